Context: an optimization exercise on an open-source flow, tuned for small area and a short achievable clock period. The choices shown serve that exercise and are no tape-out recipe.
At most, simulation tests tie the RTL to the original design; equivalence was not proved.
Order is by start time. A run may have started before the one above it ended, and the first run may already hold edits.
The series may have gaps, and a smaller design here may also do less where the tests do not look.
No functional check of the RTL was part of runs 5 to 7, 10, 11, 18 and 20.
Power and IR drop assume default switching activity.

==> flow/design.v <==
module egress_arb (
    input  wire        clk,
    input  wire        rst,           
    input  wire [15:0] req,           
    input  wire [15:0] fits,          
    input  wire [79:0] flits,         
    input  wire        map_we,        
    input  wire [3:0]  map_idx,
    input  wire [3:0]  map_val,
    input  wire        commit,        
    input  wire [15:0] clr,           
    output wire        gnt,           
    output wire [3:0]  gnt_idx,       
    output reg  [3:0]  last_win,      
    output wire        busy,          
    output wire [15:0] in_backoff,
    output wire [15:0] capped,        
    output wire [63:0] act_map        
);
    localparam [2:0] PH_IDLE  = 3'd0;
    localparam [2:0] PH_CLOSE = 3'd2;
    localparam [2:0] PH_GRANT = 3'd5;
    reg  [3:0]  map_sh  [0:15];
    reg  [3:0]  map_act [0:15];
    reg  [3:0]  loss    [0:15];
    reg  [13:0] bo      [0:15];
    reg  [11:0] age     [0:15];
    reg  [2:0]  ph;
    reg  [5:0]  svc;
    reg  [3:0]  win;
    reg  [15:0] parts;
    reg         cmt_pend;
    integer i;
    wire [15:0] present;
    genvar g;
    generate
        for (g = 0; g < 16; g = g + 1) begin : g_pres
            assign present[g]    = req[g] & fits[g] & (bo[g] == 14'd0);
            assign in_backoff[g] = (bo[g] != 14'd0);
            assign act_map[4*g +: 4] = map_act[g];
        end
    endgenerate
    assign gnt     = (ph == PH_GRANT);
    assign gnt_idx = win;
    assign busy    = gnt | (svc != 6'd0);
    wire open_now = (ph == PH_IDLE) && !busy && (present != 16'd0);
    reg  [3:0]  best_idx;
    reg  [3:0]  best_in;
    reg  [11:0] best_age;
    reg         best_ok;
    always @(*) begin
        best_idx = 4'd0;
        best_in  = 4'd0;
        best_age = 12'd0;
        best_ok  = 1'b0;
        for (i = 0; i < 16; i = i + 1) begin
            if (present[i]) begin
                if (!best_ok || map_act[i] > best_in ||
                    (map_act[i] == best_in && age[i] > best_age)) begin
                    best_idx = i[3:0];
                    best_in  = map_act[i];
                    best_age = age[i];
                    best_ok  = 1'b1;
                end
            end
        end
    end
    wire [4:0] win_flits = flits[5*win +: 5];
    wire [4:0] win_pairs = (win_flits >> 1) + {4'd0, win_flits[0]};
    wire [5:0] win_svc   = (win_pairs == 5'd0) ? 6'd3 : ({1'b0, win_pairs} * 6'd3);
    wire cmt_apply = (commit | cmt_pend) && (ph == PH_IDLE) && !open_now;
    function [13:0] bo_len;
        input [3:0] n;
        begin
            bo_len = (14'd8 << n) - 14'd1;
        end
    endfunction
    always @(posedge clk) begin
        if (rst) begin
            ph       <= PH_IDLE;
            svc      <= 6'd0;
            win      <= 4'd0;
            parts    <= 16'd0;
            cmt_pend <= 1'b0;
            last_win <= 4'd0;
            for (i = 0; i < 16; i = i + 1) begin
                loss[i] <= 4'd0;
                bo[i]   <= 14'd0;
                age[i]  <= 12'd0;
                map_sh[i]  <= (i < 8) ? 4'd12 : i[3:0] - 4'd8;
                map_act[i] <= (i < 8) ? 4'd12 : i[3:0] - 4'd8;
            end
        end else begin
            case (ph)
                PH_IDLE:  if (open_now) ph <= 3'd1;
                PH_CLOSE: begin
                    if (present != 16'd0) begin
                        ph    <= 3'd3;
                        win   <= best_idx;
                        parts <= present;
                    end else begin
                        ph    <= PH_IDLE;
                    end
                end
                PH_GRANT: ph <= PH_IDLE;
                default:  ph <= ph + 3'd1;
            endcase
            if (ph == PH_GRANT)
                svc <= win_svc - 6'd1;
            else if (svc != 6'd0)
                svc <= svc - 6'd1;
            if (ph == PH_GRANT)
                last_win <= map_act[win];
            cmt_pend <= (commit | cmt_pend) & ~cmt_apply;
            for (i = 0; i < 16; i = i + 1) begin
                if (map_we && map_idx == i[3:0]) begin
                    map_sh[i] <= map_val;
                    if (cmt_apply) map_act[i] <= map_val;
                end else if (cmt_apply) begin
                    map_act[i] <= map_sh[i];
                end
            end
            for (i = 0; i < 16; i = i + 1) begin
                if (!req[i] || (ph == PH_GRANT && win == i[3:0]))
                    age[i] <= 12'd0;
                else if (age[i] != 12'hFFF)
                    age[i] <= age[i] + 12'd1;
                if (bo[i] != 14'd0)
                    bo[i] <= bo[i] - 14'd1;
                if (ph == PH_GRANT && parts[i]) begin
                    if (win == i[3:0]) begin
                        loss[i] <= 4'd0;
                    end else begin
                        loss[i] <= (loss[i] < 4'd10) ? loss[i] + 4'd1 : 4'd10;
                        bo[i]   <= bo_len((loss[i] < 4'd10) ? loss[i] + 4'd1 : 4'd10);
                    end
                end
                if (clr[i]) begin
                    loss[i] <= 4'd0;
                    bo[i]   <= 14'd0;
                end
            end
        end
    end
    reg [15:0] capped_r;
    always @(*) begin
        capped_r = 16'd0;
        for (i = 0; i < 16; i = i + 1)
            if (loss[i] >= 4'd10)
                capped_r[map_act[i]] = 1'b1;
    end
    assign capped = capped_r;
endmodule
==> flow/run.sh <==
#!/bin/bash
# synth_recipe.tcl (not shown) runs the flow's synth.tcl, then flattens the netlist and writes it again
# the make line also repeats each setting of config.mk as NAME=value (left out here)
make -C /OpenROAD-flow-scripts/flow DESIGN_CONFIG=/design/flow/config.mk WORK_HOME=/design/flow/orfs CLKGATE_MAP_FILE= SYNTH_SCRIPT=/design/flow/synth_recipe.tcl finish
==> flow/config.mk <==
export PLATFORM = sky130hd
export DESIGN_NAME = egress_arb
export DESIGN_NICKNAME = egress_arb
export VERILOG_FILES = /design/flow/design.v
export SDC_FILE = /design/flow/constraint.sdc
export NUM_CORES = 4
export LEC_CHECK = 0
export CAP_MARGIN = 20
export CORE_MARGIN = 2
export CORE_UTILIZATION = 40
export SLEW_MARGIN = 20
==> flow/constraint.sdc <==
create_clock -name core_clock -period 42.0 [get_ports {clk}]
set_input_delay 8.4000 -clock core_clock [delete_from_list [all_inputs] [get_ports {clk}]]
set_output_delay 8.4000 -clock core_clock [all_outputs]
set_load 0.01 [all_outputs]
==> summary.md, run 1 <==
| Metric | Value |
|---|---|
| Die Footprint | 124200 um2 |
| PD cells | 69.93 nW/um2 |
| CP delay by family, top | compound AO/OA/AOI/OAI gates |
| IO Port Bufs | 245 |
| Setup CP Type | primary input to register |
| Worst r2r src | bo[0][9] |
| Maximum VDD drop | 0.04586 mV |
| Count of cell types in the netlist | 105 |
| Boundary pin count | 246 |
| Max Root-Sink Buffers | 3 |
| Number of global-route vias before repair | 43961 |
| Slowest cell on the critical path | clkdlybuf4s50_1 |
| Yosys top cell area share | 26.47% |
| Synth top cells by count | nor2_1 (772), dfxtp_1 (642), nand2_1 (576), a21oi_1 (411), ha_1 (391) |
| YS warnings | 6 |
| Root Driver | clkbuf_16 |
| Pre-antenna DRT Iters | 9 |
| Period minus WS final | 40.23 ns |
| Crit path buf inv count | 22 |
| Slew headroom | 23.41% |
| Leakage | 0.02139 uW |
| Global-route wire length before repair | 261700 um |
| Final hold violation count | 0 |
| Path depth of the worst reg2reg path | 173 |
| Worst-path clk slew | 0.05 ns |
| Final Slew Violations | 0 |
| Tcrit/Tclk final | 95.80% |
| Total Wirelength | 172600 um |
| Gp weighted congestion | 1.014 |
| CP Capture Type | register |
| Outcome | no timing/DRC/antenna violations |
| Post-synth ARST share | 0% |
| Drt initial violations | 4895 |
| Initial Util | 40.43% |
| Worst Skew | 0.04086 ns |
| H-Tree Depth | 3 |
| Setup TNS | 0 ns |
| Hold path depth | 2 |
| Hold Slack | 0.4514 ns |
| Hold Crit Class | register to register |
| Synth Flop Type | dfxtp_1 |
| Reg2reg end | win[1] |
| Total grt overflow | 0 |
| Synth area leader | dfxtp_1 |
| CTS Sinks | 642 |
| Post-synth EDFFs | 0 |
| Routed Antenna Nets | 0 |
| CTS tree | built |
| Syn_area_per_cell | 7.625 um2 |
| Max cap viols | 0 |
| DR vias/cell | 5.913 |
| Largest net degree at the start of global routing | 73 |
| Maximum clock rate | 24.85 MHz |
| Hold_buf cts | 0 |
| Mapped Area | 48560 um2 |
| Hold_sp | parts[5] |
| Number of remaining DRC errors | 0 |
| Net count of the mapped netlist | 6901 |
| Via count | 48291 |
| Crit path required time | 42.56 ns |
| Count leader, synth | nor2_1 |
| Num CTS Buffers | 80 |
| Yosys reg bits | 642 |
| Final nets | 7024 |
| Row cnt | 127 |
| Slew @ Worst Pin | 1.145 ns |
| Most frequent cell on the critical path | ha_1 |
| Synth Instances | 6369 |
| Fraction of layout cells with a size suffix above 1 | 7.919% |
| CP arrival | 40.80 ns |
| Die H | 352.4 um |
| R2r setup slk | 9.04 ns |
| Core ar. | 120100 um2 |
| Hpwl dp | 131200 um |
| Top cells by area in the synthesized netlist | dfxtp_1 (26%), ha_1 (10%), nor2_1 (6.0%), nand2_1 (4.5%), a21oi_1 (4.2%) |
| Antenna violations before repair | 7 |
| Worst-path maximum fanout | 29 |
| CP max stage delay | 0.48 ns |
| Die Wd | 352.4 um |
| Final Setup Violations | 0 |
| Clock latency on the worst-skew pair | 0.69 ns |
| Total GRT Usage | 26.39% |
| Worst setup SP type | primary input |
| Post-synthesis sequential area ratio | 26.47% |
| P&R area growth vs syn | 15.48% |
| Hold Path End | parts[5] |
| Routed WL per cell | 21.13 um |
-- kinds of logic (layout without fill, tap and decap cells) --
kind of cell             count (synthesis)  count (layout)  share of synthesized area [%]
buffers and inverters                  643             823                          5.011
flip-flops                             642             642                          26.47
multiplexers                           250             250                          6.013
adder cells (fa/ha/maj)                392             392                          10.12
AND/OR/NAND/NOR                       2577            2577                          25.68
XOR/XNOR                               351             351                          6.330
other                                    0               1                              0
AO/OA/AOI/OAI                         1514            1519                          20.38
-- flip-flops by register name (all words and copies together), names as in the netlist, 3 cells and up --
register	flops
age	192
bo	224
last_win	4
loss	64
map_act	64
map_sh	64
parts	16
ph	3
svc	6
win	4
-- worst max path at each step --
stage           start     end  slack (ns)  cells after the start
6_report       req[0]  win[1]        1.77                    174
5_1_grt        req[0]  win[1]       -0.09                    177
4_1_cts        req[0]  win[1]        0.26                    171
3_5_place_dp   req[0]  win[1]       -1.03                    169
3_3_place_gp   req[0]  win[1]        -0.1                    173
2_1_floorplan  req[0]  win[1]        0.08                    185
-- report_power, final --
part	internal [uW]	switching, uW	total [uW]	leakage [uW]
clock	448	291	738	0.00136
sequential	701	129	830	0.00522
combinational	979	1370	2350	0.0148
-- layer usage --
metal	global-route usage, %	wire (um)	part of all wire, %	up-vias
met5	0	40	0.023	-
met4	10.91	7309	4.2	6
met3	4.699	12580	7.3	346
met2	40.12	73640	43	1622
met1	36.63	79040	46	22927
li1	-	-	-	23390
-- per-stage QoR --
| stage | setup WS (ns) | utilization [%] | total power [uW] | std cells | instance area (um2) |
|---|---|---|---|---|---|
| floorplan | 0.07730 | - | 2425 | 6369 | 48580 |
| global placement | -0.09646 | 43.75 | 3020 | 7985 | 52550 |
| detailed placement | -1.030 | 43.75 | 3050 | 7985 | 52550 |
| CTS | 0.2620 | 46.12 | 3816 | 8133 | 55400 |
| global route | -0.09293 | 46.68 | 4221 | 8166 | 56080 |
| finish | 1.765 | 46.68 | 3922 | 8167 | 56080 |
-- final cells by class --
| cell class | instances | area, um2 |
|---|---|---|
| Multi-Input combinational cell | 5089 | 33780 |
| Tap cell | 1612 | 2017 |
| Timing Repair Buffer | 365 | 3426 |
| Clock buffer | 106 | 2336 |
| Clock inverter | 38 | 480.5 |
| Inverter | 314 | 1180 |
| Sequential cell | 642 | 12860 |
| Antenna cell | 1 | 2.502 |
| Fill cell | 11984 | 64050 |
-- placed cells by master, fill, tap and decap left out, types with 98 or more instances in the layout --
| master | count |
|---|---|
| nor2_1 | 770 |
| dfxtp_1 | 638 |
| nand2_1 | 573 |
| a21oi_1 | 403 |
| ha_1 | 391 |
| inv_1 | 311 |
| o21ai_0 | 258 |
| nor3_1 | 256 |
| nand3_1 | 247 |
| clkdlybuf4s50_1 | 244 |
| xnor2_1 | 225 |
| a211oi_1 | 192 |
| mux2i_1 | 145 |
| xor2_1 | 126 |
| nand4_1 | 116 |
| buf_4 | 110 |
| a31oi_1 | 98 |
| a22oi_1 | 98 |
-- tightest hold or removal path: cells and delay by family (launching register included) --
family / cells / cell delay (ns)
DFF: 1 / 0.31
AOI/OAI and AO/OA: 1 / 0.05
and+or+nand+nor: 1 / 0.05
-- repair_timing --
action	CTS	global route
gates cloned	0	5
resized for setup	2	99
endpoints found under the setup margin	3	4
setup buffers	4	28
pin swaps	1	22
==> run 2, diff against run 1 <==
==> flow/design.v (replaced) <==
module egress_arb (
    input  wire        clk,
    input  wire        rst,           
    input  wire [15:0] req,           
    input  wire [15:0] fits,          
    input  wire [79:0] flits,         
    input  wire        map_we,        
    input  wire [3:0]  map_idx,
    input  wire [3:0]  map_val,
    input  wire        commit,        
    input  wire [15:0] clr,           
    output wire        gnt,           
    output wire [3:0]  gnt_idx,       
    output reg  [3:0]  last_win,      
    output wire        busy,          
    output wire [15:0] in_backoff,
    output wire [15:0] capped,        
    output wire [63:0] act_map        
);
    localparam integer KB = 6;        
    reg  [3:0]  map_sh  [0:15];
    reg  [3:0]  map_act [0:15];
    reg  [14:0] lf      [0:15];       
    reg  [12:0] age     [0:15];       
    reg         p1, p2, p3, p4, p5;   
    reg  [15:0] parts;                
    reg  [15:0] sel;                  
    reg  [3:0]  win;
    reg  [3:0]  win_in;
    reg  [4:0]  scnt;                 
    reg  [1:0]  ssub;
    reg         busy_r;
    reg         cmt_pend;
    integer i, b, ia, ba, ib, bb, iw, ic, bc, ac, ir;
    wire [15:0] present;
    reg  [15:0] inbo;
    always @(*)
        for (ir = 0; ir < 16; ir = ir + 1)
            inbo[ir] = |(lf[ir] & (lf[ir] - 15'd1));
    genvar g;
    generate
        for (g = 0; g < 16; g = g + 1) begin : g_pres
            assign present[g]        = req[g] & fits[g] & ~inbo[g];
            assign act_map[4*g +: 4] = map_act[g];
        end
    endgenerate
    assign in_backoff = inbo;
    assign gnt     = p5;
    assign gnt_idx = win;
    assign busy    = busy_r;
    wire idle     = ~(p1 | p2 | p3 | p4 | p5);
    wire any_pres = |present;
    wire open_now = idle & ~busy_r & any_pres;
    reg [15:0] ca;
    reg [3:0]  a_in;
    reg        anyb;
    always @(*) begin
        ca = parts;
        for (ba = 3; ba >= 0; ba = ba - 1) begin
            anyb = 1'b0;
            for (ia = 0; ia < 16; ia = ia + 1)
                anyb = anyb | (ca[ia] & map_act[ia][ba]);
            a_in[ba] = anyb;
            for (ia = 0; ia < 16; ia = ia + 1)
                ca[ia] = ca[ia] & (map_act[ia][ba] | ~anyb);
        end
        for (ba = 12; ba >= KB; ba = ba - 1) begin
            anyb = 1'b0;
            for (ia = 0; ia < 16; ia = ia + 1)
                anyb = anyb | (ca[ia] & age[ia][ba]);
            for (ia = 0; ia < 16; ia = ia + 1)
                ca[ia] = ca[ia] & (age[ia][ba] | ~anyb);
        end
    end
    reg [15:0] cb;
    reg [15:0] wb;
    reg [3:0]  wi;
    reg        anyz, anyc, taken;
    reg [15:0] lowz;
    always @(*) begin
        cb = sel;
        for (ib = 0; ib < 16; ib = ib + 1)
            lowz[ib] = (age[ib][KB-1:0] == {KB{1'b0}});
        anyz = 1'b0;
        for (ib = 0; ib < 16; ib = ib + 1)
            anyz = anyz | (cb[ib] & lowz[ib]);
        for (ib = 0; ib < 16; ib = ib + 1)
            cb[ib] = cb[ib] & (lowz[ib] | ~anyz);
        for (bb = KB - 1; bb >= 0; bb = bb - 1) begin
            anyc = 1'b0;
            for (ib = 0; ib < 16; ib = ib + 1)
                anyc = anyc | (cb[ib] & age[ib][bb]);
            for (ib = 0; ib < 16; ib = ib + 1)
                cb[ib] = cb[ib] & (age[ib][bb] | ~anyc);
        end
        taken = 1'b0;
        wb = 16'd0;
        wi = 4'd0;
        for (ib = 0; ib < 16; ib = ib + 1) begin
            wb[ib] = cb[ib] & ~taken;
            if (cb[ib] & ~taken) wi = ib[3:0];
            taken = taken | cb[ib];
        end
    end
    reg [4:0] win_flits;
    always @(*) begin
        win_flits = 5'd0;
        for (iw = 0; iw < 16; iw = iw + 1)
            win_flits = win_flits | (flits[5*iw +: 5] & {5{sel[iw]}});
    end
    wire scnt_gt2 = (scnt[4] | scnt[3] | scnt[2] | (scnt[1] & scnt[0]));
    wire cmt_any   = commit | cmt_pend;
    wire cmt_apply = cmt_any & idle & ~open_now;
    always @(posedge clk) begin
        if (rst) begin
            p1       <= 1'b0;
            p2       <= 1'b0;
            p3       <= 1'b0;
            p4       <= 1'b0;
            p5       <= 1'b0;
            scnt     <= 5'd0;
            ssub     <= 2'd0;
            busy_r   <= 1'b0;
            cmt_pend <= 1'b0;
            last_win <= 4'd0;
        end else begin
            p1 <= open_now;
            p2 <= p1;
            p3 <= p2 & any_pres;
            p4 <= p3;
            p5 <= p4;
            if (p5)
                last_win <= win_in;
            busy_r <= p4 | p5 | ssub[1] | scnt_gt2;
            if (p5) begin
                ssub <= 2'd2;
                scnt <= win_flits;
            end else if (ssub != 2'd0) begin
                ssub <= ssub - 2'd1;
            end else if (scnt_gt2) begin
                ssub <= 2'd2;
                scnt <= scnt - 5'd2;
            end
            cmt_pend <= cmt_any & ~cmt_apply;
        end
        if (p2)
            parts <= present;
        if (p3) begin
            sel    <= ca;
            win_in <= a_in;
        end
        if (p4) begin
            sel <= wb;
            win <= wi;
        end
    end
    reg [3:0]  sh_n;
    reg [13:0] lf_lo;
    reg        kill, lose;
    always @(posedge clk) begin
        for (i = 0; i < 16; i = i + 1) begin
            if (rst) begin
                map_sh[i]  <= (i < 8) ? 4'd12 : i[3:0] - 4'd8;
                map_act[i] <= (i < 8) ? 4'd12 : i[3:0] - 4'd8;
            end else begin
                sh_n = (map_we && map_idx == i[3:0]) ? map_val : map_sh[i];
                map_sh[i] <= sh_n;
                if (cmt_apply) map_act[i] <= sh_n;
            end
            if (rst || !req[i] || (p5 && sel[i]))
                age[i] <= 13'd0;
            else if (!age[i][12])
                age[i] <= age[i] + 13'd1;
            kill  = rst | clr[i] | (p5 & sel[i]);
            lose  = p5 & parts[i] & ~sel[i];
            lf_lo = {1'b0, lf[i][12:0]} + {13'd0, lose | inbo[i]};
            if (kill)
                lf[i] <= 15'd16;
            else if (lf[i][14])
                lf[i] <= {2'b10, lf_lo[12:0]};
            else
                lf[i] <= {lf[i][14:13] + {1'b0, lf_lo[13]}, lf_lo[12:0]};
        end
    end
    reg [3:0]  cap_lo [0:15];
    reg [3:0]  cap_hi [0:15];
    reg [15:0] capped_r;
    always @(*) begin
        for (ic = 0; ic < 16; ic = ic + 1)
            for (ac = 0; ac < 4; ac = ac + 1) begin
                cap_lo[ic][ac] = (lf[ic][14] | (lf[ic][13] & inbo[ic])) &
                               (map_act[ic][1:0] == ac[1:0]);
                cap_hi[ic][ac] = (map_act[ic][3:2] == ac[1:0]);
            end
        for (bc = 0; bc < 4; bc = bc + 1)
            for (ac = 0; ac < 4; ac = ac + 1) begin
                capped_r[4*bc+ac] = 1'b0;
                for (ic = 0; ic < 16; ic = ic + 1)
                    capped_r[4*bc+ac] = capped_r[4*bc+ac] | (cap_lo[ic][ac] & cap_hi[ic][bc]);
            end
    end
    assign capped = capped_r;
endmodule
==> run 2 against run 1 <==
Against the previous run: critical path type is now register to output port; sequential power decreased by 7.5%; clock skew decreased by 0.014 ns; clock power decreased by 11%; synthesized cell count decreased by 25%; setup slack improved by 26 ns; highest routed layer unchanged; flip-flop and latch count decreased by 8; largest power group is now sequential cells; final cell count decreased by 24%; wire length decreased by 3.4%; core utilization decreased by 0.29 points; sequential share of layout area increased by 6.9 points; first-iteration DRC count decreased by 4.0%.
==> summary.md, run 2 <==
| Metric | Value |
|---|---|
| Outcome | no timing/DRC/antenna violations (unchanged) |
| PD cells | 45.14 nW/um2 (was 69.93 nW/um2) |
| Synth area leader | dfxtp_1 (unchanged) |
| Synth top cells by count | nor2_1 (655), dfxtp_1 (594), nand2_1 (405), a21oi_1 (228), clkbuf_1 (210) (was nor2_1 (772), dfxtp_1 (642), nand2_1 (576), a21oi_1 (411), ha_1 (391)) |
| Fraction of layout cells with a size suffix above 1 | 5.268% (was 7.919%) |
| Post_cts resized | 0 (was 2) |
| Row cnt | 113 (was 127) |
| Largest net degree at the start of global routing | 50 (was 73) |
| Routed Antenna Nets | 0 (unchanged) |
| Crit path required time | 33.60 ns (was 42.56 ns) |
| Met1 Use GR | 42.16% (was 36.63%) |
| Met3 Track Usage GR | 7.390% (was 4.699%) |
| CTS tree | built (unchanged) |
| Final Setup Violations | 0 (unchanged) |
| Worst Skew | 0.02686 ns (was 0.04086 ns) |
| Net count of the mapped netlist | 5030 (was 6901) |
| Clock latency on the worst-skew pair | 0.66 ns (was 0.69 ns) |
| H-Tree Depth | 3 (unchanged) |
| CP arrival | 5.53 ns (was 40.80 ns) |
| Antenna violations before repair | 11 (was 7) |
| Most Crowded Layer GR | met2 (unchanged) |
| Drt initial violations | 4700 (was 4895) |
| Count of cell types in the netlist | 105 (unchanged) |
| Pre-antenna DRT Iters | 6 (was 9) |
| Total grt overflow | 0 (unchanged) |
| Met2 GRT Util | 50.51% (was 40.12%) |
| Hpwl dp | 128300 um (was 131200 um) |
| Top cells by area in the synthesized netlist | dfxtp_1 (31%), nor2_1 (6.4%), nand2_1 (4.0%), xor2_1 (3.5%), edfxtp_1 (3.1%) (was dfxtp_1 (26%), ha_1 (10%), nor2_1 (6.0%), nand2_1 (4.5%), a21oi_1 (4.2%)) |
| Worst setup SP type | register (was primary input) |
| Tcrit/Tclk final | 33.16% (was 95.80%) |
| Number of global-route vias before repair | 35876 (was 43961) |
| Total GRT Usage | 32.79% (was 26.39%) |
| Setup CP Type | register to output port (was primary input to register) |
| Syn_area_per_cell | 7.936 um2 (was 7.625 um2) |
| Hold_buf cts | 0 (unchanged) |
| CTS Sinks | 634 (was 642) |
| Most frequent cells in the layout | nor2_1 (654), dfxtp_1 (593), nand2_1 (404) (was nor2_1 (770), dfxtp_1 (638), nand2_1 (573)) |
| Yosys top cell area share | 31.17% (was 26.47%) |
| Max Root-Sink Buffers | 3 (unchanged) |
| Max cap viols | 0 (unchanged) |
| Die Footprint | 97860 um2 (was 124200 um2) |
| Boundary pin count | 246 (unchanged) |
| Hold Slack | 0.4638 ns (was 0.4514 ns) |
| Via count | 38786 (was 48291) |
| Synth Flop Type | dfxtp_1 (unchanged) |
| Total Wirelength | 166700 um (was 172600 um) |
| Dpl ws | 28.81 ns (was -1.030 ns) |
| Setup TNS | 0 ns (unchanged) |
| Core ar. | 94730 um2 (was 120100 um2) |
| Post-synth EDFFs | 40 (was 0) |
| Maximum VDD drop | 0.03092 mV (was 0.04586 mV) |
| IO Port Bufs | 245 (unchanged) |
| DR vias/cell | 6.217 (was 5.913) |
| Yosys reg bits | 634 (was 642) |
| Final WS setup | 28.07 ns (was 1.765 ns) |
| Synth Instances | 4807 (was 6369) |
| Count leader, synth | nor2_1 (unchanged) |
| Slew @ Worst Pin | 1.102 ns (was 1.145 ns) |
| Final nets | 5137 (was 7024) |
| Period minus WS final | 13.93 ns (was 40.23 ns) |
| CP Capture Type | output port (was register) |
| Maximum clock rate | 71.80 MHz (was 24.85 MHz) |
| Final Slew Violations | 0 (unchanged) |
| P&R area growth vs syn | 15.19% (was 15.48%) |
| Leakage | 0.01559 uW (was 0.02139 uW) |
| Routed WL per cell | 26.73 um (was 21.13 um) |
| Post-synthesis sequential area ratio | 34.32% (was 26.47%) |
| Max reg flops | 240 (was 224) |
| Number of remaining DRC errors | 0 (unchanged) |
| Worst-path maximum fanout | 6 (was 29) |
| Num CTS Buffers | 73 (was 80) |
| Gp weighted congestion | 1.067 (was 1.014) |
| Die Wd | 312.8 um (was 352.4 um) |
| Worst-path clk slew | 0.06 ns (was 0.05 ns) |
| Slew headroom | 24.63% (was 23.41%) |
| Final hold violation count | 0 (unchanged) |
| Biggest regs | lf x240, age x208 (was bo x224, age x192) |
| Unrepaired setup endpoints after global routing | false |
| Biggest register | lf (was bo) |
| Root Driver | clkbuf_16 (unchanged) |
| Post-synth ARST share | 0% (unchanged) |
| Post-CTS setup buffer count | 0 (was 4) |
| Mapped Area | 38150 um2 (was 48560 um2) |
| Most common cell after layout, fill and taps aside | nor2_1 (unchanged) |
| Initial Util | 40.27% (was 40.43%) |
| YS warnings | 7 (was 6) |
| Hold Crit Class | register to register (unchanged) |
| Die H | 312.8 um (was 352.4 um) |
| Global-route wire length before repair | 241000 um (was 261700 um) |
run 2: cell count changes in the layout (fill, tap and decap cells not counted), moves of 56 or more:
cell and change:
a211oi_1 -174, a21oi_1 -175, a31oi_1 -74, and2_1 +62, buf_4 -56, ha_1 -308
inv_1 -131, mux2_2 -58, mux2i_1 -89, nand2_1 -169, nor2_1 -116, nor3_1 -123
o21ai_0 -93, xnor2_1 -96
run 2: cell families after synthesis:
group | count (synthesis) | share of synthesized area (%)
buf+inv | 448 | 4.808
flops | 634 | 34.32
compound gates | 1163 | 22.04
mux | 56 | 1.469
simple gates | 2101 | 27.11
fa+ha+maj | 125 | 3.824
xor+xnor | 280 | 6.428
run 2: final timing paths:
check | startpoint | end | slack [ns] | depth (start not counted)
hold / removal | map_sh[0][3] | map_sh[0][3] | 0.46 | 1
setup reg to reg | parts[6] | sel[10] | 28.90 | 32
hold reg to reg | map_sh[0][3] | map_sh[0][3] | 0.46 | 1
setup / recovery | lf[9][2] | capped[5] | 28.07 | 17
run 2: per-stage QoR:
step / instances / area [um2] / util, % / total power, uW
finish: 6239 / 43940 / 46.39 / 1984
detailed placement: 6104 / 41480 / 43.79 / 1310
CTS: 6238 / 43940 / 46.38 / 1967
global route: 6238 / 43940 / 46.39 / 2040
floorplan: 4807 / 38150 / - / 1025
global placement: 6104 / 41480 / 43.79 / 1315
run 2: critical path, stage by stage (launching register included):
cell and delay (ns):
dfxtp_1 0.36, nor4_1 0.55, nand4b_1 0.22, maj3_1 0.39, nor3_1 0.14, nor2_1 0.06, o31ai_1 0.22, o2111ai_1 0.26
a21oi_1 0.50, nor2b_1 0.13, nor2b_1 0.20, a32oi_1 0.27, o221ai_1 0.14, nor3_1 0.36, o311ai_0 0.22, a221oi_1 0.24
nand2_1 0.11, clkdlybuf4s50_1 0.51
run 2: cell type report:
cell class,instances,area [um2]
fill,9420,50790
timing repair buffer,298,2848
clock inverter,35,342.8
sequential,634,13090
multi-input combinational,3725,23270
antenna,1,2.502
inverter,182,688.2
tap,1265,1583
clock buffer,99,2118
run 2: routing by layer:
| metal | share of wire, % | up-vias |
|---|---|---|
| li1 | - | 17771 |
| met1 | 41 | 18455 |
| met2 | 43 | 2043 |
| met3 | 9.6 | 511 |
| met4 | 6.6 | 6 |
| met5 | 0.020 | - |
run 2: where the power goes:
part / internal (uW) / total [uW] / switching, uW
clock network: 381 / 658 / 277
logic: 182 / 558 / 375
registers: 649 / 768 / 119
==> run 3, diff against run 2 <==
==> flow/design.v (replaced) <==
module egress_arb (
    input  wire        clk,
    input  wire        rst,           
    input  wire [15:0] req,           
    input  wire [15:0] fits,          
    input  wire [79:0] flits,         
    input  wire        map_we,        
    input  wire [3:0]  map_idx,
    input  wire [3:0]  map_val,
    input  wire        commit,        
    input  wire [15:0] clr,           
    output wire        gnt,           
    output wire [3:0]  gnt_idx,       
    output reg  [3:0]  last_win,      
    output wire        busy,          
    output wire [15:0] in_backoff,
    output wire [15:0] capped,        
    output wire [63:0] act_map        
);
    localparam integer KB = 8;        
    reg  [3:0]  map_sh  [0:15];
    reg  [3:0]  map_act [0:15];
    reg  [14:0] lf      [0:15];       
    reg  [15:0] inbo;                 
    reg  [12:0] age     [0:15];       
    reg         p1, p2, p3, p4, p5;   
    reg  [15:0] parts;                
    reg  [15:0] sel;                  
    reg  [3:0]  win;
    reg  [3:0]  win_in;
    reg  [4:0]  scnt;                 
    reg  [1:0]  ssub;
    reg         busy_r;
    reg         cmt_pend;
    wire [15:0] present = req & fits & ~inbo;
    genvar g;
    generate
        for (g = 0; g < 16; g = g + 1) begin : g_map
            assign act_map[4*g +: 4] = map_act[g];
        end
    endgenerate
    assign in_backoff = inbo;
    assign gnt     = p5;
    assign gnt_idx = win;
    assign busy    = busy_r;
    wire idle     = ~(p1 | p2 | p3 | p4 | p5);
    wire any_pres = |present;
    wire open_now = idle & ~busy_r & any_pres;
    function [17:0] step4;            
        input [15:0] c;
        input [31:0] d;
        integer k;
        reg a3, a2, a1;
        reg [1:0] mx;
        begin
            a3 = 1'b0; a2 = 1'b0; a1 = 1'b0;
            for (k = 0; k < 16; k = k + 1) begin
                a3 = a3 | (c[k] & (d[2*k +: 2] == 2'd3));
                a2 = a2 | (c[k] & (d[2*k +: 2] == 2'd2));
                a1 = a1 | (c[k] & (d[2*k +: 2] == 2'd1));
            end
            mx = a3 ? 2'd3 : a2 ? 2'd2 : a1 ? 2'd1 : 2'd0;
            step4[17:16] = mx;
            for (k = 0; k < 16; k = k + 1)
                step4[k] = c[k] & (d[2*k +: 2] == mx);
        end
    endfunction
    function [15:0] step2;            
        input [15:0] c;
        input [15:0] d;
        begin
            step2 = (|(c & d)) ? (c & d) : c;
        end
    endfunction
    reg  [31:0] dA [0:4];
    reg  [15:0] dA12;
    reg  [17:0] rA0, rA1, rA3, rA4;
    reg  [15:0] rA2;
    integer ia;
    always @(*) begin
        for (ia = 0; ia < 16; ia = ia + 1) begin
            dA[0][2*ia +: 2] = map_act[ia][3:2];
            dA[1][2*ia +: 2] = map_act[ia][1:0];
            dA12[ia]         = age[ia][12];
            dA[3][2*ia +: 2] = age[ia][11:10];
            dA[4][2*ia +: 2] = age[ia][9:8];
        end
        rA0 = step4(parts, dA[0]);
        rA1 = step4(rA0[15:0], dA[1]);
        rA2 = step2(rA1[15:0], dA12);
        rA3 = step4(rA2, dA[3]);
        rA4 = step4(rA3[15:0], dA[4]);
    end
    reg  [31:0] dB [0:3];
    reg  [15:0] dBz;
    reg  [15:0] rB0;
    reg  [17:0] rB1, rB2, rB3, rB4;
    reg  [15:0] wb;
    reg  [3:0]  wi;
    reg         taken;
    integer ib;
    always @(*) begin
        for (ib = 0; ib < 16; ib = ib + 1) begin
            dBz[ib]          = (age[ib][KB-1:0] == {KB{1'b0}});
            dB[0][2*ib +: 2] = age[ib][7:6];
            dB[1][2*ib +: 2] = age[ib][5:4];
            dB[2][2*ib +: 2] = age[ib][3:2];
            dB[3][2*ib +: 2] = age[ib][1:0];
        end
        rB0 = step2(sel, dBz);
        rB1 = step4(rB0, dB[0]);
        rB2 = step4(rB1[15:0], dB[1]);
        rB3 = step4(rB2[15:0], dB[2]);
        rB4 = step4(rB3[15:0], dB[3]);
        taken = 1'b0;
        wb = 16'd0;
        wi = 4'd0;
        for (ib = 0; ib < 16; ib = ib + 1) begin
            wb[ib] = rB4[ib] & ~taken;
            if (rB4[ib] & ~taken) wi = ib[3:0];
            taken = taken | rB4[ib];
        end
    end
    reg [4:0] win_flits;
    integer iw;
    always @(*) begin
        win_flits = 5'd0;
        for (iw = 0; iw < 16; iw = iw + 1)
            win_flits = win_flits | (flits[5*iw +: 5] & {5{sel[iw]}});
    end
    wire scnt_gt2 = (scnt[4] | scnt[3] | scnt[2] | (scnt[1] & scnt[0]));
    wire cmt_any   = commit | cmt_pend;
    wire cmt_apply = cmt_any & idle & ~open_now;
    always @(posedge clk) begin
        if (rst) begin
            p1       <= 1'b0;
            p2       <= 1'b0;
            p3       <= 1'b0;
            p4       <= 1'b0;
            p5       <= 1'b0;
            scnt     <= 5'd0;
            ssub     <= 2'd0;
            busy_r   <= 1'b0;
            cmt_pend <= 1'b0;
            last_win <= 4'd0;
        end else begin
            p1 <= open_now;
            p2 <= p1;
            p3 <= p2 & any_pres;
            p4 <= p3;
            p5 <= p4;
            if (p5)
                last_win <= win_in;
            busy_r <= p4 | p5 | ssub[1] | scnt_gt2;
            if (p5) begin
                ssub <= 2'd2;
                scnt <= win_flits;
            end else if (ssub != 2'd0) begin
                ssub <= ssub - 2'd1;
            end else if (scnt_gt2) begin
                ssub <= 2'd2;
                scnt <= scnt - 5'd2;
            end
            cmt_pend <= cmt_any & ~cmt_apply;
        end
        if (p2)
            parts <= present;
        if (p3) begin
            sel    <= rA4[15:0];
            win_in <= {rA0[17:16], rA1[17:16]};
        end
        if (p4) begin
            sel <= wb;
            win <= wi;
        end
    end
    wire [3:0] val_d1 = map_val | {4{rst}};
    wire [3:0] val_d0 = map_val & {4{~rst}};
    reg [3:0]  sh_n, sh_d;
    reg [14:0] lf_n;
    reg [13:0] lf_lo;
    reg        kill, lose;
    integer i, b;
    always @(posedge clk) begin
        for (i = 0; i < 16; i = i + 1) begin
            for (b = 0; b < 4; b = b + 1)
                sh_d[b] = (((i < 8) ? 4'd12 : i - 8) >> b) & 1 ? val_d1[b] : val_d0[b];
            sh_n = (rst || (map_we && map_idx == i[3:0])) ? sh_d : map_sh[i];
            map_sh[i] <= sh_n;
            if (rst || cmt_apply)
                map_act[i] <= sh_n;
            if (rst || !req[i] || (p5 && sel[i]))
                age[i] <= 13'd0;
            else if (!age[i][12])
                age[i] <= age[i] + 13'd1;
            kill  = rst | clr[i] | (p5 & sel[i]);
            lose  = p5 & parts[i] & ~sel[i];
            lf_lo = {1'b0, lf[i][12:0]} + {13'd0, lose | inbo[i]};
            if (lf[i][14])
                lf_n = {2'b10, lf_lo[12:0]};
            else
                lf_n = {lf[i][14:13] + {1'b0, lf_lo[13]}, lf_lo[12:0]};
            if (kill) begin
                lf[i]   <= 15'd16;
                inbo[i] <= 1'b0;
            end else begin
                lf[i]   <= lf_n;
                inbo[i] <= |(lf_n & (lf_n - 15'd1));
            end
        end
    end
    reg [3:0]  cap_lo [0:15];
    reg [3:0]  cap_hi [0:15];
    reg [15:0] capped_r;
    integer ic, ac, bc;
    always @(*) begin
        for (ic = 0; ic < 16; ic = ic + 1)
            for (ac = 0; ac < 4; ac = ac + 1) begin
                cap_lo[ic][ac] = (lf[ic][14] | (lf[ic][13] & inbo[ic])) &
                                 (map_act[ic][1:0] == ac[1:0]);
                cap_hi[ic][ac] = (map_act[ic][3:2] == ac[1:0]);
            end
        for (bc = 0; bc < 4; bc = bc + 1)
            for (ac = 0; ac < 4; ac = ac + 1) begin
                capped_r[4*bc+ac] = 1'b0;
                for (ic = 0; ic < 16; ic = ic + 1)
                    capped_r[4*bc+ac] = capped_r[4*bc+ac] |
                                        (cap_lo[ic][ac] & cap_hi[ic][bc]);
            end
    end
    assign capped = capped_r;
endmodule
==> run 3 against run 2 <==
Against the previous run: still clean; register-to-register slack better by 1.4 ns; die area rose by 11%; combinational power decreased by 49%; sequential power down 6.5%; wire length grew 14%; via count rose by 12%; critical path type unchanged; largest cell class unchanged; largest power group unchanged.
==> summary.md, run 3 <==
| Metric | Value |
|---|---|
| Outcome | no timing/DRC/antenna violations (unchanged) |
| Number of global-route vias before repair | 41130 (was 35876) |
| Slew @ Worst Pin | 1.152 ns (was 1.102 ns) |
| P&R area growth vs syn | 14.35% (was 15.19%) |
| DR vias/cell | 6.269 (was 6.217) |
| Final Slew Violations | 0 (unchanged) |
| Synth top cells by count | nor2_1 (728), dfxtp_1 (546), nand2_1 (522), nand3_1 (279), clkbuf_1 (224) (was nor2_1 (655), dfxtp_1 (594), nand2_1 (405), a21oi_1 (228), clkbuf_1 (210)) |
| Hpwl dp | 145800 um (was 128300 um) |
| Max reg flops | 240 (unchanged) |
| Pre-antenna DRT Iters | 19 (was 6) |
| Die Footprint | 109000 um2 (was 97860 um2) |
| Crit path buf inv count | 1 (unchanged) |
| Count leader, synth | nor2_1 (unchanged) |
| Synth Flop Type | dfxtp_1 (unchanged) |
| Final Setup Violations | 0 (unchanged) |
| Clock share of power | 40.9% (was 33.2%) |
| Setup CP Type | register to output port (unchanged) |
| Syn_area_per_cell | 7.854 um2 (was 7.936 um2) |
| CP cell instances | a21oi_1 > nor3b_1 > nor2b_1 > a31oi_1 > nand3_1 > or4_1 > clkdlybuf4s50_1 (was nor4_1 > nand4b_1 > maj3_1 > nor3_1 > nor2_1 > o31ai_1 > o2111ai_1 > a21oi_1 > nor2b_1 > nor2b_1 > a32oi_1 > o221ai_1 > nor3_1 > o311ai_0 > a221oi_1 > nand2_1 > clkdlybuf4s50_1) |
| Most common cell after layout, fill and taps aside | nor2_1 (unchanged) |
| Worst setup SP type | register (unchanged) |
| Via count | 43631 (was 38786) |
| Boundary pin count | 246 (unchanged) |
| Num CTS Buffers | 78 (was 73) |
| Final hold violation count | 0 (unchanged) |
| Initial Util | 40.38% (was 40.27%) |
| Die Wd | 330.2 um (was 312.8 um) |
| Net Sw Frac | 32.10% (was 38.88%) |
| CP delay by family, top | simple AND/OR/NAND/NOR gates (was compound AO/OA/AOI/OAI gates) |
| Top cells by area in the synthesized netlist | dfxtp_1 (26%), edfxtp_1 (7.3%), nor2_1 (6.4%), nand2_1 (4.6%), xor2_1 (4.4%) (was dfxtp_1 (31%), nor2_1 (6.4%), nand2_1 (4.0%), xor2_1 (3.5%), edfxtp_1 (3.1%)) |
| Setup TNS | 0 ns (unchanged) |
| Hold Crit Class | register to register (unchanged) |
| Net count of the mapped netlist | 5674 (was 5030) |
| Slew headroom | 22.46% (was 24.63%) |
| Slowest cell on the critical path | a21oi_1 (was nor4_1) |
| Biggest register | lf (unchanged) |
| Yosys top cell area share | 25.68% (was 31.17%) |
| YS warnings | 9 (was 7) |
| Routed Antenna Nets | 0 (unchanged) |
| Max Root-Sink Buffers | 3 (unchanged) |
| Worst-path clk slew | 0.06 ns (about the same) |
| Fraction of layout cells with a size suffix above 1 | 5.154% (was 5.268%) |
| Drt initial violations | 4882 (was 4700) |
| Hold_buf cts | 0 (unchanged) |
| Total GRT Usage | 33.76% (was 32.79%) |
| Power consumption | 1701 uW (was 1984 uW) |
| Biggest regs | lf x240, age x208 (unchanged) |
| Footprint of the multi-input gates | 26620 um2 (was 23270 um2) |
| Die H | 330.2 um (was 312.8 um) |
| Total grt overflow | 0 (unchanged) |
| Mapped Area | 42560 um2 (was 38150 um2) |
| Max cap viols | 0 (unchanged) |
| Count of cell types in the netlist | 109 (was 105) |
| Flop pwr share | 42.2% (was 38.7%) |
| IO Port Bufs | 245 (unchanged) |
| Synth Instances | 5419 (was 4807) |
| CP max stage delay | 0.68 ns (was 0.55 ns) |
| Total Wirelength | 190000 um (was 166700 um) |
| Root Driver | clkbuf_16 (unchanged) |
| Combinational share of power | 16.8% (was 28.1%) |
| Post_cts resized | 0 (unchanged) |
| Largest net degree at the start of global routing | 66 (was 50) |
| Gp weighted congestion | 1.050 (was 1.067) |
| Crit path required time | 33.60 ns (about the same) |
| Maximum VDD drop | 0.03641 mV (was 0.03092 mV) |
| P_int | 1155 uW (was 1212 uW) |
| Synth area leader | dfxtp_1 (unchanged) |
| Unrepaired setup endpoints after global routing | false (unchanged) |
| Number of remaining DRC errors | 0 (unchanged) |
| Post-CTS setup buffer count | 0 (unchanged) |
| Sw Pwr | 546.0 uW (was 771.3 uW) |
| CTS Sinks | 650 (was 634) |
| CP Capture Type | output port (unchanged) |
| Post-synth EDFFs | 104 (was 40) |
| Leakage | 0.01749 uW (was 0.01559 uW) |
| Maximum clock rate | 83.42 MHz (was 71.80 MHz) |
| PD cells | 34.95 nW/um2 (was 45.14 nW/um2) |
| Filler instances | 10491 (was 9420) |
| Tcrit/Tclk final | 28.54% (was 33.16%) |
| Post-synth ARST share | 0% (unchanged) |
| Row cnt | 119 (was 113) |
| Routed WL per cell | 27.30 um (was 26.73 um) |
| FF+latch area | 14050 um2 (was 13090 um2) |
| Global-route wire length before repair | 274000 um (was 241000 um) |
| Core ar. | 105400 um2 (was 94730 um2) |
| Worst Skew | 0.02980 ns (was 0.02686 ns) |
| CTS tree | built (unchanged) |
| H-Tree Depth | 3 (unchanged) |
| Period minus WS final | 11.99 ns (was 13.93 ns) |
| Clock latency on the worst-skew pair | 0.68 ns (was 0.66 ns) |
| Post-synthesis sequential area ratio | 33.02% (was 34.32%) |
| Most frequent cells in the layout | nor2_1 (728), dfxtp_1 (545), nand2_1 (522) (was nor2_1 (654), dfxtp_1 (593), nand2_1 (404)) |
| Worst-path maximum fanout | 4 (was 6) |
| Final nets | 5760 (was 5137) |
| CP arrival | 3.59 ns (was 5.53 ns) |
| Yosys reg bits | 650 (was 634) |
| Antenna violations before repair | 5 (was 11) |
## run 3: cell count changes after synthesis, moves of 41 or more
cell      delta
nand2_1    +117
nor2_1      +73
xor2_1      +61
dfxtp_1     -48
nand3_1     +82
nand3b_1    +60
buf_2       +41
edfxtp_1    +64
and3_1      +50
## run 3: kinds of logic (layout without fill, tap and decap cells)
group / count (synthesis) / in the layout / share of synthesized area (%)
simple gates: 2648 / 2648 / 31.35
other cells: 0 / 1 / 0
buf+inv: 476 / 625 / 4.571
fa+ha+maj: 153 / 153 / 4.274
mux: 80 / 80 / 1.887
compound gates: 1050 / 1050 / 17.45
xor+xnor: 362 / 362 / 7.449
flops: 650 / 650 / 33.02
## run 3: area by class of cell
cell class / count / area share [%]
flip-flops and latches: 650 / 28.88
repair buffers: 321 / 6.221
clock inverters: 35 / 0.8638
diodes: 1 / 0.005142
clock buffers: 108 / 4.512
well taps: 1391 / 3.576
multi-input cells: 4293 / 54.70
inverters: 161 / 1.242
## run 3: metal layers
metal  vias to the layer above  GRT usage, %  part of all wire (%)
met5                         -             0                 0.032
met4                         6         23.99                   8.2
met3                       708         7.062                   9.3
met2                      2436         52.00                    43
met1                     20716         42.00                    39
li1                      19765             -                     -
## run 3: power by group through the flow
stage	Combinational, uW	Clock (uW)	Sequential [uW]
5_1_grt	302	728	716
6_report	287	696	718
4_1_cts	279	707	713
2_1_floorplan	170	0	691
3_3_place_gp	277	0	726
3_5_place_dp	277	0	726
## run 3: worst paths after layout
check                       from          to  slack, ns  cells after the start
setup / recovery         inbo[8]  capped[14]      30.01                      7
hold / removal                p1          p2       0.46                      1
setup reg to reg  map_act[11][2]      sel[5]      30.33                     27
hold reg to reg               p1          p2       0.46                      1
## run 3: per-stage QoR
| stage | hold WS [ns] | instances | setup slack [ns] | util, % | instance area (um2) |
|---|---|---|---|---|---|
| after floorplan | 0.4287 | 5419 | 30.64 | - | 42560 |
| after global placement | 0.4358 | 6815 | 29.79 | 43.67 | 46040 |
| after detailed placement | 0.4494 | 6816 | 29.84 | 43.68 | 46050 |
| after CTS | 0.4622 | 6959 | 29.97 | 46.17 | 48670 |
| after global routing | 0.4698 | 6959 | 29.68 | 46.17 | 48670 |
| final | 0.4589 | 6960 | 30.01 | 46.17 | 48670 |
==> run 4, diff against run 3 <==
--- a/flow/config.mk
+++ b/flow/config.mk
@@ -8,4 +8,4 @@
 export CAP_MARGIN = 20
 export CORE_MARGIN = 2
-export CORE_UTILIZATION = 40
+export CORE_UTILIZATION = 65
 export SLEW_MARGIN = 20
==> run 4 against run 3 <==
Against the previous run: sequential share of layout area up 0.70 points; critical path depth up 1; first-iteration DRC count up 88%; setup slack worse by 0.24 ns; sequential power up 2%; via count up 11%; critical endpoint is now capped[8]; critical path type unchanged; clock-buffer cell count down 4; global-route usage up 22 points; final area down 2.3%; register-to-register slack worse by 0.55 ns; combinational power down 1%; wire length up 3.6%.
==> summary.md, run 4 <==
| Metric | Value |
|---|---|
| Outcome | no timing/DRC/antenna violations (unchanged) |
| IO Port Bufs | 245 (unchanged) |
| Synth Flop Type | dfxtp_1 (unchanged) |
| Worst r2r src | age[5][6] (was map_act[11][2]) |
| Count leader, synth | nor2_1 (unchanged) |
| Drt initial violations | 9175 (was 4882) |
| Syn_area_per_cell | 7.854 um2 (unchanged) |
| Hold Crit Class | register to register (unchanged) |
| Count of cell types in the netlist | 109 (unchanged) |
| Total grt overflow | 0 (unchanged) |
| Leakage | 0.01724 uW (was 0.01749 uW) |
| Slew @ Worst Pin | 1.287 ns (was 1.152 ns) |
| P_int | 1120 uW (was 1155 uW) |
| Post-synth ARST share | 0% (unchanged) |
| Post-synth EDFFs | 104 (unchanged) |
| CTS tree | built (unchanged) |
| Hpwl dp | 139100 um (was 145800 um) |
| Post-CTS setup buffer count | 0 (unchanged) |
| YS warnings | 9 (unchanged) |
| Net count of the mapped netlist | 5674 (unchanged) |
| Total Wirelength | 197000 um (was 190000 um) |
| Tcrit/Tclk final | 29.11% (was 28.54%) |
| Root Driver | clkbuf_16 (unchanged) |
| Net Sw Frac | 32.32% (was 32.10%) |
| Final Setup Violations | 0 (unchanged) |
| CP Capture Type | output port (unchanged) |
| Top cells by area in the synthesized netlist | dfxtp_1 (26%), edfxtp_1 (7.3%), nor2_1 (6.4%), nand2_1 (4.6%), xor2_1 (4.4%) (unchanged) |
| Core ar. | 64580 um2 (was 105400 um2) |
| H-Tree Depth | 3 (unchanged) |
| Boundary pin count | 246 (unchanged) |
| Gp weighted congestion | 1.189 (was 1.050) |
| Worst setup SP type | register (unchanged) |
| R2r setup slk | 29.78 ns (was 30.33 ns) |
| Yosys reg bits | 650 (unchanged) |
| Crit path buf inv count | 2 (was 1) |
| Clock latency on the worst-skew pair | 0.66 ns (was 0.68 ns) |
| Initial Util | 65.91% (was 40.38%) |
| Antenna violations before repair | 9 (was 5) |
| Synth area leader | dfxtp_1 (unchanged) |
| Most common cell after layout, fill and taps aside | nor2_1 (unchanged) |
| Worst-path clk slew | 0.06 ns (about the same) |
| Total GRT Usage | 56.19% (was 33.76%) |
| Unrepaired setup endpoints after global routing | false (unchanged) |
| Slowest cell on the critical path | a21oi_1 (unchanged) |
| Yosys top cell area share | 25.68% (unchanged) |
| Mapped Area | 42560 um2 (unchanged) |
| Synth Instances | 5419 (unchanged) |
| PD cells | 34.83 nW/um2 (was 34.95 nW/um2) |
| DR vias/cell | 7.569 (was 6.269) |
| Number of global-route vias before repair | 46200 (was 41130) |
| Routed WL per cell | 30.83 um (was 27.30 um) |
| Final nets | 5726 (was 5760) |
| Final WS setup | 29.77 ns (was 30.01 ns) |
| Final hold violation count | 0 (unchanged) |
| Max Root-Sink Buffers | 3 (unchanged) |
| Worst-path maximum fanout | 4 (unchanged) |
| CP arrival | 3.83 ns (was 3.59 ns) |
| CP max stage delay | 0.70 ns (was 0.68 ns) |
| Row cnt | 93 (was 119) |
| Routed Antenna Nets | 0 (unchanged) |
| Number of remaining DRC errors | 0 (unchanged) |
| Sw Pwr | 534.9 uW (was 546.0 uW) |
| P&R area growth vs syn | 11.67% (was 14.35%) |
| Setup CP Type | register to output port (unchanged) |
| Hold_sp | p1 (unchanged) |
| Pre-antenna DRT Iters | 13 (was 19) |
| Maximum VDD drop | 0.05122 mV (was 0.03641 mV) |
| CP cell instances | a21oi_1 > nor3_1 > buf_4 > a22oi_1 > o211ai_1 > a2111oi_0 > nand4_1 > clkdlybuf4s50_1 (was a21oi_1 > nor3b_1 > nor2b_1 > a31oi_1 > nand3_1 > or4_1 > clkdlybuf4s50_1) |
| Biggest register | lf (unchanged) |
| Slew headroom | 13.43% (was 22.46%) |
| Hold path depth | 1 (unchanged) |
| Setup TNS | 0 ns (unchanged) |
| Most frequent cells in the layout | nor2_1 (728), dfxtp_1 (544), nand2_1 (522) (was nor2_1 (728), dfxtp_1 (545), nand2_1 (522)) |
| Max cap viols | 0 (unchanged) |
| Period minus WS final | 12.23 ns (was 11.99 ns) |
| Die Footprint | 67550 um2 (was 109000 um2) |
| Die H | 259.9 um (was 330.2 um) |
| Crit path required time | 33.60 ns (about the same) |
| Biggest regs | lf x240, age x208 (unchanged) |
| Combinational share of power | 17.1% (was 16.8%) |
| Global-route wire length before repair | 286000 um (was 274000 um) |
| Post-synthesis sequential area ratio | 33.02% (unchanged) |
| Via count | 48351 (was 43631) |
| Fraction of layout cells with a size suffix above 1 | 4.326% (was 5.154%) |
| Dpl ws | 30.10 ns (was 29.84 ns) |
| Post_cts resized | 0 (unchanged) |
| Reg2reg end | win[1] (was sel[5]) |
| Die Wd | 259.9 um (was 330.2 um) |
| Synth top cells by count | nor2_1 (728), dfxtp_1 (546), nand2_1 (522), nand3_1 (279), clkbuf_1 (224) (unchanged) |
| CTS Sinks | 650 (unchanged) |
| Final Slew Violations | 0 (unchanged) |
| Path depth of the worst reg2reg path | 27 (unchanged) |
| Num CTS Buffers | 69 (was 78) |
| Hold_buf cts | 0 (unchanged) |
| Hold Path End | p2 (unchanged) |
| Worst Skew | 0.04844 ns (was 0.02980 ns) |
| CP delay by family, top | compound AO/OA/AOI/OAI gates (was simple AND/OR/NAND/NOR gates) |
| Flop pwr share | 44.1% (was 42.2%) |
| Max reg flops | 240 (unchanged) |
| Maximum clock rate | 81.79 MHz (was 83.42 MHz) |
| Largest net degree at the start of global routing | 67 (was 66) |
| Clock share of power | 38.8% (was 40.9%) |
run 4: final cells by class:
| cell class | instances | area [um2] |
|---|---|---|
| repair buffers | 296 | 2850 |
| well taps | 855 | 1070 |
| clock inverters | 21 | 299.0 |
| clock buffers | 104 | 2022 |
| flip-flops and latches | 650 | 14060 |
| diodes | 8 | 20.02 |
| multi-input cells | 4293 | 26610 |
| fillers | 4398 | 17050 |
| inverters | 161 | 604.3 |
run 4: worst register-to-register path, cell delays in order, from the launching register on:
cell and delay, ns:
dfxtp_1 0.86, nand2b_1 0.35, nand4b_1 0.34, nand4_1 0.19, or4_4 0.54, nor3_4 0.77, a22oi_1 0.33, a221oi_4 0.50
nor2_1 0.16, nor3_1 0.41, and2_1 0.91, nand2_1 0.44, o211ai_1 0.73, and2_1 0.34, a22o_1 0.18, nor2_1 0.05
nand3_1 0.57, nor3_1 0.35, and4b_1 0.29, or4_1 0.58, nor4_1 0.48, nand4_1 0.36, nor2_1 0.73, a32oi_1 0.23
a31oi_1 0.61, o311ai_0 0.28, a31oi_1 0.25, o211ai_1 0.11
run 4: through the flow:
step / instances / utilization [%] / hold WS [ns] / instance area, um2 / total power [uW]
final: 6388 / 73.60 / 0.4627 / 47530 / 1655
after global routing: 6380 / 73.57 / 0.4721 / 47510 / 1671
after CTS: 6378 / 73.50 / 0.4683 / 47470 / 1612
after detailed placement: 6253 / 69.90 / 0.4535 / 45140 / 989.5
after global placement: 6253 / 69.90 / 0.4367 / 45140 / 986.7
after floorplan: 5419 / - / 0.4287 / 42560 / 861.3
run 4: how the worst max path moves through the flow:
stage                         end  slack (ns)       from  cells after the start
finish                  capped[8]       29.77   inbo[12]                      8
global route               win[0]       29.33  age[0][1]                     27
CTS                     capped[8]       30.03   inbo[13]                      5
detailed placement  map_act[3][1]       30.10     req[5]                      9
global placement    map_act[3][1]       30.20     req[5]                      9
floorplan           map_act[0][0]       30.64     req[5]                      7
run 4: routing by layer:
layer	vias to the layer above	GRT usage [%]	share of wire, %
met5	-	2.350	0.068
met4	8	48.04	11
met3	1612	23.76	17
met2	4821	80.80	40
met1	22227	63.98	32
li1	19683	-	-
run 4: power by group through the flow:
stage          logic (uW)  registers (uW)  clock network [uW]
2_1_floorplan         170             691                   0
3_3_place_gp          256             731                   0
3_5_place_dp          258             731                   0
4_1_cts               264             718                 630
5_1_grt               291             723                 656
6_report              283             729                 643
run 4: kinds of logic after synthesis:
group	count (synthesis)	synth area share (%)
adders and majority gates	153	4.274
buffers and inverters	476	4.571
and+or+nand+nor	2648	31.35
DFF	650	33.02
xor gates and xnor gates	362	7.449
muxes	80	1.887
AOI/OAI and AO/OA	1050	17.45
==> run 5, diff against run 4 <==
--- a/flow/design.v
+++ b/flow/design.v
@@ -18,9 +18,10 @@
     output wire [63:0] act_map        
 );
-    localparam integer KB = 8;        
+    localparam integer KB = 7;        
     reg  [3:0]  map_sh  [0:15];
     reg  [3:0]  map_act [0:15];
-    reg  [14:0] lf      [0:15];       
+    reg  [13:0] lf      [0:15];       
     reg  [15:0] inbo;                 
+    reg  [15:0] cf;                   
     reg  [12:0] age     [0:15];       
     reg         p1, p2, p3, p4, p5;   
@@ -49,75 +50,66 @@
     function [17:0] step4;            
         input [15:0] c;
-        input [31:0] d;
+        input [63:0] e;
         integer k;
         reg a3, a2, a1;
-        reg [1:0] mx;
         begin
-            a3 = 1'b0; a2 = 1'b0; a1 = 1'b0;
-            for (k = 0; k < 16; k = k + 1) begin
-                a3 = a3 | (c[k] & (d[2*k +: 2] == 2'd3));
-                a2 = a2 | (c[k] & (d[2*k +: 2] == 2'd2));
-                a1 = a1 | (c[k] & (d[2*k +: 2] == 2'd1));
-            end
-            mx = a3 ? 2'd3 : a2 ? 2'd2 : a1 ? 2'd1 : 2'd0;
-            step4[17:16] = mx;
+            a3 = |(c & {e[63], e[59], e[55], e[51], e[47], e[43], e[39], e[35],
+                        e[31], e[27], e[23], e[19], e[15], e[11], e[7], e[3]});
+            a2 = |(c & {e[62], e[58], e[54], e[50], e[46], e[42], e[38], e[34],
+                        e[30], e[26], e[22], e[18], e[14], e[10], e[6], e[2]});
+            a1 = |(c & {e[61], e[57], e[53], e[49], e[45], e[41], e[37], e[33],
+                        e[29], e[25], e[21], e[17], e[13], e[9], e[5], e[1]});
+            step4[17] = a3 | a2;
+            step4[16] = a3 | (~a2 & a1);
             for (k = 0; k < 16; k = k + 1)
-                step4[k] = c[k] & (d[2*k +: 2] == mx);
+                step4[k] = c[k] & (e[4*k+3] | (e[4*k+2] & ~a3) |
+                                   (e[4*k+1] & ~a3 & ~a2) |
+                                   (e[4*k] & ~a3 & ~a2 & ~a1));
         end
     endfunction
-    function [15:0] step2;            
-        input [15:0] c;
-        input [15:0] d;
-        begin
-            step2 = (|(c & d)) ? (c & d) : c;
-        end
+    function [3:0] onehot4;
+        input [1:0] d;
+        onehot4 = 4'b0001 << d;
     endfunction
-    reg  [31:0] dA [0:4];
-    reg  [15:0] dA12;
-    reg  [17:0] rA0, rA1, rA3, rA4;
-    reg  [15:0] rA2;
-    integer ia;
+    reg  [63:0] eA [0:4];
+    reg  [9:0]  kA;
+    reg  [17:0] rA0, rA1, rA2, rA3, rA4;
+    integer ia, da;
     always @(*) begin
         for (ia = 0; ia < 16; ia = ia + 1) begin
-            dA[0][2*ia +: 2] = map_act[ia][3:2];
-            dA[1][2*ia +: 2] = map_act[ia][1:0];
-            dA12[ia]         = age[ia][12];
-            dA[3][2*ia +: 2] = age[ia][11:10];
-            dA[4][2*ia +: 2] = age[ia][9:8];
-        end
-        rA0 = step4(parts, dA[0]);
-        rA1 = step4(rA0[15:0], dA[1]);
-        rA2 = step2(rA1[15:0], dA12);
-        rA3 = step4(rA2, dA[3]);
-        rA4 = step4(rA3[15:0], dA[4]);
-    end
-    reg  [31:0] dB [0:3];
-    reg  [15:0] dBz;
-    reg  [15:0] rB0;
-    reg  [17:0] rB1, rB2, rB3, rB4;
+            kA = {map_act[ia], age[ia][12:KB]};
+            for (da = 0; da < 5; da = da + 1)
+                eA[da][4*ia +: 4] = onehot4(kA[9-2*da -: 2]);
+        end
+        rA0 = step4(parts, eA[0]);
+        rA1 = step4(rA0[15:0], eA[1]);
+        rA2 = step4(rA1[15:0], eA[2]);
+        rA3 = step4(rA2[15:0], eA[3]);
+        rA4 = step4(rA3[15:0], eA[4]);
+    end
+    reg  [63:0] eB [0:3];
+    reg  [7:0]  kB;
+    reg  [17:0] rB0, rB1, rB2, rB3;
     reg  [15:0] wb;
     reg  [3:0]  wi;
     reg         taken;
-    integer ib;
+    integer ib, db;
     always @(*) begin
         for (ib = 0; ib < 16; ib = ib + 1) begin
-            dBz[ib]          = (age[ib][KB-1:0] == {KB{1'b0}});
-            dB[0][2*ib +: 2] = age[ib][7:6];
-            dB[1][2*ib +: 2] = age[ib][5:4];
-            dB[2][2*ib +: 2] = age[ib][3:2];
-            dB[3][2*ib +: 2] = age[ib][1:0];
-        end
-        rB0 = step2(sel, dBz);
-        rB1 = step4(rB0, dB[0]);
-        rB2 = step4(rB1[15:0], dB[1]);
-        rB3 = step4(rB2[15:0], dB[2]);
-        rB4 = step4(rB3[15:0], dB[3]);
+            kB = {age[ib][KB-1:0] == {KB{1'b0}}, age[ib][KB-1:0]};
+            for (db = 0; db < 4; db = db + 1)
+                eB[db][4*ib +: 4] = onehot4(kB[7-2*db -: 2]);
+        end
+        rB0 = step4(sel, eB[0]);
+        rB1 = step4(rB0[15:0], eB[1]);
+        rB2 = step4(rB1[15:0], eB[2]);
+        rB3 = step4(rB2[15:0], eB[3]);
         taken = 1'b0;
         wb = 16'd0;
         wi = 4'd0;
         for (ib = 0; ib < 16; ib = ib + 1) begin
-            wb[ib] = rB4[ib] & ~taken;
-            if (rB4[ib] & ~taken) wi = ib[3:0];
-            taken = taken | rB4[ib];
+            wb[ib] = rB3[ib] & ~taken;
+            if (rB3[ib] & ~taken) wi = ib[3:0];
+            taken = taken | rB3[ib];
         end
     end
@@ -178,5 +170,5 @@
     wire [3:0] val_d0 = map_val & {4{~rst}};
     reg [3:0]  sh_n, sh_d;
-    reg [14:0] lf_n;
+    reg [13:0] lf_n;
     reg [13:0] lf_lo;
     reg        kill, lose;
@@ -197,14 +189,13 @@
             lose  = p5 & parts[i] & ~sel[i];
             lf_lo = {1'b0, lf[i][12:0]} + {13'd0, lose | inbo[i]};
-            if (lf[i][14])
-                lf_n = {2'b10, lf_lo[12:0]};
-            else
-                lf_n = {lf[i][14:13] + {1'b0, lf_lo[13]}, lf_lo[12:0]};
+            lf_n  = {lf[i][13] | lf_lo[13], lf_lo[12:0]};
             if (kill) begin
-                lf[i]   <= 15'd16;
+                lf[i]   <= 14'd16;
                 inbo[i] <= 1'b0;
+                cf[i]   <= 1'b0;
             end else begin
                 lf[i]   <= lf_n;
-                inbo[i] <= |(lf_n & (lf_n - 15'd1));
+                inbo[i] <= |(lf_n & (lf_n - 14'd1));
+                cf[i]   <= cf[i] | (lose & lf[i][13]);
             end
         end
@@ -217,6 +208,5 @@
         for (ic = 0; ic < 16; ic = ic + 1)
             for (ac = 0; ac < 4; ac = ac + 1) begin
-                cap_lo[ic][ac] = (lf[ic][14] | (lf[ic][13] & inbo[ic])) &
-                                 (map_act[ic][1:0] == ac[1:0]);
+                cap_lo[ic][ac] = cf[ic] & (map_act[ic][1:0] == ac[1:0]);
                 cap_hi[ic][ac] = (map_act[ic][3:2] == ac[1:0]);
             end
==> flow/flow/run.sh (new file) <==
#!/bin/bash
# Standard ORFS layout, with the combinational logic of the standard
# synthesis re-mapped by ABC for area (registers kept as synthesized), and
# small port buffers. Each tool's output goes to a log in this folder.
set -euo pipefail
W=$PWD
R=$W/orfs/results/$FLOW_PLATFORM/egress_arb/base
LIB=$FLOW_HOME/platforms/$FLOW_PLATFORM/lib/sky130_fd_sc_hd__tt_025C_1v80.lib
YOSYS=$FLOW_HOME/../tools/install/yosys/bin/yosys
[ -x "$YOSYS" ] || YOSYS=yosys

# 1. the standard synthesis, unchanged
bash standard.sh synth > $W/log_1_synth.txt 2>&1

# 2. re-map its combinational logic; registers stay as they are
python3 flow/mkmap.py $LIB $W/cells_map.v > $W/log_2_mkmap.txt 2>&1
cp $R/1_2_yosys.v $W/std_1_2_yosys.v
DU=""
for c in sky130_fd_sc_hd__probe_p_8 sky130_fd_sc_hd__probec_p_8 sky130_fd_sc_hd__lpflow_*; do
  DU="$DU -dont_use $c"
done
$YOSYS -p "read_liberty -lib $LIB; read_verilog $W/std_1_2_yosys.v; hierarchy -top $FLOW_TOP; \
  techmap -map $W/cells_map.v; techmap; opt -purge; \
  abc -liberty $LIB $DU -script $W/flow/area.abc; opt_clean -purge; \
  hilomap -singleton -hicell sky130_fd_sc_hd__conb_1 HI -locell sky130_fd_sc_hd__conb_1 LO; \
  insbuf -buf sky130_fd_sc_hd__buf_4 A X; splitnets; opt_clean -purge; \
  write_verilog -noattr -noexpr -nohex -nodec $W/resyn_1_2_yosys.v; stat -liberty $LIB" \
  > $W/log_3_resyn.txt 2>&1
cp $W/resyn_1_2_yosys.v $R/1_2_yosys.v
rm -f $R/1_synth.odb $R/1_synth.sdc

# 3. the rest of the standard layout
bash standard.sh finish "BUFFER_PORTS_ARGS=-buffer_cell sky130_fd_sc_hd__buf_2" \
  > $W/log_4_layout.txt 2>&1
==> flow/flow/area.abc (new file) <==
strash
&get -n
&fraig -x
&put
scorr
dc2
strash
&get -n
&dch -f
&nf -R 1000
&put
==> flow/flow/mkmap.py (new file) <==
# Writes a Yosys techmap file that turns each combinational cell of a
# Liberty library into the logic of its output functions.
# usage: python3 mkmap.py LIB.lib OUT.v
import re, sys
lib = open(sys.argv[1]).read()

def block(text, start):
    depth, i = 1, start
    while depth:
        c = text[i]
        if c == '{':
            depth += 1
        elif c == '}':
            depth -= 1
        i += 1
    return text[start:i]

out = []
for m in re.finditer(r'\n\s*cell\s*\(\s*"?(\w+)"?\s*\)\s*\{', lib):
    name, body = m.group(1), block(lib, m.end())
    if re.search(r'\b(ff|latch|statetable)\s*\(', body):
        continue
    pins = []
    for pm in re.finditer(r'\n\s*pin\s*\(\s*"?(\w+)"?\s*\)\s*\{', body):
        pb = block(body, pm.end())
        dm = re.search(r'direction\s*:\s*"?(\w+)"?', pb)
        fm = re.search(r'function\s*:\s*"([^"]*)"', pb)
        pins.append((pm.group(1), dm.group(1) if dm else None, fm.group(1) if fm else None))
    outs = [p for p in pins if p[1] == 'output']
    ins = [p for p in pins if p[1] == 'input']
    if not outs or any(p[2] is None for p in outs):
        continue
    ports = ["input %s" % p[0] for p in ins] + ["output %s" % p[0] for p in outs]
    lines = ["module \\%s (%s);" % (name, ", ".join(ports))]
    for p in outs:
        f = p[2].replace('!', '~').replace('+', '|').replace('*', '&')
        lines.append("  assign %s = %s;" % (p[0], f))
    lines.append("endmodule")
    out.append("\n".join(lines))
open(sys.argv[2], 'w').write("\n".join(out) + "\n")
print(len(out), "cells")
==> flow/standard.sh (new file) <==
#!/bin/bash
# synth_recipe.tcl (not shown) runs the flow's synth.tcl, then flattens the netlist and writes it again
# the make line also repeats each setting of config.mk as NAME=value (left out here)
make -C /OpenROAD-flow-scripts/flow DESIGN_CONFIG=/design/flow/config.mk WORK_HOME=/design/flow/orfs CLKGATE_MAP_FILE= SYNTH_SCRIPT=/design/flow/synth_recipe.tcl "${@:-finish}"
--- a/flow/config.mk
+++ b/flow/config.mk
@@ -8,4 +8,4 @@
 export CAP_MARGIN = 20
 export CORE_MARGIN = 2
-export CORE_UTILIZATION = 65
+export CORE_UTILIZATION = 40
 export SLEW_MARGIN = 20
removed: flow/run.sh
==> run 5 against run 4 <==
Against the previous run: largest power group unchanged; hold slack got worse by 0.0063 ns; global-route usage fell by 21 points; maximum frequency rose by 1.7%; die area rose by 32%; via count fell by 23%; critical path type is now register to register; setup slack improved by 0.20 ns; still clean on timing, DRC and antenna; largest cell class unchanged; sequential power fell by 2%; critical path depth rose by 30; final area fell by 15%.
==> summary.md, run 5 <==
| Metric | Value |
|---|---|
| Syn_area_per_cell | 7.757 um2 (was 7.854 um2) |
| Number of global-route vias before repair | 34120 (was 46200) |
| Total grt overflow | 0 (unchanged) |
| Initial Util | 40.27% (was 65.91%) |
| IO Port Bufs | 245 (unchanged) |
| Worst-path maximum fanout | 16 (was 4) |
| Row cnt | 108 (was 93) |
| CP max stage delay | 0.92 ns (was 0.70 ns) |
| CP arrival | 12.47 ns (was 3.83 ns) |
| Largest net degree at the start of global routing | 58 (was 67) |
| Outcome | no timing/DRC/antenna violations (unchanged) |
| Slew headroom | 21.09% (was 13.43%) |
| H-Tree Depth | 3 (unchanged) |
| Biggest register | lf (unchanged) |
| Worst Skew | 0.03121 ns (was 0.04844 ns) |
| Leakage | 0.01441 uW (was 0.01724 uW) |
| Slew @ Worst Pin | 1.184 ns (was 1.287 ns) |
| Drt initial violations | 4239 (was 9175) |
| Gp weighted congestion | 1.093 (was 1.189) |
| CTS tree | built (unchanged) |
| Slowest cell on the critical path | a2111oi_0 (was a21oi_1) |
| Period minus WS final | 12.02 ns (was 12.23 ns) |
| Maximum clock rate | 83.18 MHz (was 81.79 MHz) |
| Routed WL per cell | 26.97 um (was 30.83 um) |
| Hpwl dp | 127200 um (was 139100 um) |
| Hold_buf cts | 0 (unchanged) |
| Max reg flops | 224 (was 240) |
| Mapped Area | 34830 um2 (was 42560 um2) |
| Via count | 37378 (was 48351) |
| Max cap viols | 0 (unchanged) |
| Die Wd | 299.1 um (was 259.9 um) |
| Maximum VDD drop | 0.04117 mV (was 0.05122 mV) |
| Dpl ws | 30.28 ns (was 30.10 ns) |
| Setup TNS | 0 ns (unchanged) |
| Crit path required time | 42.44 ns (was 33.60 ns) |
| Total Wirelength | 163600 um (was 197000 um) |
| P&R area growth vs syn | 16.07% (was 11.67%) |
| Synth Instances | 4490 (was 5419) |
| Worst-path clk slew | 0.06 ns (about the same) |
| Boundary pin count | 246 (unchanged) |
| Global-route wire length before repair | 234200 um (was 286000 um) |
| Number of remaining DRC errors | 0 (unchanged) |
| Biggest regs | lf x224, age x208 (was lf x240, age x208) |
| Final nets | 4987 (was 5726) |
| Final Setup Violations | 0 (unchanged) |
| Most frequent cells in the layout | nor2_1 (656), dfxtp_1 (544), nand2_1 (506) (was nor2_1 (728), dfxtp_1 (544), nand2_1 (522)) |
| Max Root-Sink Buffers | 3 (unchanged) |
| Final WS setup | 29.98 ns (was 29.77 ns) |
| Routed Antenna Nets | 0 (unchanged) |
| Final core occ | 46.74% (was 73.60%) |
| Unrepaired setup endpoints after global routing | false (unchanged) |
| PD cells | 40.20 nW/um2 (was 34.83 nW/um2) |
| Clock latency on the worst-skew pair | 0.66 ns (about the same) |
| Setup CP Type | register to register (was register to output port) |
| Post_cts resized | 0 (unchanged) |
| Most common cell after layout, fill and taps aside | nor2_1 (unchanged) |
| YS warnings | 9 (unchanged) |
| Final Slew Violations | 0 (unchanged) |
| Hold Crit Class | register to register (unchanged) |
| Net count of the mapped netlist | 4630 (was 5674) |
| Root Driver | clkbuf_16 (unchanged) |
| Core ar. | 86480 um2 (was 64580 um2) |
| DR vias/cell | 6.162 (was 7.569) |
| Die H | 299.1 um (was 259.9 um) |
| Most frequent cell on the critical path | nand2_1 |
| Pre-antenna DRT Iters | 7 (was 13) |
| CP Capture Type | register (was output port) |
| Num CTS Buffers | 74 (was 69) |
| CTS Sinks | 650 (unchanged) |
| Antenna violations before repair | 12 (was 9) |
| Worst setup SP type | register (unchanged) |
| Final hold violation count | 0 (unchanged) |
| Total GRT Usage | 35.26% (was 56.19%) |
| Die Footprint | 89450 um2 (was 67550 um2) |
| Fraction of layout cells with a size suffix above 1 | 8.985% (was 4.326%) |
| Tcrit/Tclk final | 28.62% (was 29.11%) |
| Post-CTS setup buffer count | 0 (unchanged) |
[run 5: final timing paths]
kind | from | to | slack, ns | cells after the start
hold reg to reg | p1 | p2 | 0.46 | 1
setup reg to reg | sel[13] | sel[13] | 29.98 | 38
hold / removal | p1 | p2 | 0.46 | 1
setup / recovery | sel[13] | sel[13] | 29.98 | 38
[run 5: worst max-delay path, delay by kind of cell (launching register included)]
| kind | cells | cell delay [ns] |
|---|---|---|
| AND/OR/NAND/NOR | 23 | 5.66 |
| AO/OA/AOI/OAI | 12 | 4.13 |
| buffers and inverters | 3 | 1.13 |
| flip-flops | 1 | 0.87 |
[run 5: metal layers]
metal	share of wire, %	wire (um)	global-route usage [%]
met1	41	66600	45.66
met2	43	71040	54.19
met3	9.0	14780	7.357
met4	6.7	11020	21.02
met5	0.075	123	0
[run 5: through the flow]
| stage | hold slack [ns] | power (uW) | cells | instance area (um2) |
|---|---|---|---|---|
| floorplan | 0.4216 | 822.0 | 4490 | 34830 |
| global placement | 0.4436 | 941.5 | 5926 | 37830 |
| detailed placement | 0.4483 | 939.0 | 5926 | 37830 |
| CTS | 0.4595 | 1626 | 6063 | 40410 |
| global route | 0.4753 | 1675 | 6066 | 40430 |
| finish | 0.4564 | 1625 | 6066 | 40430 |
[run 5: power by group]
group          leakage [uW]  total [uW]  switching (uW)  internal (uW)
Combinational       0.00778         224             157           67.3
Clock               0.00127         688             283            405
Sequential          0.00536         713            53.5            659
[run 5: area by class of cell]
class	instances	area, um2
multi-input cells	3619	19890
clock buffers	95	2053
diodes	3	7.507
well taps	1155	1445
clock inverters	42	529.3
fillers	8738	46060
repair buffers	311	1724
inverters	191	716.9
flip-flops and latches	650	14060
==> run 6, diff against run 5 <==
==> flow/flow/run.sh (replaced) <==
#!/bin/bash
# Standard ORFS layout with small port buffers and timing repair aimed
# below the clock period. Each tool's output goes to a log in this folder.
set -euo pipefail
W=$PWD
R=$W/orfs/results/$FLOW_PLATFORM/egress_arb/base
LIB=$FLOW_HOME/platforms/$FLOW_PLATFORM/lib/sky130_fd_sc_hd__tt_025C_1v80.lib
YOSYS=$FLOW_HOME/../tools/install/yosys/bin/yosys
[ -x "$YOSYS" ] || YOSYS=yosys

# 1. the standard synthesis, unchanged
bash standard.sh synth > $W/log_1_synth.txt 2>&1

# 3. the rest of the standard layout
bash standard.sh finish "BUFFER_PORTS_ARGS=-buffer_cell sky130_fd_sc_hd__buf_2" \
  SETUP_SLACK_MARGIN=31.5 \
  > $W/log_4_layout.txt 2>&1
==> run 6 against run 5 <==
Against the previous run: still clean; core utilization up 1.2 points; global-route usage down 3.0 points; register-to-register slack better by 1.7 ns; sequential share of layout area down 5.0 points; maximum frequency up 11%; first-iteration DRC count up 12%; synthesized area up 15%; final area up 17%; wire length up 5.1%; largest cell class unchanged; highest routed layer unchanged.
==> summary.md, run 6 <==
| Metric | Value |
|---|---|
| Post-Layout Inst Area | 47310 um2 (was 40430 um2) |
| Post-synth EDFFs | 104 |
| CP cell instances | or2_4 > nor2_1 > nor4_2 > nand4_1 > buf_2 |
| Drt initial violations | 4745 (was 4239) |
| Biggest regs | lf x224, age x208 (unchanged) |
| Clock latency on the worst-skew pair | 0.67 ns (was 0.66 ns) |
| IO Port Bufs | 245 (unchanged) |
| Pre-antenna DRT Iters | 9 (was 7) |
| Syn_area_per_cell | 7.942 um2 (was 7.757 um2) |
| Number of remaining DRC errors | 0 (unchanged) |
| Mapped Area | 39990 um2 (was 34830 um2) |
| DR vias/cell | 6.125 (was 6.162) |
| Max Root-Sink Buffers | 3 (unchanged) |
| CP arrival | 2.44 ns (was 12.47 ns) |
| Global-route wire length before repair | 248000 um (was 234200 um) |
| Net count of the mapped netlist | 5274 (was 4630) |
| Placed cell area | 41750 um2 (was 37830 um2) |
| Root Driver | clkbuf_16 (unchanged) |
| P_int | 1169 uW (was 1132 uW) |
| P&R area growth vs syn | 18.32% (was 16.07%) |
| Antenna violations before repair | 4 (was 12) |
| Power consumption | 1701 uW (was 1625 uW) |
| Post-synthesis sequential area ratio | 35.14% |
| Gp weighted congestion | 1.041 (was 1.093) |
| Die Wd | 320.2 um (was 299.1 um) |
| Hpwl dp | 127500 um (was 127200 um) |
| Via count | 41059 (was 37378) |
| PD cells | 35.94 nW/um2 (was 40.20 nW/um2) |
| Most frequent cells in the layout | nor2_1 (722), dfxtp_1 (535), nand2_1 (389) (was nor2_1 (656), dfxtp_1 (544), nand2_1 (506)) |
| Setup TNS | 0 ns (unchanged) |
| Max reg flops | 224 (unchanged) |
| Tcrit/Tclk final | 25.80% (was 28.62%) |
| Final Slew Violations | 0 (unchanged) |
| Largest net degree at the start of global routing | 63 (was 58) |
| Final core occ | 47.93% (was 46.74%) |
| Combinational share of power | 19.1% (was 13.8%) |
| CTS tree | built (unchanged) |
| Synth Instances | 5035 (was 4490) |
| Worst-path clk slew | 0.06 ns (about the same) |
| Hold Crit Class | register to register (unchanged) |
| Slew @ Worst Pin | 1.100 ns (was 1.184 ns) |
| CTS Sinks | 650 (unchanged) |
| Routed Antenna Nets | 0 (unchanged) |
| YS warnings | 9 (unchanged) |
| Synth Flop Type | dfxtp_1 |
| Crit path required time | 33.60 ns (was 42.44 ns) |
| Maximum VDD drop | 0.04255 mV (was 0.04117 mV) |
| Boundary pin count | 246 (unchanged) |
| Count leader, synth | nor2_1 |
| Total Wirelength | 171900 um (was 163600 um) |
| Sw Pwr | 531.6 uW (was 493.3 uW) |
| Clock share of power | 40.4% (was 42.3%) |
| Die Footprint | 102500 um2 (was 89450 um2) |
| Fraction of layout cells with a size suffix above 1 | 17.26% (was 8.985%) |
| ANT cells | 0 (was 3) |
| CP Capture Type | output port (was register) |
| Yosys reg bits | 650 |
| Most common cell after layout, fill and taps aside | nor2_1 (unchanged) |
| CP delay by family, top | simple AND/OR/NAND/NOR gates (unchanged) |
| H-Tree Depth | 3 (unchanged) |
| Maximum clock rate | 92.29 MHz (was 83.18 MHz) |
| Synth area leader | dfxtp_1 |
| Worst Skew | 0.02673 ns (was 0.03121 ns) |
| Slew headroom | 26.08% (was 21.09%) |
| Crit path buf inv count | 1 (was 3) |
| CP max stage delay | 0.60 ns (was 0.92 ns) |
| Max cap viols | 0 (unchanged) |
| Net Sw Frac | 31.26% (was 30.35%) |
| Unrepaired setup endpoints after global routing | true (was false) |
| Outcome | no timing/DRC/antenna violations (unchanged) |
| Final Setup Violations | 0 (unchanged) |
| Top cells by area in the synthesized netlist | dfxtp_1 (27%), edfxtp_1 (7.8%), nor2_1 (6.9%), nand2_1 (3.9%), xor2_1 (3.8%) |
| Leakage | 0.01770 uW (was 0.01441 uW) |
| Total GRT Usage | 32.28% (was 35.26%) |
| Yosys top cell area share | 27.33% |
| Final hold violation count | 0 (unchanged) |
| Row cnt | 115 (was 108) |
| Number of global-route vias before repair | 37904 (was 34120) |
| Count of cell types in the netlist | 110 |
| Worst setup SP type | register (unchanged) |
| Initial Util | 40.51% (was 40.27%) |
| Slowest cell on the critical path | edfxtp_1 (was a2111oi_0) |
| Core ar. | 98710 um2 (was 86480 um2) |
| Final nets | 5593 (was 4987) |
| Die H | 320.2 um (was 299.1 um) |
| Total grt overflow | 0 (unchanged) |
| Period minus WS final | 10.84 ns (was 12.02 ns) |
| Routed WL per cell | 25.64 um (was 26.97 um) |
| Post-synth ARST share | 0% |
| Flop pwr share | 40.4% (was 43.8%) |
| Filler instances | 9754 (was 8738) |
| Synth top cells by count | nor2_1 (731), dfxtp_1 (546), nand2_1 (419), nand3_1 (281), a21oi_1 (215) |
| Worst-path maximum fanout | 6 (was 16) |
| Setup CP Type | register to output port (was register to register) |
| Num CTS Buffers | 77 (was 74) |
| Biggest register | lf (unchanged) |
-- run 6: final timing paths --
| path | start | end | slack, ns | cells after the start |
|---|---|---|---|---|
| setup / recovery | map_act[2][2] | capped[1] | 31.16 | 5 |
| hold / removal | p1 | p2 | 0.45 | 1 |
| setup reg to reg | map_act[12][1] | sel[12] | 31.66 | 51 |
| hold reg to reg | p1 | p2 | 0.45 | 1 |
-- run 6: kinds of logic after synthesis --
kind of cell	share of synthesized area, %
XOR/XNOR	7.293
adder cells (fa/ha/maj)	3.748
buffers and inverters	5.041
AND/OR/NAND/NOR	29.57
multiplexers	1.977
flip-flops	35.14
AO/OA/AOI/OAI	17.23
-- run 6: through the flow --
| step | setup slack [ns] | instances | hold slack (ns) |
|---|---|---|---|
| 2_1_floorplan | 31.54 | 5035 | 0.4287 |
| 3_3_place_gp | 30.61 | 6303 | 0.4334 |
| 3_5_place_dp | 30.57 | 6303 | 0.4440 |
| 4_1_cts | 31.24 | 6647 | 0.4576 |
| 5_1_grt | 31.17 | 6703 | 0.4703 |
| 6_report | 31.16 | 6703 | 0.4537 |
-- run 6: layout make-up --
type                    count  area (um2)  share of cell area [%]
clock buffers             106        2187                   4.623
clock inverters            35       416.7                  0.8806
inverters                 190       719.4                   1.521
flip-flops and latches    650       14070                   29.73
well taps                1287        1610                   3.403
multi-input cells        3904       24770                   52.35
repair buffers            531        3545                   7.492
-- run 6: per-layer routing --
layer | up-vias | global-route usage [%] | part of all wire, %
li1 | 18671 | - | -
met2 | 2266 | 51.05 | 44
met5 | - | 0 | 0.0081
met4 | 2 | 20.08 | 7.8
met1 | 19429 | 40.24 | 40
met3 | 691 | 6.662 | 8.7
-- run 6: repair_timing --
action,in CTS,in global routing
endpoints found under the setup margin,81,95
pin swaps,31,37
resized for setup,133,95
hold buffers,0,0
setup buffers,203,56
-- run 6: power by group through the flow --
stage	Clock [uW]	Combinational (uW)	Sequential, uW
after detailed placement	0	233	721
after global routing	722	338	688
final	688	325	688
after floorplan	0	153	690
after global placement	0	233	722
after CTS	699	297	687
==> run 7, diff against run 6 <==
--- a/flow/flow/run.sh
+++ b/flow/flow/run.sh
@@ -1,5 +1,6 @@
 #!/bin/bash
-# Standard ORFS layout with small port buffers and timing repair aimed
-# below the clock period. Each tool's output goes to a log in this folder.
+# Standard ORFS layout, with the combinational logic of the standard
+# synthesis re-mapped by ABC for area (registers kept as synthesized), and
+# small port buffers. Each tool's output goes to a log in this folder.
 set -euo pipefail
 W=$PWD
@@ -12,4 +13,21 @@
 bash standard.sh synth > $W/log_1_synth.txt 2>&1
 
+# 2. re-map its combinational logic; registers stay as they are
+python3 flow/mkmap.py $LIB $W/cells_map.v > $W/log_2_mkmap.txt 2>&1
+cp $R/1_2_yosys.v $W/std_1_2_yosys.v
+DU=""
+for c in sky130_fd_sc_hd__probe_p_8 sky130_fd_sc_hd__probec_p_8 sky130_fd_sc_hd__lpflow_*; do
+  DU="$DU -dont_use $c"
+done
+$YOSYS -p "read_liberty -lib $LIB; read_verilog $W/std_1_2_yosys.v; hierarchy -top $FLOW_TOP; \
+  techmap -map $W/cells_map.v; techmap; opt -purge; \
+  abc -liberty $LIB $DU -script $W/flow/area.abc; opt_clean -purge; \
+  hilomap -singleton -hicell sky130_fd_sc_hd__conb_1 HI -locell sky130_fd_sc_hd__conb_1 LO; \
+  insbuf -buf sky130_fd_sc_hd__buf_4 A X; splitnets; opt_clean -purge; \
+  write_verilog -noattr -noexpr -nohex -nodec $W/resyn_1_2_yosys.v; stat -liberty $LIB" \
+  > $W/log_3_resyn.txt 2>&1
+cp $W/resyn_1_2_yosys.v $R/1_2_yosys.v
+rm -f $R/1_synth.odb $R/1_synth.sdc
+
 # 3. the rest of the standard layout
 bash standard.sh finish "BUFFER_PORTS_ARGS=-buffer_cell sky130_fd_sc_hd__buf_2" \
==> run 7 against run 6 <==
Against the previous run: final cell count down 5.8%; global-route usage is 4.6 points higher; final area is 7.4% lower; register-to-register slack improved by 0.07 ns; synthesized cell count fell by 11%; sequential share of layout area increased by 2.4 points; first-iteration DRC count fell by 15%; critical path depth up 1; highest routed layer is now met4; still clean; sequential power about the same; hold slack gained 0.0035 ns; largest cell class unchanged; clock-buffer cell count unchanged; flip-flop and latch count is the same.
==> summary.md, run 7 <==
| Metric | Value |
|---|---|
| Unrepaired setup endpoints after global routing | true (unchanged) |
| Most frequent cells in the layout | nor2_1 (648), dfxtp_1 (539), nand2_1 (472) (was nor2_1 (722), dfxtp_1 (535), nand2_1 (389)) |
| Biggest register | lf (unchanged) |
| Most frequent cell on the critical path | a221o_1 |
| Mapped Area | 34830 um2 (was 39990 um2) |
| Global-route wire length before repair | 243500 um (was 248000 um) |
| Routed Antenna Nets | 0 (unchanged) |
| Net count of the mapped netlist | 4630 (was 5274) |
| Worst setup SP type | register (unchanged) |
| Max cap viols | 0 (unchanged) |
| Leakage | 0.01621 uW (was 0.01770 uW) |
| Largest net degree at the start of global routing | 57 (was 63) |
| Setup CP Type | register to output port (unchanged) |
| Core ar. | 86480 um2 (was 98710 um2) |
| Clock latency on the worst-skew pair | 0.65 ns (was 0.67 ns) |
| H-Tree Depth | 3 (unchanged) |
| P&R area growth vs syn | 25.84% (was 18.32%) |
| Initial Util | 40.27% (was 40.51%) |
| Boundary pin count | 246 (unchanged) |
| Drt initial violations | 4046 (was 4745) |
| DR vias/cell | 6.108 (was 6.125) |
| Slowest cell on the critical path | dfxtp_1 (was edfxtp_1) |
| Gp weighted congestion | 1.077 (was 1.041) |
| Hold Crit Class | register to register (unchanged) |
| CP arrival | 2.59 ns (was 2.44 ns) |
| CTS tree | built (unchanged) |
| Outcome | no timing/DRC/antenna violations (unchanged) |
| CP delay by family, top | compound AO/OA/AOI/OAI gates (was simple AND/OR/NAND/NOR gates) |
| IO Port Bufs | 245 (unchanged) |
| Via count | 38550 (was 41059) |
| CP Capture Type | output port (unchanged) |
| Power consumption | 1695 uW (was 1701 uW) |
| Hold_buf cts | 0 (unchanged) |
| Routed WL per cell | 27.04 um (was 25.64 um) |
| Syn_area_per_cell | 7.757 um2 (was 7.942 um2) |
| Tcrit/Tclk final | 26.16% (was 25.80%) |
| Die H | 299.1 um (was 320.2 um) |
| Worst-path maximum fanout | 7 (was 6) |
| Final nets | 5232 (was 5593) |
| Worst-path clk slew | 0.06 ns (about the same) |
| Final Setup Violations | 0 (unchanged) |
| Slew headroom | 17.83% (was 26.08%) |
| Final Slew Violations | 0 (unchanged) |
| Crit path buf inv count | 1 (unchanged) |
| Fraction of layout cells with a size suffix above 1 | 17.35% (was 17.26%) |
| Root Driver | clkbuf_16 (unchanged) |
| Most common cell after layout, fill and taps aside | nor2_1 (unchanged) |
| Worst Skew | 0.01484 ns (was 0.02673 ns) |
| Num CTS Buffers | 74 (was 77) |
| Number of remaining DRC errors | 0 (unchanged) |
| Pre-antenna DRT Iters | 8 (was 9) |
| Total grt overflow | 0 (unchanged) |
| CTS Sinks | 650 (unchanged) |
| Row cnt | 108 (was 115) |
| Max reg flops | 224 (unchanged) |
| Slew @ Worst Pin | 1.233 ns (was 1.100 ns) |
| Hpwl dp | 130400 um (was 127500 um) |
| Maximum VDD drop | 0.03593 mV (was 0.04255 mV) |
| Total Wirelength | 170700 um (was 171900 um) |
| Total GRT Usage | 36.85% (was 32.28%) |
| Die Footprint | 89450 um2 (was 102500 um2) |
| Die Wd | 299.1 um (was 320.2 um) |
| Period minus WS final | 10.99 ns (was 10.84 ns) |
| Number of global-route vias before repair | 35621 (was 37904) |
| CP cell instances | and3_4 > a221o_1 > nor4_2 > nand4_1 > a221o_1 > buf_2 (was or2_4 > nor2_1 > nor4_2 > nand4_1 > buf_2) |
| YS warnings | 9 (unchanged) |
| Maximum clock rate | 91.00 MHz (was 92.29 MHz) |
| Crit path required time | 33.60 ns (about the same) |
| Setup TNS | 0 ns (unchanged) |
| PD cells | 38.67 nW/um2 (was 35.94 nW/um2) |
| CP max stage delay | 0.45 ns (was 0.60 ns) |
| Antenna violations before repair | 2 (was 4) |
| Biggest regs | lf x224, age x208 (unchanged) |
| Synth Instances | 4490 (was 5035) |
| Final hold violation count | 0 (unchanged) |
| Max Root-Sink Buffers | 3 (unchanged) |
[run 7: repair_timing]
action                                  4_1_cts  5_1_grt
endpoints found under the setup margin       89       36
setup buffers                               222       40
pin swaps                                    46       45
gates resized for setup                     234      124
[run 7: per-stage QoR]
step	hold WS [ns]	setup slack (ns)	instances	instance area [um2]	util [%]
after detailed placement	0.4457	30.05	5909	37730	43.63
final	0.4572	31.01	6311	43830	50.68
after CTS	0.4588	30.93	6269	42940	49.65
after global placement	0.4420	30.09	5909	37730	43.62
after global routing	0.4746	30.94	6309	43820	50.67
after floorplan	0.4216	30.77	4490	34880	-
[run 7: layout make-up]
type	instances	area (um2)
flip-flops and latches	650	14060
well taps	1155	1445
repair buffers	556	3799
fillers	8483	42650
multi-input cells	3619	21250
clock buffers	106	2157
inverters	191	726.9
clock inverters	32	389.1
diodes	2	5.005
[run 7: worst paths after layout]
check | start | to | slack [ns] | depth (start not counted)
min reg2reg | map_sh[8][0] | map_sh[8][0] | 0.46 | 2
max reg2reg | sel[13] | win[1] | 31.73 | 36
max | cf[15] | capped[3] | 31.01 | 6
min | map_sh[8][0] | map_sh[8][0] | 0.46 | 2
[run 7: worst register-to-register path: cells and delay by family, from the launching register on]
kind / cells / cell delay [ns]
buffers and inverters: 3 / 0.56
and+or+nand+nor: 20 / 4.77
AOI/OAI and AO/OA: 13 / 3.93
DFF: 1 / 0.71
[run 7: power by group]
| part | leakage (uW) | internal (uW) | total, uW | switching, uW |
|---|---|---|---|---|
| clock network | 0.00124 | 404 | 682 | 278 |
| logic | 0.00960 | 112 | 324 | 212 |
| registers | 0.00536 | 659 | 689 | 30.5 |
| total | 0.0162 | 1170 | 1690 | 520 |
[run 7: layer usage]
metal  track usage, %  vias to the layer above  routed length (um)
met5                0                        -                   0
li1                 -                    17787                   -
met2            59.10                     1923               75730
met1            45.01                    18251               66820
met4            24.62                        0               14270
met3            7.103                      589               13840
==> run 8, diff against run 7 <==
--- a/flow/design.v
+++ b/flow/design.v
@@ -196,5 +196,6 @@
             end else begin
                 lf[i]   <= lf_n;
-                inbo[i] <= |(lf_n & (lf_n - 14'd1));
+                inbo[i] <= lose | (inbo[i] & (lf[i][13] ? ~lf_lo[13] :
+                                              |(lf[i][12:0] & lf_lo[12:0])));
                 cf[i]   <= cf[i] | (lose & lf[i][13]);
             end
==> run 8 against run 7 <==
Against the previous run: maximum frequency is 0.24% lower; flip-flop and latch count stayed put; first-iteration DRC count is 11% higher; wire length is 6.7% lower; highest routed layer is now met5; combinational power is 7.1% lower; global-route usage is 0.54 points lower; final area is 6.0% lower; largest cell class unchanged; sequential share of layout area is 2.1 points higher; synthesized cell count is 7.1% lower; clock skew is 0.012 ns higher; die area is 5.4% lower; clock-buffer cell count is 3 lower.
==> summary.md, run 8 <==
| Metric | Value |
|---|---|
| H-Tree Depth | 3 (unchanged) |
| Worst-path maximum fanout | 4 (was 7) |
| Net count of the mapped netlist | 4312 (was 4630) |
| Hold Path End | map_sh[8][1] (was map_sh[8][0]) |
| Reg2reg end | sel[14] (was win[1]) |
| P_int | 1119 uW (was 1175 uW) |
| Outcome | no timing/DRC/antenna violations (unchanged) |
| Row cnt | 105 (was 108) |
| Hold Crit Class | register to register (unchanged) |
| Drt initial violations | 4496 (was 4046) |
| Slew @ Worst Pin | 1.283 ns (was 1.233 ns) |
| R2r setup slk | 32.13 ns (was 31.73 ns) |
| Hold path depth | 2 (unchanged) |
| Most frequent cells in the layout | nor2_1 (617), dfxtp_1 (539), a21oi_1 (371) (was nor2_1 (648), dfxtp_1 (539), nand2_1 (472)) |
| Worst r2r src | age[14][2] (was sel[13]) |
| Biggest register | lf (unchanged) |
| Combinational share of power | 18.5% (was 19.1%) |
| Antenna violations before repair | 5 (was 2) |
| Routed Antenna Nets | 0 (unchanged) |
| Leakage | 0.01509 uW (was 0.01621 uW) |
| PD cells | 39.52 nW/um2 (was 38.67 nW/um2) |
| Total grt overflow | 0 (unchanged) |
| Setup CP Type | register to output port (unchanged) |
| Post-Layout Inst Area | 41180 um2 (was 43830 um2) |
| Pre-antenna DRT Iters | 8 (unchanged) |
| IO Port Bufs | 245 (unchanged) |
| Slowest cell on the critical path | edfxtp_1 (was dfxtp_1) |
| Via count | 36992 (was 38550) |
| Core ar. | 81720 um2 (was 86480 um2) |
| Setup TNS | 0 ns (unchanged) |
| DR vias/cell | 6.283 (was 6.108) |
| Mapped Area | 32910 um2 (was 34830 um2) |
| Worst Skew | 0.02686 ns (was 0.01484 ns) |
| CP cell instances | buf_6 > nor2b_1 > nand2_2 > o21ai_1 > nor4_2 > nand2_1 > buf_6 (was and3_4 > a221o_1 > nor4_2 > nand4_1 > a221o_1 > buf_2) |
| Hold_sp | map_sh[8][1] (was map_sh[8][0]) |
| Gp weighted congestion | 1.073 (was 1.077) |
| Die Footprint | 84590 um2 (was 89450 um2) |
| Syn_area_per_cell | 7.888 um2 (was 7.757 um2) |
| Die Wd | 290.8 um (was 299.1 um) |
| Clock share of power | 39.3% (was 40.2%) |
| Synth Instances | 4172 (was 4490) |
| Slew headroom | 14.47% (was 17.83%) |
| Tcrit/Tclk final | 26.23% (was 26.16%) |
| Fraction of layout cells with a size suffix above 1 | 17.39% (was 17.35%) |
| Max cap viols | 0 (unchanged) |
| Clock latency on the worst-skew pair | 0.64 ns (was 0.65 ns) |
| Power consumption | 1628 uW (was 1695 uW) |
| CP arrival | 2.61 ns (was 2.59 ns) |
| Number of global-route vias before repair | 33716 (was 35621) |
| Hpwl dp | 119000 um (was 130400 um) |
| Most frequent cell on the critical path | buf_6 (was a221o_1) |
| YS warnings | 9 (unchanged) |
| CP max stage delay | 0.44 ns (was 0.45 ns) |
| Hold Slack | 0.4553 ns (was 0.4572 ns) |
| Path depth of the worst reg2reg path | 40 (was 36) |
| Max reg flops | 224 (unchanged) |
| Total Wirelength | 159200 um (was 170700 um) |
| Flop pwr share | 42.2% (was 40.7%) |
| Boundary pin count | 246 (unchanged) |
| Placed cell area | 35930 um2 (was 37730 um2) |
| Final core occ | 50.39% (was 50.68%) |
| Unrepaired setup endpoints after global routing | true (unchanged) |
| Max Root-Sink Buffers | 3 (unchanged) |
| Crit path required time | 33.60 ns (about the same) |
| Sw Pwr | 509.0 uW (was 520.1 uW) |
| Worst setup SP type | register (unchanged) |
| CTS tree | built (unchanged) |
| Maximum clock rate | 90.79 MHz (was 91.00 MHz) |
| Routed WL per cell | 27.04 um (about the same) |
| Total GRT Usage | 36.31% (was 36.85%) |
| Most common cell after layout, fill and taps aside | nor2_1 (unchanged) |
| P&R area growth vs syn | 25.13% (was 25.84%) |
| Net Sw Frac | 31.27% (was 30.69%) |
| Number of remaining DRC errors | 0 (unchanged) |
| Global-route wire length before repair | 228300 um (was 243500 um) |
| Largest net degree at the start of global routing | 66 (was 57) |
| Final nets | 4894 (was 5232) |
| Die H | 290.8 um (was 299.1 um) |
| Num CTS Buffers | 74 (unchanged) |
| Worst-path clk slew | 0.06 ns (about the same) |
| Final Setup Violations | 0 (unchanged) |
| Initial Util | 40.27% (about the same) |
| Root Driver | clkbuf_16 (unchanged) |
| Biggest regs | lf x224, age x208 (unchanged) |
| Maximum VDD drop | 0.03118 mV (was 0.03593 mV) |
| CTS Sinks | 650 (unchanged) |
| Final Slew Violations | 0 (unchanged) |
| CP Capture Type | output port (unchanged) |
| Period minus WS final | 11.01 ns (was 10.99 ns) |
| Final hold violation count | 0 (unchanged) |
==> run 8: how the worst max path moves through the flow <==
stage | from | to | slack, ns
2_1_floorplan | fits[3] | map_act[0][0] | 30.86
3_3_place_gp | map_act[0][0] | capped[3] | 30.56
3_5_place_dp | req[7] | map_act[9][0] | 30.66
4_1_cts | map_act[3][0] | capped[1] | 30.97
5_1_grt | map_act[3][0] | capped[9] | 31.03
6_report | map_act[5][0] | capped[6] | 30.99
==> run 8: cell type report <==
type	count	area (um2)
Timing Repair Buffer	525	3521
Sequential cell	650	14060
Tap cell	1070	1339
Inverter	113	436.7
Clock buffer	103	2051
Fill cell	8129	40540
Clock inverter	33	299.0
Multi-Input combinational cell	3390	19460
Antenna cell	4	10.01
==> run 8: power groups by stage <==
stage          sequential [uW]  combinational, uW  clock (uW)
2_1_floorplan              700                115           0
4_1_cts                    685                278         649
3_5_place_dp               715                221           0
3_3_place_gp               715                223           0
5_1_grt                    687                314         673
6_report                   686                301         640
==> run 8: worst max-delay path: cells and delay by family (launching register included) <==
| kind | cells | cell delay, ns |
|---|---|---|
| compound gates | 1 | 0.35 |
| flops | 1 | 0.44 |
| simple gates | 4 | 0.88 |
| buf+inv | 2 | 0.31 |
==> run 8: timing repair <==
action | 4_1_cts | 5_1_grt
endpoints found under the setup margin | 94 | 36
setup buffers | 163 | 46
gates resized for setup | 218 | 98
hold buffers | 0 | 0
gates cloned | 0 | 0
pin swaps | 42 | 46
==> run 8: routing by layer <==
layer / part of all wire [%] / global-route usage (%) / vias up
met4: 7.8 / 23.71 / 2
met3: 10 / 9.047 / 597
met2: 43 / 55.61 / 2127
met1: 39 / 45.43 / 17398
met5: 0.0050 / 0 / -
li1: - / - / 16868
==> run 8: per-stage QoR <==
| step | cells | setup WS [ns] |
|---|---|---|
| final | 5888 | 30.99 |
| after global routing | 5884 | 31.03 |
| after CTS | 5838 | 30.97 |
| after detailed placement | 5539 | 30.66 |
| after global placement | 5538 | 30.56 |
| after floorplan | 4172 | 30.86 |
==> run 9, diff against run 8 <==
--- a/flow/flow/run.sh
+++ b/flow/flow/run.sh
@@ -32,4 +32,4 @@
 # 3. the rest of the standard layout
 bash standard.sh finish "BUFFER_PORTS_ARGS=-buffer_cell sky130_fd_sc_hd__buf_2" \
-  SETUP_SLACK_MARGIN=31.5 \
+  SETUP_SLACK_MARGIN=32.2 \
   > $W/log_4_layout.txt 2>&1
==> run 9 against run 8 <==
Against the previous run: wire length hardly changed; final area up 2.3%; core utilization is 1.2 points higher; largest power group unchanged; power increased by 2.4%; synthesized area unchanged; critical endpoint is now capped[1]; clock-buffer cell count increased by 3.
==> summary.md, run 9 <==
| Metric | Value |
|---|---|
| Total GRT Usage | 36.19% (was 36.31%) |
| Net count of the mapped netlist | 4312 (unchanged) |
| Biggest regs | lf x224, age x208 (unchanged) |
| Total Wirelength | 159100 um (was 159200 um) |
| Global-route wire length before repair | 228300 um (about the same) |
| Number of global-route vias before repair | 33940 (was 33716) |
| Met2 GRT Util | 54.84% (was 55.61%) |
| Hold_buf cts | 0 (unchanged) |
| Most frequent cells in the layout | nor2_1 (606), dfxtp_1 (537), a21oi_1 (371) (was nor2_1 (617), dfxtp_1 (539), a21oi_1 (371)) |
| Maximum clock rate | 90.49 MHz (was 90.79 MHz) |
| Die H | 290.8 um (unchanged) |
| Period minus WS final | 11.05 ns (was 11.01 ns) |
| Via count | 37351 (was 36992) |
| Hpwl dp | 118200 um (was 119000 um) |
| Final Slew Violations | 0 (unchanged) |
| Most Crowded Layer GR | met2 (unchanged) |
| Die Footprint | 84590 um2 (unchanged) |
| Core ar. | 81720 um2 (unchanged) |
| Final hold violation count | 0 (unchanged) |
| Synth Instances | 4172 (unchanged) |
| CP Capture Type | output port (unchanged) |
| Tcrit/Tclk final | 26.31% (was 26.23%) |
| CTS Sinks | 650 (unchanged) |
| Footprint of the multi-input gates | 19670 um2 (was 19460 um2) |
| Routed Antenna Nets | 0 (unchanged) |
| Mapped Area | 32910 um2 (unchanged) |
| Met3 Track Usage GR | 9.284% (was 9.047%) |
| Hold Slack | 0.4585 ns (was 0.4553 ns) |
| Maximum VDD drop | 0.03790 mV (was 0.03118 mV) |
| Worst-path clk slew | 0.06 ns (about the same) |
| Syn_area_per_cell | 7.888 um2 (unchanged) |
| Initial Util | 40.27% (unchanged) |
| Num CTS Buffers | 75 (was 74) |
| Fraction of layout cells with a size suffix above 1 | 18.38% (was 17.39%) |
| Largest net degree at the start of global routing | 46 (was 66) |
| Antenna violations before repair | 11 (was 5) |
| IO Port Bufs | 245 (unchanged) |
| Final nets | 4917 (was 4894) |
| Filler instances | 7970 (was 8129) |
| Final core occ | 51.57% (was 50.39%) |
| Row cnt | 105 (unchanged) |
| P&R area growth vs syn | 28.06% (was 25.13%) |
| H-Tree Depth | 3 (unchanged) |
| Gp weighted congestion | 1.101 (was 1.073) |
| Crit path required time | 33.60 ns (about the same) |
| FF+latch area | 14060 um2 (about the same) |
| Setup TNS | 0 ns (unchanged) |
| Power consumption | 1667 uW (was 1628 uW) |
| Slew headroom | 18.97% (was 14.47%) |
| Number of remaining DRC errors | 0 (unchanged) |
| Clock latency on the worst-skew pair | 0.67 ns (was 0.64 ns) |
| Unrepaired setup endpoints after global routing | true (unchanged) |
| Drt initial violations | 4782 (was 4496) |
| Max reg flops | 224 (unchanged) |
| Final WS setup | 30.95 ns (was 30.99 ns) |
| DR vias/cell | 6.319 (was 6.283) |
| Boundary pin count | 246 (unchanged) |
| Worst setup SP type | register (unchanged) |
| Met1 Use GR | 45.20% (was 45.43%) |
| Most common cell after layout, fill and taps aside | nor2_1 (unchanged) |
| PD cells | 39.56 nW/um2 (was 39.52 nW/um2) |
| Hold Crit Class | register to register (unchanged) |
| Pre-antenna DRT Iters | 9 (was 8) |
| Setup CP Type | register to output port (unchanged) |
| Slew @ Worst Pin | 1.208 ns (was 1.283 ns) |
| CP arrival | 2.65 ns (was 2.61 ns) |
| Total grt overflow | 0 (unchanged) |
| Die Wd | 290.8 um (unchanged) |
| Biggest register | lf (unchanged) |
| Worst-path maximum fanout | 5 (was 4) |
| Max Root-Sink Buffers | 3 (unchanged) |
| Leakage | 0.01550 uW (was 0.01509 uW) |
| Final Setup Violations | 0 (unchanged) |
| Dpl ws | 30.31 ns (was 30.66 ns) |
| Outcome | no timing/DRC/antenna violations (unchanged) |
| Root Driver | clkbuf_16 (unchanged) |
| YS warnings | 9 (unchanged) |
| Routed WL per cell | 26.91 um (was 27.04 um) |
| CTS tree | built (unchanged) |
| Max cap viols | 0 (unchanged) |
| Worst Skew | 0.03295 ns (was 0.02686 ns) |
-- run 9: metrics by stage --
step | cell area [um2] | std cells
6_report | 42140 | 5911
5_1_grt | 42140 | 5909
4_1_cts | 41100 | 5862
3_5_place_dp | 35960 | 5533
3_3_place_gp | 35950 | 5532
2_1_floorplan | 33030 | 4172
-- run 9: final timing paths --
check,start,to,slack (ns),cells past startpoint
max,map_act[10][0],capped[1],30.95,7
min,map_sh[12][1],map_sh[12][1],0.46,2
max reg2reg,sel[11],sel[14],32.42,37
min reg2reg,map_sh[12][1],map_sh[12][1],0.46,2
-- run 9: worst max-delay path: stages (launching register included) --
cell and delay (ns):
edfxtp_1 0.58, nor2b_1 0.43, nand2_1 0.21, nor3_1 0.25, nor4_1 0.10, nand4_1 0.11
a311o_1 0.16, buf_2 0.15
-- run 9: routing by layer --
layer	share of wire, %	vias to the layer above
met4	8.5	12
li1	-	16924
met5	0.045	-
met2	42	2145
met3	10	642
met1	39	17628
-- run 9: area by class of cell --
class                   instances  area share [%]
clock inverters                31          0.7511
repair buffers                546           9.984
diodes                          4         0.02375
clock buffers                 106           4.997
flip-flops and latches        650           33.37
well taps                    1070           3.177
inverters                     113           1.033
multi-input cells            3391           46.66
-- run 9: where the power goes --
| group | total (uW) | switching (uW) | internal, uW |
|---|---|---|---|
| clock network | 648 | 276 | 372 |
| logic | 332 | 210 | 122 |
| registers | 688 | 29.5 | 658 |
-- run 9: timing repair --
| action | in CTS | in global routing |
|---|---|---|
| endpoints found under the hold margin | 0 | 0 |
| cloned | 4 | 2 |
| endpoints found under the setup margin | 297 | 211 |
| setup buffers | 188 | 43 |
| resized for setup | 305 | 166 |
| pin swaps | 50 | 42 |
==> run 10, diff against run 9 <==
--- a/flow/design.v
+++ b/flow/design.v
@@ -48,72 +48,57 @@
     wire any_pres = |present;
     wire open_now = idle & ~busy_r & any_pres;
-    function [17:0] step4;            
-        input [15:0] c;
-        input [63:0] e;
-        integer k;
-        reg a3, a2, a1;
-        begin
-            a3 = |(c & {e[63], e[59], e[55], e[51], e[47], e[43], e[39], e[35],
-                        e[31], e[27], e[23], e[19], e[15], e[11], e[7], e[3]});
-            a2 = |(c & {e[62], e[58], e[54], e[50], e[46], e[42], e[38], e[34],
-                        e[30], e[26], e[22], e[18], e[14], e[10], e[6], e[2]});
-            a1 = |(c & {e[61], e[57], e[53], e[49], e[45], e[41], e[37], e[33],
-                        e[29], e[25], e[21], e[17], e[13], e[9], e[5], e[1]});
-            step4[17] = a3 | a2;
-            step4[16] = a3 | (~a2 & a1);
-            for (k = 0; k < 16; k = k + 1)
-                step4[k] = c[k] & (e[4*k+3] | (e[4*k+2] & ~a3) |
-                                   (e[4*k+1] & ~a3 & ~a2) |
-                                   (e[4*k] & ~a3 & ~a2 & ~a1));
-        end
-    endfunction
-    function [3:0] onehot4;
-        input [1:0] d;
-        onehot4 = 4'b0001 << d;
-    endfunction
-    reg  [63:0] eA [0:4];
-    reg  [9:0]  kA;
-    reg  [17:0] rA0, rA1, rA2, rA3, rA4;
-    integer ia, da;
-    always @(*) begin
-        for (ia = 0; ia < 16; ia = ia + 1) begin
-            kA = {map_act[ia], age[ia][12:KB]};
-            for (da = 0; da < 5; da = da + 1)
-                eA[da][4*ia +: 4] = onehot4(kA[9-2*da -: 2]);
-        end
-        rA0 = step4(parts, eA[0]);
-        rA1 = step4(rA0[15:0], eA[1]);
-        rA2 = step4(rA1[15:0], eA[2]);
-        rA3 = step4(rA2[15:0], eA[3]);
-        rA4 = step4(rA3[15:0], eA[4]);
-    end
-    reg  [63:0] eB [0:3];
-    reg  [7:0]  kB;
-    reg  [17:0] rB0, rB1, rB2, rB3;
-    reg  [15:0] wb;
-    reg  [3:0]  wi;
-    reg         taken;
-    integer ib, db;
-    always @(*) begin
-        for (ib = 0; ib < 16; ib = ib + 1) begin
-            kB = {age[ib][KB-1:0] == {KB{1'b0}}, age[ib][KB-1:0]};
-            for (db = 0; db < 4; db = db + 1)
-                eB[db][4*ib +: 4] = onehot4(kB[7-2*db -: 2]);
-        end
-        rB0 = step4(sel, eB[0]);
-        rB1 = step4(rB0[15:0], eB[1]);
-        rB2 = step4(rB1[15:0], eB[2]);
-        rB3 = step4(rB2[15:0], eB[3]);
+    reg [15:0] ca;
+    reg [3:0]  a_in;
+    reg        anyb;
+    always @(*) begin
+        ca = parts;
+        for (ba = 3; ba >= 0; ba = ba - 1) begin
+            anyb = 1'b0;
+            for (ia = 0; ia < 16; ia = ia + 1)
+                anyb = anyb | (ca[ia] & map_act[ia][ba]);
+            a_in[ba] = anyb;
+            for (ia = 0; ia < 16; ia = ia + 1)
+                ca[ia] = ca[ia] & (map_act[ia][ba] | ~anyb);
+        end
+        for (ba = 12; ba >= KB; ba = ba - 1) begin
+            anyb = 1'b0;
+            for (ia = 0; ia < 16; ia = ia + 1)
+                anyb = anyb | (ca[ia] & age[ia][ba]);
+            for (ia = 0; ia < 16; ia = ia + 1)
+                ca[ia] = ca[ia] & (age[ia][ba] | ~anyb);
+        end
+    end
+    reg [15:0] cb;
+    reg [15:0] wb;
+    reg [3:0]  wi;
+    reg        anyz, anyc, taken;
+    reg [15:0] lowz;
+    always @(*) begin
+        cb = sel;
+        for (ib = 0; ib < 16; ib = ib + 1)
+            lowz[ib] = (age[ib][KB-1:0] == {KB{1'b0}});
+        anyz = 1'b0;
+        for (ib = 0; ib < 16; ib = ib + 1)
+            anyz = anyz | (cb[ib] & lowz[ib]);
+        for (ib = 0; ib < 16; ib = ib + 1)
+            cb[ib] = cb[ib] & (lowz[ib] | ~anyz);
+        for (bb = KB - 1; bb >= 0; bb = bb - 1) begin
+            anyc = 1'b0;
+            for (ib = 0; ib < 16; ib = ib + 1)
+                anyc = anyc | (cb[ib] & age[ib][bb]);
+            for (ib = 0; ib < 16; ib = ib + 1)
+                cb[ib] = cb[ib] & (age[ib][bb] | ~anyc);
+        end
         taken = 1'b0;
         wb = 16'd0;
         wi = 4'd0;
         for (ib = 0; ib < 16; ib = ib + 1) begin
-            wb[ib] = rB3[ib] & ~taken;
-            if (rB3[ib] & ~taken) wi = ib[3:0];
-            taken = taken | rB3[ib];
+            wb[ib] = cb[ib] & ~taken;
+            if (cb[ib] & ~taken) wi = ib[3:0];
+            taken = taken | cb[ib];
         end
     end
     reg [4:0] win_flits;
-    integer iw;
+    integer iw, ia, ba, ib, bb;
     always @(*) begin
         win_flits = 5'd0;
@@ -159,6 +144,6 @@
             parts <= present;
         if (p3) begin
-            sel    <= rA4[15:0];
-            win_in <= {rA0[17:16], rA1[17:16]};
+            sel    <= ca;
+            win_in <= a_in;
         end
         if (p4) begin
--- a/flow/flow/run.sh
+++ b/flow/flow/run.sh
@@ -32,4 +32,4 @@
 # 3. the rest of the standard layout
 bash standard.sh finish "BUFFER_PORTS_ARGS=-buffer_cell sky130_fd_sc_hd__buf_2" \
-  SETUP_SLACK_MARGIN=32.2 \
+  SETUP_SLACK_MARGIN=31.5 \
   > $W/log_4_layout.txt 2>&1
==> run 10 against run 9 <==
Against the previous run: largest power group is now the clock network; maximum frequency down 0.68%; register-to-register slack worse by 0.59 ns; final cell count down 5.2%; clock power up 6.5%; largest cell class unchanged.
==> summary.md, run 10 <==
| Metric | Value |
|---|---|
| Setup TNS | 0 ns (unchanged) |
| Sw Pwr | 505.7 uW (was 515.3 uW) |
| Leakage | 0.01511 uW (was 0.01550 uW) |
| CP delay by family, top | compound AO/OA/AOI/OAI gates (was simple AND/OR/NAND/NOR gates) |
| Crit path buf inv count | 3 (was 1) |
| Placed cell area | 34530 um2 (was 35960 um2) |
| Boundary pin count | 246 (unchanged) |
| Worst-path maximum fanout | 3 (was 5) |
| Worst-path clk slew | 0.06 ns (about the same) |
| Die Footprint | 82140 um2 (was 84590 um2) |
| Filler instances | 7533 (was 7970) |
| Via count | 34576 (was 37351) |
| Most frequent cells in the layout | nor2_1 (614), dfxtp_1 (535), a21oi_1 (342) (was nor2_1 (606), dfxtp_1 (537), a21oi_1 (371)) |
| Post-Layout Inst Area | 40570 um2 (was 42140 um2) |
| Largest net degree at the start of global routing | 63 (was 46) |
| Worst Skew | 0.03276 ns (was 0.03295 ns) |
| Max Root-Sink Buffers | 3 (unchanged) |
| Clock latency on the worst-skew pair | 0.65 ns (was 0.67 ns) |
| Power consumption | 1681 uW (was 1667 uW) |
| Crit path required time | 33.60 ns (about the same) |
| Maximum clock rate | 89.87 MHz (was 90.49 MHz) |
| CP arrival | 2.73 ns (was 2.65 ns) |
| PD cells | 41.44 nW/um2 (was 39.56 nW/um2) |
| Hold Crit Class | register to register (unchanged) |
| Max reg flops | 224 (unchanged) |
| CP Capture Type | output port (unchanged) |
| Number of remaining DRC errors | 0 (unchanged) |
| H-Tree Depth | 3 (unchanged) |
| Biggest regs | lf x224, age x208 (unchanged) |
| IO Port Bufs | 245 (unchanged) |
| Routed WL per cell | 25.80 um (was 26.91 um) |
| Hold_buf cts | 0 (unchanged) |
| Worst setup SP type | register (unchanged) |
| Final Setup Violations | 0 (unchanged) |
| Flop pwr share | 40.9% (was 41.2%) |
| CP cell instances | buf_4 > nand3b_1 > buf_4 > nor3_1 > a221oi_2 > nand4_1 > a211o_1 > buf_2 (was nor2b_1 > nand2_1 > nor3_1 > nor4_1 > nand4_1 > a311o_1 > buf_2) |
| Hpwl dp | 108200 um (was 118200 um) |
| Num CTS Buffers | 74 (was 75) |
| Outcome | no timing/DRC/antenna violations (unchanged) |
| Die H | 286.6 um (was 290.8 um) |
| Total Wirelength | 144600 um (was 159100 um) |
| Total GRT Usage | 33.95% (was 36.19%) |
| Row cnt | 103 (was 105) |
| Syn_area_per_cell | 8.137 um2 (was 7.888 um2) |
| Slowest cell on the critical path | edfxtp_1 (unchanged) |
| Unrepaired setup endpoints after global routing | true (unchanged) |
| Global-route wire length before repair | 207600 um (was 228300 um) |
| Maximum VDD drop | 0.03483 mV (was 0.03790 mV) |
| P&R area growth vs syn | 26.98% (was 28.06%) |
| Max cap viols | 0 (unchanged) |
| Root Driver | clkbuf_16 (unchanged) |
| P_int | 1175 uW (was 1152 uW) |
| Final Slew Violations | 0 (unchanged) |
| Pre-antenna DRT Iters | 6 (was 9) |
| Initial Util | 40.44% (was 40.27%) |
| Slew @ Worst Pin | 0.9756 ns (was 1.208 ns) |
| Hold Slack | 0.4597 ns (was 0.4585 ns) |
| CP max stage delay | 0.46 ns (was 0.58 ns) |
| Net count of the mapped netlist | 4066 (was 4312) |
| Core ar. | 79000 um2 (was 81720 um2) |
| Number of global-route vias before repair | 31606 (was 33940) |
| Net Sw Frac | 30.08% (was 30.90%) |
| Mapped Area | 31950 um2 (was 32910 um2) |
| Routed Antenna Nets | 0 (unchanged) |
| Final hold violation count | 0 (unchanged) |
| CTS tree | built (unchanged) |
| Biggest register | lf (unchanged) |
| YS warnings | 7 (was 9) |
| Setup CP Type | register to output port (unchanged) |
| Slew headroom | 34.82% (was 18.97%) |
| Fraction of layout cells with a size suffix above 1 | 19.50% (was 18.38%) |
| Period minus WS final | 11.13 ns (was 11.05 ns) |
| Combinational share of power | 18.1% (was 19.9%) |
| Drt initial violations | 4421 (was 4782) |
| Synth Instances | 3926 (was 4172) |
| Gp weighted congestion | 1.046 (was 1.101) |
| Clock share of power | 41.1% (was 38.8%) |
| Final nets | 4633 (was 4917) |
| Total grt overflow | 0 (unchanged) |
| DR vias/cell | 6.168 (was 6.319) |
| Die Wd | 286.6 um (was 290.8 um) |
| Tcrit/Tclk final | 26.49% (was 26.31%) |
| Most common cell after layout, fill and taps aside | nor2_1 (unchanged) |
| CTS Sinks | 650 (unchanged) |
| Antenna violations before repair | 3 (was 11) |
| Most frequent cell on the critical path | buf_4 |
run 10: changes by cell type in the layout (fill, tap and decap cells not counted), moves of 30 or more:
cell / delta
o21a_1: +35
buf_6: -75
buf_4: +44
nand2b_1: -30
o22ai_1: -37
nand2_1: -51
o21ai_0: -104
run 10: repair_timing:
item                       in CTS  in global routing
resized for setup             167                173
pin swaps                      38                 63
gates cloned                    0                  5
setup endpoints to repair      35                 98
setup buffers                 172                 76
run 10: area by class of cell:
class                      instances  area [um2]  area share [%]
timing repair buffer             532        3608           8.895
sequential                       650       14070           34.68
clock buffer                      99        2130           5.249
multi-input combinational       3138       18560           45.76
antenna                            2       5.005         0.01234
tap                             1050        1314           3.238
inverter                          97       380.4          0.9376
clock inverter                    38       496.7           1.224
run 10: tightest hold or removal path, cell delays in order (launching register included):
cell and delay [ns]:
dfxtp_1 0.29, nand2_1 0.04, a21oi_1 0.07
run 10: layer usage:
| layer | GRT usage [%] | share of wire (%) | vias to the layer above |
|---|---|---|---|
| li1 | - | - | 15893 |
| met2 | 54.18 | 45 | 1876 |
| met4 | 22.87 | 8.1 | 2 |
| met1 | 41.97 | 39 | 16230 |
| met3 | 5.946 | 8.1 | 575 |
| met5 | 0 | 0.010 | - |
run 10: path summary, 6_finish.rpt:
kind	from	endpoint	slack [ns]	cells after the start
max	map_act[9][0]	capped[1]	30.87	8
min	map_sh[6][1]	map_sh[6][1]	0.46	2
max reg2reg	sel[1]	win[0]	31.83	50
min reg2reg	map_sh[6][1]	map_sh[6][1]	0.46	2
run 10: power by group through the flow:
stage	Clock, uW	Combinational (uW)	Sequential, uW
2_1_floorplan	0	118	702
3_5_place_dp	0	193	727
4_1_cts	699	261	687
6_report	690	304	687
3_3_place_gp	0	195	727
5_1_grt	725	316	688
run 10: through the flow:
step | std cells | setup slack, ns | util (%)
4_1_cts | 5523 | 30.94 | 49.67
3_3_place_gp | 5214 | 29.12 | 43.71
2_1_floorplan | 3926 | 30.77 | -
5_1_grt | 5606 | 30.87 | 51.35
3_5_place_dp | 5214 | 28.80 | 43.71
6_report | 5606 | 30.87 | 51.35
==> run 11, diff against run 10 <==
--- a/flow/design.v
+++ b/flow/design.v
@@ -187,21 +187,43 @@
         end
     end
-    reg [3:0]  cap_lo [0:15];
-    reg [3:0]  cap_hi [0:15];
+    function [15:0] capmap;
+        input [15:0] c;               
+        input [63:0] m;               
+        integer ic, ac, bc;
+        reg [3:0] lo [0:15];
+        reg [3:0] hi [0:15];
+        begin
+            for (ic = 0; ic < 16; ic = ic + 1)
+                for (ac = 0; ac < 4; ac = ac + 1) begin
+                    lo[ic][ac] = c[ic] & (m[4*ic +: 2] == ac[1:0]);
+                    hi[ic][ac] = (m[4*ic+2 +: 2] == ac[1:0]);
+                end
+            for (bc = 0; bc < 4; bc = bc + 1)
+                for (ac = 0; ac < 4; ac = ac + 1) begin
+                    capmap[4*bc+ac] = 1'b0;
+                    for (ic = 0; ic < 16; ic = ic + 1)
+                        capmap[4*bc+ac] = capmap[4*bc+ac] | (lo[ic][ac] & hi[ic][bc]);
+                end
+        end
+    endfunction
+    reg  [15:0] cf_n;
+    reg  [63:0] act_cur, sh_nxt;
+    integer iq;
+    always @(*) begin
+        for (iq = 0; iq < 16; iq = iq + 1) begin
+            cf_n[iq] = ~clr[iq] & ~(p5 & sel[iq]) &
+                       (cf[iq] | (p5 & parts[iq] & ~sel[iq] & lf[iq][13]));
+            act_cur[4*iq +: 4] = map_act[iq];
+            sh_nxt[4*iq +: 4]  = (map_we && map_idx == iq[3:0]) ? map_val : map_sh[iq];
+        end
+    end
+    wire [15:0] cap_act = capmap(cf_n, act_cur);
+    wire [15:0] cap_sh  = capmap(cf_n, sh_nxt);
     reg [15:0] capped_r;
-    integer ic, ac, bc;
-    always @(*) begin
-        for (ic = 0; ic < 16; ic = ic + 1)
-            for (ac = 0; ac < 4; ac = ac + 1) begin
-                cap_lo[ic][ac] = cf[ic] & (map_act[ic][1:0] == ac[1:0]);
-                cap_hi[ic][ac] = (map_act[ic][3:2] == ac[1:0]);
-            end
-        for (bc = 0; bc < 4; bc = bc + 1)
-            for (ac = 0; ac < 4; ac = ac + 1) begin
-                capped_r[4*bc+ac] = 1'b0;
-                for (ic = 0; ic < 16; ic = ic + 1)
-                    capped_r[4*bc+ac] = capped_r[4*bc+ac] |
-                                        (cap_lo[ic][ac] & cap_hi[ic][bc]);
-            end
+    always @(posedge clk) begin
+        if (rst)
+            capped_r <= 16'd0;
+        else
+            capped_r <= cmt_apply ? cap_sh : cap_act;
     end
     assign capped = capped_r;
--- a/flow/flow/run.sh
+++ b/flow/flow/run.sh
@@ -32,4 +32,4 @@
 # 3. the rest of the standard layout
 bash standard.sh finish "BUFFER_PORTS_ARGS=-buffer_cell sky130_fd_sc_hd__buf_2" \
-  SETUP_SLACK_MARGIN=31.5 \
+  SETUP_SLACK_MARGIN=32.2 \
   > $W/log_4_layout.txt 2>&1
==> run 11 against run 10 <==
Against the previous run: clock power increased by 5.2%; maximum frequency is 7.9% higher; final cell count is 17% higher; register-to-register slack better by 0.45 ns; via count increased by 26%; core utilization grew 3.5 points; flip-flop and latch count up 16; clock skew up 0.0052 ns; critical endpoint is now capped_r[10]; largest cell class unchanged; largest power group unchanged; highest routed layer unchanged.
==> summary.md, run 11 <==
| Metric | Value |
|---|---|
| Hold_sp | p1 (was map_sh[6][1]) |
| Net count of the mapped netlist | 4753 (was 4066) |
| H-Tree Depth | 3 (unchanged) |
| Number of global-route vias before repair | 39725 (was 31606) |
| Final hold violation count | 0 (unchanged) |
| Footprint of the multi-input gates | 24060 um2 (was 18560 um2) |
| Most common cell after layout, fill and taps aside | nor2_1 (unchanged) |
| CP Capture Type | register (was output port) |
| Drt initial violations | 6250 (was 4421) |
| Crit path required time | 42.55 ns (was 33.60 ns) |
| Outcome | no timing/DRC/antenna violations (unchanged) |
| Fraction of layout cells with a size suffix above 1 | 24.87% (was 19.50%) |
| Antenna violations before repair | 12 (was 3) |
| Initial Util | 40.52% (was 40.44%) |
| Leakage | 0.01774 uW (was 0.01511 uW) |
| Row cnt | 109 (was 103) |
| Dpl ws | 29.22 ns (was 28.80 ns) |
| Worst setup SP type | primary input (was register) |
| Biggest register | lf (unchanged) |
| Num CTS Buffers | 76 (was 74) |
| Die H | 303.7 um (was 286.6 um) |
| Setup TNS | 0 ns (unchanged) |
| Pre-antenna DRT Iters | 9 (was 6) |
| Final nets | 5451 (was 4633) |
| Wl on met1 | 80350 um (was 56710 um) |
| Final WS setup | 31.69 ns (was 30.87 ns) |
| Setup CP Type | primary input to register (was register to output port) |
| Path depth of the worst reg2reg path | 55 (was 50) |
| Met2 routed WL | 82270 um (was 64540 um) |
| Die Footprint | 92220 um2 (was 82140 um2) |
| Gp weighted congestion | 1.065 (was 1.046) |
| Total Wirelength | 207100 um (was 144600 um) |
| Total grt overflow | 0 (unchanged) |
| CP arrival | 10.86 ns (was 2.73 ns) |
| Most frequent cells in the layout | nor2_1 (676), dfxtp_1 (545), nor3_1 (338) (was nor2_1 (614), dfxtp_1 (535), a21oi_1 (342)) |
| CTS tree | built (unchanged) |
| Largest net degree at the start of global routing | 64 (was 63) |
| Final cell count without fillers | 6541 (was 5606) |
| Max reg flops | 224 (unchanged) |
| Worst-path clk slew | 0.06 ns (about the same) |
| Routed Antenna Nets | 0 (unchanged) |
| P_int | 1265 uW (was 1175 uW) |
| Post-Layout Inst Area | 48660 um2 (was 40570 um2) |
| Clock latency on the worst-skew pair | 0.69 ns (was 0.65 ns) |
| Worst r2r src | map_act[2][3] (was sel[1]) |
| Sw Pwr | 596.2 uW (was 505.7 uW) |
| Max Root-Sink Buffers | 3 (unchanged) |
| Synth Instances | 4613 (was 3926) |
| Post-placement cell count | 6059 (was 5214) |
| Final Slew Violations | 0 (unchanged) |
| Syn_area_per_cell | 7.787 um2 (was 8.137 um2) |
| Maximum VDD drop | 0.03977 mV (was 0.03483 mV) |
| Die Wd | 303.7 um (was 286.6 um) |
| Net Sw Frac | 32.03% (was 30.08%) |
| Root Driver | clkbuf_16 (unchanged) |
| Worst Skew | 0.03799 ns (was 0.03276 ns) |
| Hold_buf cts | 0 (unchanged) |
| Biggest regs | lf x224, age x208 (unchanged) |
| Clock share of power | 39.0% (was 41.1%) |
| YS warnings | 9 (was 7) |
| R2r setup slk | 32.28 ns (was 31.83 ns) |
| Unrepaired setup endpoints after global routing | true (unchanged) |
| Routed WL per cell | 31.67 um (was 25.80 um) |
| Total GRT Usage | 42.61% (was 33.95%) |
| Hold Crit Class | register to register (unchanged) |
| Placed cell area | 39230 um2 (was 34530 um2) |
| Worst-path maximum fanout | 14 (was 3) |
| Hold Path End | p2 (was map_sh[6][1]) |
| Global-route wire length before repair | 286600 um (was 207600 um) |
| Hold path depth | 1 (was 2) |
| Via count | 43732 (was 34576) |
| CTS Sinks | 666 (was 650) |
| Met3 WL post-DR | 29980 um (was 11680 um) |
| Filler instances | 8344 (was 7533) |
| Combinational share of power | 23.3% (was 18.1%) |
| FF+latch area | 14400 um2 (was 14070 um2) |
| Highest metal used | met5 (unchanged) |
| P&R area growth vs syn | 35.47% (was 26.98%) |
| Final Setup Violations | 0 (unchanged) |
| Boundary pin count | 246 (unchanged) |
| Flop pwr share | 37.7% (was 40.9%) |
| Reg2reg end | sel[5] (was win[0]) |
| Mapped Area | 35920 um2 (was 31950 um2) |
| DR vias/cell | 6.686 (was 6.168) |
| Hpwl dp | 153500 um (was 108200 um) |
| Max cap viols | 0 (unchanged) |
| Slew headroom | 26.83% (was 34.82%) |
| Slew @ Worst Pin | 1.096 ns (was 0.9756 ns) |
| Number of remaining DRC errors | 0 (unchanged) |
| Period minus WS final | 10.31 ns (was 11.13 ns) |
| IO Port Bufs | 245 (unchanged) |
| PD cells | 38.25 nW/um2 (was 41.44 nW/um2) |
| Tcrit/Tclk final | 24.56% (was 26.49%) |
| Maximum clock rate | 96.96 MHz (was 89.87 MHz) |
| Core ar. | 88650 um2 (was 79000 um2) |
[run 11: worst max-delay path, cell delays in order]
cell and delay, ns:
buf_6 0.22, nor2b_4 0.36, nand2_8 0.17, mux2i_4 0.33
nand2b_4 0.28, o22ai_1 0.11, or4_4 0.48, a2111oi_4 0.41
nor3_1 0.08
[run 11: through the flow]
step           util (%)  power, uW  hold slack, ns
3_5_place_dp      44.25      995.1          0.4618
2_1_floorplan         -      853.7          0.4325
6_report          54.89       1861          0.4773
4_1_cts           52.65       1807          0.4697
5_1_grt           54.89       1899          0.4979
3_3_place_gp      44.24      998.0          0.4358
[run 11: how the worst max path moves through the flow]
| stage | from | to |
|---|---|---|
| final | map_idx[1] | capped_r[10] |
| after global routing | map_idx[3] | capped_r[10] |
| after CTS | map_idx[3] | capped_r[0] |
| after detailed placement | map_act[5][3] | sel[5] |
| after global placement | sel[1] | sel[13] |
| after floorplan | map_idx[2] | capped_r[11] |
[run 11: timing repair]
| action | in CTS | in global routing |
|---|---|---|
| setup buffers | 240 | 82 |
| pin swaps | 107 | 120 |
| gates cloned | 12 | 4 |
| setup endpoints to repair | 322 | 182 |
| resized for setup | 638 | 295 |
[run 11: area by class of cell]
cell class / instances / share of cell area, %
Sequential cell: 666 / 29.59
Tap cell: 1165 / 2.995
Timing Repair Buffer: 673 / 11.32
Antenna cell: 4 / 0.02057
Clock inverter: 33 / 1.088
Clock buffer: 106 / 4.518
Multi-Input combinational cell: 3766 / 49.44
Inverter: 128 / 1.031
[run 11: layer usage]
| layer | up-vias | GRT usage, % |
|---|---|---|
| li1 | 18821 | - |
| met1 | 20838 | 55.67 |
| met3 | 786 | 15.92 |
| met5 | - | 0 |
| met2 | 3271 | 59.67 |
| met4 | 16 | 24.98 |
[run 11: power groups by stage]
stage	sequential [uW]	clock (uW)	combinational, uW
6_report	702	726	434
3_5_place_dp	733	0	262
5_1_grt	702	756	440
4_1_cts	699	730	378
2_1_floorplan	717	0	136
3_3_place_gp	734	0	264
==> run 12, diff against run 11 <==
--- a/flow/design.v
+++ b/flow/design.v
@@ -169,6 +169,6 @@
             if (rst || !req[i] || (p5 && sel[i]))
                 age[i] <= 13'd0;
-            else if (!age[i][12])
-                age[i] <= age[i] + 13'd1;
+            else
+                age[i] <= age[i] + {12'd0, ~age[i][12]};
             kill  = rst | clr[i] | (p5 & sel[i]);
             lose  = p5 & parts[i] & ~sel[i];
@@ -187,43 +187,21 @@
         end
     end
-    function [15:0] capmap;
-        input [15:0] c;               
-        input [63:0] m;               
-        integer ic, ac, bc;
-        reg [3:0] lo [0:15];
-        reg [3:0] hi [0:15];
-        begin
-            for (ic = 0; ic < 16; ic = ic + 1)
-                for (ac = 0; ac < 4; ac = ac + 1) begin
-                    lo[ic][ac] = c[ic] & (m[4*ic +: 2] == ac[1:0]);
-                    hi[ic][ac] = (m[4*ic+2 +: 2] == ac[1:0]);
-                end
-            for (bc = 0; bc < 4; bc = bc + 1)
-                for (ac = 0; ac < 4; ac = ac + 1) begin
-                    capmap[4*bc+ac] = 1'b0;
-                    for (ic = 0; ic < 16; ic = ic + 1)
-                        capmap[4*bc+ac] = capmap[4*bc+ac] | (lo[ic][ac] & hi[ic][bc]);
-                end
-        end
-    endfunction
-    reg  [15:0] cf_n;
-    reg  [63:0] act_cur, sh_nxt;
-    integer iq;
-    always @(*) begin
-        for (iq = 0; iq < 16; iq = iq + 1) begin
-            cf_n[iq] = ~clr[iq] & ~(p5 & sel[iq]) &
-                       (cf[iq] | (p5 & parts[iq] & ~sel[iq] & lf[iq][13]));
-            act_cur[4*iq +: 4] = map_act[iq];
-            sh_nxt[4*iq +: 4]  = (map_we && map_idx == iq[3:0]) ? map_val : map_sh[iq];
-        end
-    end
-    wire [15:0] cap_act = capmap(cf_n, act_cur);
-    wire [15:0] cap_sh  = capmap(cf_n, sh_nxt);
+    reg [3:0]  cap_lo [0:15];
+    reg [3:0]  cap_hi [0:15];
     reg [15:0] capped_r;
-    always @(posedge clk) begin
-        if (rst)
-            capped_r <= 16'd0;
-        else
-            capped_r <= cmt_apply ? cap_sh : cap_act;
+    integer ic, ac, bc;
+    always @(*) begin
+        for (ic = 0; ic < 16; ic = ic + 1)
+            for (ac = 0; ac < 4; ac = ac + 1) begin
+                cap_lo[ic][ac] = cf[ic] & (map_act[ic][1:0] == ac[1:0]);
+                cap_hi[ic][ac] = (map_act[ic][3:2] == ac[1:0]);
+            end
+        for (bc = 0; bc < 4; bc = bc + 1)
+            for (ac = 0; ac < 4; ac = ac + 1) begin
+                capped_r[4*bc+ac] = 1'b0;
+                for (ic = 0; ic < 16; ic = ic + 1)
+                    capped_r[4*bc+ac] = capped_r[4*bc+ac] |
+                                        (cap_lo[ic][ac] & cap_hi[ic][bc]);
+            end
     end
     assign capped = capped_r;
--- a/flow/flow/run.sh
+++ b/flow/flow/run.sh
@@ -32,4 +32,4 @@
 # 3. the rest of the standard layout
 bash standard.sh finish "BUFFER_PORTS_ARGS=-buffer_cell sky130_fd_sc_hd__buf_2" \
-  SETUP_SLACK_MARGIN=32.2 \
+  SETUP_SLACK_MARGIN=31.0 \
   > $W/log_4_layout.txt 2>&1
==> run 12 against run 11 <==
Against the previous run: hold slack got worse by 0.018 ns; via count decreased by 20%; core utilization decreased by 6.3 points; flip-flop and latch count decreased by 16; final area decreased by 20%; critical endpoint is now capped[1].
==> summary.md, run 12 <==
| Metric | Value |
|---|---|
| Total grt overflow | 0 (unchanged) |
| Slew headroom | 28.98% (was 26.83%) |
| Die Footprint | 83330 um2 (was 92220 um2) |
| Most frequent cells in the layout | nor2_1 (601), dfxtp_1 (544), nor3_1 (362) (was nor2_1 (676), dfxtp_1 (545), nor3_1 (338)) |
| Num CTS Buffers | 75 (was 76) |
| Hold path depth | 2 (was 1) |
| IO Port Bufs | 245 (unchanged) |
| Path depth of the worst reg2reg path | 47 (was 55) |
| Power consumption | 1588 uW (was 1861 uW) |
| Gp weighted congestion | 1.049 (was 1.065) |
| R2r setup slk | 31.62 ns (was 32.28 ns) |
| Hold Crit Class | register to register (unchanged) |
| Initial Util | 40.31% (was 40.52%) |
| Final Setup Violations | 0 (unchanged) |
| Final core occ | 48.59% (was 54.89%) |
| Highest metal used | met4 (was met5) |
| Worst-path clk slew | 0.06 ns (about the same) |
| Total GRT Usage | 33.84% (was 42.61%) |
| Fraction of layout cells with a size suffix above 1 | 13.73% (was 24.87%) |
| Die H | 288.7 um (was 303.7 um) |
| Filler instances | 8053 (was 8344) |
| Boundary pin count | 246 (unchanged) |
| Dpl ws | 29.31 ns (was 29.22 ns) |
| Unrepaired setup endpoints after global routing | true (unchanged) |
| Reg2reg end | sel[5] (unchanged) |
| Setup CP Type | register to output port (was primary input to register) |
| CP cell instances | nor3_1 > nor4_2 > nand3_1 > or4_4 > buf_2 (was buf_6 > nor2b_4 > nand2_8 > mux2i_4 > nand2b_4 > o22ai_1 > or4_4 > a2111oi_4 > nor3_1) |
| Final nets | 4565 (was 5451) |
| Number of global-route vias before repair | 31817 (was 39725) |
| Clock latency on the worst-skew pair | 0.64 ns (was 0.69 ns) |
| CTS tree | built (unchanged) |
| Mapped Area | 32420 um2 (was 35920 um2) |
| Max cap viols | 0 (unchanged) |
| Setup TNS | 0 ns (unchanged) |
| Hpwl dp | 108700 um (was 153500 um) |
| Worst Skew | 0.03366 ns (was 0.03799 ns) |
| Worst-path maximum fanout | 10 (was 14) |
| Maximum VDD drop | 0.03174 mV (was 0.03977 mV) |
| Tcrit/Tclk final | 26.26% (was 24.56%) |
| Final hold violation count | 0 (unchanged) |
| Net count of the mapped netlist | 4104 (was 4753) |
| Biggest regs | lf x224, age x208 (unchanged) |
| Most common cell after layout, fill and taps aside | nor2_1 (unchanged) |
| Met3 WL post-DR | 11590 um (was 29980 um) |
| Syn_area_per_cell | 8.178 um2 (was 7.787 um2) |
| Largest net degree at the start of global routing | 58 (was 64) |
| Synth Instances | 3964 (was 4613) |
| Pre-antenna DRT Iters | 7 (was 9) |
| Drt initial violations | 3996 (was 6250) |
| Slowest cell on the critical path | edfxtp_1 (was or4_4) |
| Met2 routed WL | 64860 um (was 82270 um) |
| Number of remaining DRC errors | 0 (unchanged) |
| Routed WL per cell | 26.25 um (was 31.67 um) |
| Row cnt | 104 (was 109) |
| CP arrival | 2.63 ns (was 10.86 ns) |
| Global-route wire length before repair | 210000 um (was 286600 um) |
| Biggest register | lf (unchanged) |
| H-Tree Depth | 3 (unchanged) |
| Max Root-Sink Buffers | 3 (unchanged) |
| Slew @ Worst Pin | 1.061 ns (was 1.096 ns) |
| YS warnings | 7 (was 9) |
| Via count | 34869 (was 43732) |
| Worst r2r src | map_act[12][3] (was map_act[2][3]) |
| Routed Antenna Nets | 0 (unchanged) |
| Antenna violations before repair | 1 (was 12) |
| PD cells | 40.63 nW/um2 (was 38.25 nW/um2) |
| Maximum clock rate | 90.66 MHz (was 96.96 MHz) |
| Total Wirelength | 145700 um (was 207100 um) |
| Core ar. | 80420 um2 (was 88650 um2) |
| Root Driver | clkbuf_16 (unchanged) |
| Final Slew Violations | 0 (unchanged) |
| Leakage | 0.01460 uW (was 0.01774 uW) |
| P&R area growth vs syn | 20.55% (was 35.47%) |
| CP Capture Type | output port (was register) |
| Outcome | no timing/DRC/antenna violations (unchanged) |
| Hold Path End | map_sh[15][1] (was p2) |
| Hold_sp | map_sh[15][1] (was p1) |
| Die Wd | 288.7 um (was 303.7 um) |
| Wl on met1 | 56890 um (was 80350 um) |
| CP max stage delay | 0.71 ns (was 0.48 ns) |
| CTS Sinks | 650 (was 666) |
| Crit path required time | 33.60 ns (was 42.55 ns) |
| Max reg flops | 224 (unchanged) |
| Worst setup SP type | register (was primary input) |
| DR vias/cell | 6.282 (was 6.686) |
| Period minus WS final | 11.03 ns (was 10.31 ns) |
| Final WS setup | 30.97 ns (was 31.69 ns) |
==> run 12: worst max path at each step <==
stage | slack [ns] | start | to | cells after the start
after floorplan | 30.86 | fits[3] | map_act[0][0] | 7
after global placement | 29.58 | map_act[6][3] | sel[11] | 43
after detailed placement | 29.31 | map_act[6][3] | sel[11] | 43
after CTS | 31.00 | map_act[14][0] | capped[3] | 6
after global routing | 30.93 | map_act[12][3] | sel[11] | 44
final | 30.97 | map_act[4][3] | capped[1] | 5
==> run 12: worst max-delay path, delay by kind of cell (launching register included) <==
kind                   cells  cell delay [ns]
AND/OR/NAND/NOR            4             1.13
flip-flops                 1             0.71
buffers and inverters      1             0.17
==> run 12: cell type report <==
| type | instances | area (um2) | area share [%] |
|---|---|---|---|
| Clock buffer | 106 | 2220 | 5.680 |
| Tap cell | 1060 | 1326 | 3.394 |
| Inverter | 99 | 377.9 | 0.9670 |
| Sequential cell | 650 | 14060 | 35.97 |
| Multi-Input combinational cell | 3165 | 17980 | 46.00 |
| Antenna cell | 4 | 10.01 | 0.02561 |
| Clock inverter | 33 | 412.9 | 1.057 |
| Timing Repair Buffer | 434 | 2699 | 6.906 |
==> run 12: metrics by stage <==
stage / hold slack (ns) / cells / instance area, um2
after CTS: 0.4609 / 5519 / 38670
after detailed placement: 0.4468 / 5258 / 34930
final: 0.4597 / 5551 / 39080
after floorplan: 0.4216 / 3964 / 32460
after global placement: 0.4390 / 5258 / 34930
after global routing: 0.4803 / 5547 / 39070
==> run 12: layer usage <==
layer	track usage, %	vias up
li1	-	15908
met1	41.24	16428
met2	54.28	1909
met3	6.185	624
met4	23.38	0
met5	0	-
==> run 12: repair_timing <==
action / CTS / global route
pin swaps: 13 / 10
resized for setup: 44 / 35
setup endpoints to repair: 31 / 28
gates cloned: 0 / 1
hold buffers: 0 / 0
setup buffers: 122 / 27
==> run 12: power breakdown <==
group          switching [uW]  internal (uW)  total (uW)
clock network             276            416         692
logic                     143           71.5         215
registers                26.8            654         681
==> run 13, diff against run 12 <==
--- a/flow/flow/run.sh
+++ b/flow/flow/run.sh
@@ -32,4 +32,4 @@
 # 3. the rest of the standard layout
 bash standard.sh finish "BUFFER_PORTS_ARGS=-buffer_cell sky130_fd_sc_hd__buf_2" \
-  SETUP_SLACK_MARGIN=31.0 \
+  SETUP_SLACK_MARGIN=31.5 \
   > $W/log_4_layout.txt 2>&1
==> run 13 against run 12 <==
Against the previous run: still clean on timing, DRC and antenna; register-to-register slack improved by 0.18 ns; via count is 1.5% higher; flip-flop and latch count unchanged; maximum frequency up 0.90%; sequential share of layout area down 1.5 points; sequential power about the same; first-iteration DRC count grew 3.9%; clock power is 2% higher; core utilization grew 2.2 points; power up 2.8%; hold slack worse by 0.0017 ns; largest cell class unchanged.
==> summary.md, run 13 <==
| Metric | Value |
|---|---|
| Outcome | no timing/DRC/antenna violations (unchanged) |
| YS warnings | 7 (unchanged) |
| CTS Sinks | 650 (unchanged) |
| Final Slew Violations | 0 (unchanged) |
| Sw Pwr | 466.4 uW (was 446.3 uW) |
| P&R area growth vs syn | 25.89% (was 20.55%) |
| Routed WL per cell | 26.73 um (was 26.25 um) |
| Footprint of the multi-input gates | 18800 um2 (was 17980 um2) |
| Post-Layout Inst Area | 40810 um2 (was 39080 um2) |
| Crit path required time | 33.60 ns (about the same) |
| Maximum clock rate | 91.48 MHz (was 90.66 MHz) |
| Hpwl dp | 110700 um (was 108700 um) |
| Leakage | 0.01539 uW (was 0.01460 uW) |
| Row cnt | 104 (unchanged) |
| H-Tree Depth | 3 (unchanged) |
| Hold Crit Class | register to register (unchanged) |
| Hold Path End | map_sh[12][0] (was map_sh[15][1]) |
| Period minus WS final | 10.93 ns (was 11.03 ns) |
| Reg2reg end | win[1] (was sel[5]) |
| Combinational share of power | 15.1% (was 13.5%) |
| Setup CP Type | register to output port (unchanged) |
| Biggest regs | lf x224, age x208 (unchanged) |
| Initial Util | 40.31% (unchanged) |
| FF+latch area | 14070 um2 (was 14060 um2) |
| Tcrit/Tclk final | 26.03% (was 26.26%) |
| Drt initial violations | 4150 (was 3996) |
| Final hold violation count | 0 (unchanged) |
| Slew @ Worst Pin | 1.125 ns (was 1.061 ns) |
| Worst setup SP type | register (unchanged) |
| Worst-path clk slew | 0.06 ns (about the same) |
| Die H | 288.7 um (unchanged) |
| Antenna violations before repair | 2 (was 1) |
| Most frequent cells in the layout | nor2_1 (594), dfxtp_1 (533), nor3_1 (349) (was nor2_1 (601), dfxtp_1 (544), nor3_1 (362)) |
| Core ar. | 80420 um2 (unchanged) |
| Root Driver | clkbuf_16 (unchanged) |
| Global-route wire length before repair | 214200 um (was 210000 um) |
| Hold Slack | 0.4580 ns (was 0.4597 ns) |
| Mapped Area | 32420 um2 (unchanged) |
| Fraction of layout cells with a size suffix above 1 | 18.54% (was 13.73%) |
| Clock latency on the worst-skew pair | 0.65 ns (was 0.64 ns) |
| Number of remaining DRC errors | 0 (unchanged) |
| CP arrival | 2.53 ns (was 2.63 ns) |
| P_int | 1166 uW (was 1142 uW) |
| Flop pwr share | 41.5% (was 42.9%) |
| Worst-path maximum fanout | 5 (was 10) |
| Max cap viols | 0 (unchanged) |
| Total grt overflow | 0 (unchanged) |
| Routed Antenna Nets | 0 (unchanged) |
| Worst Skew | 0.03100 ns (was 0.03366 ns) |
| Via count | 35384 (was 34869) |
| Path depth of the worst reg2reg path | 50 (was 47) |
| Max reg flops | 224 (unchanged) |
| Synth Instances | 3964 (unchanged) |
| Number of global-route vias before repair | 32398 (was 31817) |
| Final nets | 4663 (was 4565) |
| DR vias/cell | 6.267 (was 6.282) |
| Most common cell after layout, fill and taps aside | nor2_1 (unchanged) |
| Unrepaired setup endpoints after global routing | true (unchanged) |
| Post-placement cell count | 5257 (was 5258) |
| Worst r2r src | sel[8] (was map_act[12][3]) |
| Net count of the mapped netlist | 4104 (unchanged) |
| Clock share of power | 43.3% (was 43.6%) |
| CTS tree | built (unchanged) |
| Syn_area_per_cell | 8.178 um2 (unchanged) |
| Largest net degree at the start of global routing | 66 (was 58) |
| Hold path depth | 2 (unchanged) |
| Num CTS Buffers | 76 (was 75) |
| Hold_buf cts | 0 (unchanged) |
| Die Footprint | 83330 um2 (unchanged) |
| R2r setup slk | 31.80 ns (was 31.62 ns) |
| Final cell count without fillers | 5646 (was 5551) |
| Slew headroom | 24.70% (was 28.98%) |
| Max Root-Sink Buffers | 3 (unchanged) |
| Gp weighted congestion | 1.044 (was 1.049) |
| Biggest register | lf (unchanged) |
| IO Port Bufs | 245 (unchanged) |
| Placed cell area | 34930 um2 (about the same) |
| PD cells | 40.01 nW/um2 (was 40.63 nW/um2) |
| Boundary pin count | 246 (unchanged) |
| Total Wirelength | 150900 um (was 145700 um) |
| Total GRT Usage | 34.73% (was 33.84%) |
| Maximum VDD drop | 0.02887 mV (was 0.03174 mV) |
| Filler instances | 7805 (was 8053) |
| Die Wd | 288.7 um (unchanged) |
| Pre-antenna DRT Iters | 9 (was 7) |
| Setup TNS | 0 ns (unchanged) |
| Final Setup Violations | 0 (unchanged) |
| CP Capture Type | output port (unchanged) |
| Net Sw Frac | 28.57% (was 28.10%) |
| Hold_sp | map_sh[12][0] (was map_sh[15][1]) |
-- run 13: cell types whose count changed in the layout (fill, tap and decap cells not counted), sizes merged --
cell    delta
clkinv     +1
clkbuf     +5
a211oi     +1
buf       +95
inv        -5
and2       +1
diode      -3
-- run 13: power by group through the flow --
| stage | registers (uW) | logic [uW] | clock network (uW) |
|---|---|---|---|
| 2_1_floorplan | 690 | 102 | 0 |
| 3_3_place_gp | 707 | 171 | 0 |
| 3_5_place_dp | 707 | 169 | 0 |
| 4_1_cts | 677 | 217 | 717 |
| 5_1_grt | 679 | 258 | 740 |
| 6_report | 678 | 247 | 708 |
-- run 13: worst max-delay path by stage --
stage,startpoint,end,slack [ns]
floorplan,fits[3],map_act[0][0],30.86
global placement,map_act[6][3],sel[5],29.23
detailed placement,map_act[6][3],sel[11],29.01
CTS,map_act[15][1],capped[0],31.03
global route,map_act[13][0],capped[1],31.04
finish,map_act[14][0],capped[3],31.07
-- run 13: metrics by stage --
stage / utilization, % / setup WS, ns / power, uW
2_1_floorplan: - / 30.86 / 791.7
3_3_place_gp: 43.44 / 29.23 / 878.2
3_5_place_dp: 43.44 / 29.01 / 876.3
4_1_cts: 49.07 / 31.03 / 1610
5_1_grt: 50.74 / 31.04 / 1677
6_report: 50.75 / 31.07 / 1633
-- run 13: routing by layer --
| metal | wire (um) | vias up | global-route usage, % |
|---|---|---|---|
| met5 | 0 | - | 0 |
| met4 | 12610 | 0 | 24.19 |
| met3 | 12430 | 642 | 6.382 |
| met2 | 67630 | 1992 | 55.76 |
| met1 | 58270 | 16637 | 42.23 |
| li1 | - | 16113 | - |
-- run 13: worst max-delay path, cell delays in order, from the launching register on --
cell and delay [ns]:
edfxtp_1 0.54, nand3_4 0.18, nor3_2 0.05, or4_4 0.55, nor4_4 0.29, nand3_1 0.12
buf_2 0.17
-- run 13: repair_timing --
item,in CTS,in global routing
endpoints found under the setup margin,34,34
pin swaps,36,55
cloned,0,5
setup buffers,172,71
resized for setup,127,182
-- run 13: final cells by class --
type	instances	share of cell area (%)
multi-input combinational	3167	46.07
sequential	650	34.48
timing repair buffer	529	8.643
clock buffer	111	5.583
tap	1060	3.250
clock inverter	29	1.042
inverter	99	0.9259
antenna	1	0.006132
==> run 14, diff against run 13 <==
--- a/flow/flow/run.sh
+++ b/flow/flow/run.sh
@@ -32,4 +32,4 @@
 # 3. the rest of the standard layout
 bash standard.sh finish "BUFFER_PORTS_ARGS=-buffer_cell sky130_fd_sc_hd__buf_2" \
-  SETUP_SLACK_MARGIN=31.5 \
+  SETUP_SLACK_MARGIN=31.0 \
   > $W/log_4_layout.txt 2>&1
--- a/flow/config.mk
+++ b/flow/config.mk
@@ -8,4 +8,4 @@
 export CAP_MARGIN = 20
 export CORE_MARGIN = 2
-export CORE_UTILIZATION = 40
+export CORE_UTILIZATION = 50
 export SLEW_MARGIN = 20
==> run 14 against run 13 <==
Against the previous run: still clean on timing, DRC and antenna; sequential power grew 0.9%; wire length fell by 6.7%; synthesized area did not move; hold slack better by 0.0054 ns; maximum frequency fell by 0.75%; synthesized cell count did not move; register-to-register slack got worse by 0.20 ns; critical endpoint is now capped[0]; largest cell class unchanged.
==> summary.md, run 14 <==
| Metric | Value |
|---|---|
| IO Port Bufs | 245 (unchanged) |
| Initial Util | 50.47% (was 40.31%) |
| DR vias/cell | 6.661 (was 6.267) |
| Max cap viols | 0 (unchanged) |
| Routed WL per cell | 26.52 um (was 26.73 um) |
| Slew headroom | 28.13% (was 24.70%) |
| Global-route wire length before repair | 204700 um (was 214200 um) |
| Core ar. | 64230 um2 (was 80420 um2) |
| Combinational share of power | 13.5% (was 15.1%) |
| Final hold violation count | 0 (unchanged) |
| Outcome | no timing/DRC/antenna violations (unchanged) |
| Placed cell area | 34630 um2 (was 34930 um2) |
| Number of global-route vias before repair | 32109 (was 32398) |
| Crit path buf inv count | 1 (unchanged) |
| Filler instances | 5975 (was 7805) |
| Max Root-Sink Buffers | 3 (unchanged) |
| Net count of the mapped netlist | 4104 (unchanged) |
| Die Footprint | 66880 um2 (was 83330 um2) |
| H-Tree Depth | 3 (unchanged) |
| Final cell count without fillers | 5309 (was 5646) |
| Total GRT Usage | 40.65% (was 34.73%) |
| CP arrival | 2.61 ns (was 2.53 ns) |
| Root Driver | clkbuf_16 (unchanged) |
| Boundary pin count | 246 (unchanged) |
| Hold_buf cts | 0 (unchanged) |
| Pre-antenna DRT Iters | 12 (was 9) |
| Die H | 258.6 um (was 288.7 um) |
| Power consumption | 1571 uW (was 1633 uW) |
| Hpwl dp | 103200 um (was 110700 um) |
| Hold Crit Class | register to register (unchanged) |
| Sw Pwr | 449.3 uW (was 466.4 uW) |
| Gp weighted congestion | 1.135 (was 1.044) |
| Worst-path clk slew | 0.06 ns (about the same) |
| Total Wirelength | 140800 um (was 150900 um) |
| Setup CP Type | register to output port (unchanged) |
| Routed Antenna Nets | 0 (unchanged) |
| Worst-path maximum fanout | 5 (unchanged) |
| Setup TNS | 0 ns (unchanged) |
| Num CTS Buffers | 72 (was 76) |
| Flop pwr share | 43.5% (was 41.5%) |
| Maximum clock rate | 90.80 MHz (was 91.48 MHz) |
| CP max stage delay | 0.59 ns (was 0.55 ns) |
| Synth Instances | 3964 (unchanged) |
| CTS tree | built (unchanged) |
| Tcrit/Tclk final | 26.22% (was 26.03%) |
| Row cnt | 93 (was 104) |
| CTS Sinks | 650 (unchanged) |
| Slowest cell on the critical path | edfxtp_1 (was or4_4) |
| Post-placement cell count | 5047 (was 5257) |
| P&R area growth vs syn | 18.30% (was 25.89%) |
| Biggest regs | lf x224, age x208 (unchanged) |
| Via count | 35363 (was 35384) |
| Final nets | 4531 (was 4663) |
| Final Setup Violations | 0 (unchanged) |
| Period minus WS final | 11.01 ns (was 10.93 ns) |
| Crit path required time | 33.60 ns (about the same) |
| Final Slew Violations | 0 (unchanged) |
| Final core occ | 59.70% (was 50.75%) |
| Unrepaired setup endpoints after global routing | true (unchanged) |
| CP cell instances | nor2_1 > a22oi_1 > nand4_1 > or4_1 > buf_2 (was nand3_4 > nor3_2 > or4_4 > nor4_4 > nand3_1 > buf_2) |
| Syn_area_per_cell | 8.178 um2 (unchanged) |
| Mapped Area | 32420 um2 (unchanged) |
| Post-Layout Inst Area | 38350 um2 (was 40810 um2) |
| Number of remaining DRC errors | 0 (unchanged) |
| Clock latency on the worst-skew pair | 0.66 ns (was 0.65 ns) |
| Largest net degree at the start of global routing | 66 (unchanged) |
| CP delay by family, top | simple AND/OR/NAND/NOR gates (unchanged) |
| Worst Skew | 0.04993 ns (was 0.03100 ns) |
| Most common cell after layout, fill and taps aside | nor2_1 (unchanged) |
| Maximum VDD drop | 0.03307 mV (was 0.02887 mV) |
| CP Capture Type | output port (unchanged) |
| Biggest register | lf (unchanged) |
| Max reg flops | 224 (unchanged) |
| Drt initial violations | 4907 (was 4150) |
| Total grt overflow | 0 (unchanged) |
| Die Wd | 258.6 um (was 288.7 um) |
| Leakage | 0.01437 uW (was 0.01539 uW) |
| Worst setup SP type | register (unchanged) |
| Clock share of power | 43.0% (was 43.3%) |
| Net Sw Frac | 28.60% (was 28.57%) |
| PD cells | 40.96 nW/um2 (was 40.01 nW/um2) |
| Antenna violations before repair | 3 (was 2) |
| P_int | 1121 uW (was 1166 uW) |
| Slew @ Worst Pin | 1.074 ns (was 1.125 ns) |
| YS warnings | 7 (unchanged) |
| Most frequent cells in the layout | nor2_1 (601), dfxtp_1 (544), nor3_1 (362) (was nor2_1 (594), dfxtp_1 (533), nor3_1 (349)) |
| Fraction of layout cells with a size suffix above 1 | 12.67% (was 18.54%) |
## run 14: final cells by class
class | instances | area (um2) | area share [%]
repair buffers | 403 | 2440 | 6.362
inverters | 99 | 372.9 | 0.9723
flip-flops and latches | 650 | 14060 | 36.65
clock buffers | 104 | 2074 | 5.410
well taps | 855 | 1070 | 2.790
clock inverters | 29 | 451.7 | 1.178
diodes | 4 | 10.01 | 0.02610
multi-input cells | 3165 | 17870 | 46.61
## run 14: timing repair
| action | CTS | global route |
|---|---|---|
| setup endpoints to repair | 26 | 24 |
| pin swaps | 5 | 6 |
| gates resized for setup | 20 | 38 |
| gates cloned | 0 | 1 |
| setup buffers | 79 | 45 |
## run 14: routing by layer
metal / GRT usage, % / wire length (um)
met4: 28.10 / 11910
met1: 50.12 / 52440
met2: 63.11 / 61250
met5: 0 / 0
met3: 9.497 / 15200
## run 14: worst paths after layout
check	start	to	slack, ns	depth (start not counted)
max	map_act[11][3]	capped[0]	30.99	5
min	map_sh[15][0]	map_sh[15][0]	0.46	2
max reg2reg	age[12][4]	win[0]	31.60	47
min reg2reg	map_sh[15][0]	map_sh[15][0]	0.46	2
## run 14: through the flow
step	hold WS, ns	setup WS (ns)
final	0.4635	30.99
after global routing	0.4872	30.96
after CTS	0.4603	31.01
after detailed placement	0.4460	29.40
after global placement	0.4400	29.49
after floorplan	0.4216	30.86
## run 14: worst reg2reg max path, delay by kind of cell (launching register included)
kind / cells / cell delay [ns]
simple gates: 24 / 4.26
flops: 1 / 0.67
compound gates: 18 / 4.12
buf+inv: 5 / 1.06
## run 14: power by group through the flow
stage | Sequential (uW) | Combinational, uW | Clock (uW)
after floorplan | 690 | 102 | 0
after global routing | 684 | 220 | 706
final | 684 | 212 | 675
after global placement | 707 | 167 | 0
after CTS | 684 | 192 | 678
after detailed placement | 708 | 166 | 0
==> run 15, diff against run 14 <==
--- a/flow/flow/run.sh
+++ b/flow/flow/run.sh
@@ -2,5 +2,6 @@
 # Standard ORFS layout, with the combinational logic of the standard
 # synthesis re-mapped by ABC for area (registers kept as synthesized), and
-# small port buffers. Each tool's output goes to a log in this folder.
+# small port buffers, timing repair aimed near the clock period the
+# CAPPED outputs set, and a clock tree with larger sink clusters. Each tool's output goes to a log in this folder.
 set -euo pipefail
 W=$PWD
@@ -33,3 +34,4 @@
 bash standard.sh finish "BUFFER_PORTS_ARGS=-buffer_cell sky130_fd_sc_hd__buf_2" \
   SETUP_SLACK_MARGIN=31.0 \
+  "CTS_ARGS=-sink_clustering_enable -repair_clock_nets -sink_clustering_size 26 -sink_clustering_max_diameter 100 -dont_use_dummy_load" \
   > $W/log_4_layout.txt 2>&1
--- a/flow/config.mk
+++ b/flow/config.mk
@@ -8,4 +8,4 @@
 export CAP_MARGIN = 20
 export CORE_MARGIN = 2
-export CORE_UTILIZATION = 50
+export CORE_UTILIZATION = 40
 export SLEW_MARGIN = 20
==> run 15 against run 14 <==
Against the previous run: still clean; highest routed layer unchanged; sequential power about the same; clock skew grew 0.034 ns; die area up 25%.
==> summary.md, run 15 <==
| Metric | Value |
|---|---|
| Outcome | no timing/DRC/antenna violations (unchanged) |
| Worst Skew | 0.08362 ns (was 0.04993 ns) |
| YS warnings | 7 (unchanged) |
| Die Footprint | 83330 um2 (was 66880 um2) |
| Dpl ws | 29.31 ns (was 29.40 ns) |
| P&R area growth vs syn | 14.61% (was 18.30%) |
| Final Slew Violations | 0 (unchanged) |
| Setup TNS | 0 ns (unchanged) |
| Hold_sp | map_sh[14][0] (was map_sh[15][0]) |
| Biggest register | lf (unchanged) |
| Slew headroom | 27.01% (was 28.13%) |
| Mapped Area | 32420 um2 (unchanged) |
| Most frequent cells in the layout | nor2_1 (601), dfxtp_1 (543), nor3_1 (361) (was nor2_1 (601), dfxtp_1 (544), nor3_1 (362)) |
| Clock share of power | 28.5% (was 43.0%) |
| Final nets | 4512 (was 4531) |
| CTS Sinks | 650 (unchanged) |
| DR vias/cell | 6.289 (was 6.661) |
| Syn_area_per_cell | 8.178 um2 (unchanged) |
| Biggest regs | lf x224, age x208 (unchanged) |
| Drt initial violations | 4070 (was 4907) |
| Unrepaired setup endpoints after global routing | true (unchanged) |
| Period minus WS final | 11.11 ns (was 11.01 ns) |
| Tcrit/Tclk final | 26.46% (was 26.22%) |
| Die H | 288.7 um (was 258.6 um) |
| Slew @ Worst Pin | 1.091 ns (was 1.074 ns) |
| IO Port Bufs | 245 (unchanged) |
| Gp weighted congestion | 1.049 (was 1.135) |
| Global-route wire length before repair | 207800 um (was 204700 um) |
| Sw Pwr | 374.3 uW (was 449.3 uW) |
| Footprint of the multi-input gates | 17930 um2 (was 17870 um2) |
| Net Sw Frac | 30.02% (was 28.60%) |
| Root Driver | clkbuf_16 (unchanged) |
| Filler instances | 8212 (was 5975) |
| Max Root-Sink Buffers | 3 (unchanged) |
| Worst-path clk slew | 0.10 ns (was 0.06 ns) |
| Final Setup Violations | 0 (unchanged) |
| Clock latency on the worst-skew pair | 0.60 ns (was 0.66 ns) |
| P_int | 872.7 uW (was 1121 uW) |
| Total Wirelength | 144300 um (was 140800 um) |
| Worst r2r src | age[12][3] (was age[12][4]) |
| Die Wd | 288.7 um (was 258.6 um) |
| Final cell count without fillers | 5432 (was 5309) |
| Most common cell after layout, fill and taps aside | nor2_1 (unchanged) |
| Max cap viols | 0 (unchanged) |
| Setup CP Type | register to output port (unchanged) |
| Max reg flops | 224 (unchanged) |
| Fraction of layout cells with a size suffix above 1 | 11.74% (was 12.67%) |
| Pre-antenna DRT Iters | 7 (was 12) |
| Largest net degree at the start of global routing | 58 (was 66) |
| Row cnt | 104 (was 93) |
| Post-placement cell count | 5258 (was 5047) |
| Worst-path maximum fanout | 10 (was 5) |
| Routed WL per cell | 26.56 um (was 26.52 um) |
| Leakage | 0.01365 uW (was 0.01437 uW) |
| Final WS setup | 30.89 ns (was 30.99 ns) |
| Boundary pin count | 246 (unchanged) |
| Antenna violations before repair | 2 (was 3) |
| Number of global-route vias before repair | 31266 (was 32109) |
| Synth Instances | 3964 (unchanged) |
| Hpwl dp | 108700 um (was 103200 um) |
| Num CTS Buffers | 35 (was 72) |
| Hold_buf cts | 0 (unchanged) |
| Crit path required time | 33.60 ns (about the same) |
| Maximum VDD drop | 0.02964 mV (was 0.03307 mV) |
| Via count | 34164 (was 35363) |
| Hold Crit Class | register to register (unchanged) |
| Maximum clock rate | 89.99 MHz (was 90.80 MHz) |
| CP Launch Point | map_act[14][3] (was map_act[11][3]) |
| FF+latch area | 14060 um2 (about the same) |
| Number of remaining DRC errors | 0 (unchanged) |
| Total GRT Usage | 33.48% (was 40.65%) |
| Core ar. | 80420 um2 (was 64230 um2) |
| Worst setup SP type | register (unchanged) |
| PD cells | 33.57 nW/um2 (was 40.96 nW/um2) |
| Combinational share of power | 16.9% (was 13.5%) |
| Total grt overflow | 0 (unchanged) |
| CTS tree | built (unchanged) |
| Initial Util | 40.31% (was 50.47%) |
| CP Capture Type | output port (unchanged) |
| Flop pwr share | 54.6% (was 43.5%) |
| Net count of the mapped netlist | 4104 (unchanged) |
| Routed Antenna Nets | 0 (unchanged) |
| CP arrival | 2.71 ns (was 2.61 ns) |
| H-Tree Depth | 2 (was 3) |
| Final hold violation count | 0 (unchanged) |
| Final core occ | 46.20% (was 59.70%) |
run 15: cell types whose count changed in the layout (fill, tap and decap cells not counted), moves of 3 or more:
| cell | previous run | this run |
|---|---|---|
| inv_16 | 3 | 0 |
| bufinv_16 | 8 | 0 |
| nand3_1 | 130 | 126 |
| nand3_2 | 2 | 6 |
| clkbuf_16 | 74 | 35 |
| buf_6 | 0 | 3 |
| clkbuf_1 | 19 | 0 |
| clkinv_2 | 12 | 1 |
| clkbuf_8 | 11 | 0 |
| buf_4 | 157 | 174 |
run 15: repair_timing:
item | 4_1_cts | 5_1_grt
gates cloned | 0 | 1
setup buffers | 111 | 25
setup endpoints to repair | 30 | 27
resized for setup | 40 | 33
pin swaps | 12 | 4
run 15: layout make-up:
cell class / instances / area share, %
multi-input cells: 3165 / 48.27
flip-flops and latches: 650 / 37.84
repair buffers: 421 / 6.934
well taps: 1060 / 3.570
clock buffers: 35 / 2.357
inverters: 99 / 1.017
diodes: 2 / 0.01347
run 15: layer usage:
metal | GRT usage [%] | part of all wire [%] | vias up | wire (um)
met5 | 0 | 0 | - | 0
met4 | 23.07 | 8.3 | 0 | 11990
met3 | 5.197 | 7.6 | 570 | 10990
met2 | 53.75 | 44 | 1747 | 64110
met1 | 41.38 | 40 | 16141 | 57170
li1 | - | - | 15706 | -
run 15: stage by stage:
| stage | cell area (um2) | power [uW] | hold slack (ns) |
|---|---|---|---|
| floorplan | 32460 | 791.7 | 0.4216 |
| global placement | 34930 | 876.2 | 0.4390 |
| finish | 37150 | 1247 | 0.4651 |
| global route | 37150 | 1286 | 0.4886 |
| CTS | 36820 | 1241 | 0.4663 |
| detailed placement | 34930 | 874.9 | 0.4468 |
run 15: final timing paths:
check | depth (start not counted) | slack (ns) | to
worst max-delay path | 5 | 30.89 | capped[12]
worst max register to register | 46 | 31.48 | win[1]
worst min register to register | 2 | 0.47 | map_sh[14][0]
worst min-delay path | 2 | 0.47 | map_sh[14][0]
run 15: critical path: stages, from the launching register on:
cell      delay, ns
edfxtp_1       0.59
nand2_1        0.36
o22ai_1        0.16
nor4_2         0.48
nand4_1        0.30
buf_2          0.23
run 15: power by group through the flow:
| stage | Combinational, uW | Clock [uW] | Sequential [uW] |
|---|---|---|---|
| 3_3_place_gp | 167 | 0 | 709 |
| 6_report | 210 | 356 | 681 |
| 3_5_place_dp | 166 | 0 | 709 |
| 5_1_grt | 222 | 382 | 682 |
| 2_1_floorplan | 102 | 0 | 690 |
| 4_1_cts | 196 | 363 | 681 |
==> run 16, diff against run 15 <==
==> flow/flow/area.abc (replaced) <==
strash
&get -n
&fraig -x
&put
scorr
dc2
strash
&get -n
&deepsyn -T 200
&put
strash
&get -n
&dch -f
&nf -R 1000
&put
--- a/flow/config.mk
+++ b/flow/config.mk
@@ -8,4 +8,4 @@
 export CAP_MARGIN = 20
 export CORE_MARGIN = 2
-export CORE_UTILIZATION = 40
+export CORE_UTILIZATION = 55
 export SLEW_MARGIN = 20
==> run 16 against run 15 <==
Against the previous run: still clean; setup slack worse by 0.086 ns; non-clock buffer count up 31; final cell count down 8.1%; synthesized cell count down 4.3%; critical path type unchanged; largest power group unchanged.
==> summary.md, run 16 <==
| Metric | Value |
|---|---|
| CP Capture Type | output port (unchanged) |
| IO Port Bufs | 245 (unchanged) |
| Drt initial violations | 5342 (was 4070) |
| Fraction of layout cells with a size suffix above 1 | 13.42% (was 11.74%) |
| YS warnings | 7 (unchanged) |
| Crit path required time | 33.60 ns (about the same) |
| Number of global-route vias before repair | 33094 (was 31266) |
| Leakage | 0.01348 uW (was 0.01365 uW) |
| H-Tree Depth | 1 (was 2) |
| Net Sw Frac | 33.15% (was 30.02%) |
| Gp weighted congestion | 1.108 (was 1.049) |
| CP arrival | 2.80 ns (was 2.71 ns) |
| Worst Skew | 0.05994 ns (was 0.08362 ns) |
| Setup CP Type | register to output port (unchanged) |
| Max Root-Sink Buffers | 3 (unchanged) |
| Synth Instances | 3795 (was 3964) |
| Combinational share of power | 23.2% (was 16.9%) |
| Clock latency on the worst-skew pair | 0.66 ns (was 0.60 ns) |
| Biggest regs | lf x224, age x208 (unchanged) |
| Met1 Use GR | 56.47% (was 41.38%) |
| Filler instances | 4642 (was 8212) |
| Period minus WS final | 11.20 ns (was 11.11 ns) |
| Most frequent cells in the layout | dfxtp_1 (544), nor2_1 (484), a21oi_1 (351) (was nor2_1 (601), dfxtp_1 (543), nor3_1 (361)) |
| Final core occ | 64.10% (was 46.20%) |
| Most common cell after layout, fill and taps aside | dfxtp_1 (was nor2_1) |
| Biggest register | lf (unchanged) |
| Boundary pin count | 246 (unchanged) |
| Maximum clock rate | 89.29 MHz (was 89.99 MHz) |
| Net count of the mapped netlist | 3935 (was 4104) |
| Tcrit/Tclk final | 26.66% (was 26.46%) |
| Maximum VDD drop | 0.04834 mV (was 0.02964 mV) |
| Total grt overflow | 0 (unchanged) |
| Crit path buf inv count | 2 (was 1) |
| Die Wd | 243.5 um (was 288.7 um) |
| Final Setup Violations | 0 (unchanged) |
| Hold_buf cts | 0 (unchanged) |
| Setup TNS | 0 ns (unchanged) |
| Worst setup SP type | register (unchanged) |
| CP delay by family, top | simple AND/OR/NAND/NOR gates (unchanged) |
| PD cells | 37.05 nW/um2 (was 33.57 nW/um2) |
| CTS Sinks | 650 (unchanged) |
| Via count | 35267 (was 34164) |
| Hpwl dp | 106100 um (was 108700 um) |
| P_int | 898.6 uW (was 872.7 uW) |
| CP cell instances | buf_6 > nand2_4 > o31ai_1 > or4_4 > or4_4 > buf_6 (was nand2_1 > o22ai_1 > nor4_2 > nand4_1 > buf_2) |
| Number of remaining DRC errors | 0 (unchanged) |
| Clock share of power | 24.1% (was 28.5%) |
| Global-route wire length before repair | 206500 um (was 207800 um) |
| P&R area growth vs syn | 15.00% (was 14.61%) |
| Final Slew Violations | 0 (unchanged) |
| Pre-antenna DRT Iters | 9 (was 7) |
| Slew headroom | 25.25% (was 27.01%) |
| Largest net degree at the start of global routing | 66 (was 58) |
| Worst-path clk slew | 0.12 ns (was 0.10 ns) |
| Most Crowded Layer GR | met2 (unchanged) |
| Routed Antenna Nets | 0 (unchanged) |
| Routed WL per cell | 28.66 um (was 26.56 um) |
| Antenna violations before repair | 11 (was 2) |
| Hold Crit Class | register to register (unchanged) |
| Max cap viols | 0 (unchanged) |
| Slowest cell on the critical path | or4_4 (was edfxtp_1) |
| Met2 GRT Util | 71.35% (was 53.75%) |
| Flop pwr share | 52.7% (was 54.6%) |
| Final nets | 4368 (was 4512) |
| Outcome | no timing/DRC/antenna violations (unchanged) |
| DR vias/cell | 7.068 (was 6.289) |
| Root Driver | clkbuf_16 (unchanged) |
| Row cnt | 87 (was 104) |
| Slew @ Worst Pin | 1.120 ns (was 1.091 ns) |
| Sw Pwr | 445.6 uW (was 374.3 uW) |
| Initial Util | 55.74% (was 40.31%) |
| Mapped Area | 31550 um2 (was 32420 um2) |
| Worst-path maximum fanout | 5 (was 10) |
| CP max stage delay | 0.55 ns (was 0.59 ns) |
| Core ar. | 56600 um2 (was 80420 um2) |
| CTS tree | built (unchanged) |
| Total GRT Usage | 45.80% (was 33.48%) |
| Max reg flops | 224 (unchanged) |
| Met3 Track Usage GR | 14.00% (was 5.197%) |
| Die Footprint | 59290 um2 (was 83330 um2) |
| Die H | 243.5 um (was 288.7 um) |
| Unrepaired setup endpoints after global routing | true (unchanged) |
| Syn_area_per_cell | 8.313 um2 (was 8.178 um2) |
| Total Wirelength | 143000 um (was 144300 um) |
| Num CTS Buffers | 30 (was 35) |
| Final hold violation count | 0 (unchanged) |
## run 16: worst paths after layout
| kind | cells past startpoint | from | slack (ns) | to |
|---|---|---|---|---|
| max | 6 | map_act[11][1] | 30.80 | capped[14] |
| min | 1 | win_in[3] | 0.45 | last_win[3] |
| max reg2reg | 44 | sel[12] | 31.45 | win[1] |
| min reg2reg | 1 | win_in[3] | 0.45 | last_win[3] |
## run 16: metal layers
metal  share of wire [%]  wire (um)  up-vias
met5               0.043         61        -
met4                 7.0      10010       10
met3                  14      19950      658
met2                  43      61480     2863
met1                  36      51480    16611
li1                    -          -    15125
## run 16: worst reg2reg max path, delay by kind of cell (launching register included)
kind,cells,cell delay (ns)
buffers and inverters,7,1.58
AOI/OAI and AO/OA,19,4.52
and+or+nand+nor,18,3.79
DFF,1,0.39
## run 16: area by class of cell
type | count | area, um2 | share of cell area [%]
Antenna cell | 8 | 20.02 | 0.05518
Multi-Input combinational cell | 2936 | 17040 | 46.97
Inverter | 158 | 615.6 | 1.697
Tap cell | 756 | 945.9 | 2.607
Timing Repair Buffer | 452 | 2850 | 7.856
Sequential cell | 650 | 14060 | 38.75
Clock buffer | 30 | 750.7 | 2.069
## run 16: power groups by stage
| stage | clock (uW) | sequential (uW) | combinational, uW |
|---|---|---|---|
| after floorplan | 0 | 715 | 131 |
| after global placement | 0 | 750 | 199 |
| after detailed placement | 0 | 751 | 201 |
| after CTS | 321 | 708 | 274 |
| after global routing | 339 | 708 | 318 |
| final | 325 | 708 | 312 |
## run 16: what timing repair did
action                     4_1_cts  5_1_grt
gates resized for setup         71       59
setup endpoints to repair       34       35
setup buffers                  123       53
pin swaps                       15       17
## run 16: stage by stage
step | power [uW] | hold WS, ns | cells | instance area (um2) | setup slack [ns]
2_1_floorplan | 845.6 | 0.4275 | 3795 | 31580 | 31.12
3_3_place_gp | 948.8 | 0.4442 | 4776 | 33610 | 29.04
3_5_place_dp | 951.7 | 0.4510 | 4776 | 33620 | 28.83
4_1_cts | 1303 | 0.4453 | 4929 | 35560 | 30.85
5_1_grt | 1366 | 0.4556 | 4987 | 36270 | 30.84
6_report | 1344 | 0.4479 | 4990 | 36280 | 30.80
==> run 17, diff against run 16 <==
--- a/flow/config.mk
+++ b/flow/config.mk
@@ -8,4 +8,4 @@
 export CAP_MARGIN = 20
 export CORE_MARGIN = 2
-export CORE_UTILIZATION = 55
+export CORE_UTILIZATION = 50
 export SLEW_MARGIN = 20
==> run 17 against run 16 <==
Against the previous run: wire length is 9.9% lower; die area is 10% higher; critical path depth is 1 lower; clock-buffer cell count is 1 higher; combinational power is 22% lower; power is 6.3% lower; clock power is 2% higher; final area is 0.93% lower; hold slack worse by 0.0062 ns; global-route usage is 8.4 points lower; final cell count is 0.74% higher; largest power group unchanged.
==> summary.md, run 17 <==
| Metric | Value |
|---|---|
| Filler instances | 5878 (was 4642) |
| CP max stage delay | 0.54 ns (was 0.55 ns) |
| Drt initial violations | 4637 (was 5342) |
| Total grt overflow | 0 (unchanged) |
| Maximum clock rate | 90.15 MHz (was 89.29 MHz) |
| Initial Util | 50.37% (was 55.74%) |
| Mapped Area | 31600 um2 (was 31550 um2) |
| CP Launch Point | map_act[4][3] (was map_act[11][1]) |
| Gp weighted congestion | 1.116 (was 1.108) |
| Number of remaining DRC errors | 0 (unchanged) |
| Max reg flops | 224 (unchanged) |
| Worst-path maximum fanout | 7 (was 5) |
| Syn_area_per_cell | 8.333 um2 (was 8.313 um2) |
| Number of global-route vias before repair | 29387 (was 33094) |
| Worst-path clk slew | 0.10 ns (was 0.12 ns) |
| Final nets | 4321 (was 4368) |
| Core ar. | 62740 um2 (was 56600 um2) |
| Final hold violation count | 0 (unchanged) |
| Num CTS Buffers | 31 (was 30) |
| Worst Skew | 0.04270 ns (was 0.05994 ns) |
| PD cells | 35.03 nW/um2 (was 37.05 nW/um2) |
| Hpwl dp | 96360 um (was 106100 um) |
| Tcrit/Tclk final | 26.41% (was 26.66%) |
| Routed WL per cell | 25.62 um (was 28.66 um) |
| CTS tree | built (unchanged) |
| Worst r2r src | map_act[10][3] (was sel[12]) |
| CP cell instances | nand3_1 > o22ai_1 > nor4_2 > nand3_1 > buf_2 (was buf_6 > nand2_4 > o31ai_1 > or4_4 > or4_4 > buf_6) |
| Power consumption | 1259 uW (was 1344 uW) |
| Clock latency on the worst-skew pair | 0.65 ns (was 0.66 ns) |
| YS warnings | 7 (unchanged) |
| Post-Layout Inst Area | 35940 um2 (was 36280 um2) |
| Leakage | 0.01325 uW (was 0.01348 uW) |
| Largest net degree at the start of global routing | 66 (unchanged) |
| Worst setup SP type | register (unchanged) |
| Final Slew Violations | 0 (unchanged) |
| H-Tree Depth | 1 (unchanged) |
| Pre-antenna DRT Iters | 8 (was 9) |
| Slew @ Worst Pin | 1.029 ns (was 1.120 ns) |
| Post-placement cell count | 4861 (was 4776) |
| Biggest regs | lf x224, age x208 (unchanged) |
| Setup TNS | 0 ns (unchanged) |
| Biggest register | lf (unchanged) |
| Die Footprint | 65230 um2 (was 59290 um2) |
| Antenna violations before repair | 4 (was 11) |
| Root Driver | clkbuf_16 (unchanged) |
| Routed Antenna Nets | 0 (unchanged) |
| Crit path required time | 33.60 ns (about the same) |
| Placed cell area | 33750 um2 (was 33620 um2) |
| IO Port Bufs | 245 (unchanged) |
| Most frequent cell on the critical path | nand3_1 |
| DR vias/cell | 6.600 (was 7.068) |
| CP arrival | 2.69 ns (was 2.80 ns) |
| Net count of the mapped netlist | 3932 (was 3935) |
| Slowest cell on the critical path | edfxtp_1 (was or4_4) |
| Final cell count without fillers | 5027 (was 4990) |
| Fraction of layout cells with a size suffix above 1 | 11.87% (was 13.42%) |
| Die Wd | 255.4 um (was 243.5 um) |
| Slew headroom | 31.41% (was 25.25%) |
| Synth Instances | 3792 (was 3795) |
| Total GRT Usage | 37.45% (was 45.80%) |
| Final Setup Violations | 0 (unchanged) |
| Hold Crit Class | register to register (unchanged) |
| Crit path buf inv count | 1 (was 2) |
| Most common cell after layout, fill and taps aside | dfxtp_1 (unchanged) |
| Max cap viols | 0 (unchanged) |
| Max Root-Sink Buffers | 3 (unchanged) |
| Row cnt | 92 (was 87) |
| Period minus WS final | 11.09 ns (was 11.20 ns) |
| Global-route wire length before repair | 187000 um (was 206500 um) |
| Maximum VDD drop | 0.03340 mV (was 0.04834 mV) |
| Die H | 255.4 um (was 243.5 um) |
| Unrepaired setup endpoints after global routing | true (unchanged) |
| CP delay by family, top | simple AND/OR/NAND/NOR gates (unchanged) |
| Hold_sp | win_in[3] (unchanged) |
| CTS Sinks | 650 (unchanged) |
| Via count | 33177 (was 35267) |
| Total Wirelength | 128800 um (was 143000 um) |
| CP Capture Type | output port (unchanged) |
| Outcome | no timing/DRC/antenna violations (unchanged) |
| Setup CP Type | register to output port (unchanged) |
| Boundary pin count | 246 (unchanged) |
| Most frequent cells in the layout | dfxtp_1 (539), nor2_1 (530), a21oi_1 (329) (was dfxtp_1 (544), nor2_1 (484), a21oi_1 (351)) |
| P&R area growth vs syn | 13.74% (was 15.00%) |
-- run 17: area by class of cell --
type | count | area, um2 | area share (%)
antenna | 2 | 5.005 | 0.01392
inverter | 137 | 515.5 | 1.434
tap | 846 | 1059 | 2.945
timing repair buffer | 404 | 2471 | 6.875
multi-input combinational | 2957 | 17050 | 47.44
clock buffer | 31 | 775.7 | 2.158
sequential | 650 | 14060 | 39.13
-- run 17: timing repair --
| action | in CTS | in global routing |
|---|---|---|
| hold buffers | 0 | 0 |
| setup buffers | 57 | 73 |
| pin swaps | 4 | 13 |
| cloned | 2 | 1 |
| setup endpoints to repair | 29 | 31 |
| gates resized for setup | 34 | 50 |
-- run 17: worst paths after layout --
check | cells past startpoint | slack (ns) | end
max | 5 | 30.91 | capped[13]
min | 1 | 0.44 | last_win[3]
max reg2reg | 47 | 31.48 | sel[13]
min reg2reg | 1 | 0.44 | last_win[3]
-- run 17: worst reg2reg max path, delay by kind of cell, from the launching register on --
| kind | cells | cell delay (ns) |
|---|---|---|
| DFF | 1 | 0.56 |
| AOI/OAI and AO/OA | 27 | 6.49 |
| and+or+nand+nor | 14 | 2.34 |
| buffers and inverters | 6 | 1.04 |
-- run 17: routing by layer --
metal / global-route usage, % / wire length [um]
met2: 57.07 / 54370
met1: 49.58 / 51430
met5: 0 / 13
met3: 9.504 / 15680
met4: 17.97 / 7311
-- run 17: metrics by stage --
step	hold WS (ns)	util, %	setup WS, ns
after global placement	0.4497	53.80	28.86
after CTS	0.4371	56.00	30.96
after floorplan	0.4303	-	31.08
final	0.4416	57.29	30.91
after detailed placement	0.4534	53.80	28.71
after global routing	0.4657	57.29	30.82
-- run 17: power by group --
group / switching (uW) / internal, uW
clock: 199 / 131
combinational: 163 / 80.2
sequential: 29.6 / 656
==> run 18, diff against run 17 <==
--- a/flow/design.v
+++ b/flow/design.v
@@ -26,5 +26,4 @@
     reg  [12:0] age     [0:15];       
     reg         p1, p2, p3, p4, p5;   
-    reg  [15:0] parts;                
     reg  [15:0] sel;                  
     reg  [3:0]  win;
@@ -45,4 +44,10 @@
     assign gnt_idx = win;
     assign busy    = busy_r;
+    wire [15:0] parts;
+    generate
+        for (g = 0; g < 16; g = g + 1) begin : g_parts
+            assign parts[g] = lf[g][0] & ~inbo[g];
+        end
+    endgenerate
     wire idle     = ~(p1 | p2 | p3 | p4 | p5);
     wire any_pres = |present;
@@ -141,6 +146,4 @@
             cmt_pend <= cmt_any & ~cmt_apply;
         end
-        if (p2)
-            parts <= present;
         if (p3) begin
             sel    <= ca;
@@ -173,8 +176,8 @@
             kill  = rst | clr[i] | (p5 & sel[i]);
             lose  = p5 & parts[i] & ~sel[i];
-            lf_lo = {1'b0, lf[i][12:0]} + {13'd0, lose | inbo[i]};
-            lf_n  = {lf[i][13] | lf_lo[13], lf_lo[12:0]};
+            lf_lo = {1'b0, lf[i][12:0]} + {13'd0, inbo[i]};
+            lf_n  = {lf[i][13] | lf_lo[13], lf_lo[12:1], lf_lo[0] | (p2 & present[i])};
             if (kill) begin
-                lf[i]   <= 14'd16;
+                lf[i]   <= {13'd8, ((parts[i] & ~p5) | (p2 & present[i])) & ~rst};
                 inbo[i] <= 1'b0;
                 cf[i]   <= 1'b0;
==> run 18 against run 17 <==
Against the previous run: final cell count shrank 2.9%; critical path depth is the same; setup slack gained 0.0011 ns; wire length grew 12%.
==> summary.md, run 18 <==
| Metric | Value |
|---|---|
| Syn_area_per_cell | 8.384 um2 (was 8.333 um2) |
| Total Wirelength | 144700 um (was 128800 um) |
| Period minus WS final | 11.09 ns (about the same) |
| Slew headroom | 28.58% (was 31.41%) |
| YS warnings | 7 (unchanged) |
| PD cells | 34.05 nW/um2 (was 35.03 nW/um2) |
| Maximum clock rate | 90.15 MHz (about the same) |
| Most frequent cells in the layout | dfxtp_1 (539), nor2_1 (456), nor3_1 (331) (was dfxtp_1 (539), nor2_1 (530), a21oi_1 (329)) |
| Clock latency on the worst-skew pair | 0.61 ns (was 0.65 ns) |
| Die Footprint | 62940 um2 (was 65230 um2) |
| Worst Skew | 0.06263 ns (was 0.04270 ns) |
| Mapped Area | 30480 um2 (was 31600 um2) |
| CTS Sinks | 634 (was 650) |
| Most common cell after layout, fill and taps aside | dfxtp_1 (unchanged) |
| Max reg flops | 224 (unchanged) |
| Total GRT Usage | 44.11% (was 37.45%) |
| H-Tree Depth | 2 (was 1) |
| IO Port Bufs | 245 (unchanged) |
| Routed Antenna Nets | 0 (unchanged) |
| CP max stage delay | 0.64 ns (was 0.54 ns) |
| FF+latch area | 13580 um2 (was 14060 um2) |
| Hpwl dp | 108000 um (was 96360 um) |
| Hold_sp | win_in[2] (was win_in[3]) |
| Maximum VDD drop | 0.03892 mV (was 0.03340 mV) |
| Synth Instances | 3635 (was 3792) |
| Filler instances | 5176 (was 5878) |
| Tcrit/Tclk final | 26.41% (about the same) |
| Most Crowded Layer GR | met2 (unchanged) |
| Max cap viols | 0 (unchanged) |
| CP Capture Type | output port (unchanged) |
| Net count of the mapped netlist | 3775 (was 3932) |
| Hold Crit Class | register to register (unchanged) |
| Boundary pin count | 246 (unchanged) |
| Leakage | 0.01324 uW (was 0.01325 uW) |
| CP cell instances | or3b_1 > o32ai_4 > a211oi_1 > nand3_1 > buf_2 (was nand3_1 > o22ai_1 > nor4_2 > nand3_1 > buf_2) |
| DR vias/cell | 6.953 (was 6.600) |
| Placed cell area | 32820 um2 (was 33750 um2) |
| Worst-path maximum fanout | 6 (was 7) |
| Number of global-route vias before repair | 31769 (was 29387) |
| Final nets | 4238 (was 4321) |
| Row cnt | 90 (was 92) |
| Crit path buf inv count | 1 (unchanged) |
| Final WS setup | 30.91 ns (about the same) |
| Footprint of the multi-input gates | 17270 um2 (was 17050 um2) |
| Setup TNS | 0 ns (unchanged) |
| Biggest register | lf (unchanged) |
| Initial Util | 50.49% (was 50.37%) |
| Hold Slack | 0.4552 ns (was 0.4416 ns) |
| Met2 GRT Util | 70.32% (was 57.07%) |
| Max Root-Sink Buffers | 3 (unchanged) |
| Slowest cell on the critical path | edfxtp_1 (unchanged) |
| Outcome | no timing/DRC/antenna violations (unchanged) |
| Gp weighted congestion | 1.123 (was 1.116) |
| Core ar. | 60360 um2 (was 62740 um2) |
| Global-route wire length before repair | 207100 um (was 187000 um) |
| Antenna violations before repair | 2 (was 4) |
| Unrepaired setup endpoints after global routing | true (unchanged) |
| Dpl ws | 28.11 ns (was 28.71 ns) |
| Drt initial violations | 5153 (was 4637) |
| CP Launch Point | map_act[10][1] (was map_act[4][3]) |
| CP delay by family, top | compound AO/OA/AOI/OAI gates (was simple AND/OR/NAND/NOR gates) |
| P&R area growth vs syn | 18.30% (was 13.74%) |
| CP arrival | 2.69 ns (about the same) |
| Die H | 250.9 um (was 255.4 um) |
| Total grt overflow | 0 (unchanged) |
| CTS tree | built (unchanged) |
| Num CTS Buffers | 34 (was 31) |
| Root Driver | clkbuf_16 (unchanged) |
| Worst-path clk slew | 0.10 ns (about the same) |
| Worst setup SP type | register (unchanged) |
| Met3 Track Usage GR | 10.43% (was 9.504%) |
| Met1 Use GR | 51.93% (was 49.58%) |
| Routed WL per cell | 29.65 um (was 25.62 um) |
| Biggest regs | lf x224, age x208 (unchanged) |
| Fraction of layout cells with a size suffix above 1 | 15.87% (was 11.87%) |
| Via count | 33924 (was 33177) |
| Die Wd | 250.9 um (was 255.4 um) |
| Crit path required time | 33.60 ns (about the same) |
| Slew @ Worst Pin | 1.069 ns (was 1.029 ns) |
| Final Setup Violations | 0 (unchanged) |
| Post-Layout Inst Area | 36050 um2 (was 35940 um2) |
| Worst r2r src | map_act[11][3] (was map_act[10][3]) |
| Final hold violation count | 0 (unchanged) |
| Pre-antenna DRT Iters | 8 (unchanged) |
| Largest net degree at the start of global routing | 57 (was 66) |
| Power consumption | 1228 uW (was 1259 uW) |
| Final Slew Violations | 0 (unchanged) |
| Setup CP Type | register to output port (unchanged) |
| Number of remaining DRC errors | 0 (unchanged) |
## run 18: cell type report
| class | count | share of cell area (%) |
|---|---|---|
| multi-input cells | 2846 | 47.89 |
| flip-flops and latches | 634 | 37.68 |
| repair buffers | 452 | 7.944 |
| well taps | 782 | 2.714 |
| clock buffers | 34 | 2.360 |
| inverters | 129 | 1.388 |
| repair inverters | 1 | 0.02082 |
| diodes | 1 | 0.006941 |
## run 18: repair_timing
item | in CTS | in global routing
gates resized for setup | 103 | 147
pin swaps | 11 | 31
cloned | 1 | 6
endpoints found under the hold margin | 0 | 0
setup buffers | 109 | 57
hold buffers | 0 | 0
endpoints found under the setup margin | 90 | 32
## run 18: layer usage
metal / vias up / wire (um)
li1: 14716 / -
met2: 2318 / 63550
met3: 636 / 15850
met1: 16252 / 51730
met4: 2 / 13510
met5: - / 11
## run 18: through the flow
step | utilization [%] | instances
after floorplan | - | 3635
after global placement | 54.37 | 4671
after detailed placement | 54.38 | 4671
after CTS | 57.85 | 4815
after global routing | 59.73 | 4879
final | 59.73 | 4879
## run 18: worst paths after layout
path                                     to  slack, ns  cells past startpoint
worst max-delay path              capped[4]      30.91                      5
worst min register to register  last_win[2]       0.46                      1
worst min-delay path            last_win[2]       0.46                      1
worst max register to register       sel[7]      31.50                     47
## run 18: power by group
part           switching, uW  internal, uW  leakage, uW
registers               19.1           631      0.00521
logic                    152          80.0      0.00761
clock network            200           145     0.000419
==> run 19, diff against run 18 <==
--- a/flow/design.v
+++ b/flow/design.v
@@ -26,4 +26,5 @@
     reg  [12:0] age     [0:15];       
     reg         p1, p2, p3, p4, p5;   
+    reg  [15:0] parts;                
     reg  [15:0] sel;                  
     reg  [3:0]  win;
@@ -44,10 +45,4 @@
     assign gnt_idx = win;
     assign busy    = busy_r;
-    wire [15:0] parts;
-    generate
-        for (g = 0; g < 16; g = g + 1) begin : g_parts
-            assign parts[g] = lf[g][0] & ~inbo[g];
-        end
-    endgenerate
     wire idle     = ~(p1 | p2 | p3 | p4 | p5);
     wire any_pres = |present;
@@ -146,4 +141,6 @@
             cmt_pend <= cmt_any & ~cmt_apply;
         end
+        if (p2)
+            parts <= present;
         if (p3) begin
             sel    <= ca;
@@ -176,8 +173,8 @@
             kill  = rst | clr[i] | (p5 & sel[i]);
             lose  = p5 & parts[i] & ~sel[i];
-            lf_lo = {1'b0, lf[i][12:0]} + {13'd0, inbo[i]};
-            lf_n  = {lf[i][13] | lf_lo[13], lf_lo[12:1], lf_lo[0] | (p2 & present[i])};
+            lf_lo = {1'b0, lf[i][12:0]} + {13'd0, lose | inbo[i]};
+            lf_n  = {lf[i][13] | lf_lo[13], lf_lo[12:0]};
             if (kill) begin
-                lf[i]   <= {13'd8, ((parts[i] & ~p5) | (p2 & present[i])) & ~rst};
+                lf[i]   <= 14'd16;
                 inbo[i] <= 1'b0;
                 cf[i]   <= 1'b0;
--- a/flow/flow/run.sh
+++ b/flow/flow/run.sh
@@ -33,5 +33,5 @@
 # 3. the rest of the standard layout
 bash standard.sh finish "BUFFER_PORTS_ARGS=-buffer_cell sky130_fd_sc_hd__buf_2" \
-  SETUP_SLACK_MARGIN=31.0 \
-  "CTS_ARGS=-sink_clustering_enable -repair_clock_nets -sink_clustering_size 26 -sink_clustering_max_diameter 100 -dont_use_dummy_load" \
+  SETUP_SLACK_MARGIN=30.9 \
+  "CTS_ARGS=-sink_clustering_enable -repair_clock_nets -sink_clustering_size 30 -sink_clustering_max_diameter 100 -dont_use_dummy_load" \
   > $W/log_4_layout.txt 2>&1
==> run 19 against run 18 <==
Against the previous run: critical path type unchanged; clock skew increased by 0.012 ns; maximum frequency decreased by 1.1%; non-clock buffer count decreased by 72.
==> summary.md, run 19 <==
| Metric | Value |
|---|---|
| Outcome | no timing/DRC/antenna violations (unchanged) |
| Die Wd | 254.7 um (was 250.9 um) |
| Footprint of the multi-input gates | 16830 um2 (was 17270 um2) |
| Combinational share of power | 20.0% (was 18.9%) |
| Slew headroom | 21.93% (was 28.58%) |
| Clock latency on the worst-skew pair | 0.65 ns (was 0.61 ns) |
| Gp weighted congestion | 1.036 (was 1.123) |
| IO Port Bufs | 245 (unchanged) |
| Hold Crit Class | register to register (unchanged) |
| Drt initial violations | 4658 (was 5153) |
| Total Wirelength | 140800 um (was 144700 um) |
| Worst setup SP type | register (unchanged) |
| Period minus WS final | 11.22 ns (was 11.09 ns) |
| Final hold violation count | 0 (unchanged) |
| Unrepaired setup endpoints after global routing | true (unchanged) |
| Total GRT Usage | 41.82% (was 44.11%) |
| Routed WL per cell | 28.38 um (was 29.65 um) |
| FF+latch area | 14060 um2 (was 13580 um2) |
| Final core occ | 57.16% (was 59.73%) |
| CP arrival | 2.82 ns (was 2.69 ns) |
| H-Tree Depth | 1 (was 2) |
| Filler instances | 5574 (was 5176) |
| Worst-path clk slew | 0.11 ns (was 0.10 ns) |
| Die Footprint | 64890 um2 (was 62940 um2) |
| Total grt overflow | 0 (unchanged) |
| CTS Sinks | 650 (was 634) |
| Syn_area_per_cell | 8.360 um2 (was 8.384 um2) |
| Max Root-Sink Buffers | 3 (unchanged) |
| Reg2reg end | win[0] (was sel[7]) |
| Num CTS Buffers | 28 (was 34) |
| Most common cell after layout, fill and taps aside | dfxtp_1 (unchanged) |
| CP endpoint | capped[2] (was capped[4]) |
| Net Sw Frac | 32.02% (was 30.22%) |
| Core ar. | 61940 um2 (was 60360 um2) |
| Worst r2r src | sel[2] (was map_act[11][3]) |
| P_int | 864.7 uW (was 856.5 uW) |
| Maximum clock rate | 89.14 MHz (was 90.15 MHz) |
| Worst-path maximum fanout | 5 (was 6) |
| Worst Skew | 0.07486 ns (was 0.06263 ns) |
| Maximum VDD drop | 0.03783 mV (was 0.03892 mV) |
| CTS tree | built (unchanged) |
| Boundary pin count | 246 (unchanged) |
| CP Launch Point | map_act[2][0] (was map_act[10][1]) |
| Sw Pwr | 407.3 uW (was 371.0 uW) |
| Setup CP Type | register to output port (unchanged) |
| DR vias/cell | 6.868 (was 6.953) |
| Final nets | 4259 (was 4238) |
| Routed Antenna Nets | 0 (unchanged) |
| Die H | 254.7 um (was 250.9 um) |
| Synth Instances | 3760 (was 3635) |
| Power consumption | 1272 uW (was 1228 uW) |
| Pre-antenna DRT Iters | 9 (was 8) |
| Setup TNS | 0 ns (unchanged) |
| Max reg flops | 224 (unchanged) |
| Hold Slack | 0.4266 ns (was 0.4552 ns) |
| Leakage | 0.01288 uW (was 0.01324 uW) |
| Fraction of layout cells with a size suffix above 1 | 11.12% (was 15.87%) |
| P&R area growth vs syn | 12.62% (was 18.30%) |
| Global-route wire length before repair | 201900 um (was 207100 um) |
| Most frequent cells in the layout | dfxtp_1 (544), nor2_1 (511), nor3_1 (324) (was dfxtp_1 (539), nor2_1 (456), nor3_1 (331)) |
| Number of global-route vias before repair | 31469 (was 31769) |
| Slew @ Worst Pin | 1.169 ns (was 1.069 ns) |
| Hold path depth | 1 (unchanged) |
| Antenna violations before repair | 10 (was 2) |
| Row cnt | 91 (was 90) |
| Final Setup Violations | 0 (unchanged) |
| Biggest register | lf (unchanged) |
| Via count | 34060 (was 33924) |
| Final Slew Violations | 0 (unchanged) |
| Initial Util | 50.75% (was 50.49%) |
| Crit path required time | 33.60 ns (about the same) |
| R2r setup slk | 31.01 ns (was 31.50 ns) |
| Net count of the mapped netlist | 3900 (was 3775) |
| Clock share of power | 24.6% (was 28.1%) |
| Max cap viols | 0 (unchanged) |
| Flop pwr share | 55.4% (was 53.0%) |
| CP Capture Type | output port (unchanged) |
| Root Driver | clkbuf_16 (unchanged) |
| Biggest regs | lf x224, age x208 (unchanged) |
| Mapped Area | 31430 um2 (was 30480 um2) |
| Number of remaining DRC errors | 0 (unchanged) |
| Largest net degree at the start of global routing | 66 (was 57) |
| Hpwl dp | 107000 um (was 108000 um) |
| PD cells | 35.93 nW/um2 (was 34.05 nW/um2) |
| Path depth of the worst reg2reg path | 40 (was 47) |
| YS warnings | 7 (unchanged) |
| Tcrit/Tclk final | 26.71% (was 26.41%) |
==> run 19: repair_timing <==
action                     4_1_cts  5_1_grt
setup endpoints to repair       32       29
hold buffers                     0        0
pin swaps                        6        7
resized for setup               34       33
setup buffers                   50       54
==> run 19: metal layers <==
layer	up-vias	routed length, um	track usage, %
li1	14859	-	-
met1	16383	53690	53.72
met2	2374	61760	65.65
met3	442	17170	10.34
met4	2	8128	20.70
met5	-	9	0
==> run 19: area by class of cell <==
type,count,share of cell area [%]
Multi-Input combinational cell,2931,47.55
Sequential cell,650,39.71
Timing Repair Buffer,380,6.404
Tap cell,837,2.958
Clock buffer,28,1.979
Inverter,128,1.357
Antenna cell,5,0.03534
==> run 19: power by group through the flow <==
stage	clock [uW]	sequential [uW]	combinational, uW
after floorplan	0	705	121
after global routing	331	705	262
after detailed placement	0	732	193
after global placement	0	732	191
after CTS	313	707	222
final	313	705	254
==> run 19: through the flow <==
| stage | instance area [um2] | worst slack [ns] | cells |
|---|---|---|---|
| after floorplan | 31460 | 31.01 | 3760 |
| after global placement | 33590 | 29.60 | 4822 |
| after detailed placement | 33590 | 29.24 | 4822 |
| after CTS | 34820 | 30.89 | 4900 |
| after global routing | 35390 | 30.86 | 4956 |
| final | 35400 | 30.78 | 4959 |
==> run 19: worst min-delay path by stage <==
stage               start          end  slack [ns]
2_1_floorplan  lf[12][13]   lf[12][13]        0.43
3_3_place_gp    win_in[3]  last_win[3]        0.44
3_5_place_dp    win_in[0]  last_win[0]        0.45
4_1_cts         win_in[0]  last_win[0]        0.43
5_1_grt         win_in[0]  last_win[0]        0.44
6_report        win_in[0]  last_win[0]        0.43
==> run 19: critical path, cell delays in order (launching register included) <==
cell	delay, ns
edfxtp_1	0.52
clkinv_1	0.21
nand3_1	0.39
nor3_1	0.13
nor4_2	0.40
nand3_1	0.30
buf_2	0.24
==> run 20, diff against run 19 <==
--- a/flow/design.v
+++ b/flow/design.v
@@ -18,5 +18,5 @@
     output wire [63:0] act_map        
 );
-    localparam integer KB = 7;        
+    localparam integer KB = 8;        
     reg  [3:0]  map_sh  [0:15];
     reg  [3:0]  map_act [0:15];
==> run 20 against run 19 <==
Against the previous run: non-clock buffer count shrank 16; still clean on timing, DRC and antenna; wire length fell by 6.4%; first-iteration DRC count decreased by 0.97%; power fell by 0.88%; synthesized area rose by 1.3%; critical path type unchanged; hold slack better by 0.021 ns; final cell count rose by 1.1%; sequential power rose by 2%; largest power group unchanged; global-route usage is 3.5 points lower.
==> summary.md, run 20 <==
| Metric | Value |
|---|---|
| Antenna violations before repair | 6 (was 10) |
| Max reg flops | 224 (unchanged) |
| PD cells | 35.50 nW/um2 (was 35.93 nW/um2) |
| Worst-path clk slew | 0.11 ns (about the same) |
| Num CTS Buffers | 28 (unchanged) |
| Global-route wire length before repair | 192500 um (was 201900 um) |
| YS warnings | 7 (unchanged) |
| Hold Path End | last_win[2] (was last_win[0]) |
| Total GRT Usage | 38.33% (was 41.82%) |
| Slew headroom | 35.00% (was 21.93%) |
| Die Wd | 256.4 um (was 254.7 um) |
| Hold_buf cts | 0 (unchanged) |
| Row cnt | 92 (was 91) |
| Final Slew Violations | 0 (unchanged) |
| Outcome | no timing/DRC/antenna violations (unchanged) |
| Worst setup SP type | register (unchanged) |
| Hold Crit Class | register to register (unchanged) |
| CP arrival | 2.77 ns (was 2.82 ns) |
| Maximum clock rate | 89.55 MHz (was 89.14 MHz) |
| Reg2reg end | sel[13] (was win[0]) |
| DR vias/cell | 6.664 (was 6.868) |
| CP max stage delay | 0.68 ns (was 0.52 ns) |
| Crit path required time | 33.60 ns (about the same) |
| Pre-antenna DRT Iters | 12 (was 9) |
| Biggest regs | lf x224, age x208 (unchanged) |
| P&R area growth vs syn | 11.53% (was 12.62%) |
| Max Root-Sink Buffers | 3 (unchanged) |
| Routed Antenna Nets | 0 (unchanged) |
| Final core occ | 56.40% (was 57.16%) |
| Period minus WS final | 11.17 ns (was 11.22 ns) |
| Setup TNS | 0 ns (unchanged) |
| Synth Instances | 3824 (was 3760) |
| H-Tree Depth | 1 (unchanged) |
| CTS Sinks | 650 (unchanged) |
| CTS tree | built (unchanged) |
| Tcrit/Tclk final | 26.59% (was 26.71%) |
| Core ar. | 62970 um2 (was 61940 um2) |
| Number of global-route vias before repair | 30213 (was 31469) |
| Initial Util | 50.57% (was 50.75%) |
| Gp weighted congestion | 1.120 (was 1.036) |
| Die Footprint | 65720 um2 (was 64890 um2) |
| Worst r2r src | age[2][5] (was sel[2]) |
| Biggest register | lf (unchanged) |
| Mapped Area | 31840 um2 (was 31430 um2) |
| CP Capture Type | output port (unchanged) |
| Maximum VDD drop | 0.04037 mV (was 0.03783 mV) |
| Largest net degree at the start of global routing | 66 (unchanged) |
| Most frequent cells in the layout | dfxtp_1 (539), nor2_1 (530), nor3_1 (368) (was dfxtp_1 (544), nor2_1 (511), nor3_1 (324)) |
| Total grt overflow | 0 (unchanged) |
| IO Port Bufs | 245 (unchanged) |
| Hold_sp | win_in[2] (was win_in[0]) |
| Syn_area_per_cell | 8.327 um2 (was 8.360 um2) |
| Final nets | 4307 (was 4259) |
| Unrepaired setup endpoints after global routing | true (unchanged) |
| Net count of the mapped netlist | 3964 (was 3900) |
| Leakage | 0.01290 uW (was 0.01288 uW) |
| Die H | 256.4 um (was 254.7 um) |
| CP cell instances | clkinv_1 > nand2_1 > o22ai_1 > nor4_1 > nand2_1 > buf_2 (was clkinv_1 > nand3_1 > nor3_1 > nor4_2 > nand3_1 > buf_2) |
| Boundary pin count | 246 (unchanged) |
| Max cap viols | 0 (unchanged) |
| Routed WL per cell | 26.26 um (was 28.38 um) |
| Most common cell after layout, fill and taps aside | dfxtp_1 (unchanged) |
| Final Setup Violations | 0 (unchanged) |
| Worst Skew | 0.06279 ns (was 0.07486 ns) |
| Post-Layout Inst Area | 35510 um2 (was 35400 um2) |
| Final hold violation count | 0 (unchanged) |
| Clock latency on the worst-skew pair | 0.65 ns (about the same) |
| Total Wirelength | 131700 um (was 140800 um) |
| Slowest cell on the critical path | edfxtp_1 (unchanged) |
| Placed cell area | 33990 um2 (was 33590 um2) |
| Hpwl dp | 99610 um (was 107000 um) |
| Setup CP Type | register to output port (unchanged) |
| R2r setup slk | 31.26 ns (was 31.01 ns) |
| Slew @ Worst Pin | 0.9737 ns (was 1.169 ns) |
| Via count | 33427 (was 34060) |
| Worst-path maximum fanout | 8 (was 5) |
| Hold path depth | 1 (unchanged) |
| Root Driver | clkbuf_16 (unchanged) |
| Path depth of the worst reg2reg path | 45 (was 40) |
| Drt initial violations | 4613 (was 4658) |
| Fraction of layout cells with a size suffix above 1 | 10.16% (was 11.12%) |
| Filler instances | 5957 (was 5574) |
| Most frequent cell on the critical path | nand2_1 (was nand3_1) |
| Number of remaining DRC errors | 0 (unchanged) |
run 20: worst max path at each step:
| stage | startpoint | end | slack [ns] | cells after the start |
|---|---|---|---|---|
| 2_1_floorplan | sel[1] | sel[13] | 30.98 | 42 |
| 3_3_place_gp | sel[10] | sel[12] | 30.01 | 51 |
| 3_5_place_dp | sel[10] | sel[12] | 30.19 | 51 |
| 4_1_cts | map_act[14][0] | capped[0] | 30.90 | 6 |
| 5_1_grt | map_act[9][3] | sel[0] | 30.81 | 48 |
| 6_report | map_act[12][1] | capped[13] | 30.83 | 6 |
run 20: final cells by class:
cell class / count / area, um2 / area share [%]
multi-input combinational: 2974 / 16990 / 47.85
sequential: 650 / 14060 / 39.60
tap: 846 / 1059 / 2.981
inverter: 149 / 559.3 / 1.575
timing repair buffer: 364 / 2126 / 5.986
antenna: 5 / 12.51 / 0.03523
clock buffer: 28 / 700.7 / 1.973
run 20: stage by stage:
step / setup slack [ns] / hold WS, ns / power, uW / cells
after floorplan: 30.98 / 0.4309 / 825.7 / 3824
after global placement: 30.01 / 0.4400 / 926.8 / 4892
after detailed placement: 30.19 / 0.4491 / 924.5 / 4892
after CTS: 30.90 / 0.4470 / 1236 / 4946
after global routing: 30.81 / 0.4602 / 1294 / 5012
final: 30.83 / 0.4473 / 1261 / 5016
run 20: report_power, final:
group          internal, uW  total [uW]  switching [uW]
sequential              663         719            55.9
clock                   119         313             193
combinational          74.8         230             155
run 20: what timing repair did:
item | CTS | global route
setup endpoints to repair | 14 | 27
gates cloned | 1 | 0
setup buffers | 25 | 65
pin swaps | 1 | 5
gates resized for setup | 6 | 28
run 20: per-layer routing:
metal  part of all wire, %  track usage, %
met5                     0               0
met3                    11           9.015
met1                    39           49.25
met2                    43           59.15
met4                   6.8           21.82
run 20: worst max-delay path: cells and delay by family, from the launching register on:
family,cells,cell delay (ns)
DFF,1,0.68
and+or+nand+nor,3,0.87
AOI/OAI and AO/OA,1,0.13
buffers and inverters,2,0.43
==> run 21, diff against run 20 <==
--- a/flow/design.v
+++ b/flow/design.v
@@ -18,5 +18,5 @@
     output wire [63:0] act_map        
 );
-    localparam integer KB = 8;        
+    localparam integer KB = 7;        
     reg  [3:0]  map_sh  [0:15];
     reg  [3:0]  map_act [0:15];
--- a/flow/flow/run.sh
+++ b/flow/flow/run.sh
@@ -33,5 +33,5 @@
 # 3. the rest of the standard layout
 bash standard.sh finish "BUFFER_PORTS_ARGS=-buffer_cell sky130_fd_sc_hd__buf_2" \
-  SETUP_SLACK_MARGIN=30.9 \
-  "CTS_ARGS=-sink_clustering_enable -repair_clock_nets -sink_clustering_size 30 -sink_clustering_max_diameter 100 -dont_use_dummy_load" \
+  SETUP_SLACK_MARGIN=30.6 \
+  "CTS_ARGS=-sink_clustering_enable -repair_clock_nets -sink_clustering_size 26 -sink_clustering_max_diameter 100 -dont_use_dummy_load" \
   > $W/log_4_layout.txt 2>&1
==> run 21 against run 20 <==
Against the previous run: clock power rose by 12%; sequential share of layout area grew 0.34 points; maximum frequency decreased by 2.8%; non-clock buffer count fell by 49; final area down 0.92%; combinational power rose by 7%; critical path depth stayed put; power is 4.6% higher; sequential power increased by 0.7%; global-route usage fell by 1.0 points; setup slack got worse by 0.32 ns; final cell count decreased by 1.2%.
==> summary.md, run 21 <==
| Metric | Value |
|---|---|
| PD cells | 37.48 nW/um2 (was 35.50 nW/um2) |
| Net count of the mapped netlist | 3951 (was 3964) |
| Die Wd | 256 um (was 256.4 um) |
| Tcrit/Tclk final | 27.34% (was 26.59%) |
| Global-route wire length before repair | 186700 um (was 192500 um) |
| Die H | 256 um (was 256.4 um) |
| Met3 WL post-DR | 13570 um (was 15020 um) |
| Setup CP Type | register to output port (unchanged) |
| Hold Crit Class | register to register (unchanged) |
| Hpwl dp | 96780 um (was 99610 um) |
| Total Wirelength | 126700 um (was 131700 um) |
| Setup TNS | 0 ns (unchanged) |
| CTS Sinks | 650 (unchanged) |
| Synth Instances | 3811 (was 3824) |
| Dpl ws | 29.39 ns (was 30.19 ns) |
| Highest metal used | met5 (was met4) |
| Power consumption | 1319 uW (was 1261 uW) |
| Final Slew Violations | 0 (unchanged) |
| Routed WL per cell | 25.56 um (was 26.26 um) |
| CP Capture Type | output port (unchanged) |
| Slew headroom | 18.90% (was 35.00%) |
| Boundary pin count | 246 (unchanged) |
| Biggest register | lf (unchanged) |
| Total GRT Usage | 37.32% (was 38.33%) |
| Maximum clock rate | 87.07 MHz (was 89.55 MHz) |
| Routed Antenna Nets | 0 (unchanged) |
| Number of remaining DRC errors | 0 (unchanged) |
| H-Tree Depth | 2 (was 1) |
| Die Footprint | 65540 um2 (was 65720 um2) |
| Max cap viols | 0 (unchanged) |
| DR vias/cell | 6.553 (was 6.664) |
| Worst setup SP type | register (unchanged) |
| Max reg flops | 224 (unchanged) |
| CTS tree | built (unchanged) |
| Most frequent cells in the layout | dfxtp_1 (545), nor2_1 (536), nor3_1 (338) (was dfxtp_1 (539), nor2_1 (530), nor3_1 (368)) |
| Final hold violation count | 0 (unchanged) |
| Outcome | no timing/DRC/antenna violations (unchanged) |
| Root Driver | clkbuf_16 (unchanged) |
| Crit path required time | 33.60 ns (about the same) |
| Pre-antenna DRT Iters | 9 (was 12) |
| Unrepaired setup endpoints after global routing | false (was true) |
| IO Port Bufs | 245 (unchanged) |
| CP arrival | 3.08 ns (was 2.77 ns) |
| Drt initial violations | 4140 (was 4613) |
| YS warnings | 7 (unchanged) |
| Syn_area_per_cell | 8.332 um2 (was 8.327 um2) |
| Largest net degree at the start of global routing | 66 (unchanged) |
| Final cell count without fillers | 4958 (was 5016) |
| P&R area growth vs syn | 10.82% (was 11.53%) |
| Initial Util | 50.43% (was 50.57%) |
| Total grt overflow | 0 (unchanged) |
| Num CTS Buffers | 34 (was 28) |
| Hold_buf cts | 0 (unchanged) |
| Final nets | 4251 (was 4307) |
| Row cnt | 92 (unchanged) |
| Mapped Area | 31750 um2 (was 31840 um2) |
| Post-placement cell count | 4890 (was 4892) |
| Core ar. | 62970 um2 (unchanged) |
| Met2 routed WL | 54580 um (was 56330 um) |
| Clock latency on the worst-skew pair | 0.61 ns (was 0.65 ns) |
| Worst-path maximum fanout | 11 (was 8) |
| Leakage | 0.01285 uW (was 0.01290 uW) |
| Number of global-route vias before repair | 29570 (was 30213) |
| Hold path depth | 1 (unchanged) |
| Maximum VDD drop | 0.03688 mV (was 0.04037 mV) |
| Final Setup Violations | 0 (unchanged) |
| Path depth of the worst reg2reg path | 48 (was 45) |
| Gp weighted congestion | 1.049 (was 1.120) |
| Slew @ Worst Pin | 1.214 ns (was 0.9737 ns) |
| Final core occ | 55.88% (was 56.40%) |
| Antenna violations before repair | 4 (was 6) |
| Max Root-Sink Buffers | 3 (unchanged) |
| Most common cell after layout, fill and taps aside | dfxtp_1 (unchanged) |
| Wl on met1 | 51910 um (was 51330 um) |
| Worst Skew | 0.07848 ns (was 0.06279 ns) |
| Final WS setup | 30.52 ns (was 30.83 ns) |
| Biggest regs | lf x224, age x208 (unchanged) |
| Via count | 32488 (was 33427) |
| Fraction of layout cells with a size suffix above 1 | 8.932% (was 10.16%) |
| Worst-path clk slew | 0.10 ns (was 0.11 ns) |
| Period minus WS final | 11.48 ns (was 11.17 ns) |
==> run 21: layout make-up <==
cell class              instances  area (um2)
inverters                     130       489.2
flip-flops and latches        650       14060
fillers                      6003       27780
multi-input cells            2980       16940
clock buffers                  34       850.8
diodes                          3       7.507
well taps                     846        1059
repair buffers                315        1783
==> run 21: worst max-delay path, stage by stage, from the launching register on <==
cell	delay, ns
edfxtp_1	0.66
nor3b_1	1.07
a221oi_1	0.26
o2111ai_1	0.18
a211oi_1	0.09
nand3_1	0.14
buf_2	0.14
==> run 21: worst paths after layout <==
path / from / to / slack, ns
worst min-delay path: win_in[3] / last_win[3] / 0.42
worst max register to register: map_act[6][3] / sel[4] / 31.18
worst max-delay path: map_act[0][0] / capped[4] / 30.52
worst min register to register: win_in[3] / last_win[3] / 0.42
==> run 21: where the power goes <==
part / internal [uW] / switching [uW] / total, uW
Clock: 146 / 204 / 349
Combinational: 78.6 / 167 / 246
Sequential: 666 / 57.3 / 724
==> run 21: timing repair <==
item | CTS | global route
setup endpoints to repair | 21 | 21
setup buffers | 22 | 9
resized for setup | 11 | 13
pin swaps | 2 | 3
endpoints found under the hold margin | 0 | 0
==> run 21: per-stage QoR <==
step	instance area [um2]	hold WS (ns)
floorplan	31770	0.4303
global placement	33980	0.4450
detailed placement	33980	0.4486
CTS	35060	0.4310
global route	35180	0.4519
finish	35190	0.4246
==> run 21: layer usage <==
metal | vias up | GRT usage, %
li1 | 14954 | -
met2 | 1919 | 57.66
met3 | 392 | 9.002
met5 | - | 0
met1 | 15219 | 49.33
met4 | 4 | 17.33
==> run 22, diff against run 21 <==
--- a/flow/flow/run.sh
+++ b/flow/flow/run.sh
@@ -33,5 +33,5 @@
 # 3. the rest of the standard layout
 bash standard.sh finish "BUFFER_PORTS_ARGS=-buffer_cell sky130_fd_sc_hd__buf_2" \
-  SETUP_SLACK_MARGIN=30.6 \
-  "CTS_ARGS=-sink_clustering_enable -repair_clock_nets -sink_clustering_size 26 -sink_clustering_max_diameter 100 -dont_use_dummy_load" \
+  SETUP_SLACK_MARGIN=30.9 \
+  "CTS_ARGS=-sink_clustering_enable -repair_clock_nets -sink_clustering_size 30 -sink_clustering_max_diameter 100 -dont_use_dummy_load" \
   > $W/log_4_layout.txt 2>&1
--- a/flow/config.mk
+++ b/flow/config.mk
@@ -8,4 +8,4 @@
 export CAP_MARGIN = 20
 export CORE_MARGIN = 2
-export CORE_UTILIZATION = 50
+export CORE_UTILIZATION = 45
 export SLEW_MARGIN = 20
==> run 22 against run 21 <==
Against the previous run: non-clock buffer count rose by 101; still clean; hold slack got worse by 0.022 ns; synthesized area did not move; synthesized cell count did not move; flip-flop and latch count did not move; critical path depth rose by 1; sequential power fell by 2%.
==> summary.md, run 22 <==
| Metric | Value |
|---|---|
| Pre-antenna DRT Iters | 6 (was 9) |
| Clock share of power | 24.3% (was 26.5%) |
| Largest net degree at the start of global routing | 66 (unchanged) |
| Global-route wire length before repair | 193100 um (was 186700 um) |
| Hold Crit Class | register to register (unchanged) |
| Max reg flops | 224 (unchanged) |
| Row cnt | 97 (was 92) |
| Maximum clock rate | 87.33 MHz (was 87.07 MHz) |
| Max cap viols | 0 (unchanged) |
| Clock latency on the worst-skew pair | 0.66 ns (was 0.61 ns) |
| Slew headroom | 28.38% (was 18.90%) |
| P_int | 884.4 uW (was 890.6 uW) |
| Worst Skew | 0.1088 ns (was 0.07848 ns) |
| Num CTS Buffers | 29 (was 34) |
| Maximum VDD drop | 0.04016 mV (was 0.03688 mV) |
| Post-placement cell count | 4982 (was 4890) |
| CP arrival | 3.05 ns (was 3.08 ns) |
| Total GRT Usage | 34.71% (was 37.32%) |
| Boundary pin count | 246 (unchanged) |
| Max Root-Sink Buffers | 3 (unchanged) |
| Unrepaired setup endpoints after global routing | true (was false) |
| YS warnings | 7 (unchanged) |
| Crit path required time | 33.60 ns (about the same) |
| Routed Antenna Nets | 0 (unchanged) |
| Reg2reg end | win[0] (was sel[4]) |
| Setup TNS | 0 ns (unchanged) |
| Worst r2r src | sel[6] (was map_act[6][3]) |
| Routed WL per cell | 25.58 um (was 25.56 um) |
| CTS tree | built (unchanged) |
| FF+latch area | 14060 um2 (about the same) |
| Setup CP Type | register to output port (unchanged) |
| Final cell count without fillers | 5148 (was 4958) |
| CP endpoint | capped[3] (was capped[4]) |
| Worst-path maximum fanout | 2 (was 11) |
| Die Wd | 269.6 um (was 256 um) |
| Final Setup Violations | 0 (unchanged) |
| P&R area growth vs syn | 14.19% (was 10.82%) |
| Fraction of layout cells with a size suffix above 1 | 12.17% (was 8.932%) |
| Outcome | no timing/DRC/antenna violations (unchanged) |
| Final core occ | 51.87% (was 55.88%) |
| Hold_buf cts | 0 (unchanged) |
| CP Launch Point | map_act[12][0] (was map_act[0][0]) |
| DR vias/cell | 6.392 (was 6.553) |
| Final nets | 4348 (was 4251) |
| Hpwl dp | 99020 um (was 96780 um) |
| Flop pwr share | 54.2% (was 54.9%) |
| Worst setup SP type | register (unchanged) |
| Hold Slack | 0.4031 ns (was 0.4246 ns) |
| Most common cell after layout, fill and taps aside | dfxtp_1 (unchanged) |
| Sw Pwr | 429.1 uW (was 428.0 uW) |
| Mapped Area | 31750 um2 (unchanged) |
| Most frequent cells in the layout | dfxtp_1 (544), nor2_1 (533), nor3_1 (337) (was dfxtp_1 (545), nor2_1 (536), nor3_1 (338)) |
| Filler instances | 6914 (was 6003) |
| Number of remaining DRC errors | 0 (unchanged) |
| Initial Util | 45.42% (was 50.43%) |
| Final hold violation count | 0 (unchanged) |
| Syn_area_per_cell | 8.332 um2 (unchanged) |
| Net count of the mapped netlist | 3951 (unchanged) |
| Total Wirelength | 131700 um (was 126700 um) |
| Die Footprint | 72700 um2 (was 65540 um2) |
| Root Driver | clkbuf_16 (unchanged) |
| Drt initial violations | 4313 (was 4140) |
| Period minus WS final | 11.45 ns (was 11.48 ns) |
| Leakage | 0.01339 uW (was 0.01285 uW) |
| H-Tree Depth | 1 (was 2) |
| Gp weighted congestion | 1.008 (was 1.049) |
| Die H | 269.6 um (was 256 um) |
| IO Port Bufs | 245 (unchanged) |
| Path depth of the worst reg2reg path | 45 (was 48) |
| Slew @ Worst Pin | 1.061 ns (was 1.214 ns) |
| CP Capture Type | output port (unchanged) |
| Synth Instances | 3811 (unchanged) |
| Final Slew Violations | 0 (unchanged) |
| Combinational share of power | 21.5% (was 18.6%) |
| CTS Sinks | 650 (unchanged) |
| Antenna violations before repair | 2 (was 4) |
| Via count | 32905 (was 32488) |
| Net Sw Frac | 32.67% (was 32.46%) |
| PD cells | 36.23 nW/um2 (was 37.48 nW/um2) |
| Number of global-route vias before repair | 29957 (was 29570) |
| Footprint of the multi-input gates | 17250 um2 (was 16940 um2) |
| Tcrit/Tclk final | 27.27% (was 27.34%) |
| Core ar. | 69910 um2 (was 62970 um2) |
| Biggest regs | lf x224, age x208 (unchanged) |
| Total grt overflow | 0 (unchanged) |
| Worst-path clk slew | 0.11 ns (was 0.10 ns) |
| R2r setup slk | 31.54 ns (was 31.18 ns) |
| Biggest register | lf (unchanged) |
-- run 22: metrics by stage --
stage	setup WS, ns	power (uW)	instance area, um2
6_report	30.55	1314	36260
5_1_grt	30.54	1355	36250
4_1_cts	30.65	1288	35510
3_5_place_dp	28.33	955.7	34090
3_3_place_gp	28.39	957.0	34090
2_1_floorplan	30.99	849.3	31780
-- run 22: how the worst min path moves through the flow --
stage               from           to  slack, ns  cells past startpoint
2_1_floorplan  lf[5][13]    lf[5][13]       0.43                      2
3_3_place_gp   win_in[1]  last_win[1]       0.44                      1
3_5_place_dp   win_in[1]  last_win[1]       0.45                      1
4_1_cts        win_in[1]  last_win[1]       0.40                      1
5_1_grt        win_in[2]  last_win[2]       0.41                      1
6_report       win_in[1]  last_win[1]       0.40                      1
-- run 22: layout make-up --
type,count,area share (%)
well taps,940,3.244
diodes,2,0.01380
repair buffers,416,7.033
inverters,130,1.363
multi-input cells,2981,47.57
flip-flops and latches,650,38.77
clock buffers,29,2.002
-- run 22: worst max-delay path, cell delays in order, from the launching register on --
cell and delay [ns]:
edfxtp_1 0.54, and3b_2 0.31, a31oi_2 0.22, o311ai_2 0.16, a2111oi_4 0.48, o311ai_4 0.22, or3_1 0.36, buf_2 0.15
-- run 22: routing by layer --
| metal | routed length (um) | part of all wire, % | global-route usage (%) | vias to the layer above |
|---|---|---|---|---|
| met1 | 55820 | 42 | 47.26 | 15592 |
| met3 | 12050 | 9.1 | 6.047 | 404 |
| li1 | - | - | - | 15143 |
| met5 | 17 | 0.013 | 0 | - |
| met2 | 57480 | 44 | 54.71 | 1764 |
| met4 | 6334 | 4.8 | 13.79 | 2 |
-- run 22: power by group through the flow --
stage                     clock network [uW]  logic (uW)  registers (uW)
final                                    319         283             712
after global routing                     346         297             712
after CTS                                327         243             718
after detailed placement                   0         212             744
after global placement                     0         214             743
after floorplan                            0         134             715
-- run 22: timing repair --
item / in CTS / in global routing
resized for setup: 34 / 61
cloned: 1 / 0
endpoints found under the setup margin: 27 / 32
pin swaps: 6 / 18
setup buffers: 69 / 65

[what the ideal ports hide]
Ports are ideal in the flow. The routed layouts listed here were re-timed in OpenROAD.
Step 1, drivers: a clkbuf_16 drives clk and a buf_2 each remaining input, both assumed.
Step 2 moves the port delays by t, midway between the first and last clock arrival at a register: inputs arrive t later, outputs are due t later. That takes back most of the time a late clock gives input paths.
a / b / c = no drivers / after step 1 / after step 2; a / b = the first two.
| run | t (ns) | setup WS [ns] | worst slew at a driven data input, ns | pins driven straight from the clock port |
|---|---|---|---|---|
| run 1 | 0.744 | 1.765 / 1.812 / 1.067 | 0.09 | 1 |
| run 2 | 0.714 | 28.072 / 28.005 / 28.718 | 0.11 | 1 |
| run 3 | 0.744 | 30.012 / 29.935 / 29.879 | 0.08 | 1 |
| run 4 | 0.705 | 29.773 / 29.700 / 29.586 | 0.08 | 1 |
| run 5 | 0.706 | 29.978 / 29.978 / 29.978 | 0.10 | 1 |
| run 6 | 0.731 | 31.164 / 31.091 / 30.899 | 0.17 | 1 |
| run 7 | 0.710 | 31.011 / 30.939 / 30.946 | 0.05 | 1 |
| run 8 | 0.697 | 30.985 / 30.917 / 31.080 | 0.15 | 1 |
| run 9 | 0.718 | 30.949 / 30.881 / 31.531 | 0.11 | 1 |
| run 10 | 0.699 | 30.873 / 30.807 / 31.041 | 0.05 | 1 |
| run 11 | 0.736 | 31.686 / 31.713 / 30.978 | 0.10 | 1 |
| run 12 | 0.694 | 30.970 / 30.898 / 30.654 | 0.06 | 1 |
| run 13 | 0.698 | 31.069 / 30.998 / 30.955 | 0.08 | 1 |
| run 14 | 0.704 | 30.987 / 30.918 / 30.961 | 0.09 | 1 |
| run 15 | 0.633 | 30.887 / 30.818 / 30.661 | 0.06 | 1 |
| run 16 | 0.694 | 30.801 / 30.733 / 30.632 | 0.11 | 1 |
| run 17 | 0.696 | 30.907 / 30.837 / 30.793 | 0.18 | 1 |
| run 18 | 0.649 | 30.908 / 30.837 / 30.728 | 0.11 | 1 |
| run 19 | 0.684 | 30.781 / 30.712 / 30.524 | 0.10 | 1 |
| run 20 | 0.685 | 30.833 / 30.766 / 30.682 | 0.14 | 1 |
| run 21 | 0.634 | 30.515 / 30.448 / 30.819 | 0.09 | 1 |
| run 22 | 0.675 | 30.549 / 30.481 / 30.735 | 0.10 | 1 |
After both steps setup and hold are still met in every run listed. The setup slack of run 11, which loses most, moves by +0.027 ns with the drivers and by -0.708 ns with both steps.
